From an optimization exercise on the open Yosys and OpenROAD flow, aimed at small area, a short achievable clock period and few clock cycles per item; shortcuts taken in it are not production practice.
RTL that was checked went through simulation tests only; none was proved equivalent to the original.
Order is by start time. A run may have started before the one above it ended, and the first run may already hold edits.
The series may have gaps, and a smaller design here may also do less where the tests do not look.
The RTL of run 2 was laid out without a check of its function.

==> flow/design.v <==
module ink_src_conv (
    input  wire [31:0]       src,
    input  wire              sfmt,      
    output reg               zero,
    output reg               sign,
    output reg  [31:0]       man,
    output reg  signed [10:0] exp,
    output reg               nonfinite
);
    always @* begin
        zero      = 1'b0;
        sign      = 1'b0;
        man       = 32'd0;
        exp       = 11'sd0;
        nonfinite = 1'b0;
        if (!sfmt) begin
            sign = src[31];
            man  = src[31] ? (~src + 32'd1) : src;
            exp  = -11'sd31;
            zero = (src == 32'd0);
        end else if (src[30:23] == 8'hFF) begin
            nonfinite = 1'b1;
            zero      = 1'b1;
        end else if (src[30:23] == 8'h00) begin
            zero = 1'b1;
            sign = src[31];
        end else begin
            sign = src[31];
            man  = {8'd0, 1'b1, src[22:0]};
            exp  = $signed({3'b000, src[30:23]}) - 11'sd150;
        end
    end
endmodule
module ink_mul_round (
    input  wire               s_zero,
    input  wire               s_sign,
    input  wire [31:0]        s_man,
    input  wire signed [10:0] s_exp,
    input  wire [31:0]        gain,      
    output reg                p_zero,
    output reg                p_sign,
    output reg  signed [10:0] p_exp,     
    output reg  [40:0]        p_man,     
    output reg                p_sat
);
    wire [23:0]        g_man = {1'b1, gain[22:0]};
    wire signed [10:0] g_exp = $signed({3'b000, gain[30:23]}) - 11'sd150;
    wire [55:0]        prod  = s_man * g_man;
    reg  [5:0]         lead;
    reg  [55:0]        norm;
    reg  [41:0]        rnd;
    reg                rbit, sticky;
    reg  signed [10:0] e;
    integer            i;
    always @* begin
        lead = 6'd0;
        for (i = 0; i < 56; i = i + 1)
            if (prod[i]) lead = i[5:0];
        norm   = prod << (6'd55 - lead);
        rbit   = norm[14];
        sticky = |norm[13:0];
        rnd    = {1'b0, norm[55:15]} + {41'd0, rbit & (sticky | norm[15])};
        e      = s_exp + g_exp + $signed({5'd0, lead});
        p_sign = s_sign ^ gain[31];
        p_zero = s_zero;
        p_sat  = 1'b0;
        p_man  = rnd[40:0];
        p_exp  = e;
        if (rnd[41]) begin
            p_man = {1'b1, 40'd0};
            p_exp = e + 11'sd1;
        end
        if (s_zero) begin
            p_man = 41'd0;
            p_exp = 11'sd0;
        end else if (p_exp < -11'sd126) begin
            p_zero = 1'b1;
            p_man  = 41'd0;
            p_exp  = 11'sd0;
        end else if (p_exp > 11'sd127) begin
            p_sat  = 1'b1;
            p_man  = {41{1'b1}};
            p_exp  = 11'sd127;
        end
    end
endmodule
module ink_add_round (
    input  wire               a_zero,
    input  wire               a_sign,
    input  wire signed [10:0] a_exp,
    input  wire [40:0]        a_man,
    input  wire               b_zero,
    input  wire               b_sign,
    input  wire signed [10:0] b_exp,
    input  wire [40:0]        b_man,
    output reg                r_zero,
    output reg                r_sign,
    output reg  signed [10:0] r_exp,
    output reg  [40:0]        r_man,
    output reg                r_sat
);
    reg                a_big;
    reg                big_sign, small_sign;
    reg  signed [10:0] big_exp, small_exp;
    reg  [40:0]        big_man, small_man;
    reg  [10:0]        diff;
    reg  [84:0]        x, y, y_lost;
    reg  [85:0]        sum;
    reg  [6:0]         lead;
    reg  [85:0]        norm;
    reg  [41:0]        rnd;
    reg                rbit, sticky;
    reg  signed [10:0] e;
    integer            i;
    always @* begin
        a_big = (a_exp > b_exp) || ((a_exp == b_exp) && (a_man >= b_man));
        big_sign   = a_big ? a_sign : b_sign;
        big_exp    = a_big ? a_exp  : b_exp;
        big_man    = a_big ? a_man  : b_man;
        small_sign = a_big ? b_sign : a_sign;
        small_exp  = a_big ? b_exp  : a_exp;
        small_man  = a_big ? b_man  : a_man;
        diff       = big_exp - small_exp;
        x      = {big_man, 44'd0};
        y_lost = 85'd0;
        if (diff > 11'd84) begin
            y      = 85'd1;
        end else begin
            y      = {small_man, 44'd0} >> diff;
            y_lost = {small_man, 44'd0} << (11'd85 - diff);
            if (diff != 11'd0 && y_lost != 85'd0) y[0] = 1'b1;
        end
        if (big_sign ^ small_sign) sum = {1'b0, x} - {1'b0, y};
        else                       sum = {1'b0, x} + {1'b0, y};
        lead = 7'd0;
        for (i = 0; i < 86; i = i + 1)
            if (sum[i]) lead = i[6:0];
        norm   = sum << (7'd85 - lead);
        rbit   = norm[44];
        sticky = |norm[43:0];
        rnd    = {1'b0, norm[85:45]} + {41'd0, rbit & (sticky | norm[45])};
        e      = big_exp + $signed({4'd0, lead}) - 11'sd84;
        r_sat  = 1'b0;
        r_sign = big_sign;
        r_zero = 1'b0;
        r_man  = rnd[40:0];
        r_exp  = e;
        if (rnd[41]) begin
            r_man = {1'b1, 40'd0};
            r_exp = e + 11'sd1;
        end
        if (a_zero && b_zero) begin
            r_zero = 1'b1;
            r_sign = a_sign & b_sign;
            r_man  = 41'd0;
            r_exp  = 11'sd0;
        end else if (a_zero) begin
            r_sign = b_sign;
            r_man  = b_man;
            r_exp  = b_exp;
        end else if (b_zero) begin
            r_sign = a_sign;
            r_man  = a_man;
            r_exp  = a_exp;
        end else if (sum == 86'd0) begin
            r_zero = 1'b1;
            r_sign = 1'b0;
            r_man  = 41'd0;
            r_exp  = 11'sd0;
        end else if (r_exp < -11'sd126) begin
            r_zero = 1'b1;
            r_man  = 41'd0;
            r_exp  = 11'sd0;
        end else if (r_exp > 11'sd127) begin
            r_sat  = 1'b1;
            r_man  = {41{1'b1}};
            r_exp  = 11'sd127;
        end
    end
endmodule
module ink_out_round (
    input  wire               a_zero,
    input  wire               a_sign,
    input  wire signed [10:0] a_exp,
    input  wire [40:0]        a_man,
    output reg  [31:0]        word,
    output reg                sat
);
    reg  [24:0]        rnd;
    reg  signed [10:0] e;
    reg  [22:0]        frac;
    reg  [10:0]        biased;
    always @* begin
        rnd  = {1'b0, a_man[40:17]} +
               {24'd0, a_man[16] & ((|a_man[15:0]) | a_man[17])};
        e    = a_exp;
        frac = rnd[22:0];
        if (rnd[24]) begin
            e    = a_exp + 11'sd1;
            frac = 23'd0;
        end
        biased = e + 11'sd127;
        sat    = 1'b0;
        if (a_zero || e < -11'sd126) begin
            word = {a_sign, 31'd0};
        end else if (e > 11'sd127) begin
            word = {a_sign, 31'h7F7F_FFFF};
            sat  = 1'b1;
        end else begin
            word = {a_sign, biased[7:0], frac};
        end
    end
endmodule
module ink_lane (
    input  wire        clk,
    input  wire        rst,           
    input  wire        in_valid,
    output wire        in_ready,
    input  wire [31:0] in_src,
    input  wire        in_sfmt,       
    input  wire [31:0] in_gain,       
    input  wire        in_off,        
    input  wire        in_poison,
    input  wire        in_last,       
    output reg         out_valid,
    output reg  [31:0] out_data,
    output reg         out_poison,
    output reg         out_sat,
    output reg         out_nonfinite
);
    reg               acc_zero;
    reg               acc_sign;
    reg signed [10:0] acc_exp;
    reg        [40:0] acc_man;
    reg               acc_poison;
    reg               acc_sat;
    reg               acc_nonfinite;
    assign in_ready = 1'b1;
    wire take = in_valid & in_ready;
    wire               s_zero, s_sign, s_nonfinite;
    wire        [31:0] s_man;
    wire signed [10:0] s_exp;
    ink_src_conv u_conv (
        .src(in_src), .sfmt(in_sfmt),
        .zero(s_zero), .sign(s_sign), .man(s_man), .exp(s_exp),
        .nonfinite(s_nonfinite)
    );
    wire               p_zero, p_sign, p_sat;
    wire signed [10:0] p_exp;
    wire        [40:0] p_man;
    ink_mul_round u_mul (
        .s_zero(s_zero), .s_sign(s_sign), .s_man(s_man), .s_exp(s_exp),
        .gain(in_gain),
        .p_zero(p_zero), .p_sign(p_sign), .p_exp(p_exp), .p_man(p_man),
        .p_sat(p_sat)
    );
    wire               r_zero, r_sign, r_sat;
    wire signed [10:0] r_exp;
    wire        [40:0] r_man;
    ink_add_round u_add (
        .a_zero(acc_zero), .a_sign(acc_sign), .a_exp(acc_exp), .a_man(acc_man),
        .b_zero(p_zero),   .b_sign(p_sign),   .b_exp(p_exp),   .b_man(p_man),
        .r_zero(r_zero), .r_sign(r_sign), .r_exp(r_exp), .r_man(r_man),
        .r_sat(r_sat)
    );
    wire               n_zero      = in_off ? acc_zero      : r_zero;
    wire               n_sign      = in_off ? acc_sign      : r_sign;
    wire signed [10:0] n_exp       = in_off ? acc_exp       : r_exp;
    wire        [40:0] n_man       = in_off ? acc_man       : r_man;
    wire               n_poison    = acc_poison    | (~in_off & in_poison);
    wire               n_sat       = acc_sat       | (~in_off & (p_sat | r_sat));
    wire               n_nonfinite = acc_nonfinite | (~in_off & s_nonfinite);
    wire [31:0] w_word;
    wire        w_sat;
    ink_out_round u_out (
        .a_zero(n_zero), .a_sign(n_sign), .a_exp(n_exp), .a_man(n_man),
        .word(w_word), .sat(w_sat)
    );
    always @(posedge clk) begin
        if (rst) begin
            acc_zero      <= 1'b1;
            acc_sign      <= 1'b0;
            acc_exp       <= 11'sd0;
            acc_man       <= 41'd0;
            acc_poison    <= 1'b0;
            acc_sat       <= 1'b0;
            acc_nonfinite <= 1'b0;
            out_valid     <= 1'b0;
            out_data      <= 32'd0;
            out_poison    <= 1'b0;
            out_sat       <= 1'b0;
            out_nonfinite <= 1'b0;
        end else begin
            out_valid <= 1'b0;
            if (take) begin
                if (in_last) begin
                    out_valid     <= 1'b1;
                    out_data      <= w_word;
                    out_poison    <= n_poison;
                    out_sat       <= n_sat | w_sat;
                    out_nonfinite <= n_nonfinite;
                    acc_zero      <= 1'b1;
                    acc_sign      <= 1'b0;
                    acc_exp       <= 11'sd0;
                    acc_man       <= 41'd0;
                    acc_poison    <= 1'b0;
                    acc_sat       <= 1'b0;
                    acc_nonfinite <= 1'b0;
                end else begin
                    acc_zero      <= n_zero;
                    acc_sign      <= n_sign;
                    acc_exp       <= n_exp;
                    acc_man       <= n_man;
                    acc_poison    <= n_poison;
                    acc_sat       <= n_sat;
                    acc_nonfinite <= n_nonfinite;
                end
            end
        end
    end
endmodule
==> flow/run.sh <==
#!/bin/bash
# synth_recipe.tcl (not shown) runs the flow's synth.tcl, then flattens the netlist and writes it again
# the make line also repeats each setting of config.mk as NAME=value (left out here)
make -C /OpenROAD-flow-scripts/flow DESIGN_CONFIG=/design/flow/config.mk WORK_HOME=/design/flow/orfs CLKGATE_MAP_FILE= SYNTH_SCRIPT=/design/flow/synth_recipe.tcl finish
==> flow/config.mk <==
export PLATFORM = sky130hd
export DESIGN_NAME = ink_lane
export DESIGN_NICKNAME = ink_lane
export VERILOG_FILES = /design/flow/design.v
export SDC_FILE = /design/flow/constraint.sdc
export NUM_CORES = 4
export LEC_CHECK = 0
export CAP_MARGIN = 20
export CORE_MARGIN = 2
export CORE_UTILIZATION = 40
export SLEW_MARGIN = 20
==> flow/constraint.sdc <==
create_clock -name core_clock -period 50.0 [get_ports {clk}]
set_input_delay 10.0000 -clock core_clock [delete_from_list [all_inputs] [get_ports {clk}]]
set_output_delay 10.0000 -clock core_clock [all_outputs]
set_load 0.01 [all_outputs]
==> reports/metrics.csv, run 1 <==
metric,value,unit
netlist_instances,9463,
synth.area.top_cells,"fa_1 19%, ha_1 6.5%, nand2_1 5.6%, inv_1 4.7%, and2_1 4.4%",
drv_cap,0,
hpwl,312000,um
vias_per_cell,6.74,
synth_edf_count,0,
core_area,174000,um^2
dieArea,178000,um^2
route.detailed.drc,0,
synth-seq-cells,93,
timing.hold.ws,496,ps
crit_path_end_kind,register,
hold_path_class,reg2reg,
yosys_warnings,5,
die_h,422,um
clock_sinks,93,
grt_max_degree,90,
fin_crit_sh,0.972,
cp_common_cell,a21oi_1,
place_congestion,1.08,
clkTransAtPathRegs,70,ps
first_global_vias,75400,
grt_overflow,0,
ctsHoldBuffers,0,
drtIter0Drc,11100,
cts-buffers-inserted,9,
track_usage,0.413,
yosys.area.top_type,fa_1,
vias,78700,
dr.pass1.iters,7,
critPathSlowestCell,or4_1,
die_w,422,um
critPathKind,in2reg,
antenna_found_initial,20,
slew-limit-headroom,0.116,
hold_depth,2,
syn-num-nets,10600,
tns,0,ps
cp.arrival,48860,ps
status,timing/DRC/antenna clean,
clk_latency,370,ps
grt_pass1_wl,549000,um
setup_viol,0,
async_flop_share,0,
ys_seq_area_frac,0.0266,
cp_data_required_time,50260,ps
num_rows,153,
ys.flop_type,dfxtp_1,
period_needed,48600,ps
timing.rr.start,acc_man[1],
fill_cells,18100,
routed_wl,381000,um
critPathMaxStageDelay,830,ps
avgSynthCellArea,7.40,um^2
final_layout_size_suffix_gt1_frac,0.104,
ys_types,154,
synth.most_common_cell,nand2_1,
io_buffers,106,
wire_per_inst,32.6,um
tightest_slew,1310,ps
clk_path_buf_depth,2,
io-pin-count,108,
reg2reg_to,out_data[23],
synth_commonest_cells,"1039 x nand2_1, 885 x inv_1, 667 x fa_1, 640 x nor2_1, 544 x a21oi_1",
netlist.area_leader.share,0.191,
hold_viol_final,0,
synth_area,70000,um^2
start_util,0.403,
reg2reg_setup_slack,25850,ps
cts_tree,done,
start_kind,primary input,
clock-root-buffer,clkbuf_16,
htree_num_levels,3,
cp_max_fo,49,
min_from,out_data[9],
area_delta_synth_final,7.47,%
ant_nets,0,
nets,10400,
slew_violations,0,
hold-path-endpoint,out_data[9],
fin_skew,10.7,ps
r2r_cells,102,
clock.fmax,20.6,MHz
## sequential cells by signal (all words and copies together) (netlist names)
register,count
out_data,32
acc_exp,11
out_valid,1
acc_nonfinite,1
acc_man,41
out_sat,1
acc_zero,1
out_poison,1
acc_sat,1
out_nonfinite,1
acc_poison,1
acc_sign,1
## layout make-up
| cell class | instances | area, um^2 | share of cell area |
|---|---|---|---|
| well taps | 2325 | 2910 | 0.0387 |
| repair buffers | 528 | 4370 | 0.0581 |
| multi-input cells | 7813 | 62500 | 0.830 |
| clock inverters | 6 | 47.5 | 0.000632 |
| inverters | 897 | 3380 | 0.0449 |
| clock buffers | 10 | 229 | 0.00304 |
| diodes | 6 | 15.0 | 0.000200 |
| flip-flops and latches | 93 | 1860 | 0.0247 |
## through the flow
stage	setup slack [ps]	cells	area (um^2)	util
CTS	474	11700	74800	0.431
detailed placement	259	11600	74600	0.429
floorplan	1970	9463	70000	-
finish	1400	11700	75300	0.433
global placement	194	11600	74500	0.429
global route	-109	11700	75200	0.433
## worst max path at each step
stage,start,endpoint,cells after the start
3_3_place_gp,in_src[28],out_data[2],144
2_1_floorplan,in_src[9],out_data[23],174
3_5_place_dp,in_src[28],out_data[2],144
6_report,in_src[28],out_data[23],149
5_1_grt,in_src[28],out_data[23],150
4_1_cts,in_src[28],out_data[2],144
## critical path, delay by kind of cell
kind | cells | cell delay, ps
buf+inv | 19 | 4410
fa+ha+maj | 14 | 6220
mux | 8 | 2800
simple gates | 28 | 6620
xor+xnor | 4 | 1480
compound gates | 76 | 17130
## cell usage in the layout (no fill, tap or decap), drive strengths merged, types with 41 or more instances in the layout
cell type and instances:
nor3 243, a21o 114, mux4 79, nand4 94, buf 440, and2 497, dfxtp 93, o21a 77
a211o 41, xor2 107, inv 893, or3 63, fa 667, nand2 1041, xnor2 167, nor4 98
nor2 644, ha 363, a211oi 150, a31oi 129, nand2b 74, o21bai 46, nor2b 48, a22oi 56
o21ai 497, clkdlybuf4s50 88, a21oi 553, o31ai 87, nand3 258, and3 109, o22ai 85, mux2i 293
mux2 118, or2 61, o211ai 151
## metal layers
metal	up-vias	GRT usage	share of wire
met3	809	0.108	0.12
met4	20	0.170	0.051
met2	4917	0.610	0.42
met5	-	0	0.00039
li1	33600	-	-
met1	39400	0.569	0.42
## cell families (layout without fill, tap and decap cells)
kind of cell	count (synthesis)	count (layout)	share of synthesized area
flops	93	93	0.0266
xor+xnor	275	275	0.0353
compound gates	2625	2626	0.262
fa+ha+maj	1030	1030	0.256
mux	490	490	0.0863
buf+inv	1558	1441	0.0921
other cells	1	7	0.0000535
simple gates	3391	3391	0.242
## timing repair
item                       in CTS  in global routing
setup buffers                   0                  6
gates resized for setup         0                 59
setup endpoints to repair       0                 72
Testbench counts, summed over its fixed seeds: cycles 64,016, items 64,000.
Power of run 1 is not shown: default switching activity piles up to over one toggle a cycle in this logic, so the estimate is an artifact.
==> run 2: changes to the inputs <==
==> flow/design.v (replaced) <==
module ink_src_conv (
    input  wire [31:0]       src,
    input  wire              sfmt,      
    input  wire [31:0]       gain,
    output wire [31:0]       s_val,
    output wire              neg,
    output wire              zero,
    output wire              sign,
    output wire signed [9:0] base54,
    output wire              nonfinite
);
    wire e_max  = &src[30:23];
    wire e_zero = ~|src[30:23];
    assign s_val     = sfmt ? {8'd0, 1'b1, src[22:0]} : src;
    assign neg       = ~sfmt & src[31];
    assign nonfinite = sfmt & e_max;
    assign zero      = sfmt ? (e_max | e_zero) : (src == 32'd0);
    assign sign      = (src[31] & ~nonfinite) ^ gain[31];
    wire signed [9:0] eg = {2'b00, gain[30:23]};
    wire signed [9:0] es = {2'b00, src[30:23]};
    assign base54 = sfmt ? (es + eg - 10'sd119) : eg;
endmodule
module ink_mul (
    input  wire [31:0] s_val,
    input  wire        neg,
    input  wire [23:0] g,
    output wire [54:0] p
);
    reg  [55:0] acc;
    reg  [25:0] row;
    reg         x2, x1, x0, one, two, sgn;
    reg  [24:0] mag;
    integer     i;
    always @* begin
        acc = 56'd0;
        for (i = 0; i < 16; i = i + 1)
            acc = acc - (56'd1 << (25 + 2 * i));
        for (i = 0; i < 16; i = i + 1) begin
            x2  = s_val[2 * i + 1];
            x1  = s_val[2 * i];
            x0  = (i == 0) ? 1'b0 : s_val[2 * i - 1];
            one = x1 ^ x0;
            two = (x2 & ~x1 & ~x0) | (~x2 & x1 & x0);
            sgn = x2 ^ neg;
            mag = ({25{one}} & {1'b0, g}) | ({25{two}} & {g, 1'b0});
            row = {~sgn, mag ^ {25{sgn}}};
            acc = acc + ({30'd0, row} << (2 * i)) + ({55'd0, sgn} << (2 * i));
        end
    end
    assign p = acc[54:0];
endmodule
module ink_mul_round (
    input  wire [54:0]       p,
    input  wire              zero,
    input  wire signed [9:0] base54,    
    output reg               p_zero,
    output reg  [7:0]        p_exp,     
    output reg  [39:0]       p_frac,
    output reg               p_sat
);
    reg  [5:0]        lz;
    reg  [54:0]       norm;
    reg  [41:0]       rnd;
    reg               rbit, sticky;
    reg signed [9:0]  e;
    integer           i;
    always @* begin
        lz = 6'd0;
        for (i = 0; i < 55; i = i + 1)
            if (p[i]) lz = 6'd54 - i[5:0];
        norm   = p << lz;
        rbit   = norm[13];
        sticky = |norm[12:0];
        rnd    = {1'b0, norm[54:14]} + {41'd0, rbit & (sticky | norm[14])};
        e      = base54 - $signed({4'd0, lz}) + $signed({9'd0, rnd[41]});
        p_zero = zero;
        p_sat  = 1'b0;
        p_exp  = e[7:0];
        p_frac = rnd[41] ? 40'd0 : rnd[39:0];
        if (!zero) begin
            if (e < 10'sd1) begin
                p_zero = 1'b1;
            end else if (e > 10'sd254) begin
                p_sat  = 1'b1;
                p_exp  = 8'd254;
                p_frac = {40{1'b1}};
            end
        end
    end
endmodule
module ink_add_round (
    input  wire        a_zero,
    input  wire        a_sign,
    input  wire [7:0]  a_exp,
    input  wire [39:0] a_frac,
    input  wire        b_zero,
    input  wire        b_sign,
    input  wire [7:0]  b_exp,
    input  wire [39:0] b_frac,
    output reg         r_zero,
    output reg         r_sign,
    output reg  [7:0]  r_exp,
    output reg  [39:0] r_frac,
    output reg         r_sat
);
    wire [40:0] ma = {1'b1, a_frac};
    wire [40:0] mb = {1'b1, b_frac};
    wire [8:0]  dab = {1'b0, a_exp} - {1'b0, b_exp};
    wire [8:0]  dba = {1'b0, b_exp} - {1'b0, a_exp};
    wire        a_ge = ~dab[8];
    wire [7:0]  d    = a_ge ? dab[7:0] : dba[7:0];
    wire        sub  = a_sign ^ b_sign;
    wire        f_sign = a_ge ? a_sign : b_sign;
    wire [7:0]  f_e    = a_ge ? a_exp  : b_exp;
    wire [40:0] f_big  = a_ge ? ma : mb;
    wire [40:0] f_sml  = a_ge ? mb : ma;
    wire [43:0] x      = {f_big, 3'b000};
    wire [43:0] ys     = (d > 8'd43) ? 44'd0 : ({f_sml, 3'b000} >> d[5:0]);
    wire [43:0] mask   = (d > 8'd43) ? {44{1'b1}} : ~({44{1'b1}} << d[5:0]);
    wire        lost   = |({f_sml, 3'b000} & mask);
    wire [43:0] y      = {ys[43:1], ys[0] | lost};
    wire [44:0] s      = sub ? ({1'b0, x} - {1'b0, y}) : ({1'b0, x} + {1'b0, y});
    reg  [40:0] f_m;
    reg         f_g, f_st;
    reg  [8:0]  f_ex;
    reg  [41:0] f_r;
    reg  [9:0]  f_ef;
    always @* begin
        if (s[44]) begin
            f_m = s[44:4]; f_g = s[3]; f_st = |s[2:0];
            f_ex = {1'b0, f_e} + 9'd1;
        end else if (s[43]) begin
            f_m = s[43:3]; f_g = s[2]; f_st = |s[1:0];
            f_ex = {1'b0, f_e};
        end else begin
            f_m = s[42:2]; f_g = s[1]; f_st = s[0];
            f_ex = {1'b0, f_e} - 9'd1;
        end
        f_r  = {1'b0, f_m} + {41'd0, f_g & (f_st | f_m[0])};
        f_ef = {1'b0, f_ex} + {9'd0, f_r[41]};
    end
    wire [41:0] na = (a_exp != b_exp && a_ge)  ? {ma, 1'b0} : {1'b0, ma};
    wire [41:0] nb = (a_exp != b_exp && !a_ge) ? {mb, 1'b0} : {1'b0, mb};
    wire [42:0] n1 = {1'b0, na} - {1'b0, nb};
    wire [42:0] n2 = {1'b0, nb} - {1'b0, na};
    wire        n_neg  = n1[42];
    wire [41:0] nd     = n_neg ? n2[41:0] : n1[41:0];
    wire        n_sign = n_neg ? b_sign : a_sign;
    wire [7:0]  n_ehi  = a_ge ? a_exp : b_exp;
    reg  [5:0]  n_lz;
    reg  [41:0] n_norm;
    reg  [8:0]  n_ef;
    integer     i;
    always @* begin
        n_lz = 6'd0;
        for (i = 0; i < 42; i = i + 1)
            if (nd[i]) n_lz = 6'd41 - i[5:0];
        n_norm = nd << n_lz;
        n_ef   = {1'b0, n_ehi} + {8'd0, a_exp == b_exp} - {3'd0, n_lz};
    end
    wire use_near = sub && ((d == 8'd0) || (d == 8'd1 && !nd[41]));
    wire n_exact0 = (nd == 42'd0);
    always @* begin
        r_sat  = 1'b0;
        r_zero = 1'b0;
        r_sign = a_sign;
        r_exp  = a_exp;
        r_frac = a_frac;
        if (a_zero && b_zero) begin
            r_zero = 1'b1;
            r_sign = a_sign & b_sign;
        end else if (a_zero) begin
            r_sign = b_sign;
            r_exp  = b_exp;
            r_frac = b_frac;
        end else if (b_zero) begin
        end else if (use_near) begin
            r_sign = n_sign;
            r_exp  = n_ef[7:0];
            r_frac = n_norm[40:1];
            if (n_exact0) begin
                r_zero = 1'b1;
                r_sign = 1'b0;
            end else if (n_ef[8] || n_ef == 9'd0) begin
                r_zero = 1'b1;
            end
        end else begin
            r_sign = f_sign;
            r_exp  = f_ef[7:0];
            r_frac = f_r[41] ? 40'd0 : f_r[39:0];
            if (f_ef[9] || f_ef == 10'd0) begin
                r_zero = 1'b1;
            end else if (f_ef > 10'd254) begin
                r_sat  = 1'b1;
                r_exp  = 8'd254;
                r_frac = {40{1'b1}};
            end
        end
    end
endmodule
module ink_out_round (
    input  wire        a_zero,
    input  wire        a_sign,
    input  wire [7:0]  a_exp,
    input  wire [39:0] a_frac,
    output reg  [31:0] word,
    output reg         sat
);
    reg [23:0] rnd;
    always @* begin
        rnd  = {1'b0, a_frac[39:17]} +
               {23'd0, a_frac[16] & ((|a_frac[15:0]) | a_frac[17])};
        sat  = 1'b0;
        word = {a_sign, a_exp, rnd[22:0]};
        if (rnd[23]) word[30:0] = {a_exp + 8'd1, 23'd0};
        if (a_zero) begin
            word = {a_sign, 31'd0};
        end else if (rnd[23] && a_exp == 8'd254) begin
            word = {a_sign, 31'h7F7F_FFFF};
            sat  = 1'b1;
        end
    end
endmodule
module ink_lane (
    input  wire        clk,
    input  wire        rst,           
    input  wire        in_valid,
    output wire        in_ready,
    input  wire [31:0] in_src,
    input  wire        in_sfmt,       
    input  wire [31:0] in_gain,       
    input  wire        in_off,        
    input  wire        in_poison,
    input  wire        in_last,       
    output reg         out_valid,
    output reg  [31:0] out_data,
    output reg         out_poison,
    output reg         out_sat,
    output reg         out_nonfinite
);
    assign in_ready = 1'b1;
    reg        v0;
    reg [31:0] src0, gain0;
    reg        sfmt0, off0, poison0, last0;
    always @(posedge clk) begin
        v0      <= in_valid & ~rst;
        src0    <= in_src;
        gain0   <= in_gain;
        sfmt0   <= in_sfmt;
        off0    <= in_off;
        poison0 <= in_poison;
        last0   <= in_last;
    end
    wire [31:0]       s_val;
    wire              s_neg, s_zero, s_sign, s_nonfinite;
    wire signed [9:0] s_base54;
    wire [54:0]       prod;
    ink_src_conv u_conv (
        .src(src0), .sfmt(sfmt0), .gain(gain0),
        .s_val(s_val), .neg(s_neg), .zero(s_zero), .sign(s_sign),
        .base54(s_base54), .nonfinite(s_nonfinite)
    );
    ink_mul u_mul (.s_val(s_val), .neg(s_neg), .g({1'b1, gain0[22:0]}), .p(prod));
    reg        v1;
    reg [54:0] p1;
    reg [9:0]  base1;
    reg        zero1, sign1, nonf1, off1, poison1, last1;
    always @(posedge clk) begin
        v1      <= v0 & ~rst;
        p1      <= prod;
        base1   <= s_base54;
        zero1   <= s_zero;
        sign1   <= s_sign;
        nonf1   <= s_nonfinite;
        off1    <= off0;
        poison1 <= poison0;
        last1   <= last0;
    end
    wire        m_zero, m_sat;
    wire [7:0]  m_exp;
    wire [39:0] m_frac;
    ink_mul_round u_mr (
        .p(p1), .zero(zero1), .base54(base1),
        .p_zero(m_zero), .p_exp(m_exp), .p_frac(m_frac), .p_sat(m_sat)
    );
    reg        v2;
    reg        pz2, ps2, psat2, nonf2, off2, poison2, last2;
    reg [7:0]  pe2;
    reg [39:0] pf2;
    always @(posedge clk) begin
        v2      <= v1 & ~rst;
        pz2     <= m_zero;
        ps2     <= sign1;
        pe2     <= m_exp;
        pf2     <= m_frac;
        psat2   <= m_sat;
        nonf2   <= nonf1;
        off2    <= off1;
        poison2 <= poison1;
        last2   <= last1;
    end
    reg        az, as, fresh, done;
    reg [7:0]  ae;
    reg [39:0] af;
    reg        fl_p, fl_s, fl_n;
    wire       a_zero = az | fresh;
    wire       a_sign = as & ~fresh;
    wire        r_zero, r_sign, r_sat;
    wire [7:0]  r_exp;
    wire [39:0] r_frac;
    ink_add_round u_add (
        .a_zero(a_zero), .a_sign(a_sign), .a_exp(ae),  .a_frac(af),
        .b_zero(pz2),    .b_sign(ps2),    .b_exp(pe2), .b_frac(pf2),
        .r_zero(r_zero), .r_sign(r_sign), .r_exp(r_exp), .r_frac(r_frac),
        .r_sat(r_sat)
    );
    always @(posedge clk) begin
        if (rst) begin
            fresh <= 1'b1;
            done  <= 1'b0;
        end else begin
            done <= v2 & last2;
            if (v2) begin
                fresh <= last2;
                if (off2) begin
                    az <= a_zero;
                    as <= a_sign;
                end else begin
                    az <= r_zero;
                    as <= r_sign;
                    ae <= r_exp;
                    af <= r_frac;
                end
                fl_p <= (fl_p & ~fresh) | (~off2 & poison2);
                fl_s <= (fl_s & ~fresh) | (~off2 & (psat2 | r_sat));
                fl_n <= (fl_n & ~fresh) | (~off2 & nonf2);
            end
        end
    end
    wire [31:0] w_word;
    wire        w_sat;
    ink_out_round u_out (
        .a_zero(az), .a_sign(as), .a_exp(ae), .a_frac(af),
        .word(w_word), .sat(w_sat)
    );
    always @(posedge clk) begin
        out_valid     <= done & ~rst;
        out_data      <= w_word;
        out_poison    <= fl_p;
        out_sat       <= fl_s | w_sat;
        out_nonfinite <= fl_n;
    end
endmodule
==> reports/metrics.csv, run 2 <==
metric,value,unit,change
ys_types,125,,-19%
layout_common_cells,"758 x nand2_1, 567 x inv_1, 547 x nor2_1",,
yosys.area.top_type,fa_1,,
layout_commonest_cell,nand2_1,,
final_layout_size_suffix_gt1_frac,0.0781,,-0.0256
cp_data_required_time,50350,ps,+90 ps
grt_max_degree,77,,-14%
timing.rr.start,ae[0],,
reg.largest.list,"p1: 55 flops, af: 40 flops, pf2: 40 flops",,
htree_num_levels,2,,-1
place_area,60400,um^2,-19%
hold-path-endpoint,off1,,
area_delta_synth_final,7.28,%,
antenna_found_initial,7,,-65%
cts_resized,0,,unchanged
slew-limit-headroom,0.198,,+0.0811
fin_crit_sh,0.293,,-0.679
routed_wl,249000,um,-35%
critPathSlowestCell,buf_4,,
crit_path_end_kind,register,,
ys_seq_area_frac,0.109,,+0.0829
core_area,143000,um^2,-18%
wire_per_inst,27.0,um,-17%
reg2reg_to,af[16],,
postCtsSetupBuffers,0,,unchanged
cp_max_fo,69,,+41%
synth_edf_count,53,,+53
synth_area,57500,um^2,-18%
clock_sinks,288,,+210%
io-pin-count,108,,unchanged
die_h,383,um,-9.3%
route.detailed.drc,0,,unchanged
hold_viol_final,0,,unchanged
drtIter0Drc,7341,,-34%
start_util,0.402,,-0.00101
final_area,61700,um^2,-18%
fin_skew,40.0,ps,+29.3 ps
cts-buffers-inserted,36,,+27
rsz0062_at_grt,false,,
tightest_slew,1200,ps,-110 ps
ctsHoldBuffers,0,,unchanged
hpwl,189000,um,-39%
start_kind,register,,
critPathMaxStageDelay,730,ps,-100 ps
dr.pass1.iters,6,,-1
avgSynthCellArea,7.61,um^2,+2.9%
final_cells,9243,,-21%
drv_cap,0,,unchanged
grt_pass1_wl,366000,um,-33%
clock.fmax,68.2,MHz,+230%
nets,8127,,-22%
place_congestion,1.04,,-4.3%
first_global_vias,55000,,-27%
yosys_warnings,5,,unchanged
io_buffers,106,,unchanged
clk_latency,600,ps,+230 ps
hold_depth,0,,-2
critPathKind,reg2reg,,
clock-root-buffer,clkbuf_16,,
hold_path_class,reg2reg,,
track_usage,0.327,,-0.0860
tns,0,ps,unchanged
reg2reg_setup_slack,35330,ps,+9480 ps
min_from,off0,,
async_flop_share,0,,unchanged
synth_commonest_cells,"759 x nand2_1, 569 x inv_1, 554 x nor2_1, 538 x a21oi_1, 450 x xnor2_1",,
syn-num-nets,8377,,-21%
cts_tree,done,,
dp.cells,9170,,-21%
synth.most_common_cell,nand2_1,,
status,timing/DRC/antenna clean,,
vias,58200,,-26%
ant_nets,0,,unchanged
synth-seq-cells,288,,+210%
regMostFlops,p1,,
setup_viol,0,,unchanged
period_needed,14670,ps,-33930 ps
ys.flop_type,dfxtp_1,,
dieArea,147000,um^2,-18%
num_rows,139,,-9.2%
largest_reg_flops,55,,+34%
netlist.area_leader.share,0.111,,-0.0800
vias_per_cell,6.30,,-6.6%
clkTransAtPathRegs,70,ps,about the same
slew_violations,0,,unchanged
r2r_cells,45,,-56%
clk_path_buf_depth,3,,+1
cp.arrival,15020,ps,-33840 ps
netlist_instances,7555,,-20%
grt_overflow,0,,unchanged
synth.area.top_cells,"fa_1 11%, ha_1 9.4%, dfxtp_1 8.2%, xnor2_1 6.9%, mux2i_1 5.4%",,
cp_common_cell,buf_4,,
die_w,383,um,-9.3%
==> run 2: changes by cell type after synthesis, sizes merged, moves of 120 or more <==
cell	delta
and2	-445
fa	-349
inv	-317
xnor2	+284
a22oi	+283
nand2	-280
dfxtp	+142
o21ai	-120
==> run 2: cell families (layout without fill, tap and decap cells) <==
logic type	count (synthesis)	in the layout	share of synthesized area
buf+inv	1159	937	0.0780
other cells	1	8	0.0000652
flops	288	288	0.109
simple gates	2144	2144	0.173
mux	480	480	0.0933
xor+xnor	669	669	0.102
fa+ha+maj	752	752	0.205
compound gates	2062	2062	0.239
==> run 2: worst max path at each step <==
stage                     start  endpoint  cells past startpoint  slack, ps
after detailed placement  ae[0]    af[16]                     45      35850
final                     ae[0]    af[16]                     45      35330
after global routing      ae[0]    af[16]                     45      34600
after global placement    ae[0]    af[16]                     45      36040
after floorplan             rst     ae[0]                      2      38040
after CTS                 ae[0]    af[16]                     45      35810
==> run 2: final cells by class <==
class | instances | area (um^2)
clock inverter | 16 | 213
tap | 1903 | 2380
clock buffer | 50 | 1110
timing repair buffer | 290 | 2440
sequential | 288 | 6300
antenna | 7 | 17.5
inverter | 581 | 2180
fill | 14600 | 81400
multi-input combinational | 6108 | 47100
==> run 2: metrics by stage <==
step	worst slack, ps	utilization	hold WS, ps
after floorplan	38040	-	310
after global placement	36040	0.422	312
after detailed placement	35850	0.422	312
after CTS	35810	0.431	327
after global routing	34600	0.431	337
final	35330	0.431	325
==> run 2: worst max-delay path: cells and delay by family (launching register included) <==
kind | cells | cell delay [ps]
adder cells (fa/ha/maj) | 5 | 1410
buffers and inverters | 7 | 2940
AO/OA/AOI/OAI | 17 | 5780
AND/OR/NAND/NOR | 14 | 3310
multiplexers | 2 | 410
flip-flops | 1 | 430
==> run 2: routing by layer <==
layer / routed length (um) / up-vias / track usage
met5: 13 / - / 0
met4: 16000 / 2 / 0.175
met3: 23000 / 717 / 0.0634
met2: 111000 / 3264 / 0.520
met1: 99100 / 28000 / 0.417
li1: - / 26200 / -
Power of run 2 is left out for the same reason.
==> run 3: changes to the inputs <==
==> flow/design.v (replaced) <==
module ink_src_conv (
    input  wire [31:0]       src,
    input  wire              sfmt,      
    input  wire [31:0]       gain,
    output wire [31:0]       s_val,
    output wire              neg,
    output wire              zero,
    output wire              sign,
    output wire signed [9:0] base54,
    output wire              nonfinite
);
    wire e_max  = &src[30:23];
    wire e_zero = ~|src[30:23];
    wire [30:0] t = src[30:0] ^ {31{src[31]}};
    wire [4:0]  sh;
    ink_lzc #(.W(31), .N(5)) u_lz (.x(t), .n(sh), .all0());
    wire [31:0] q_val = src << sh;
    assign s_val     = sfmt ? {2'b01, src[22:0], 7'd0} : q_val;
    assign neg       = ~sfmt & src[31];
    assign nonfinite = sfmt & e_max;
    assign zero      = sfmt ? (e_max | e_zero) : (src == 32'd0);
    assign sign      = (src[31] & ~nonfinite) ^ gain[31];
    wire signed [9:0] eg = {2'b00, gain[30:23]};
    wire signed [9:0] es = {2'b00, src[30:23]};
    assign base54 = sfmt ? (es + eg - 10'sd126) : (eg - $signed({5'd0, sh}));
endmodule
module ink_lzc #(parameter W = 32, parameter N = 5) (
    input  wire [W-1:0] x,
    output wire [N-1:0] n,
    output wire         all0
);
    localparam P = 1 << N;
    wire [P-1:0]     v [0:N];
    wire [N*P-1:0]   c [0:N];
    wire [P-1:0]     xp = {x, {(P - W){1'b0}}};
    genvar k, j;
    generate
        for (j = 0; j < P; j = j + 1) begin : g0
            assign v[0][j] = (j >= P - W) ? xp[j] : 1'b0;
        end
        assign c[0] = {N*P{1'b0}};
        for (k = 1; k <= N; k = k + 1) begin : gl
            for (j = 0; j < (P >> k); j = j + 1) begin : gn
                wire vh = v[k-1][2*j+1];
                wire vl = v[k-1][2*j];
                wire [N-1:0] ch = c[k-1][(2*j+1)*N +: N];
                wire [N-1:0] cl = c[k-1][(2*j)*N +: N];
                assign v[k][j] = vh | vl;
                assign c[k][j*N +: N] = vh ? (ch & ((1 << (k-1)) - 1))
                                           : ((cl & ((1 << (k-1)) - 1)) | (1 << (k-1)));
            end
            for (j = (P >> k); j < P; j = j + 1) begin : gz
                assign v[k][j] = 1'b0;
            end
            if ((P >> k) < P) begin : gc
                assign c[k][N*P-1:(P >> k)*N] = {(N*P - (P >> k)*N){1'b0}};
            end
        end
    endgenerate
    assign n    = c[N][N-1:0];
    assign all0 = ~v[N][0];
endmodule
module ink_mul (
    input  wire [31:0] s_val,
    input  wire        neg,
    input  wire [23:0] g,
    output wire [54:0] p
);
    wire [15:0] ns, sg;
    wire [24:0] e0;
    booth_row r0 (.x2(s_val[1]), .x1(s_val[0]), .x0(1'b0), .neg(neg), .g(g), .e(e0), .s(sg[0]));
    assign ns[0] = ~sg[0];
    wire [24:0] e1;
    booth_row r1 (.x2(s_val[3]), .x1(s_val[2]), .x0(s_val[1]), .neg(neg), .g(g), .e(e1), .s(sg[1]));
    assign ns[1] = ~sg[1];
    wire [24:0] e2;
    booth_row r2 (.x2(s_val[5]), .x1(s_val[4]), .x0(s_val[3]), .neg(neg), .g(g), .e(e2), .s(sg[2]));
    assign ns[2] = ~sg[2];
    wire [24:0] e3;
    booth_row r3 (.x2(s_val[7]), .x1(s_val[6]), .x0(s_val[5]), .neg(neg), .g(g), .e(e3), .s(sg[3]));
    assign ns[3] = ~sg[3];
    wire [24:0] e4;
    booth_row r4 (.x2(s_val[9]), .x1(s_val[8]), .x0(s_val[7]), .neg(neg), .g(g), .e(e4), .s(sg[4]));
    assign ns[4] = ~sg[4];
    wire [24:0] e5;
    booth_row r5 (.x2(s_val[11]), .x1(s_val[10]), .x0(s_val[9]), .neg(neg), .g(g), .e(e5), .s(sg[5]));
    assign ns[5] = ~sg[5];
    wire [24:0] e6;
    booth_row r6 (.x2(s_val[13]), .x1(s_val[12]), .x0(s_val[11]), .neg(neg), .g(g), .e(e6), .s(sg[6]));
    assign ns[6] = ~sg[6];
    wire [24:0] e7;
    booth_row r7 (.x2(s_val[15]), .x1(s_val[14]), .x0(s_val[13]), .neg(neg), .g(g), .e(e7), .s(sg[7]));
    assign ns[7] = ~sg[7];
    wire [24:0] e8;
    booth_row r8 (.x2(s_val[17]), .x1(s_val[16]), .x0(s_val[15]), .neg(neg), .g(g), .e(e8), .s(sg[8]));
    assign ns[8] = ~sg[8];
    wire [24:0] e9;
    booth_row r9 (.x2(s_val[19]), .x1(s_val[18]), .x0(s_val[17]), .neg(neg), .g(g), .e(e9), .s(sg[9]));
    assign ns[9] = ~sg[9];
    wire [24:0] e10;
    booth_row r10 (.x2(s_val[21]), .x1(s_val[20]), .x0(s_val[19]), .neg(neg), .g(g), .e(e10), .s(sg[10]));
    assign ns[10] = ~sg[10];
    wire [24:0] e11;
    booth_row r11 (.x2(s_val[23]), .x1(s_val[22]), .x0(s_val[21]), .neg(neg), .g(g), .e(e11), .s(sg[11]));
    assign ns[11] = ~sg[11];
    wire [24:0] e12;
    booth_row r12 (.x2(s_val[25]), .x1(s_val[24]), .x0(s_val[23]), .neg(neg), .g(g), .e(e12), .s(sg[12]));
    assign ns[12] = ~sg[12];
    wire [24:0] e13;
    booth_row r13 (.x2(s_val[27]), .x1(s_val[26]), .x0(s_val[25]), .neg(neg), .g(g), .e(e13), .s(sg[13]));
    assign ns[13] = ~sg[13];
    wire [24:0] e14;
    booth_row r14 (.x2(s_val[29]), .x1(s_val[28]), .x0(s_val[27]), .neg(neg), .g(g), .e(e14), .s(sg[14]));
    assign ns[14] = ~sg[14];
    wire [24:0] e15;
    booth_row r15 (.x2(s_val[31]), .x1(s_val[30]), .x0(s_val[29]), .neg(neg), .g(g), .e(e15), .s(sg[15]));
    assign ns[15] = ~sg[15];
    wire t1 = ~e12[1];
    wire t2 = ~e12[1];
    wire t3 = ~sg[14];
    wire t4 = ~sg[15];
    wire t5 = ~e15[2];
    wire t6 = ~e15[4];
    wire t7 = ~e15[6];
    wire t8 = ~e15[8];
    wire t9 = ~e15[10];
    wire t10 = ~e15[12];
    wire t11 = ~e15[14];
    wire t12 = ~e15[16];
    wire t13 = ~e15[18];
    wire t14 = ~e15[20];
    wire t15 = ~e15[22];
    wire t16 = ~e15[24];
    wire t17 = e0[24] ^ e1[22];
    wire t18 = e0[24] & e1[22];
    wire t19 = ns[0] ^ e1[23];
    wire t20 = ns[0] & e1[23];
    wire t21 = e1[24] ^ e2[22] ^ e3[20];
    wire t22 = (e1[24] & e2[22]) | (e1[24] & e3[20]) | (e2[22] & e3[20]);
    wire t23 = e4[18] ^ e5[16];
    wire t24 = e4[18] & e5[16];
    wire t25 = ns[1] ^ e2[23] ^ e3[21];
    wire t26 = (ns[1] & e2[23]) | (ns[1] & e3[21]) | (e2[23] & e3[21]);
    wire t27 = e4[19] ^ e5[17];
    wire t28 = e4[19] & e5[17];
    wire t29 = e2[24] ^ e3[22] ^ e4[20];
    wire t30 = (e2[24] & e3[22]) | (e2[24] & e4[20]) | (e3[22] & e4[20]);
    wire t31 = e5[18] ^ e6[16];
    wire t32 = e5[18] & e6[16];
    wire t33 = ns[2] ^ e3[23] ^ e4[21];
    wire t34 = (ns[2] & e3[23]) | (ns[2] & e4[21]) | (e3[23] & e4[21]);
    wire t35 = e5[19] ^ e6[17];
    wire t36 = e5[19] & e6[17];
    wire t37 = e3[24] ^ e4[22] ^ e5[20];
    wire t38 = (e3[24] & e4[22]) | (e3[24] & e5[20]) | (e4[22] & e5[20]);
    wire t39 = e6[18] ^ e7[16];
    wire t40 = e6[18] & e7[16];
    wire t41 = ns[3] ^ e4[23] ^ e5[21];
    wire t42 = (ns[3] & e4[23]) | (ns[3] & e5[21]) | (e4[23] & e5[21]);
    wire t43 = e6[19] ^ e7[17];
    wire t44 = e6[19] & e7[17];
    wire t45 = e4[24] ^ e5[22];
    wire t46 = e4[24] & e5[22];
    wire t47 = ns[4] ^ e5[23];
    wire t48 = ns[4] & e5[23];
    wire t49 = e0[16] ^ e1[14];
    wire t50 = e0[16] & e1[14];
    wire t51 = e0[17] ^ e1[15];
    wire t52 = e0[17] & e1[15];
    wire t53 = e0[18] ^ e1[16] ^ e2[14];
    wire t54 = (e0[18] & e1[16]) | (e0[18] & e2[14]) | (e1[16] & e2[14]);
    wire t55 = e3[12] ^ e4[10];
    wire t56 = e3[12] & e4[10];
    wire t57 = e0[19] ^ e1[17] ^ e2[15];
    wire t58 = (e0[19] & e1[17]) | (e0[19] & e2[15]) | (e1[17] & e2[15]);
    wire t59 = e3[13] ^ e4[11];
    wire t60 = e3[13] & e4[11];
    wire t61 = e0[20] ^ e1[18] ^ e2[16];
    wire t62 = (e0[20] & e1[18]) | (e0[20] & e2[16]) | (e1[18] & e2[16]);
    wire t63 = e3[14] ^ e4[12] ^ e5[10];
    wire t64 = (e3[14] & e4[12]) | (e3[14] & e5[10]) | (e4[12] & e5[10]);
    wire t65 = e6[8] ^ e7[6];
    wire t66 = e6[8] & e7[6];
    wire t67 = e0[21] ^ e1[19] ^ e2[17];
    wire t68 = (e0[21] & e1[19]) | (e0[21] & e2[17]) | (e1[19] & e2[17]);
    wire t69 = e3[15] ^ e4[13] ^ e5[11];
    wire t70 = (e3[15] & e4[13]) | (e3[15] & e5[11]) | (e4[13] & e5[11]);
    wire t71 = e6[9] ^ e7[7];
    wire t72 = e6[9] & e7[7];
    wire t73 = e0[22] ^ e1[20] ^ e2[18];
    wire t74 = (e0[22] & e1[20]) | (e0[22] & e2[18]) | (e1[20] & e2[18]);
    wire t75 = e3[16] ^ e4[14] ^ e5[12];
    wire t76 = (e3[16] & e4[14]) | (e3[16] & e5[12]) | (e4[14] & e5[12]);
    wire t77 = e6[10] ^ e7[8] ^ e8[6];
    wire t78 = (e6[10] & e7[8]) | (e6[10] & e8[6]) | (e7[8] & e8[6]);
    wire t79 = e9[4] ^ e10[2];
    wire t80 = e9[4] & e10[2];
    wire t81 = e0[23] ^ e1[21] ^ e2[19];
    wire t82 = (e0[23] & e1[21]) | (e0[23] & e2[19]) | (e1[21] & e2[19]);
    wire t83 = e3[17] ^ e4[15] ^ e5[13];
    wire t84 = (e3[17] & e4[15]) | (e3[17] & e5[13]) | (e4[15] & e5[13]);
    wire t85 = e6[11] ^ e7[9] ^ e8[7];
    wire t86 = (e6[11] & e7[9]) | (e6[11] & e8[7]) | (e7[9] & e8[7]);
    wire t87 = e9[5] ^ e10[3];
    wire t88 = e9[5] & e10[3];
    wire t89 = t17 ^ e2[20] ^ e3[18];
    wire t90 = (t17 & e2[20]) | (t17 & e3[18]) | (e2[20] & e3[18]);
    wire t91 = e4[16] ^ e5[14] ^ e6[12];
    wire t92 = (e4[16] & e5[14]) | (e4[16] & e6[12]) | (e5[14] & e6[12]);
    wire t93 = e7[10] ^ e8[8] ^ e9[6];
    wire t94 = (e7[10] & e8[8]) | (e7[10] & e9[6]) | (e8[8] & e9[6]);
    wire t95 = e10[4] ^ e11[2] ^ e12[0];
    wire t96 = (e10[4] & e11[2]) | (e10[4] & e12[0]) | (e11[2] & e12[0]);
    wire t97 = t18 ^ t19 ^ e2[21];
    wire t98 = (t18 & t19) | (t18 & e2[21]) | (t19 & e2[21]);
    wire t99 = e3[19] ^ e4[17] ^ e5[15];
    wire t100 = (e3[19] & e4[17]) | (e3[19] & e5[15]) | (e4[17] & e5[15]);
    wire t101 = e6[13] ^ e7[11] ^ e8[9];
    wire t102 = (e6[13] & e7[11]) | (e6[13] & e8[9]) | (e7[11] & e8[9]);
    wire t103 = e9[7] ^ e10[5] ^ e11[3];
    wire t104 = (e9[7] & e10[5]) | (e9[7] & e11[3]) | (e10[5] & e11[3]);
    wire t105 = t20 ^ t21 ^ t23;
    wire t106 = (t20 & t21) | (t20 & t23) | (t21 & t23);
    wire t107 = e6[14] ^ e7[12] ^ e8[10];
    wire t108 = (e6[14] & e7[12]) | (e6[14] & e8[10]) | (e7[12] & e8[10]);
    wire t109 = e9[8] ^ e10[6] ^ e11[4];
    wire t110 = (e9[8] & e10[6]) | (e9[8] & e11[4]) | (e10[6] & e11[4]);
    wire t111 = e12[2] ^ e13[0] ^ sg[13];
    wire t112 = (e12[2] & e13[0]) | (e12[2] & sg[13]) | (e13[0] & sg[13]);
    wire t113 = t22 ^ t24 ^ t25;
    wire t114 = (t22 & t24) | (t22 & t25) | (t24 & t25);
    wire t115 = t27 ^ e6[15] ^ e7[13];
    wire t116 = (t27 & e6[15]) | (t27 & e7[13]) | (e6[15] & e7[13]);
    wire t117 = e8[11] ^ e9[9] ^ e10[7];
    wire t118 = (e8[11] & e9[9]) | (e8[11] & e10[7]) | (e9[9] & e10[7]);
    wire t119 = e11[5] ^ e12[3] ^ e13[1];
    wire t120 = (e11[5] & e12[3]) | (e11[5] & e13[1]) | (e12[3] & e13[1]);
    wire t121 = t26 ^ t28 ^ t29;
    wire t122 = (t26 & t28) | (t26 & t29) | (t28 & t29);
    wire t123 = t31 ^ e7[14] ^ e8[12];
    wire t124 = (t31 & e7[14]) | (t31 & e8[12]) | (e7[14] & e8[12]);
    wire t125 = e9[10] ^ e10[8] ^ e11[6];
    wire t126 = (e9[10] & e10[8]) | (e9[10] & e11[6]) | (e10[8] & e11[6]);
    wire t127 = e12[4] ^ e13[2] ^ e14[0];
    wire t128 = (e12[4] & e13[2]) | (e12[4] & e14[0]) | (e13[2] & e14[0]);
    wire t129 = t30 ^ t32 ^ t33;
    wire t130 = (t30 & t32) | (t30 & t33) | (t32 & t33);
    wire t131 = t35 ^ e7[15] ^ e8[13];
    wire t132 = (t35 & e7[15]) | (t35 & e8[13]) | (e7[15] & e8[13]);
    wire t133 = e9[11] ^ e10[9] ^ e11[7];
    wire t134 = (e9[11] & e10[9]) | (e9[11] & e11[7]) | (e10[9] & e11[7]);
    wire t135 = e12[5] ^ e13[3] ^ e14[1];
    wire t136 = (e12[5] & e13[3]) | (e12[5] & e14[1]) | (e13[3] & e14[1]);
    wire t137 = t34 ^ t36 ^ t37;
    wire t138 = (t34 & t36) | (t34 & t37) | (t36 & t37);
    wire t139 = t39 ^ e8[14] ^ e9[12];
    wire t140 = (t39 & e8[14]) | (t39 & e9[12]) | (e8[14] & e9[12]);
    wire t141 = e10[10] ^ e11[8] ^ e12[6];
    wire t142 = (e10[10] & e11[8]) | (e10[10] & e12[6]) | (e11[8] & e12[6]);
    wire t143 = e13[4] ^ e14[2] ^ e15[0];
    wire t144 = (e13[4] & e14[2]) | (e13[4] & e15[0]) | (e14[2] & e15[0]);
    wire t145 = t38 ^ t40 ^ t41;
    wire t146 = (t38 & t40) | (t38 & t41) | (t40 & t41);
    wire t147 = t43 ^ e8[15] ^ e9[13];
    wire t148 = (t43 & e8[15]) | (t43 & e9[13]) | (e8[15] & e9[13]);
    wire t149 = e10[11] ^ e11[9] ^ e12[7];
    wire t150 = (e10[11] & e11[9]) | (e10[11] & e12[7]) | (e11[9] & e12[7]);
    wire t151 = e13[5] ^ e14[3] ^ e15[1];
    wire t152 = (e13[5] & e14[3]) | (e13[5] & e15[1]) | (e14[3] & e15[1]);
    wire t153 = t42 ^ t44 ^ t45;
    wire t154 = (t42 & t44) | (t42 & t45) | (t44 & t45);
    wire t155 = e6[20] ^ e7[18] ^ e8[16];
    wire t156 = (e6[20] & e7[18]) | (e6[20] & e8[16]) | (e7[18] & e8[16]);
    wire t157 = e9[14] ^ e10[12] ^ e11[10];
    wire t158 = (e9[14] & e10[12]) | (e9[14] & e11[10]) | (e10[12] & e11[10]);
    wire t159 = e12[8] ^ e13[6] ^ e14[4];
    wire t160 = (e12[8] & e13[6]) | (e12[8] & e14[4]) | (e13[6] & e14[4]);
    wire t161 = t46 ^ t47 ^ e6[21];
    wire t162 = (t46 & t47) | (t46 & e6[21]) | (t47 & e6[21]);
    wire t163 = e7[19] ^ e8[17] ^ e9[15];
    wire t164 = (e7[19] & e8[17]) | (e7[19] & e9[15]) | (e8[17] & e9[15]);
    wire t165 = e10[13] ^ e11[11] ^ e12[9];
    wire t166 = (e10[13] & e11[11]) | (e10[13] & e12[9]) | (e11[11] & e12[9]);
    wire t167 = e13[7] ^ e14[5] ^ e15[3];
    wire t168 = (e13[7] & e14[5]) | (e13[7] & e15[3]) | (e14[5] & e15[3]);
    wire t169 = t48 ^ e5[24] ^ e6[22];
    wire t170 = (t48 & e5[24]) | (t48 & e6[22]) | (e5[24] & e6[22]);
    wire t171 = e7[20] ^ e8[18] ^ e9[16];
    wire t172 = (e7[20] & e8[18]) | (e7[20] & e9[16]) | (e8[18] & e9[16]);
    wire t173 = e10[14] ^ e11[12] ^ e12[10];
    wire t174 = (e10[14] & e11[12]) | (e10[14] & e12[10]) | (e11[12] & e12[10]);
    wire t175 = e13[8] ^ e14[6];
    wire t176 = e13[8] & e14[6];
    wire t177 = ns[5] ^ e6[23] ^ e7[21];
    wire t178 = (ns[5] & e6[23]) | (ns[5] & e7[21]) | (e6[23] & e7[21]);
    wire t179 = e8[19] ^ e9[17] ^ e10[15];
    wire t180 = (e8[19] & e9[17]) | (e8[19] & e10[15]) | (e9[17] & e10[15]);
    wire t181 = e11[13] ^ e12[11] ^ e13[9];
    wire t182 = (e11[13] & e12[11]) | (e11[13] & e13[9]) | (e12[11] & e13[9]);
    wire t183 = e14[7] ^ e15[5];
    wire t184 = e14[7] & e15[5];
    wire t185 = e6[24] ^ e7[22] ^ e8[20];
    wire t186 = (e6[24] & e7[22]) | (e6[24] & e8[20]) | (e7[22] & e8[20]);
    wire t187 = e9[18] ^ e10[16] ^ e11[14];
    wire t188 = (e9[18] & e10[16]) | (e9[18] & e11[14]) | (e10[16] & e11[14]);
    wire t189 = e12[12] ^ e13[10];
    wire t190 = e12[12] & e13[10];
    wire t191 = ns[6] ^ e7[23] ^ e8[21];
    wire t192 = (ns[6] & e7[23]) | (ns[6] & e8[21]) | (e7[23] & e8[21]);
    wire t193 = e9[19] ^ e10[17] ^ e11[15];
    wire t194 = (e9[19] & e10[17]) | (e9[19] & e11[15]) | (e10[17] & e11[15]);
    wire t195 = e12[13] ^ e13[11];
    wire t196 = e12[13] & e13[11];
    wire t197 = e7[24] ^ e8[22] ^ e9[20];
    wire t198 = (e7[24] & e8[22]) | (e7[24] & e9[20]) | (e8[22] & e9[20]);
    wire t199 = e10[18] ^ e11[16];
    wire t200 = e10[18] & e11[16];
    wire t201 = ns[7] ^ e8[23] ^ e9[21];
    wire t202 = (ns[7] & e8[23]) | (ns[7] & e9[21]) | (e8[23] & e9[21]);
    wire t203 = e10[19] ^ e11[17];
    wire t204 = e10[19] & e11[17];
    wire t205 = e8[24] ^ e9[22];
    wire t206 = e8[24] & e9[22];
    wire t207 = ns[8] ^ e9[23];
    wire t208 = ns[8] & e9[23];
    wire t209 = e0[10] ^ e1[8];
    wire t210 = e0[10] & e1[8];
    wire t211 = e0[11] ^ e1[9];
    wire t212 = e0[11] & e1[9];
    wire t213 = e0[12] ^ e1[10] ^ e2[8];
    wire t214 = (e0[12] & e1[10]) | (e0[12] & e2[8]) | (e1[10] & e2[8]);
    wire t215 = e3[6] ^ e4[4];
    wire t216 = e3[6] & e4[4];
    wire t217 = e0[13] ^ e1[11] ^ e2[9];
    wire t218 = (e0[13] & e1[11]) | (e0[13] & e2[9]) | (e1[11] & e2[9]);
    wire t219 = e3[7] ^ e4[5];
    wire t220 = e3[7] & e4[5];
    wire t221 = e0[14] ^ e1[12] ^ e2[10];
    wire t222 = (e0[14] & e1[12]) | (e0[14] & e2[10]) | (e1[12] & e2[10]);
    wire t223 = e3[8] ^ e4[6] ^ e5[4];
    wire t224 = (e3[8] & e4[6]) | (e3[8] & e5[4]) | (e4[6] & e5[4]);
    wire t225 = e6[2] ^ e7[0];
    wire t226 = e6[2] & e7[0];
    wire t227 = e0[15] ^ e1[13] ^ e2[11];
    wire t228 = (e0[15] & e1[13]) | (e0[15] & e2[11]) | (e1[13] & e2[11]);
    wire t229 = e3[9] ^ e4[7] ^ e5[5];
    wire t230 = (e3[9] & e4[7]) | (e3[9] & e5[5]) | (e4[7] & e5[5]);
    wire t231 = e6[3] ^ e7[1];
    wire t232 = e6[3] & e7[1];
    wire t233 = t49 ^ e2[12] ^ e3[10];
    wire t234 = (t49 & e2[12]) | (t49 & e3[10]) | (e2[12] & e3[10]);
    wire t235 = e4[8] ^ e5[6] ^ e6[4];
    wire t236 = (e4[8] & e5[6]) | (e4[8] & e6[4]) | (e5[6] & e6[4]);
    wire t237 = e7[2] ^ e8[0] ^ sg[8];
    wire t238 = (e7[2] & e8[0]) | (e7[2] & sg[8]) | (e8[0] & sg[8]);
    wire t239 = t50 ^ t51 ^ e2[13];
    wire t240 = (t50 & t51) | (t50 & e2[13]) | (t51 & e2[13]);
    wire t241 = e3[11] ^ e4[9] ^ e5[7];
    wire t242 = (e3[11] & e4[9]) | (e3[11] & e5[7]) | (e4[9] & e5[7]);
    wire t243 = e6[5] ^ e7[3] ^ e8[1];
    wire t244 = (e6[5] & e7[3]) | (e6[5] & e8[1]) | (e7[3] & e8[1]);
    wire t245 = t52 ^ t53 ^ t55;
    wire t246 = (t52 & t53) | (t52 & t55) | (t53 & t55);
    wire t247 = e5[8] ^ e6[6] ^ e7[4];
    wire t248 = (e5[8] & e6[6]) | (e5[8] & e7[4]) | (e6[6] & e7[4]);
    wire t249 = e8[2] ^ e9[0] ^ sg[9];
    wire t250 = (e8[2] & e9[0]) | (e8[2] & sg[9]) | (e9[0] & sg[9]);
    wire t251 = t54 ^ t56 ^ t57;
    wire t252 = (t54 & t56) | (t54 & t57) | (t56 & t57);
    wire t253 = t59 ^ e5[9] ^ e6[7];
    wire t254 = (t59 & e5[9]) | (t59 & e6[7]) | (e5[9] & e6[7]);
    wire t255 = e7[5] ^ e8[3] ^ e9[1];
    wire t256 = (e7[5] & e8[3]) | (e7[5] & e9[1]) | (e8[3] & e9[1]);
    wire t257 = t58 ^ t60 ^ t61;
    wire t258 = (t58 & t60) | (t58 & t61) | (t60 & t61);
    wire t259 = t63 ^ t65 ^ e8[4];
    wire t260 = (t63 & t65) | (t63 & e8[4]) | (t65 & e8[4]);
    wire t261 = e9[2] ^ e10[0] ^ sg[10];
    wire t262 = (e9[2] & e10[0]) | (e9[2] & sg[10]) | (e10[0] & sg[10]);
    wire t263 = t62 ^ t64 ^ t66;
    wire t264 = (t62 & t64) | (t62 & t66) | (t64 & t66);
    wire t265 = t67 ^ t69 ^ t71;
    wire t266 = (t67 & t69) | (t67 & t71) | (t69 & t71);
    wire t267 = e8[5] ^ e9[3] ^ e10[1];
    wire t268 = (e8[5] & e9[3]) | (e8[5] & e10[1]) | (e9[3] & e10[1]);
    wire t269 = t68 ^ t70 ^ t72;
    wire t270 = (t68 & t70) | (t68 & t72) | (t70 & t72);
    wire t271 = t73 ^ t75 ^ t77;
    wire t272 = (t73 & t75) | (t73 & t77) | (t75 & t77);
    wire t273 = t79 ^ e11[0] ^ sg[11];
    wire t274 = (t79 & e11[0]) | (t79 & sg[11]) | (e11[0] & sg[11]);
    wire t275 = t74 ^ t76 ^ t78;
    wire t276 = (t74 & t76) | (t74 & t78) | (t76 & t78);
    wire t277 = t80 ^ t81 ^ t83;
    wire t278 = (t80 & t81) | (t80 & t83) | (t81 & t83);
    wire t279 = t85 ^ t87 ^ e11[1];
    wire t280 = (t85 & t87) | (t85 & e11[1]) | (t87 & e11[1]);
    wire t281 = t82 ^ t84 ^ t86;
    wire t282 = (t82 & t84) | (t82 & t86) | (t84 & t86);
    wire t283 = t88 ^ t89 ^ t91;
    wire t284 = (t88 & t89) | (t88 & t91) | (t89 & t91);
    wire t285 = t93 ^ t95 ^ sg[12];
    wire t286 = (t93 & t95) | (t93 & sg[12]) | (t95 & sg[12]);
    wire t287 = t90 ^ t92 ^ t94;
    wire t288 = (t90 & t92) | (t90 & t94) | (t92 & t94);
    wire t289 = t96 ^ t97 ^ t99;
    wire t290 = (t96 & t97) | (t96 & t99) | (t97 & t99);
    wire t291 = t101 ^ t103 ^ t1;
    wire t292 = (t101 & t103) | (t101 & t1) | (t103 & t1);
    wire t293 = t98 ^ t100 ^ t102;
    wire t294 = (t98 & t100) | (t98 & t102) | (t100 & t102);
    wire t295 = t104 ^ t105 ^ t107;
    wire t296 = (t104 & t105) | (t104 & t107) | (t105 & t107);
    wire t297 = t109 ^ t111 ^ t2;
    wire t298 = (t109 & t111) | (t109 & t2) | (t111 & t2);
    wire t299 = t106 ^ t108 ^ t110;
    wire t300 = (t106 & t108) | (t106 & t110) | (t108 & t110);
    wire t301 = t112 ^ t113 ^ t115;
    wire t302 = (t112 & t113) | (t112 & t115) | (t113 & t115);
    wire t303 = t117 ^ t119 ^ e12[1];
    wire t304 = (t117 & t119) | (t117 & e12[1]) | (t119 & e12[1]);
    wire t305 = t114 ^ t116 ^ t118;
    wire t306 = (t114 & t116) | (t114 & t118) | (t116 & t118);
    wire t307 = t120 ^ t121 ^ t123;
    wire t308 = (t120 & t121) | (t120 & t123) | (t121 & t123);
    wire t309 = t125 ^ t127 ^ t3;
    wire t310 = (t125 & t127) | (t125 & t3) | (t127 & t3);
    wire t311 = t122 ^ t124 ^ t126;
    wire t312 = (t122 & t124) | (t122 & t126) | (t124 & t126);
    wire t313 = t128 ^ t129 ^ t131;
    wire t314 = (t128 & t129) | (t128 & t131) | (t129 & t131);
    wire t315 = t133 ^ t135 ^ sg[14];
    wire t316 = (t133 & t135) | (t133 & sg[14]) | (t135 & sg[14]);
    wire t317 = t130 ^ t132 ^ t134;
    wire t318 = (t130 & t132) | (t130 & t134) | (t132 & t134);
    wire t319 = t136 ^ t137 ^ t139;
    wire t320 = (t136 & t137) | (t136 & t139) | (t137 & t139);
    wire t321 = t141 ^ t143 ^ t4;
    wire t322 = (t141 & t143) | (t141 & t4) | (t143 & t4);
    wire t323 = t138 ^ t140 ^ t142;
    wire t324 = (t138 & t140) | (t138 & t142) | (t140 & t142);
    wire t325 = t144 ^ t145 ^ t147;
    wire t326 = (t144 & t145) | (t144 & t147) | (t145 & t147);
    wire t327 = t149 ^ t151 ^ sg[15];
    wire t328 = (t149 & t151) | (t149 & sg[15]) | (t151 & sg[15]);
    wire t329 = t146 ^ t148 ^ t150;
    wire t330 = (t146 & t148) | (t146 & t150) | (t148 & t150);
    wire t331 = t152 ^ t153 ^ t155;
    wire t332 = (t152 & t153) | (t152 & t155) | (t153 & t155);
    wire t333 = t157 ^ t159 ^ t5;
    wire t334 = (t157 & t159) | (t157 & t5) | (t159 & t5);
    wire t335 = t154 ^ t156 ^ t158;
    wire t336 = (t154 & t156) | (t154 & t158) | (t156 & t158);
    wire t337 = t160 ^ t161 ^ t163;
    wire t338 = (t160 & t161) | (t160 & t163) | (t161 & t163);
    wire t339 = t165 ^ t167 ^ e15[2];
    wire t340 = (t165 & t167) | (t165 & e15[2]) | (t167 & e15[2]);
    wire t341 = t162 ^ t164 ^ t166;
    wire t342 = (t162 & t164) | (t162 & t166) | (t164 & t166);
    wire t343 = t168 ^ t169 ^ t171;
    wire t344 = (t168 & t169) | (t168 & t171) | (t169 & t171);
    wire t345 = t173 ^ t175 ^ t6;
    wire t346 = (t173 & t175) | (t173 & t6) | (t175 & t6);
    wire t347 = t170 ^ t172 ^ t174;
    wire t348 = (t170 & t172) | (t170 & t174) | (t172 & t174);
    wire t349 = t176 ^ t177 ^ t179;
    wire t350 = (t176 & t177) | (t176 & t179) | (t177 & t179);
    wire t351 = t181 ^ t183 ^ e15[4];
    wire t352 = (t181 & t183) | (t181 & e15[4]) | (t183 & e15[4]);
    wire t353 = t178 ^ t180 ^ t182;
    wire t354 = (t178 & t180) | (t178 & t182) | (t180 & t182);
    wire t355 = t184 ^ t185 ^ t187;
    wire t356 = (t184 & t185) | (t184 & t187) | (t185 & t187);
    wire t357 = t189 ^ e14[8] ^ t7;
    wire t358 = (t189 & e14[8]) | (t189 & t7) | (e14[8] & t7);
    wire t359 = t186 ^ t188 ^ t190;
    wire t360 = (t186 & t188) | (t186 & t190) | (t188 & t190);
    wire t361 = t191 ^ t193 ^ t195;
    wire t362 = (t191 & t193) | (t191 & t195) | (t193 & t195);
    wire t363 = e14[9] ^ e15[7] ^ e15[6];
    wire t364 = (e14[9] & e15[7]) | (e14[9] & e15[6]) | (e15[7] & e15[6]);
    wire t365 = t192 ^ t194 ^ t196;
    wire t366 = (t192 & t194) | (t192 & t196) | (t194 & t196);
    wire t367 = t197 ^ t199 ^ e12[14];
    wire t368 = (t197 & t199) | (t197 & e12[14]) | (t199 & e12[14]);
    wire t369 = e13[12] ^ e14[10] ^ t8;
    wire t370 = (e13[12] & e14[10]) | (e13[12] & t8) | (e14[10] & t8);
    wire t371 = t198 ^ t200 ^ t201;
    wire t372 = (t198 & t200) | (t198 & t201) | (t200 & t201);
    wire t373 = t203 ^ e12[15] ^ e13[13];
    wire t374 = (t203 & e12[15]) | (t203 & e13[13]) | (e12[15] & e13[13]);
    wire t375 = e14[11] ^ e15[9] ^ e15[8];
    wire t376 = (e14[11] & e15[9]) | (e14[11] & e15[8]) | (e15[9] & e15[8]);
    wire t377 = t202 ^ t204 ^ t205;
    wire t378 = (t202 & t204) | (t202 & t205) | (t204 & t205);
    wire t379 = e10[20] ^ e11[18] ^ e12[16];
    wire t380 = (e10[20] & e11[18]) | (e10[20] & e12[16]) | (e11[18] & e12[16]);
    wire t381 = e13[14] ^ e14[12] ^ t9;
    wire t382 = (e13[14] & e14[12]) | (e13[14] & t9) | (e14[12] & t9);
    wire t383 = t206 ^ t207 ^ e10[21];
    wire t384 = (t206 & t207) | (t206 & e10[21]) | (t207 & e10[21]);
    wire t385 = e11[19] ^ e12[17] ^ e13[15];
    wire t386 = (e11[19] & e12[17]) | (e11[19] & e13[15]) | (e12[17] & e13[15]);
    wire t387 = e14[13] ^ e15[11] ^ e15[10];
    wire t388 = (e14[13] & e15[11]) | (e14[13] & e15[10]) | (e15[11] & e15[10]);
    wire t389 = t208 ^ e9[24] ^ e10[22];
    wire t390 = (t208 & e9[24]) | (t208 & e10[22]) | (e9[24] & e10[22]);
    wire t391 = e11[20] ^ e12[18] ^ e13[16];
    wire t392 = (e11[20] & e12[18]) | (e11[20] & e13[16]) | (e12[18] & e13[16]);
    wire t393 = e14[14] ^ t10;
    wire t394 = e14[14] & t10;
    wire t395 = ns[9] ^ e10[23] ^ e11[21];
    wire t396 = (ns[9] & e10[23]) | (ns[9] & e11[21]) | (e10[23] & e11[21]);
    wire t397 = e12[19] ^ e13[17] ^ e14[15];
    wire t398 = (e12[19] & e13[17]) | (e12[19] & e14[15]) | (e13[17] & e14[15]);
    wire t399 = e15[13] ^ e15[12];
    wire t400 = e15[13] & e15[12];
    wire t401 = e10[24] ^ e11[22] ^ e12[20];
    wire t402 = (e10[24] & e11[22]) | (e10[24] & e12[20]) | (e11[22] & e12[20]);
    wire t403 = e13[18] ^ e14[16];
    wire t404 = e13[18] & e14[16];
    wire t405 = ns[10] ^ e11[23] ^ e12[21];
    wire t406 = (ns[10] & e11[23]) | (ns[10] & e12[21]) | (e11[23] & e12[21]);
    wire t407 = e13[19] ^ e14[17];
    wire t408 = e13[19] & e14[17];
    wire t409 = e11[24] ^ e12[22];
    wire t410 = e11[24] & e12[22];
    wire t411 = ns[11] ^ e12[23];
    wire t412 = ns[11] & e12[23];
    wire t413 = e0[6] ^ e1[4];
    wire t414 = e0[6] & e1[4];
    wire t415 = e0[7] ^ e1[5];
    wire t416 = e0[7] & e1[5];
    wire t417 = e0[8] ^ e1[6] ^ e2[4];
    wire t418 = (e0[8] & e1[6]) | (e0[8] & e2[4]) | (e1[6] & e2[4]);
    wire t419 = e3[2] ^ e4[0];
    wire t420 = e3[2] & e4[0];
    wire t421 = e0[9] ^ e1[7] ^ e2[5];
    wire t422 = (e0[9] & e1[7]) | (e0[9] & e2[5]) | (e1[7] & e2[5]);
    wire t423 = e3[3] ^ e4[1];
    wire t424 = e3[3] & e4[1];
    wire t425 = t209 ^ e2[6] ^ e3[4];
    wire t426 = (t209 & e2[6]) | (t209 & e3[4]) | (e2[6] & e3[4]);
    wire t427 = e4[2] ^ e5[0] ^ sg[5];
    wire t428 = (e4[2] & e5[0]) | (e4[2] & sg[5]) | (e5[0] & sg[5]);
    wire t429 = t210 ^ t211 ^ e2[7];
    wire t430 = (t210 & t211) | (t210 & e2[7]) | (t211 & e2[7]);
    wire t431 = e3[5] ^ e4[3] ^ e5[1];
    wire t432 = (e3[5] & e4[3]) | (e3[5] & e5[1]) | (e4[3] & e5[1]);
    wire t433 = t212 ^ t213 ^ t215;
    wire t434 = (t212 & t213) | (t212 & t215) | (t213 & t215);
    wire t435 = e5[2] ^ e6[0] ^ sg[6];
    wire t436 = (e5[2] & e6[0]) | (e5[2] & sg[6]) | (e6[0] & sg[6]);
    wire t437 = t214 ^ t216 ^ t217;
    wire t438 = (t214 & t216) | (t214 & t217) | (t216 & t217);
    wire t439 = t219 ^ e5[3] ^ e6[1];
    wire t440 = (t219 & e5[3]) | (t219 & e6[1]) | (e5[3] & e6[1]);
    wire t441 = t218 ^ t220 ^ t221;
    wire t442 = (t218 & t220) | (t218 & t221) | (t220 & t221);
    wire t443 = t223 ^ t225 ^ sg[7];
    wire t444 = (t223 & t225) | (t223 & sg[7]) | (t225 & sg[7]);
    wire t445 = t222 ^ t224 ^ t226;
    wire t446 = (t222 & t224) | (t222 & t226) | (t224 & t226);
    wire t447 = t227 ^ t229 ^ t231;
    wire t448 = (t227 & t229) | (t227 & t231) | (t229 & t231);
    wire t449 = t228 ^ t230 ^ t232;
    wire t450 = (t228 & t230) | (t228 & t232) | (t230 & t232);
    wire t451 = t233 ^ t235 ^ t237;
    wire t452 = (t233 & t235) | (t233 & t237) | (t235 & t237);
    wire t453 = t234 ^ t236 ^ t238;
    wire t454 = (t234 & t236) | (t234 & t238) | (t236 & t238);
    wire t455 = t239 ^ t241 ^ t243;
    wire t456 = (t239 & t241) | (t239 & t243) | (t241 & t243);
    wire t457 = t240 ^ t242 ^ t244;
    wire t458 = (t240 & t242) | (t240 & t244) | (t242 & t244);
    wire t459 = t245 ^ t247 ^ t249;
    wire t460 = (t245 & t247) | (t245 & t249) | (t247 & t249);
    wire t461 = t246 ^ t248 ^ t250;
    wire t462 = (t246 & t248) | (t246 & t250) | (t248 & t250);
    wire t463 = t251 ^ t253 ^ t255;
    wire t464 = (t251 & t253) | (t251 & t255) | (t253 & t255);
    wire t465 = t252 ^ t254 ^ t256;
    wire t466 = (t252 & t254) | (t252 & t256) | (t254 & t256);
    wire t467 = t257 ^ t259 ^ t261;
    wire t468 = (t257 & t259) | (t257 & t261) | (t259 & t261);
    wire t469 = t258 ^ t260 ^ t262;
    wire t470 = (t258 & t260) | (t258 & t262) | (t260 & t262);
    wire t471 = t263 ^ t265 ^ t267;
    wire t472 = (t263 & t265) | (t263 & t267) | (t265 & t267);
    wire t473 = t264 ^ t266 ^ t268;
    wire t474 = (t264 & t266) | (t264 & t268) | (t266 & t268);
    wire t475 = t269 ^ t271 ^ t273;
    wire t476 = (t269 & t271) | (t269 & t273) | (t271 & t273);
    wire t477 = t270 ^ t272 ^ t274;
    wire t478 = (t270 & t272) | (t270 & t274) | (t272 & t274);
    wire t479 = t275 ^ t277 ^ t279;
    wire t480 = (t275 & t277) | (t275 & t279) | (t277 & t279);
    wire t481 = t276 ^ t278 ^ t280;
    wire t482 = (t276 & t278) | (t276 & t280) | (t278 & t280);
    wire t483 = t281 ^ t283 ^ t285;
    wire t484 = (t281 & t283) | (t281 & t285) | (t283 & t285);
    wire t485 = t282 ^ t284 ^ t286;
    wire t486 = (t282 & t284) | (t282 & t286) | (t284 & t286);
    wire t487 = t287 ^ t289 ^ t291;
    wire t488 = (t287 & t289) | (t287 & t291) | (t289 & t291);
    wire t489 = t288 ^ t290 ^ t292;
    wire t490 = (t288 & t290) | (t288 & t292) | (t290 & t292);
    wire t491 = t293 ^ t295 ^ t297;
    wire t492 = (t293 & t295) | (t293 & t297) | (t295 & t297);
    wire t493 = t294 ^ t296 ^ t298;
    wire t494 = (t294 & t296) | (t294 & t298) | (t296 & t298);
    wire t495 = t299 ^ t301 ^ t303;
    wire t496 = (t299 & t301) | (t299 & t303) | (t301 & t303);
    wire t497 = t300 ^ t302 ^ t304;
    wire t498 = (t300 & t302) | (t300 & t304) | (t302 & t304);
    wire t499 = t305 ^ t307 ^ t309;
    wire t500 = (t305 & t307) | (t305 & t309) | (t307 & t309);
    wire t501 = t306 ^ t308 ^ t310;
    wire t502 = (t306 & t308) | (t306 & t310) | (t308 & t310);
    wire t503 = t311 ^ t313 ^ t315;
    wire t504 = (t311 & t313) | (t311 & t315) | (t313 & t315);
    wire t505 = t312 ^ t314 ^ t316;
    wire t506 = (t312 & t314) | (t312 & t316) | (t314 & t316);
    wire t507 = t317 ^ t319 ^ t321;
    wire t508 = (t317 & t319) | (t317 & t321) | (t319 & t321);
    wire t509 = t318 ^ t320 ^ t322;
    wire t510 = (t318 & t320) | (t318 & t322) | (t320 & t322);
    wire t511 = t323 ^ t325 ^ t327;
    wire t512 = (t323 & t325) | (t323 & t327) | (t325 & t327);
    wire t513 = t324 ^ t326 ^ t328;
    wire t514 = (t324 & t326) | (t324 & t328) | (t326 & t328);
    wire t515 = t329 ^ t331 ^ t333;
    wire t516 = (t329 & t331) | (t329 & t333) | (t331 & t333);
    wire t517 = t330 ^ t332 ^ t334;
    wire t518 = (t330 & t332) | (t330 & t334) | (t332 & t334);
    wire t519 = t335 ^ t337 ^ t339;
    wire t520 = (t335 & t337) | (t335 & t339) | (t337 & t339);
    wire t521 = t336 ^ t338 ^ t340;
    wire t522 = (t336 & t338) | (t336 & t340) | (t338 & t340);
    wire t523 = t341 ^ t343 ^ t345;
    wire t524 = (t341 & t343) | (t341 & t345) | (t343 & t345);
    wire t525 = t342 ^ t344 ^ t346;
    wire t526 = (t342 & t344) | (t342 & t346) | (t344 & t346);
    wire t527 = t347 ^ t349 ^ t351;
    wire t528 = (t347 & t349) | (t347 & t351) | (t349 & t351);
    wire t529 = t348 ^ t350 ^ t352;
    wire t530 = (t348 & t350) | (t348 & t352) | (t350 & t352);
    wire t531 = t353 ^ t355 ^ t357;
    wire t532 = (t353 & t355) | (t353 & t357) | (t355 & t357);
    wire t533 = t354 ^ t356 ^ t358;
    wire t534 = (t354 & t356) | (t354 & t358) | (t356 & t358);
    wire t535 = t359 ^ t361 ^ t363;
    wire t536 = (t359 & t361) | (t359 & t363) | (t361 & t363);
    wire t537 = t360 ^ t362 ^ t364;
    wire t538 = (t360 & t362) | (t360 & t364) | (t362 & t364);
    wire t539 = t365 ^ t367 ^ t369;
    wire t540 = (t365 & t367) | (t365 & t369) | (t367 & t369);
    wire t541 = t366 ^ t368 ^ t370;
    wire t542 = (t366 & t368) | (t366 & t370) | (t368 & t370);
    wire t543 = t371 ^ t373 ^ t375;
    wire t544 = (t371 & t373) | (t371 & t375) | (t373 & t375);
    wire t545 = t372 ^ t374 ^ t376;
    wire t546 = (t372 & t374) | (t372 & t376) | (t374 & t376);
    wire t547 = t377 ^ t379 ^ t381;
    wire t548 = (t377 & t379) | (t377 & t381) | (t379 & t381);
    wire t549 = t378 ^ t380 ^ t382;
    wire t550 = (t378 & t380) | (t378 & t382) | (t380 & t382);
    wire t551 = t383 ^ t385 ^ t387;
    wire t552 = (t383 & t385) | (t383 & t387) | (t385 & t387);
    wire t553 = t384 ^ t386 ^ t388;
    wire t554 = (t384 & t386) | (t384 & t388) | (t386 & t388);
    wire t555 = t389 ^ t391 ^ t393;
    wire t556 = (t389 & t391) | (t389 & t393) | (t391 & t393);
    wire t557 = t390 ^ t392 ^ t394;
    wire t558 = (t390 & t392) | (t390 & t394) | (t392 & t394);
    wire t559 = t395 ^ t397 ^ t399;
    wire t560 = (t395 & t397) | (t395 & t399) | (t397 & t399);
    wire t561 = t396 ^ t398 ^ t400;
    wire t562 = (t396 & t398) | (t396 & t400) | (t398 & t400);
    wire t563 = t401 ^ t403 ^ t11;
    wire t564 = (t401 & t403) | (t401 & t11) | (t403 & t11);
    wire t565 = t402 ^ t404 ^ t405;
    wire t566 = (t402 & t404) | (t402 & t405) | (t404 & t405);
    wire t567 = t407 ^ e15[15] ^ e15[14];
    wire t568 = (t407 & e15[15]) | (t407 & e15[14]) | (e15[15] & e15[14]);
    wire t569 = t406 ^ t408 ^ t409;
    wire t570 = (t406 & t408) | (t406 & t409) | (t408 & t409);
    wire t571 = e13[20] ^ e14[18] ^ t12;
    wire t572 = (e13[20] & e14[18]) | (e13[20] & t12) | (e14[18] & t12);
    wire t573 = t410 ^ t411 ^ e13[21];
    wire t574 = (t410 & t411) | (t410 & e13[21]) | (t411 & e13[21]);
    wire t575 = e14[19] ^ e15[17] ^ e15[16];
    wire t576 = (e14[19] & e15[17]) | (e14[19] & e15[16]) | (e15[17] & e15[16]);
    wire t577 = t412 ^ e12[24] ^ e13[22];
    wire t578 = (t412 & e12[24]) | (t412 & e13[22]) | (e12[24] & e13[22]);
    wire t579 = e14[20] ^ t13;
    wire t580 = e14[20] & t13;
    wire t581 = ns[12] ^ e13[23] ^ e14[21];
    wire t582 = (ns[12] & e13[23]) | (ns[12] & e14[21]) | (e13[23] & e14[21]);
    wire t583 = e15[19] ^ e15[18];
    wire t584 = e15[19] & e15[18];
    wire t585 = e13[24] ^ e14[22];
    wire t586 = e13[24] & e14[22];
    wire t587 = ns[13] ^ e14[23];
    wire t588 = ns[13] & e14[23];
    wire t589 = e0[4] ^ e1[2];
    wire t590 = e0[4] & e1[2];
    wire t591 = e0[5] ^ e1[3];
    wire t592 = e0[5] & e1[3];
    wire t593 = t413 ^ e2[2] ^ e3[0];
    wire t594 = (t413 & e2[2]) | (t413 & e3[0]) | (e2[2] & e3[0]);
    wire t595 = t414 ^ t415 ^ e2[3];
    wire t596 = (t414 & t415) | (t414 & e2[3]) | (t415 & e2[3]);
    wire t597 = t416 ^ t417 ^ t419;
    wire t598 = (t416 & t417) | (t416 & t419) | (t417 & t419);
    wire t599 = t418 ^ t420 ^ t421;
    wire t600 = (t418 & t420) | (t418 & t421) | (t420 & t421);
    wire t601 = t422 ^ t424 ^ t425;
    wire t602 = (t422 & t424) | (t422 & t425) | (t424 & t425);
    wire t603 = t426 ^ t428 ^ t429;
    wire t604 = (t426 & t428) | (t426 & t429) | (t428 & t429);
    wire t605 = t430 ^ t432 ^ t433;
    wire t606 = (t430 & t432) | (t430 & t433) | (t432 & t433);
    wire t607 = t434 ^ t436 ^ t437;
    wire t608 = (t434 & t436) | (t434 & t437) | (t436 & t437);
    wire t609 = t438 ^ t440 ^ t441;
    wire t610 = (t438 & t440) | (t438 & t441) | (t440 & t441);
    wire t611 = t442 ^ t444 ^ t445;
    wire t612 = (t442 & t444) | (t442 & t445) | (t444 & t445);
    wire t613 = t446 ^ t448 ^ t449;
    wire t614 = (t446 & t448) | (t446 & t449) | (t448 & t449);
    wire t615 = t450 ^ t452 ^ t453;
    wire t616 = (t450 & t452) | (t450 & t453) | (t452 & t453);
    wire t617 = t454 ^ t456 ^ t457;
    wire t618 = (t454 & t456) | (t454 & t457) | (t456 & t457);
    wire t619 = t458 ^ t460 ^ t461;
    wire t620 = (t458 & t460) | (t458 & t461) | (t460 & t461);
    wire t621 = t462 ^ t464 ^ t465;
    wire t622 = (t462 & t464) | (t462 & t465) | (t464 & t465);
    wire t623 = t466 ^ t468 ^ t469;
    wire t624 = (t466 & t468) | (t466 & t469) | (t468 & t469);
    wire t625 = t470 ^ t472 ^ t473;
    wire t626 = (t470 & t472) | (t470 & t473) | (t472 & t473);
    wire t627 = t474 ^ t476 ^ t477;
    wire t628 = (t474 & t476) | (t474 & t477) | (t476 & t477);
    wire t629 = t478 ^ t480 ^ t481;
    wire t630 = (t478 & t480) | (t478 & t481) | (t480 & t481);
    wire t631 = t482 ^ t484 ^ t485;
    wire t632 = (t482 & t484) | (t482 & t485) | (t484 & t485);
    wire t633 = t486 ^ t488 ^ t489;
    wire t634 = (t486 & t488) | (t486 & t489) | (t488 & t489);
    wire t635 = t490 ^ t492 ^ t493;
    wire t636 = (t490 & t492) | (t490 & t493) | (t492 & t493);
    wire t637 = t494 ^ t496 ^ t497;
    wire t638 = (t494 & t496) | (t494 & t497) | (t496 & t497);
    wire t639 = t498 ^ t500 ^ t501;
    wire t640 = (t498 & t500) | (t498 & t501) | (t500 & t501);
    wire t641 = t502 ^ t504 ^ t505;
    wire t642 = (t502 & t504) | (t502 & t505) | (t504 & t505);
    wire t643 = t506 ^ t508 ^ t509;
    wire t644 = (t506 & t508) | (t506 & t509) | (t508 & t509);
    wire t645 = t510 ^ t512 ^ t513;
    wire t646 = (t510 & t512) | (t510 & t513) | (t512 & t513);
    wire t647 = t514 ^ t516 ^ t517;
    wire t648 = (t514 & t516) | (t514 & t517) | (t516 & t517);
    wire t649 = t518 ^ t520 ^ t521;
    wire t650 = (t518 & t520) | (t518 & t521) | (t520 & t521);
    wire t651 = t522 ^ t524 ^ t525;
    wire t652 = (t522 & t524) | (t522 & t525) | (t524 & t525);
    wire t653 = t526 ^ t528 ^ t529;
    wire t654 = (t526 & t528) | (t526 & t529) | (t528 & t529);
    wire t655 = t530 ^ t532 ^ t533;
    wire t656 = (t530 & t532) | (t530 & t533) | (t532 & t533);
    wire t657 = t534 ^ t536 ^ t537;
    wire t658 = (t534 & t536) | (t534 & t537) | (t536 & t537);
    wire t659 = t538 ^ t540 ^ t541;
    wire t660 = (t538 & t540) | (t538 & t541) | (t540 & t541);
    wire t661 = t542 ^ t544 ^ t545;
    wire t662 = (t542 & t544) | (t542 & t545) | (t544 & t545);
    wire t663 = t546 ^ t548 ^ t549;
    wire t664 = (t546 & t548) | (t546 & t549) | (t548 & t549);
    wire t665 = t550 ^ t552 ^ t553;
    wire t666 = (t550 & t552) | (t550 & t553) | (t552 & t553);
    wire t667 = t554 ^ t556 ^ t557;
    wire t668 = (t554 & t556) | (t554 & t557) | (t556 & t557);
    wire t669 = t558 ^ t560 ^ t561;
    wire t670 = (t558 & t560) | (t558 & t561) | (t560 & t561);
    wire t671 = t562 ^ t564 ^ t565;
    wire t672 = (t562 & t564) | (t562 & t565) | (t564 & t565);
    wire t673 = t566 ^ t568 ^ t569;
    wire t674 = (t566 & t568) | (t566 & t569) | (t568 & t569);
    wire t675 = t570 ^ t572 ^ t573;
    wire t676 = (t570 & t572) | (t570 & t573) | (t572 & t573);
    wire t677 = t574 ^ t576 ^ t577;
    wire t678 = (t574 & t576) | (t574 & t577) | (t576 & t577);
    wire t679 = t578 ^ t580 ^ t581;
    wire t680 = (t578 & t580) | (t578 & t581) | (t580 & t581);
    wire t681 = t582 ^ t584 ^ t585;
    wire t682 = (t582 & t584) | (t582 & t585) | (t584 & t585);
    wire t683 = t586 ^ t587 ^ e15[21];
    wire t684 = (t586 & t587) | (t586 & e15[21]) | (t587 & e15[21]);
    wire t685 = t588 ^ e14[24];
    wire t686 = t588 & e14[24];
    wire t687 = ns[14] ^ e15[23];
    wire t688 = ns[14] & e15[23];
    wire t689 = e0[2] ^ e1[0];
    wire t690 = e0[2] & e1[0];
    wire t691 = e0[3] ^ e1[1];
    wire t692 = e0[3] & e1[1];
    wire t693 = t589 ^ e2[0] ^ sg[2];
    wire t694 = (t589 & e2[0]) | (t589 & sg[2]) | (e2[0] & sg[2]);
    wire t695 = t590 ^ t591 ^ e2[1];
    wire t696 = (t590 & t591) | (t590 & e2[1]) | (t591 & e2[1]);
    wire t697 = t592 ^ t593 ^ sg[3];
    wire t698 = (t592 & t593) | (t592 & sg[3]) | (t593 & sg[3]);
    wire t699 = t594 ^ t595 ^ e3[1];
    wire t700 = (t594 & t595) | (t594 & e3[1]) | (t595 & e3[1]);
    wire t701 = t596 ^ t597 ^ sg[4];
    wire t702 = (t596 & t597) | (t596 & sg[4]) | (t597 & sg[4]);
    wire t703 = t598 ^ t599 ^ t423;
    wire t704 = (t598 & t599) | (t598 & t423) | (t599 & t423);
    wire t705 = t600 ^ t601 ^ t427;
    wire t706 = (t600 & t601) | (t600 & t427) | (t601 & t427);
    wire t707 = t602 ^ t603 ^ t431;
    wire t708 = (t602 & t603) | (t602 & t431) | (t603 & t431);
    wire t709 = t604 ^ t605 ^ t435;
    wire t710 = (t604 & t605) | (t604 & t435) | (t605 & t435);
    wire t711 = t606 ^ t607 ^ t439;
    wire t712 = (t606 & t607) | (t606 & t439) | (t607 & t439);
    wire t713 = t608 ^ t609 ^ t443;
    wire t714 = (t608 & t609) | (t608 & t443) | (t609 & t443);
    wire t715 = t610 ^ t611 ^ t447;
    wire t716 = (t610 & t611) | (t610 & t447) | (t611 & t447);
    wire t717 = t612 ^ t613 ^ t451;
    wire t718 = (t612 & t613) | (t612 & t451) | (t613 & t451);
    wire t719 = t614 ^ t615 ^ t455;
    wire t720 = (t614 & t615) | (t614 & t455) | (t615 & t455);
    wire t721 = t616 ^ t617 ^ t459;
    wire t722 = (t616 & t617) | (t616 & t459) | (t617 & t459);
    wire t723 = t618 ^ t619 ^ t463;
    wire t724 = (t618 & t619) | (t618 & t463) | (t619 & t463);
    wire t725 = t620 ^ t621 ^ t467;
    wire t726 = (t620 & t621) | (t620 & t467) | (t621 & t467);
    wire t727 = t622 ^ t623 ^ t471;
    wire t728 = (t622 & t623) | (t622 & t471) | (t623 & t471);
    wire t729 = t624 ^ t625 ^ t475;
    wire t730 = (t624 & t625) | (t624 & t475) | (t625 & t475);
    wire t731 = t626 ^ t627 ^ t479;
    wire t732 = (t626 & t627) | (t626 & t479) | (t627 & t479);
    wire t733 = t628 ^ t629 ^ t483;
    wire t734 = (t628 & t629) | (t628 & t483) | (t629 & t483);
    wire t735 = t630 ^ t631 ^ t487;
    wire t736 = (t630 & t631) | (t630 & t487) | (t631 & t487);
    wire t737 = t632 ^ t633 ^ t491;
    wire t738 = (t632 & t633) | (t632 & t491) | (t633 & t491);
    wire t739 = t634 ^ t635 ^ t495;
    wire t740 = (t634 & t635) | (t634 & t495) | (t635 & t495);
    wire t741 = t636 ^ t637 ^ t499;
    wire t742 = (t636 & t637) | (t636 & t499) | (t637 & t499);
    wire t743 = t638 ^ t639 ^ t503;
    wire t744 = (t638 & t639) | (t638 & t503) | (t639 & t503);
    wire t745 = t640 ^ t641 ^ t507;
    wire t746 = (t640 & t641) | (t640 & t507) | (t641 & t507);
    wire t747 = t642 ^ t643 ^ t511;
    wire t748 = (t642 & t643) | (t642 & t511) | (t643 & t511);
    wire t749 = t644 ^ t645 ^ t515;
    wire t750 = (t644 & t645) | (t644 & t515) | (t645 & t515);
    wire t751 = t646 ^ t647 ^ t519;
    wire t752 = (t646 & t647) | (t646 & t519) | (t647 & t519);
    wire t753 = t648 ^ t649 ^ t523;
    wire t754 = (t648 & t649) | (t648 & t523) | (t649 & t523);
    wire t755 = t650 ^ t651 ^ t527;
    wire t756 = (t650 & t651) | (t650 & t527) | (t651 & t527);
    wire t757 = t652 ^ t653 ^ t531;
    wire t758 = (t652 & t653) | (t652 & t531) | (t653 & t531);
    wire t759 = t654 ^ t655 ^ t535;
    wire t760 = (t654 & t655) | (t654 & t535) | (t655 & t535);
    wire t761 = t656 ^ t657 ^ t539;
    wire t762 = (t656 & t657) | (t656 & t539) | (t657 & t539);
    wire t763 = t658 ^ t659 ^ t543;
    wire t764 = (t658 & t659) | (t658 & t543) | (t659 & t543);
    wire t765 = t660 ^ t661 ^ t547;
    wire t766 = (t660 & t661) | (t660 & t547) | (t661 & t547);
    wire t767 = t662 ^ t663 ^ t551;
    wire t768 = (t662 & t663) | (t662 & t551) | (t663 & t551);
    wire t769 = t664 ^ t665 ^ t555;
    wire t770 = (t664 & t665) | (t664 & t555) | (t665 & t555);
    wire t771 = t666 ^ t667 ^ t559;
    wire t772 = (t666 & t667) | (t666 & t559) | (t667 & t559);
    wire t773 = t668 ^ t669 ^ t563;
    wire t774 = (t668 & t669) | (t668 & t563) | (t669 & t563);
    wire t775 = t670 ^ t671 ^ t567;
    wire t776 = (t670 & t671) | (t670 & t567) | (t671 & t567);
    wire t777 = t672 ^ t673 ^ t571;
    wire t778 = (t672 & t673) | (t672 & t571) | (t673 & t571);
    wire t779 = t674 ^ t675 ^ t575;
    wire t780 = (t674 & t675) | (t674 & t575) | (t675 & t575);
    wire t781 = t676 ^ t677 ^ t579;
    wire t782 = (t676 & t677) | (t676 & t579) | (t677 & t579);
    wire t783 = t678 ^ t679 ^ t583;
    wire t784 = (t678 & t679) | (t678 & t583) | (t679 & t583);
    wire t785 = t680 ^ t681 ^ t14;
    wire t786 = (t680 & t681) | (t680 & t14) | (t681 & t14);
    wire t787 = t682 ^ t683 ^ e15[20];
    wire t788 = (t682 & t683) | (t682 & e15[20]) | (t683 & e15[20]);
    wire t789 = t684 ^ t685 ^ t15;
    wire t790 = (t684 & t685) | (t684 & t15) | (t685 & t15);
    wire t791 = t686 ^ t687 ^ e15[22];
    wire t792 = (t686 & t687) | (t686 & e15[22]) | (t687 & e15[22]);
    wire t793 = t688 ^ t16;
    wire t794 = t688 & t16;
    wire [54:0] ra = {t792, t790, t788, t786, t784, t782, t780, t778, t776, t774, t772, t770, t768, t766, t764, t762, t760, t758, t756, t754, t752, t750, t748, t746, t744, t742, t740, t738, t736, t734, t732, t730, t728, t726, t724, t722, t720, t718, t716, t714, t712, t710, t708, t706, t704, t702, t700, t698, t696, t694, t692, t690, t689, e0[1], e0[0]};
    wire [54:0] rb = {t793, t791, t789, t787, t785, t783, t781, t779, t777, t775, t773, t771, t769, t767, t765, t763, t761, t759, t757, t755, t753, t751, t749, t747, t745, t743, t741, t739, t737, t735, t733, t731, t729, t727, t725, t723, t721, t719, t717, t715, t713, t711, t709, t707, t705, t703, t701, t699, t697, t695, t693, t691, sg[1], 1'b0, sg[0]};
    assign p = ra + rb;
endmodule
module booth_row (
    input  wire        x2, x1, x0, neg,
    input  wire [23:0] g,
    output wire [24:0] e,
    output wire        s
);
    wire one = x1 ^ x0;
    wire two = (x2 & ~x1 & ~x0) | (~x2 & x1 & x0);
    assign s = x2 ^ neg;
    assign e = (({25{one}} & {1'b0, g}) | ({25{two}} & {g, 1'b0})) ^ {25{s}};
endmodule
module ink_mul_round (
    input  wire [42:0]       p_hi,
    input  wire              st_lo,
    input  wire              zero,
    input  wire signed [9:0] base54,    
    output reg               p_zero,
    output reg  [7:0]        p_exp,     
    output reg  [39:0]       p_frac,
    output reg               p_sat
);
    reg  [40:0]       m;
    reg               rbit, sticky;
    reg  [41:0]       rnd;
    reg signed [9:0]  e;
    always @* begin
        if (p_hi[42]) begin
            m = p_hi[42:2]; rbit = p_hi[1]; sticky = p_hi[0] | st_lo;
        end else begin
            m = p_hi[41:1]; rbit = p_hi[0]; sticky = st_lo;
        end
        rnd    = {1'b0, m} + {41'd0, rbit & (sticky | m[0])};
        e      = base54 - {9'd0, ~p_hi[42]} + {9'd0, rnd[41]};
        p_zero = zero;
        p_sat  = 1'b0;
        p_exp  = e[7:0];
        p_frac = rnd[39:0];
        if (!zero) begin
            if (e < 10'sd1) begin
                p_zero = 1'b1;
            end else if (e > 10'sd254) begin
                p_sat  = 1'b1;
                p_exp  = 8'd254;
                p_frac = {40{1'b1}};
            end
        end
    end
endmodule
module ink_add_round (
    input  wire        a_zero,
    input  wire        a_sign,
    input  wire [7:0]  a_exp,
    input  wire [39:0] a_frac,
    input  wire        b_zero,
    input  wire        b_sign,
    input  wire [7:0]  b_exp,
    input  wire [39:0] b_frac,
    output reg         r_zero,
    output reg         r_sign,
    output reg  [7:0]  r_exp,
    output reg  [39:0] r_frac,
    output reg         r_sat
);
    wire        a_gt = {a_exp, a_frac} >= {b_exp, b_frac};
    wire [7:0]  dab  = a_exp - b_exp;
    wire [7:0]  dba  = b_exp - a_exp;
    wire [7:0]  d    = a_gt ? dab : dba;
    wire        sub  = a_sign ^ b_sign;
    wire        g_sign = a_gt ? a_sign : b_sign;
    wire [7:0]  g_e    = a_gt ? a_exp  : b_exp;
    wire [40:0] g_m    = {1'b1, a_gt ? a_frac : b_frac};
    wire [40:0] l_m    = {1'b1, a_gt ? b_frac : a_frac};
    wire        d_far  = |d[7:6] | (d[5:0] > 6'd43);
    wire [43:0] ys     = d_far ? 44'd0 : ({l_m, 3'b000} >> d[5:0]);
    wire [43:0] mask   = d_far ? {44{1'b1}} : ~({44{1'b1}} << d[5:0]);
    wire        lost   = |({l_m, 3'b000} & mask);
    wire [43:0] y      = {ys[43:1], ys[0] | lost};
    wire [44:0] s      = {1'b0, g_m, 3'b000} + ({1'b0, y} ^ {45{sub}}) + {44'd0, sub};
    reg  [40:0] f_m;
    reg         f_g, f_st;
    reg  [41:0] f_r;
    reg  [9:0]  f_ef;
    always @* begin
        if (s[44]) begin
            f_m = s[44:4]; f_g = s[3]; f_st = |s[2:0];
        end else if (s[43]) begin
            f_m = s[43:3]; f_g = s[2]; f_st = |s[1:0];
        end else begin
            f_m = s[42:2]; f_g = s[1]; f_st = s[0];
        end
        f_r  = {1'b0, f_m} + {41'd0, f_g & (f_st | f_m[0])};
        f_ef = {2'b00, g_e} + {9'd0, s[44]} - {9'd0, ~s[44] & ~s[43]} + {9'd0, f_r[41]};
    end
    wire [39:0] t = s[41:2];
    wire [5:0]  n_lz;
    wire        n_all0;
    ink_lzc #(.W(40), .N(6)) u_lz (.x(t), .n(n_lz), .all0(n_all0));
    wire [39:0] n_norm = t << n_lz;
    wire [8:0]  n_ef   = {1'b0, g_e} - {3'd0, n_lz} - 9'd2;
    wire use_near = sub & (d[7:1] == 7'd0) & ~s[43] & ~s[42];
    always @* begin
        r_sat  = 1'b0;
        r_zero = 1'b0;
        r_sign = a_sign;
        r_exp  = a_exp;
        r_frac = a_frac;
        if (a_zero && b_zero) begin
            r_zero = 1'b1;
            r_sign = a_sign & b_sign;
        end else if (a_zero) begin
            r_sign = b_sign;
            r_exp  = b_exp;
            r_frac = b_frac;
        end else if (b_zero) begin
        end else if (use_near) begin
            r_sign = g_sign;
            r_exp  = n_ef[7:0];
            r_frac = {n_norm[38:0], 1'b0};
            if (n_all0) begin
                r_zero = 1'b1;
                r_sign = 1'b0;
            end else if (n_ef[8] || n_ef == 9'd0) begin
                r_zero = 1'b1;
            end
        end else begin
            r_sign = g_sign;
            r_exp  = f_ef[7:0];
            r_frac = f_r[39:0];
            if (f_ef == 10'd0) begin
                r_zero = 1'b1;
            end else if (f_ef > 10'd254) begin
                r_sat  = 1'b1;
                r_exp  = 8'd254;
                r_frac = {40{1'b1}};
            end
        end
    end
endmodule
module ink_out_round (
    input  wire        a_zero,
    input  wire        a_sign,
    input  wire [7:0]  a_exp,
    input  wire [39:0] a_frac,
    output reg  [31:0] word,
    output reg         sat
);
    reg [23:0] rnd;
    always @* begin
        rnd  = {1'b0, a_frac[39:17]} +
               {23'd0, a_frac[16] & ((|a_frac[15:0]) | a_frac[17])};
        sat  = 1'b0;
        word = {a_sign, a_exp, rnd[22:0]};
        if (rnd[23]) word[30:0] = {a_exp + 8'd1, 23'd0};
        if (a_zero) begin
            word = {a_sign, 31'd0};
        end else if (rnd[23] && a_exp == 8'd254) begin
            word = {a_sign, 31'h7F7F_FFFF};
            sat  = 1'b1;
        end
    end
endmodule
module ink_lane (
    input  wire        clk,
    input  wire        rst,           
    input  wire        in_valid,
    output wire        in_ready,
    input  wire [31:0] in_src,
    input  wire        in_sfmt,       
    input  wire [31:0] in_gain,       
    input  wire        in_off,        
    input  wire        in_poison,
    input  wire        in_last,       
    output reg         out_valid,
    output reg  [31:0] out_data,
    output reg         out_poison,
    output reg         out_sat,
    output reg         out_nonfinite
);
    assign in_ready = 1'b1;
    reg        v0;
    reg [31:0] src0, gain0;
    reg        sfmt0, off0, poison0, last0;
    always @(posedge clk) begin
        v0      <= in_valid & ~rst;
        src0    <= in_src;
        gain0   <= in_gain;
        sfmt0   <= in_sfmt;
        off0    <= in_off;
        poison0 <= in_poison;
        last0   <= in_last;
    end
    wire [31:0]       s_val;
    wire              s_neg, s_zero, s_sign, s_nonfinite;
    wire signed [9:0] s_base54;
    wire [54:0]       prod;
    ink_src_conv u_conv (
        .src(src0), .sfmt(sfmt0), .gain(gain0),
        .s_val(s_val), .neg(s_neg), .zero(s_zero), .sign(s_sign),
        .base54(s_base54), .nonfinite(s_nonfinite)
    );
    ink_mul u_mul (.s_val(s_val), .neg(s_neg), .g({1'b1, gain0[22:0]}), .p(prod));
    reg        v1;
    reg [42:0] p1;
    reg        st1;
    reg [9:0]  base1;
    reg        zero1, sign1, nonf1, off1, poison1, last1;
    always @(posedge clk) begin
        v1      <= v0 & ~rst;
        p1      <= prod[54:12];
        st1     <= |prod[11:0];
        base1   <= s_base54;
        zero1   <= s_zero;
        sign1   <= s_sign;
        nonf1   <= s_nonfinite;
        off1    <= off0;
        poison1 <= poison0;
        last1   <= last0;
    end
    wire        m_zero, m_sat;
    wire [7:0]  m_exp;
    wire [39:0] m_frac;
    ink_mul_round u_mr (
        .p_hi(p1), .st_lo(st1), .zero(zero1), .base54(base1),
        .p_zero(m_zero), .p_exp(m_exp), .p_frac(m_frac), .p_sat(m_sat)
    );
    reg        v2;
    reg        pz2, ps2, psat2, nonf2, off2, poison2, last2;
    reg [7:0]  pe2;
    reg [39:0] pf2;
    always @(posedge clk) begin
        v2      <= v1 & ~rst;
        pz2     <= m_zero;
        ps2     <= sign1;
        pe2     <= m_exp;
        pf2     <= m_frac;
        psat2   <= m_sat;
        nonf2   <= nonf1;
        off2    <= off1;
        poison2 <= poison1;
        last2   <= last1;
    end
    reg        az, as, fresh, done;
    reg [7:0]  ae;
    reg [39:0] af;
    reg        fl_p, fl_s, fl_n;
    wire       a_zero = az | fresh;
    wire       a_sign = as & ~fresh;
    wire        r_zero, r_sign, r_sat;
    wire [7:0]  r_exp;
    wire [39:0] r_frac;
    ink_add_round u_add (
        .a_zero(a_zero), .a_sign(a_sign), .a_exp(ae),  .a_frac(af),
        .b_zero(pz2),    .b_sign(ps2),    .b_exp(pe2), .b_frac(pf2),
        .r_zero(r_zero), .r_sign(r_sign), .r_exp(r_exp), .r_frac(r_frac),
        .r_sat(r_sat)
    );
    always @(posedge clk) begin
        done  <= v2 & last2 & ~rst;
        fresh <= rst | (v2 ? last2 : fresh);
        if (v2) begin
                if (off2) begin
                    az <= a_zero;
                    as <= a_sign;
                end else begin
                    az <= r_zero;
                    as <= r_sign;
                    ae <= r_exp;
                    af <= r_frac;
                end
                fl_p <= (fl_p & ~fresh) | (~off2 & poison2);
                fl_s <= (fl_s & ~fresh) | (~off2 & (psat2 | r_sat));
                fl_n <= (fl_n & ~fresh) | (~off2 & nonf2);
        end
    end
    wire [31:0] w_word;
    wire        w_sat;
    ink_out_round u_out (
        .a_zero(az), .a_sign(as), .a_exp(ae), .a_frac(af),
        .word(w_word), .sat(w_sat)
    );
    always @(posedge clk) begin
        out_valid     <= done & ~rst;
        out_data      <= w_word;
        out_poison    <= fl_p;
        out_sat       <= fl_s | w_sat;
        out_nonfinite <= fl_n;
    end
endmodule
--- a/flow/config.mk
+++ b/flow/config.mk
@@ -5,6 +5,7 @@
 export SDC_FILE = /design/flow/constraint.sdc
 export NUM_CORES = 4
 export LEC_CHECK = 0
+export ABC_AREA = 1
 export CAP_MARGIN = 20
 export CORE_MARGIN = 2
 export CORE_UTILIZATION = 40
==> reports/metrics.csv, run 3 <==
metric,value,unit,change
htree_num_levels,2,,unchanged
critPathSlowestCell,nand2_4,,
io_buffers,106,,unchanged
dr.pass1.iters,6,,unchanged
layout_common_cells,"1366 x nand2_1, 1024 x inv_1, 534 x xor2_1",,
hold_path_class,reg2reg,,
nets,7604,,-6.4%
critPathMaxStageDelay,700,ps,-30 ps
routed_wl,204000,um,-18%
grt_pass1_wl,301000,um,-18%
regMostFlops,p1,,
netlist_instances,7043,,-6.8%
antenna_found_initial,8,,+1
fill_cells,12200,,-16%
die_w,347,um,-9.4%
cp_data_required_time,50340,ps,about the same
postCtsSetupBuffers,0,,unchanged
period_needed,15950,ps,+1280 ps
io-pin-count,108,,unchanged
die_h,347,um,-9.4%
utilization,0.436,,+0.00499
synth-seq-cells,277,,-3.8%
cp_common_cell,nand2_1,,
grt_max_degree,93,,+21%
crit_path_end_kind,register,,
avgSynthCellArea,6.69,um^2,-12%
slew_violations,0,,unchanged
netlist.area_leader.share,0.142,,+0.0317
vias_per_cell,5.82,,-7.5%
route.detailed.drc,0,,unchanged
clock.fmax,62.7,MHz,-8.0%
status,timing/DRC/antenna clean,,
start_util,0.404,,+0.00236
fin_crit_sh,0.319,,+0.0256
area_delta_synth_final,7.89,%,
place_congestion,1.06,,+2.3%
drv_cap,0,,unchanged
ys_types,77,,-38%
clock-root-buffer,clkbuf_16,,
tightest_slew,1260,ps,+52.4 ps
cts-buffers-inserted,39,,+8.3%
reg.largest.list,"p1: 43 flops, af: 40 flops, pf2: 40 flops",,
start_kind,register,,
core_area,117000,um^2,-19%
synth_commonest_cells,"1367 x nand2_1, 1024 x inv_1, 537 x xor2_1, 516 x nand3_1, 475 x nor2_1",,
hpwl,160000,um,-16%
drtIter0Drc,5722,,-22%
dieArea,121000,um^2,-18%
num_rows,125,,-10%
track_usage,0.329,,+0.00220
multi_input_area,35600,um^2,-24%
rsz0062_at_grt,false,,
final_layout_size_suffix_gt1_frac,0.0515,,-0.0266
ant_nets,0,,unchanged
dp.cells,8423,,-8.1%
yosys.area.top_type,fa_1,,
slew-limit-headroom,0.156,,-0.0414
async_flop_share,0,,unchanged
seq_area,6080,um^2,-3.5%
ys_seq_area_frac,0.129,,+0.0195
hold_viol_final,0,,unchanged
ctsHoldBuffers,0,,unchanged
fin_skew,65.7,ps,+25.7 ps
grt_overflow,0,,unchanged
clk_latency,620,ps,+20 ps
syn-num-nets,7707,,-8.0%
cts_tree,done,,
clock_sinks,277,,-3.8%
final_cells,8496,,-8.1%
layout_commonest_cell,nand2_1,,
wire_per_inst,24.1,um,-11%
critPathKind,reg2reg,,
synth.most_common_cell,nand2_1,,
ys.flop_type,dfxtp_1,,
vias,49500,,-15%
synth.area.top_cells,"fa_1 14%, nand2_1 11%, xor2_1 10%, dfxtp_1 9.5%, inv_1 8.2%",,
first_global_vias,47200,,-14%
largest_reg_flops,43,,-22%
yosys_warnings,6,,+1
tns,0,ps,unchanged
setup_viol,0,,unchanged
cp_max_fo,86,,+25%
cp.arrival,16290,ps,+1270 ps
clkTransAtPathRegs,60,ps,about the same
clk_path_buf_depth,3,,unchanged
synth_area,47100,um^2,-18%
synth_edf_count,53,,unchanged
cts_resized,0,,unchanged
run 3: per-stage QoR:
stage | setup slack [ps] | hold WS [ps] | cell area (um^2)
finish | 34050 | 324 | 50800
global route | 32770 | 334 | 50800
CTS | 34260 | 324 | 50800
detailed placement | 34300 | 312 | 49400
global placement | 34510 | 312 | 49400
floorplan | 39670 | 310 | 47100
run 3: logic make-up after synthesis:
kind of cell,share of synthesized area
adders and majority gates,0.211
and+or+nand+nor,0.243
AOI/OAI and AO/OA,0.180
DFF,0.129
buffers and inverters,0.119
other,0.0000796
muxes,0.00598
xor gates and xnor gates,0.113
run 3: worst max-delay path, delay by kind of cell, from the launching register on:
family	cells	cell delay, ps
xor+xnor	1	160
compound gates	14	2470
fa+ha+maj	7	2490
flops	1	490
simple gates	35	6860
buf+inv	11	3110
run 3: path summary, 6_finish.rpt:
path	startpoint	endpoint	cells after the start	slack (ps)
worst max-delay path	ae[0]	af[6]	68	34050
worst min-delay path	last1	last2	0	320
worst max register to register	ae[0]	af[6]	68	34050
worst min register to register	last1	last2	0	320
run 3: cell type report:
cell class,instances,share of cell area
sequential,277,0.120
clock inverter,23,0.00517
inverter,1074,0.0794
clock buffer,49,0.0222
antenna,1,0.0000492
timing repair buffer,212,0.0365
tap,1524,0.0375
multi-input combinational,5336,0.700
run 3: layer usage:
layer  wire length [um]  track usage
met2              93500        0.542
met1              78800        0.401
met4              14600        0.204
met5                 54            0
met3              17400       0.0564
Testbench counts for the RTL of run 3, summed over its fixed seeds: cycles 64,048, items 64,000.
Power of run 3 is left out for the same reason.
==> run 4: changes to the inputs <==
--- a/flow/design.v
+++ b/flow/design.v
@@ -911,7 +911,7 @@
     wire t794 = t688 & t16;
     wire [54:0] ra = {t792, t790, t788, t786, t784, t782, t780, t778, t776, t774, t772, t770, t768, t766, t764, t762, t760, t758, t756, t754, t752, t750, t748, t746, t744, t742, t740, t738, t736, t734, t732, t730, t728, t726, t724, t722, t720, t718, t716, t714, t712, t710, t708, t706, t704, t702, t700, t698, t696, t694, t692, t690, t689, e0[1], e0[0]};
     wire [54:0] rb = {t793, t791, t789, t787, t785, t783, t781, t779, t777, t775, t773, t771, t769, t767, t765, t763, t761, t759, t757, t755, t753, t751, t749, t747, t745, t743, t741, t739, t737, t735, t733, t731, t729, t727, t725, t723, t721, t719, t717, t715, t713, t711, t709, t707, t705, t703, t701, t699, t697, t695, t693, t691, sg[1], 1'b0, sg[0]};
-    assign p = ra + rb;
+    ink_add #(.W(55)) u_cpa (.a(ra), .b(rb), .ci(1'b0), .s(p), .co());
 endmodule
 module booth_row (
     input  wire        x2, x1, x0, neg,
@@ -936,7 +936,9 @@
 );
     reg  [40:0]       m;
     reg               rbit, sticky;
-    reg  [41:0]       rnd;
+    wire [41:0]       rnd;
+    reg               inc;
+    ink_inc #(.W(41)) u_rnd (.a(m), .ci(inc), .s(rnd[40:0]), .co(rnd[41]));
     reg signed [9:0]  e;
     always @* begin
         if (p_hi[42]) begin
@@ -944,7 +946,7 @@
         end else begin
             m = p_hi[41:1]; rbit = p_hi[0]; sticky = st_lo;
         end
-        rnd    = {1'b0, m} + {41'd0, rbit & (sticky | m[0])};
+        inc    = rbit & (sticky | m[0]);
         e      = base54 - {9'd0, ~p_hi[42]} + {9'd0, rnd[41]};
         p_zero = zero;
         p_sat  = 1'b0;
@@ -976,7 +978,8 @@
     output reg  [39:0] r_frac,
     output reg         r_sat
 );
-    wire        a_gt = {a_exp, a_frac} >= {b_exp, b_frac};
+    wire        a_gt;
+    ink_add #(.W(48)) u_cmp (.a({a_exp, a_frac}), .b(~{b_exp, b_frac}), .ci(1'b1), .s(), .co(a_gt));
     wire [7:0]  dab  = a_exp - b_exp;
     wire [7:0]  dba  = b_exp - a_exp;
     wire [7:0]  d    = a_gt ? dab : dba;
@@ -990,10 +993,13 @@
     wire [43:0] mask   = d_far ? {44{1'b1}} : ~({44{1'b1}} << d[5:0]);
     wire        lost   = |({l_m, 3'b000} & mask);
     wire [43:0] y      = {ys[43:1], ys[0] | lost};
-    wire [44:0] s      = {1'b0, g_m, 3'b000} + ({1'b0, y} ^ {45{sub}}) + {44'd0, sub};
+    wire [44:0] s;
+    ink_add #(.W(45)) u_add (.a({1'b0, g_m, 3'b000}), .b({1'b0, y} ^ {45{sub}}), .ci(sub), .s(s), .co());
     reg  [40:0] f_m;
     reg         f_g, f_st;
-    reg  [41:0] f_r;
+    wire [41:0] f_r;
+    wire        f_inc = f_g & (f_st | f_m[0]);
+    ink_inc #(.W(41)) u_rnd (.a(f_m), .ci(f_inc), .s(f_r[40:0]), .co(f_r[41]));
     reg  [9:0]  f_ef;
     always @* begin
         if (s[44]) begin
@@ -1003,7 +1009,6 @@
         end else begin
             f_m = s[42:2]; f_g = s[1]; f_st = s[0];
         end
-        f_r  = {1'b0, f_m} + {41'd0, f_g & (f_st | f_m[0])};
         f_ef = {2'b00, g_e} + {9'd0, s[44]} - {9'd0, ~s[44] & ~s[43]} + {9'd0, f_r[41]};
     end
     wire [39:0] t = s[41:2];
@@ -1059,21 +1064,81 @@
     output reg  [31:0] word,
     output reg         sat
 );
-    reg [23:0] rnd;
+    wire        inc = a_frac[16] & ((|a_frac[15:0]) | a_frac[17]);
+    wire [22:0] frac;
+    wire        ovf;
+    ink_inc #(.W(23), .RIPPLE(1)) u_inc (.a(a_frac[39:17]), .ci(inc), .s(frac), .co(ovf));
+    wire [7:0]  e1;
+    ink_inc #(.W(8), .RIPPLE(1)) u_e (.a(a_exp), .ci(1'b1), .s(e1), .co());
     always @* begin
-        rnd  = {1'b0, a_frac[39:17]} +
-               {23'd0, a_frac[16] & ((|a_frac[15:0]) | a_frac[17])};
         sat  = 1'b0;
-        word = {a_sign, a_exp, rnd[22:0]};
-        if (rnd[23]) word[30:0] = {a_exp + 8'd1, 23'd0};
+        word = {a_sign, ovf ? e1 : a_exp, frac};
         if (a_zero) begin
             word = {a_sign, 31'd0};
-        end else if (rnd[23] && a_exp == 8'd254) begin
+        end else if (ovf && a_exp == 8'd254) begin
             word = {a_sign, 31'h7F7F_FFFF};
             sat  = 1'b1;
         end
     end
 endmodule
+module ink_add #(parameter W = 8) (
+    input  wire [W-1:0] a,
+    input  wire [W-1:0] b,
+    input  wire         ci,
+    output wire [W-1:0] s,
+    output wire         co
+);
+    reg [W-1:0] g, p, G, P;
+    reg [W:0]   c;
+    integer     l, i, j;
+    always @* begin
+        g = a & b;
+        p = a ^ b;
+        G = g;
+        P = p;
+        for (l = 0; (1 << l) < W; l = l + 1)
+            for (i = 0; i < W; i = i + 1)
+                if ((i >> l) & 1) begin
+                    j = ((i >> l) << l) - 1;
+                    G[i] = G[i] | (P[i] & G[j]);
+                    P[i] = P[i] & P[j];
+                end
+        c[0] = ci;
+        for (i = 0; i < W; i = i + 1)
+            c[i+1] = G[i] | (P[i] & ci);
+    end
+    assign s  = p ^ c[W-1:0];
+    assign co = c[W];
+endmodule
+module ink_inc #(parameter W = 8, parameter RIPPLE = 0) (
+    input  wire [W-1:0] a,
+    input  wire         ci,
+    output wire [W-1:0] s,
+    output wire         co
+);
+    reg [W-1:0] P;
+    reg [W:0]   c;
+    integer     l, i, j;
+    always @* begin
+        P = a;
+        if (RIPPLE) begin
+            for (i = 1; i < W; i = i + 1)
+                P[i] = P[i] & P[i-1];
+        end else begin
+            for (l = 0; (1 << l) < W; l = l + 1)
+                for (i = 0; i < W; i = i + 1)
+                    if ((i >> l) & 1) begin
+                        j = ((i >> l) << l) - 1;
+                        P[i] = P[i] & P[j];
+                    end
+        end
+        c[0] = ci;
+        for (i = 0; i < W; i = i + 1)
+            c[i+1] = P[i] & ci;
+    end
+    assign s  = a ^ c[W-1:0];
+    assign co = c[W];
+endmodule
 module ink_lane (
     input  wire        clk,
     input  wire        rst,           
==> flow/flow/run.sh (new file) <==
#!/bin/bash
set -euo pipefail
bash standard.sh SETUP_SLACK_MARGIN=38.8 finish > standard_flow.log 2>&1
==> flow/standard.sh (new file) <==
#!/bin/bash
# synth_recipe.tcl (not shown) runs the flow's synth.tcl, then flattens the netlist and writes it again
# the make line also repeats each setting of config.mk as NAME=value (left out here)
make -C /OpenROAD-flow-scripts/flow DESIGN_CONFIG=/design/flow/config.mk WORK_HOME=/design/flow/orfs CLKGATE_MAP_FILE= SYNTH_SCRIPT=/design/flow/synth_recipe.tcl "${@:-finish}"
removed: flow/run.sh
==> reports/metrics.csv, run 4 <==
metric,value,unit,change
met1_length,75900,um,-3.7%
fin_crit_sh,0.235,,-0.0842
hpwl,142000,um,-11%
vias_per_cell,5.72,,-1.8%
crit_path_end_kind,register,,
cts-buffers-inserted,38,,-2.6%
wl_met3,16300,um,-6.5%
clock_sinks,277,,unchanged
cp_common_cell,nand2_1,,
clock.fmax,85.2,MHz,+36%
num_rows,123,,-1.6%
vias,47700,,-3.5%
clkTransAtPathRegs,70,ps,about the same
synth.most_common_cell,nand2_1,,
routed_wl,193000,um,-5.6%
syn-num-nets,7373,,-4.3%
netlist_instances,6699,,-4.9%
grt_overflow,0,,unchanged
synth_area,45400,um^2,-3.6%
critPathSlowestCell,edfxtp_1,,
hold_viol_final,0,,unchanged
highest_layer,met4,,
place_congestion,1.01,,-4.5%
hold_path_class,reg2reg,,
critPathMaxStageDelay,460,ps,-240 ps
ant_nets,0,,unchanged
io_buffers,106,,unchanged
regMostFlops,p1,,
ys_seq_area_frac,0.134,,+0.00487
first_global_vias,45300,,-3.9%
die_h,341,um,-1.8%
clock-root-buffer,clkbuf_16,,
drv_cap,0,,unchanged
rsz0062_at_grt,true,,
cp.arrival,12090,ps,-4200 ps
reg2reg_setup_slack,38260,ps,+4210 ps
hold_depth,0,,unchanged
cp_data_required_time,50360,ps,+20 ps
antenna_found_initial,6,,-2
cp_max_fo,21,,-76%
ys.flop_type,dfxtp_1,,
slew-limit-headroom,0.227,,+0.0704
dr.pass1.iters,12,,+6
wl_met2,88100,um,-5.7%
track_usage,0.319,,-0.0103
start_kind,register,,
critPathKind,reg2reg,,
synth_commonest_cells,"1320 x nand2_1, 998 x inv_1, 544 x nand3_1, 499 x xor2_1, 432 x nor2_1",,
async_flop_share,0,,unchanged
final_layout_size_suffix_gt1_frac,0.135,,+0.0834
status,timing/DRC/antenna clean,,
area_delta_synth_final,17.8,%,
wire_per_inst,23.1,um,-3.8%
die_w,341,um,-1.8%
core_area,112000,um^2,-3.4%
yosys_warnings,12,,+6
start_util,0.403,,-0.000796
clk_path_buf_depth,3,,unchanged
layout_commonest_cell,nand2_1,,
nets,7487,,-1.5%
grt_max_degree,67,,-28%
ys_types,78,,+1.3%
synth.area.top_cells,"fa_1 15%, nand2_1 11%, dfxtp_1 9.9%, xor2_1 9.6%, inv_1 8.3%",,
slew_violations,0,,unchanged
fill_cells,11600,,-5.4%
tns,0,ps,unchanged
cts_tree,done,,
netlist.area_leader.share,0.150,,+0.00758
dieArea,116000,um^2,-3.6%
tightest_slew,1160,ps,-99.2 ps
grt_pass1_wl,284000,um,-5.5%
largest_reg_flops,43,,unchanged
r2r_cells,78,,+15%
period_needed,11740,ps,-4210 ps
reg.largest.list,"p1: 43 flops, af: 40 flops, pf2: 40 flops",,
io-pin-count,108,,unchanged
drtIter0Drc,4935,,-14%
ctsHoldBuffers,0,,unchanged
yosys.area.top_type,fa_1,,
layout_common_cells,"1268 x nand2_1, 958 x inv_1, 492 x xor2_1",,
setup_viol,0,,unchanged
synth-seq-cells,277,,unchanged
clk_latency,610,ps,about the same
fin_skew,39.2,ps,-26.6 ps
avgSynthCellArea,6.78,um^2,+1.3%
synth_edf_count,53,,unchanged
route.detailed.drc,0,,unchanged
htree_num_levels,2,,unchanged
## run 4: cell type report
class / instances / area (um^2) / share of cell area
Timing Repair Buffer: 438 / 4450 / 0.0832
Antenna cell: 1 / 2.50 / 0.0000468
Tap cell: 1500 / 1880 / 0.0351
Multi-Input combinational cell: 5022 / 35800 / 0.669
Inverter: 1031 / 3980 / 0.0743
Sequential cell: 277 / 6100 / 0.114
Timing Repair inverter: 5 / 32.5 / 0.000608
Clock inverter: 19 / 208 / 0.00388
Clock buffer: 48 / 1040 / 0.0194
## run 4: final timing paths
check,start,end
worst max register to register,ae[2],af[38]
worst min register to register,last0,last1
worst max-delay path,ae[2],af[38]
worst min-delay path,last0,last1
## run 4: timing repair
action,in CTS,in global routing
pin swaps,77,118
setup buffers,98,91
gates resized for setup,369,297
setup endpoints to repair,121,83
gates cloned,25,11
## run 4: per-layer routing
metal  GRT usage  up-vias
met1       0.397    22600
met5           0        -
met3      0.0496      540
li1            -    22200
met2       0.527     2356
met4       0.179        0
## run 4: worst max-delay path, delay by kind of cell (launching register included)
family / cells / cell delay, ps
compound gates: 16 / 2520
buf+inv: 20 / 2680
flops: 1 / 460
fa+ha+maj: 5 / 1560
simple gates: 35 / 3850
xor+xnor: 2 / 400
## run 4: kinds of logic after synthesis
kind of cell / Yosys count / synth area share
AOI/OAI and AO/OA: 1267 / 0.165
xor gates and xnor gates: 542 / 0.105
adders and majority gates: 603 / 0.222
buffers and inverters: 1403 / 0.119
DFF: 277 / 0.134
muxes: 35 / 0.00777
other: 1 / 0.0000826
and+or+nand+nor: 2571 / 0.246
## run 4: metrics by stage
stage               setup WS [ps]  hold slack [ps]  area [um^2]   util  std cells
finish                      38260              325        53500  0.475       8341
global route                37820              329        53500  0.475       8340
CTS                         38320              324        51500  0.457       8237
detailed placement          33330              312        47700  0.424       8047
global placement            33490              311        47700  0.424       8047
floorplan                   39160              310        45400      -       6699
Testbench counts for the RTL of run 4, summed over its fixed seeds: cycles 64,048, items 64,000.
Power of run 4 is left out for the same reason.
==> run 5: changes to the inputs <==
==> flow/flow/run.sh (replaced) <==
#!/bin/bash
set -euo pipefail
W=$(pwd)
cat > "$W/synth_map.tcl" <<EOS
proc abc {args} {
  set i [lsearch \$args -script]
  if {\$i >= 0} { lset args [expr {\$i + 1}] $W/flow/abc_map.script }
  yosys abc {*}\$args
}
source $W/synth_recipe.tcl
EOS
bash standard.sh SYNTH_SCRIPT="$W/synth_map.tcl" synth > synth.log 2>&1
bash standard.sh SYNTH_SCRIPT="$W/synth_map.tcl" SETUP_SLACK_MARGIN=38.8 finish > layout.log 2>&1
==> flow/flow/abc_map.script (new file) <==
strash
dch
map -a
topo
stime -c
buffer -c
upsize -c
dnsize -c
==> reports/metrics.csv, run 5 <==
metric,value,unit,change
track_usage,0.307,,-0.0125
area_delta_synth_final,21.8,%,
regMostFlops,p1,,
slew-limit-headroom,0.180,,-0.0463
ctsHoldBuffers,0,,unchanged
period_needed,13130,ps,+1390 ps
ys_seq_area_frac,0.141,,+0.00702
layout_commonest_cell,inv_1,,
crit_path_end_kind,register,,
setup_viol,0,,unchanged
fill_cells,10700,,-7.9%
grt_overflow,0,,unchanged
io_buffers,106,,unchanged
drtIter0Drc,4665,,-5.5%
critPathKind,reg2reg,,
core_area,107000,um^2,-4.8%
tns,0,ps,unchanged
io-pin-count,108,,unchanged
multi_input_area,33800,um^2,-5.6%
avgSynthCellArea,6.98,um^2,+3.0%
clkTransAtPathRegs,60,ps,about the same
clk_latency,620,ps,about the same
nets,7121,,-4.9%
vias_per_cell,5.72,,about the same
status,timing/DRC/antenna clean,,
rsz0062_at_grt,true,,
slew_violations,0,,unchanged
cts-buffers-inserted,38,,unchanged
vias,45000,,-5.6%
synth_commonest_cells,"988 x inv_1, 928 x nand2_1, 551 x nor2_1, 456 x o21ai_0, 437 x xor2_1",,
critPathMaxStageDelay,420,ps,-40 ps
hold_path_class,reg2reg,,
wire_per_inst,22.4,um,-3.2%
cp_max_fo,6,,-71%
cp_common_cell,nor2_4,,
num_rows,120,,-2.4%
synth_edf_count,53,,unchanged
drv_cap,0,,unchanged
dr.pass1.iters,9,,-3
seq_area,6110,um^2,+0.10%
synth.most_common_cell,inv_1,,
htree_num_levels,2,,unchanged
yosys.area.top_type,fa_1,,
start_kind,register,,
grt_pass1_wl,262000,um,-7.7%
clock-root-buffer,clkbuf_16,,
async_flop_share,0,,unchanged
tightest_slew,1230,ps,+69.3 ps
clock_sinks,277,,unchanged
place_congestion,1.03,,+1.9%
reg.largest.list,"p1: 43 flops, af: 40 flops, pf2: 40 flops",,
cts_tree,done,,
synth-seq-cells,277,,unchanged
route.detailed.drc,0,,unchanged
clock.fmax,76.1,MHz,-11%
ys.flop_type,dfxtp_1,,
netlist_instances,6182,,-7.7%
critPathTopFamily,simple AND/OR/NAND/NOR gates,,
utilization,0.491,,+0.0154
syn-num-nets,6856,,-7.0%
ant_nets,0,,unchanged
grt_max_degree,73,,+9.0%
largest_reg_flops,43,,unchanged
critPathBufInv,22,,+10%
die_h,332,um,-2.5%
die_w,332,um,-2.5%
hpwl,124000,um,-13%
ys_types,79,,+1.3%
fin_skew,55.7,ps,+16.6 ps
critPathSlowestCell,a221o_1,,
fin_crit_sh,0.263,,+0.0279
netlist.area_leader.share,0.158,,+0.00787
layout_common_cells,"934 x inv_1, 893 x nand2_1, 492 x nor2_1",,
dieArea,110000,um^2,-4.9%
first_global_vias,43400,,-4.2%
synth_area,43100,um^2,-5.0%
hold_viol_final,0,,unchanged
cp.arrival,13430,ps,+1340 ps
final_layout_size_suffix_gt1_frac,0.169,,+0.0337
start_util,0.403,,-0.000605
routed_wl,176000,um,-8.6%
antenna_found_initial,2,,-4
synth.area.top_cells,"fa_1 16%, dfxtp_1 10%, xor2_1 8.9%, inv_1 8.6%, nand2_1 8.1%",,
clk_path_buf_depth,3,,unchanged
cp_data_required_time,50300,ps,-60 ps
yosys_warnings,12,,unchanged
run 5: metrics by stage:
stage	area [um^2]	cells	worst slack [ps]	hold WS (ps)
after floorplan	43300	6182	38800	310
after global placement	45500	7443	33900	310
after detailed placement	45600	7443	33790	312
after CTS	51000	7808	37530	329
after global routing	52500	7879	36360	332
final	52500	7880	36870	327
run 5: per-layer routing:
metal	routed length (um)	part of all wire	vias to the layer above	track usage
met5	0	0	-	0
met3	14100	0.080	605	0.0458
li1	-	-	20700	-
met4	12500	0.071	0	0.181
met2	80900	0.46	2355	0.505
met1	68900	0.39	21300	0.380
run 5: worst paths after layout:
path | start | slack [ps] | cells after the start | end
hold / removal | last1 | 330 | 0 | last2
setup / recovery | pf2[17] | 36870 | 89 | ae[7]
setup reg to reg | pf2[17] | 36870 | 89 | ae[7]
hold reg to reg | last1 | 330 | 0 | last2
run 5: worst register-to-register path: cells and delay by family, from the launching register on:
| kind | cells | cell delay, ps |
|---|---|---|
| flip-flops | 1 | 380 |
| AND/OR/NAND/NOR | 31 | 4200 |
| buffers and inverters | 22 | 2160 |
| AO/OA/AOI/OAI | 28 | 4130 |
| XOR/XNOR | 3 | 390 |
| adder cells (fa/ha/maj) | 5 | 1570 |
run 5: logic make-up (layout without fill, tap and decap cells):
family,after synthesis,after routing,share of synthesized area
xor gates and xnor gates,559,559,0.114
DFF,277,277,0.141
buffers and inverters,1402,1690,0.125
and+or+nand+nor,1765,1770,0.168
AOI/OAI and AO/OA,1543,1543,0.210
other,1,2,0.0000870
muxes,32,33,0.00751
adders and majority gates,603,603,0.234
run 5: area by class of cell:
type                            instances  area share
Sequential cell                       277       0.116
Clock buffer                           51      0.0216
Timing Repair Buffer                  554       0.102
Multi-Input combinational cell       4509       0.643
Tap cell                             1403      0.0334
Timing Repair inverter                 10     0.00169
Inverter                             1057      0.0781
Clock inverter                         18     0.00445
Antenna cell                            1   0.0000476
run 5: repair_timing:
action / in CTS / in global routing
pin swaps: 114 / 137
setup buffers: 264 / 62
resized for setup: 536 / 243
gates cloned: 32 / 9
setup endpoints to repair: 125 / 127
Power of run 5 is left out for the same reason.
==> run 6: changes to the inputs <==
==> flow/design.v: back to that of run 3 <==
==> flow/flow/run.sh (replaced) <==
#!/bin/bash
set -euo pipefail
bash standard.sh SETUP_SLACK_MARGIN=38.8 finish > standard_flow.log 2>&1
removed: flow/flow/abc_map.script
==> reports/metrics.csv, run 6 <==
metric,value,unit,change
status,timing/DRC/antenna clean,,
grt_pass1_wl,309000,um,+18%
dr.pass1.iters,8,,-1
reg.largest.list,"p1: 43 flops, af: 40 flops, pf2: 40 flops",,
track_usage,0.340,,+0.0330
cts_tree,done,,
wire_per_inst,24.6,um,+9.8%
route.detailed.drc,0,,unchanged
vias_per_cell,5.88,,+2.9%
start_util,0.404,,+0.00140
critPathKind,reg2out,,
die_w,347,um,+4.5%
htree_num_levels,2,,unchanged
routed_wl,214000,um,+21%
synth.area.top_cells,"fa_1 14%, nand2_1 11%, xor2_1 10%, dfxtp_1 9.5%, inv_1 8.2%",,
netlist.area_leader.share,0.142,,-0.0154
core_area,117000,um^2,+8.8%
grt_overflow,0,,unchanged
antenna_found_initial,6,,+4
ys_seq_area_frac,0.129,,-0.0119
grt_max_degree,73,,unchanged
slew-limit-headroom,0.132,,-0.0484
io-pin-count,108,,unchanged
clkTransAtPathRegs,60,ps,about the same
ys_types,77,,-2.5%
clock_sinks,277,,unchanged
async_flop_share,0,,unchanged
critPathTopFamily,flip-flops,,
io_buffers,106,,unchanged
setup_viol,0,,unchanged
crit_path_end_kind,output port,,
synth.most_common_cell,nand2_1,,
ant_nets,0,,unchanged
critPathSlowestCell,dfxtp_2,,
hold_viol_final,0,,unchanged
fin_skew,66.4,ps,+10.7 ps
netlist_instances,7043,,+14%
cp.arrival,1190,ps,-12240 ps
yosys.area.top_type,fa_1,,
avgSynthCellArea,6.69,um^2,-4.1%
rsz0062_at_grt,true,,
period_needed,11190,ps,-1950 ps
regMostFlops,p1,,
timing.hold.ws,324,ps,-2.52 ps
first_global_vias,48300,,+11%
nets,7819,,+9.8%
clk_path_buf_depth,3,,unchanged
final_layout_size_suffix_gt1_frac,0.119,,-0.0492
tightest_slew,1290,ps,+66.1 ps
critPathBufInv,1,,-95%
cp_data_required_time,40000,ps,-10300 ps
clk_latency,620,ps,about the same
largest_reg_flops,43,,unchanged
ys.flop_type,dfxtp_1,,
start_kind,register,,
cts-buffers-inserted,39,,+2.6%
fill_cells,11900,,+12%
synth_edf_count,53,,unchanged
yosys_warnings,6,,-6
num_rows,125,,+4.2%
critPathMaxStageDelay,360,ps,-60 ps
syn-num-nets,7707,,+12%
slew_violations,0,,unchanged
vias,51200,,+14%
drtIter0Drc,5996,,+29%
area_delta_synth_final,16.5,%,
hold_path_class,reg2reg,,
die_h,347,um,+4.5%
hpwl,160000,um,+29%
place_congestion,1.06,,+2.7%
drv_cap,0,,unchanged
crit_chain,clkdlybuf4s15_2,,
clock-root-buffer,clkbuf_16,,
synth_area,47100,um^2,+9.2%
synth-seq-cells,277,,unchanged
layout_commonest_cell,nand2_1,,
synth_commonest_cells,"1367 x nand2_1, 1024 x inv_1, 537 x xor2_1, 516 x nand3_1, 475 x nor2_1",,
cp_max_fo,1,,-5
clock.fmax,89.4,MHz,+17%
dieArea,121000,um^2,+9.1%
tns,0,ps,unchanged
layout_common_cells,"1331 x nand2_1, 1004 x inv_1, 529 x xor2_1",,
fin_crit_sh,0.224,,-0.0390
==> run 6: cell count changes in the layout (fill, tap and decap cells not counted), moves of 24 or more <==
| cell | delta |
|---|---|
| xnor2_1 | -62 |
| buf_6 | -34 |
| nand4_1 | +41 |
| nand3_1 | +411 |
| o211ai_1 | +37 |
| inv_1 | +70 |
| o21ai_2 | -24 |
| nor2_1 | -47 |
| a21oi_2 | -24 |
| nand2_1 | +438 |
| xor2_1 | +98 |
| inv_2 | -45 |
| buf_4 | -99 |
==> run 6: routing by layer <==
metal  track usage  part of all wire  wire [um]
met5             0          0.000089         19
met4         0.226             0.083      17900
met1         0.406              0.38      80400
met3        0.0682             0.093      20000
met2         0.552              0.45      95900
==> run 6: repair_timing <==
| item | CTS | global route |
|---|---|---|
| endpoints found under the setup margin | 110 | 70 |
| pin swaps | 34 | 99 |
| resized for setup | 289 | 317 |
| hold buffers | 0 | 0 |
| endpoints found under the hold margin | 0 | 0 |
| setup buffers | 75 | 109 |
| cloned | 20 | 11 |
==> run 6: final cells by class <==
| class | instances | area (um^2) | area share |
|---|---|---|---|
| clock inverter | 23 | 263 | 0.00479 |
| multi-input combinational | 5347 | 37300 | 0.679 |
| antenna | 3 | 7.51 | 0.000137 |
| timing repair buffer | 414 | 4060 | 0.0740 |
| timing repair inverter | 2 | 15.0 | 0.000274 |
| clock buffer | 49 | 1130 | 0.0205 |
| tap | 1524 | 1910 | 0.0347 |
| inverter | 1074 | 4120 | 0.0750 |
| sequential | 277 | 6100 | 0.111 |
==> run 6: kinds of logic after synthesis <==
group	Yosys count	share of synthesized area
simple gates	2662	0.243
compound gates	1452	0.180
buf+inv	1430	0.119
xor+xnor	600	0.113
fa+ha+maj	593	0.211
flops	277	0.129
mux	28	0.00598
other cells	1	0.0000796
==> run 6: worst paths after layout <==
path	startpoint	endpoint	slack, ps	cells after the start
min reg2reg	last1	last2	320	0
min	last1	last2	320	0
max	out_data[13]	out_data[13]	38810	1
max reg2reg	af[20]	af[11]	38930	73
==> run 6: through the flow <==
step	worst slack [ps]	instance area, um^2	util	instances
after detailed placement	34300	49400	0.424	8423
after floorplan	39670	47100	-	7043
after global routing	38660	54900	0.471	8710
final	38810	54900	0.471	8713
after global placement	34510	49400	0.424	8423
after CTS	38800	52700	0.453	8590
Testbench counts for the RTL of run 6, summed over its fixed seeds: cycles 64,048, items 64,000.
Power of run 6 is left out for the same reason.
==> run 7: changes to the inputs <==
--- a/flow/design.v
+++ b/flow/design.v
@@ -911,7 +911,7 @@
     wire t794 = t688 & t16;
     wire [54:0] ra = {t792, t790, t788, t786, t784, t782, t780, t778, t776, t774, t772, t770, t768, t766, t764, t762, t760, t758, t756, t754, t752, t750, t748, t746, t744, t742, t740, t738, t736, t734, t732, t730, t728, t726, t724, t722, t720, t718, t716, t714, t712, t710, t708, t706, t704, t702, t700, t698, t696, t694, t692, t690, t689, e0[1], e0[0]};
     wire [54:0] rb = {t793, t791, t789, t787, t785, t783, t781, t779, t777, t775, t773, t771, t769, t767, t765, t763, t761, t759, t757, t755, t753, t751, t749, t747, t745, t743, t741, t739, t737, t735, t733, t731, t729, t727, t725, t723, t721, t719, t717, t715, t713, t711, t709, t707, t705, t703, t701, t699, t697, t695, t693, t691, sg[1], 1'b0, sg[0]};
-    assign p = ra + rb;
+    ink_add #(.W(55)) u_cpa (.a(ra), .b(rb), .ci(1'b0), .s(p), .co());
 endmodule
 module booth_row (
     input  wire        x2, x1, x0, neg,
@@ -936,7 +936,9 @@
 );
     reg  [40:0]       m;
     reg               rbit, sticky;
-    reg  [41:0]       rnd;
+    wire [41:0]       rnd;
+    reg               inc;
+    ink_inc #(.W(41)) u_rnd (.a(m), .ci(inc), .s(rnd[40:0]), .co(rnd[41]));
     reg signed [9:0]  e;
     always @* begin
         if (p_hi[42]) begin
@@ -944,7 +946,7 @@
         end else begin
             m = p_hi[41:1]; rbit = p_hi[0]; sticky = st_lo;
         end
-        rnd    = {1'b0, m} + {41'd0, rbit & (sticky | m[0])};
+        inc    = rbit & (sticky | m[0]);
         e      = base54 - {9'd0, ~p_hi[42]} + {9'd0, rnd[41]};
         p_zero = zero;
         p_sat  = 1'b0;
@@ -976,7 +978,8 @@
     output reg  [39:0] r_frac,
     output reg         r_sat
 );
-    wire        a_gt = {a_exp, a_frac} >= {b_exp, b_frac};
+    wire        a_gt;
+    ink_add #(.W(48)) u_cmp (.a({a_exp, a_frac}), .b(~{b_exp, b_frac}), .ci(1'b1), .s(), .co(a_gt));
     wire [7:0]  dab  = a_exp - b_exp;
     wire [7:0]  dba  = b_exp - a_exp;
     wire [7:0]  d    = a_gt ? dab : dba;
@@ -990,28 +993,52 @@
     wire [43:0] mask   = d_far ? {44{1'b1}} : ~({44{1'b1}} << d[5:0]);
     wire        lost   = |({l_m, 3'b000} & mask);
     wire [43:0] y      = {ys[43:1], ys[0] | lost};
-    wire [44:0] s      = {1'b0, g_m, 3'b000} + ({1'b0, y} ^ {45{sub}}) + {44'd0, sub};
+    wire [44:0] s;
+    ink_add #(.W(45)) u_add (.a({1'b0, g_m, 3'b000}), .b({1'b0, y} ^ {45{sub}}), .ci(sub), .s(s), .co());
+    wire [7:0]  g_p1 = g_e + 8'd1;
+    wire [7:0]  g_p2 = g_e + 8'd2;
+    wire [7:0]  g_m1 = g_e - 8'd1;
+    wire        g_254 = (g_e == 8'd254);
+    wire        g_253 = (g_e == 8'd253);
+    wire        g_1   = (g_e == 8'd1);
     reg  [40:0] f_m;
-    reg         f_g, f_st;
-    reg  [41:0] f_r;
-    reg  [9:0]  f_ef;
+    reg         f_g, f_st, f_all1;
+    reg  [39:0] f_frac;
+    reg  [7:0]  f_exp;
+    reg         f_sat, f_zero, f_inc, f_ovf;
     always @* begin
         if (s[44]) begin
-            f_m = s[44:4]; f_g = s[3]; f_st = |s[2:0];
+            f_m = s[44:4]; f_g = s[3]; f_st = |s[2:0]; f_all1 = &s[44:4];
         end else if (s[43]) begin
-            f_m = s[43:3]; f_g = s[2]; f_st = |s[1:0];
+            f_m = s[43:3]; f_g = s[2]; f_st = |s[1:0]; f_all1 = &s[43:3];
         end else begin
-            f_m = s[42:2]; f_g = s[1]; f_st = s[0];
+            f_m = s[42:2]; f_g = s[1]; f_st = s[0];    f_all1 = &s[42:2];
+        end
+        f_inc  = f_g & (f_st | f_m[0]);
+        f_ovf  = f_inc & f_all1;
+        f_frac = f_m[39:0] + {39'd0, f_inc};
+        if (s[44]) begin
+            f_exp  = f_ovf ? g_p2 : g_p1;
+            f_sat  = g_254 | (f_ovf & g_253);
+            f_zero = 1'b0;
+        end else if (s[43]) begin
+            f_exp  = f_ovf ? g_p1 : g_e;
+            f_sat  = f_ovf & g_254;
+            f_zero = 1'b0;
+        end else begin
+            f_exp  = f_ovf ? g_e : g_m1;
+            f_sat  = 1'b0;
+            f_zero = ~f_ovf & g_1;
         end
-        f_r  = {1'b0, f_m} + {41'd0, f_g & (f_st | f_m[0])};
-        f_ef = {2'b00, g_e} + {9'd0, s[44]} - {9'd0, ~s[44] & ~s[43]} + {9'd0, f_r[41]};
     end
     wire [39:0] t = s[41:2];
     wire [5:0]  n_lz;
     wire        n_all0;
     ink_lzc #(.W(40), .N(6)) u_lz (.x(t), .n(n_lz), .all0(n_all0));
     wire [39:0] n_norm = t << n_lz;
-    wire [8:0]  n_ef   = {1'b0, g_e} - {3'd0, n_lz} - 9'd2;
+    wire [7:0]  g_m2   = g_e - 8'd2;
+    wire [7:0]  n_exp  = g_m2 - {2'd0, n_lz};
+    wire        n_flush = (g_e < 8'd3) || ({2'd0, n_lz} >= g_m2);
     wire use_near = sub & (d[7:1] == 7'd0) & ~s[43] & ~s[42];
     always @* begin
         r_sat  = 1'b0;
@@ -1029,21 +1056,21 @@
         end else if (b_zero) begin
         end else if (use_near) begin
             r_sign = g_sign;
-            r_exp  = n_ef[7:0];
+            r_exp  = n_exp;
             r_frac = {n_norm[38:0], 1'b0};
             if (n_all0) begin
                 r_zero = 1'b1;
                 r_sign = 1'b0;
-            end else if (n_ef[8] || n_ef == 9'd0) begin
+            end else if (n_flush) begin
                 r_zero = 1'b1;
             end
         end else begin
             r_sign = g_sign;
-            r_exp  = f_ef[7:0];
-            r_frac = f_r[39:0];
-            if (f_ef == 10'd0) begin
+            r_exp  = f_exp;
+            r_frac = f_frac;
+            if (f_zero) begin
                 r_zero = 1'b1;
-            end else if (f_ef > 10'd254) begin
+            end else if (f_sat) begin
                 r_sat  = 1'b1;
                 r_exp  = 8'd254;
                 r_frac = {40{1'b1}};
@@ -1059,21 +1086,81 @@
     output reg  [31:0] word,
     output reg         sat
 );
-    reg [23:0] rnd;
+    wire        inc = a_frac[16] & ((|a_frac[15:0]) | a_frac[17]);
+    wire [22:0] frac;
+    wire        ovf;
+    ink_inc #(.W(23), .RIPPLE(1)) u_inc (.a(a_frac[39:17]), .ci(inc), .s(frac), .co(ovf));
+    wire [7:0]  e1;
+    ink_inc #(.W(8), .RIPPLE(1)) u_e (.a(a_exp), .ci(1'b1), .s(e1), .co());
     always @* begin
-        rnd  = {1'b0, a_frac[39:17]} +
-               {23'd0, a_frac[16] & ((|a_frac[15:0]) | a_frac[17])};
         sat  = 1'b0;
-        word = {a_sign, a_exp, rnd[22:0]};
-        if (rnd[23]) word[30:0] = {a_exp + 8'd1, 23'd0};
+        word = {a_sign, ovf ? e1 : a_exp, frac};
         if (a_zero) begin
             word = {a_sign, 31'd0};
-        end else if (rnd[23] && a_exp == 8'd254) begin
+        end else if (ovf && a_exp == 8'd254) begin
             word = {a_sign, 31'h7F7F_FFFF};
             sat  = 1'b1;
         end
     end
 endmodule
+module ink_add #(parameter W = 8) (
+    input  wire [W-1:0] a,
+    input  wire [W-1:0] b,
+    input  wire         ci,
+    output wire [W-1:0] s,
+    output wire         co
+);
+    reg [W-1:0] g, p, G, P;
+    reg [W:0]   c;
+    integer     l, i, j;
+    always @* begin
+        g = a & b;
+        p = a ^ b;
+        G = g;
+        P = p;
+        for (l = 0; (1 << l) < W; l = l + 1)
+            for (i = 0; i < W; i = i + 1)
+                if ((i >> l) & 1) begin
+                    j = ((i >> l) << l) - 1;
+                    G[i] = G[i] | (P[i] & G[j]);
+                    P[i] = P[i] & P[j];
+                end
+        c[0] = ci;
+        for (i = 0; i < W; i = i + 1)
+            c[i+1] = G[i] | (P[i] & ci);
+    end
+    assign s  = p ^ c[W-1:0];
+    assign co = c[W];
+endmodule
+module ink_inc #(parameter W = 8, parameter RIPPLE = 0) (
+    input  wire [W-1:0] a,
+    input  wire         ci,
+    output wire [W-1:0] s,
+    output wire         co
+);
+    reg [W-1:0] P;
+    reg [W:0]   c;
+    integer     l, i, j;
+    always @* begin
+        P = a;
+        if (RIPPLE) begin
+            for (i = 1; i < W; i = i + 1)
+                P[i] = P[i] & P[i-1];
+        end else begin
+            for (l = 0; (1 << l) < W; l = l + 1)
+                for (i = 0; i < W; i = i + 1)
+                    if ((i >> l) & 1) begin
+                        j = ((i >> l) << l) - 1;
+                        P[i] = P[i] & P[j];
+                    end
+        end
+        c[0] = ci;
+        for (i = 0; i < W; i = i + 1)
+            c[i+1] = P[i] & ci;
+    end
+    assign s  = a ^ c[W-1:0];
+    assign co = c[W];
+endmodule
 module ink_lane (
     input  wire        clk,
     input  wire        rst,           
==> reports/metrics.csv, run 7 <==
metric,value,unit,change
synth.area.top_cells,"fa_1 15%, nand2_1 11%, dfxtp_1 9.9%, xor2_1 9.8%, inv_1 7.8%",,
clk_latency,630,ps,about the same
clkTransAtPathRegs,60,ps,about the same
critPathSlowestCell,dfxtp_2,,
cp.arrival,1170,ps,-20 ps
nets,7260,,-7.1%
timing.hold.ws,322,ps,-2.23 ps
cts_tree,done,,
crit_chain,buf_4,,
io_buffers,106,,unchanged
grt_use_met1,0.420,,+0.0140
status,timing/DRC/antenna clean,,
clock-root-buffer,clkbuf_16,,
netlist.area_leader.share,0.149,,+0.00707
antenna_found_initial,11,,+5
start_kind,register,,
yosys.area.top_type,fa_1,,
tightest_slew,1150,ps,-147 ps
num_rows,123,,-1.6%
slew_violations,0,,unchanged
critPathBufInv,1,,unchanged
area_delta_synth_final,9.53,%,
critPathTopFamily,flip-flops,,
avgSynthCellArea,6.82,um^2,+1.9%
reg.largest.list,"p1: 43 flops, af: 40 flops, pf2: 40 flops",,
regMostFlops,p1,,
drtIter0Drc,5654,,-5.7%
final_layout_size_suffix_gt1_frac,0.0752,,-0.0442
dp_slack,36030,ps,+1740 ps
htree_num_levels,2,,unchanged
ys.flop_type,dfxtp_1,,
clk_path_buf_depth,3,,unchanged
synth_commonest_cells,"1286 x nand2_1, 948 x inv_1, 510 x xor2_1, 484 x nand3_1, 435 x nor2_1",,
ctsHoldBuffers,0,,unchanged
drv_cap,0,,unchanged
fill_cells,11800,,-1.0%
clock.fmax,89.5,MHz,+0.13%
fin_crit_sh,0.223,,-0.000286
dr.pass1.iters,8,,unchanged
synth-seq-cells,277,,unchanged
routed_wl,203000,um,-5.3%
yosys_warnings,12,,+6
ant_nets,0,,unchanged
wire_per_inst,24.9,um,+1.5%
layout_commonest_cell,nand2_1,,
grt_max_degree,65,,-11%
ys_types,80,,+3.9%
largest_reg_flops,43,,unchanged
die_h,341,um,-1.8%
io-pin-count,108,,unchanged
top_usage_layer,met2,,
clock_sinks,277,,unchanged
layout_setup_ws,38830,ps,+14.3 ps
netlist_instances,6661,,-5.4%
period_needed,11170,ps,-14.3 ps
async_flop_share,0,,unchanged
die_w,341,um,-1.8%
layout_common_cells,"1271 x nand2_1, 935 x inv_1, 508 x xor2_1",,
vias,47600,,-7.2%
setup_viol,0,,unchanged
vias_per_cell,5.85,,-0.48%
cp_max_fo,1,,unchanged
syn-num-nets,7324,,-5.0%
hold_path_class,reg2reg,,
use_met3,0.0648,,-0.00336
route.detailed.drc,0,,unchanged
synth.most_common_cell,nand2_1,,
hold_viol_final,0,,unchanged
ys_seq_area_frac,0.134,,+0.00481
dieArea,116000,um^2,-3.6%
cts-buffers-inserted,39,,unchanged
grt_overflow,0,,unchanged
track_usage,0.337,,-0.00239
rsz0062_at_grt,true,,
grt_pass1_wl,296000,um,-4.4%
cp_data_required_time,40000,ps,about the same
hpwl,153000,um,-4.2%
synth_area,45400,um^2,-3.6%
place_congestion,1.07,,+1.4%
core_area,112000,um^2,-3.4%
critPathKind,reg2out,,
fin_skew,55.2,ps,-11.2 ps
grt_use_met2,0.543,,-0.00856
synth_edf_count,53,,unchanged
tns,0,ps,unchanged
slew-limit-headroom,0.228,,+0.0966
crit_path_end_kind,output port,,
critPathMaxStageDelay,380,ps,+20 ps
first_global_vias,45400,,-6.0%
start_util,0.404,,-0.000607
-- run 7: cell types whose count changed after synthesis, sizes merged, moves of 13 or more --
cell	previous run	this run
a31oi	53	25
nand3	523	489
a21oi	287	236
nand4	65	90
inv	1064	983
o21ai	534	439
nand2	1386	1318
nor4	34	21
buf	103	127
xor2	542	511
o22ai	372	387
nor2	493	467
o211ai	68	48
-- run 7: cell type report --
class,instances,area [um^2],share of cell area
antenna,5,12.5,0.000252
tap,1500,1880,0.0377
clock buffer,48,1080,0.0218
timing repair inverter,2,12.5,0.000252
timing repair buffer,258,2300,0.0463
multi-input combinational,5024,34400,0.692
inverter,995,3780,0.0759
sequential,277,6100,0.123
clock inverter,20,174,0.00350
-- run 7: timing repair --
action,in CTS,in global routing
pin swaps,4,7
setup endpoints to repair,121,83
cloned,4,4
gates resized for setup,170,82
setup buffers,10,21
-- run 7: stage by stage --
| stage | utilization | cell area [um^2] | std cells |
|---|---|---|---|
| global placement | 0.424 | 47700 | 8016 |
| finish | 0.442 | 49700 | 8129 |
| floorplan | - | 45400 | 6661 |
| CTS | 0.437 | 49200 | 8098 |
| detailed placement | 0.424 | 47700 | 8016 |
| global route | 0.442 | 49700 | 8124 |
-- run 7: logic make-up (layout without fill, tap and decap cells) --
kind of cell             after synthesis  count (layout)  share of synthesized area
AND/OR/NAND/NOR                     2524            2527                      0.242
buffers and inverters               1363            1323                      0.118
AO/OA/AOI/OAI                       1296            1296                      0.169
adder cells (fa/ha/maj)              592             592                      0.219
XOR/XNOR                             570             570                      0.110
flip-flops                           277             277                      0.134
multiplexers                          38              38                    0.00846
other                                  1               6                  0.0000826
-- run 7: routing by layer --
| layer | vias to the layer above | share of wire |
|---|---|---|
| met5 | - | 0.00056 |
| met4 | 14 | 0.071 |
| met3 | 659 | 0.093 |
| met2 | 2652 | 0.45 |
| met1 | 22500 | 0.39 |
| li1 | 21700 | - |
-- run 7: worst paths after layout --
kind | cells after the start | end | slack [ps] | start
max reg2reg | 52 | az | 39190 | af[39]
min reg2reg | 0 | poison1 | 320 | poison0
min | 0 | poison1 | 320 | poison0
max | 1 | out_data[30] | 38830 | out_data[30]
Testbench counts for the RTL of run 7, summed over its fixed seeds: cycles 64,048, items 64,000.
Power of run 7 is left out for the same reason.
==> run 8: changes to the inputs <==
--- a/flow/config.mk
+++ b/flow/config.mk
@@ -8,5 +8,5 @@
 export ABC_AREA = 1
 export CAP_MARGIN = 20
 export CORE_MARGIN = 2
-export CORE_UTILIZATION = 40
+export CORE_UTILIZATION = 55
 export SLEW_MARGIN = 20
==> reports/metrics.csv, run 8 <==
metric,value,unit,change
status,timing/DRC/antenna clean,,
cp_data_required_time,40000,ps,about the same
area_delta_synth_final,7.88,%,
cts-buffers-inserted,35,,-10%
clock_sinks,277,,unchanged
drv_cap,0,,unchanged
async_flop_share,0,,unchanged
vias_per_cell,6.29,,+7.5%
netlist_instances,6661,,unchanged
rsz0062_at_grt,true,,
hold_viol_final,0,,unchanged
place_congestion,1.09,,+1.7%
dr.pass1.iters,8,,unchanged
synth_edf_count,53,,unchanged
clock.fmax,89.6,MHz,+0.14%
clk_latency,580,ps,-50 ps
hold_path_class,reg2reg,,
grt_pass1_wl,277000,um,-6.2%
fin_crit_sh,0.223,,-0.000304
synth.most_common_cell,nand2_1,,
ys_types,80,,unchanged
synth_area,45400,um^2,unchanged
nets,7238,,-0.30%
slew_violations,0,,unchanged
cp.arrival,1160,ps,about the same
fin_skew,27.3,ps,-27.8 ps
drtIter0Drc,6173,,+9.2%
reg.largest.list,"p1: 43 flops, af: 40 flops, pf2: 40 flops",,
yosys_warnings,12,,unchanged
start_kind,register,,
dieArea,84900,um^2,-27%
clock-root-buffer,clkbuf_16,,
critPathTopFamily,flip-flops,,
syn-num-nets,7324,,unchanged
htree_num_levels,2,,unchanged
yosys.area.top_type,fa_1,,
critPathSlowestCell,dfxtp_1,,
avgSynthCellArea,6.82,um^2,unchanged
route.detailed.drc,0,,unchanged
synth_commonest_cells,"1286 x nand2_1, 948 x inv_1, 510 x xor2_1, 484 x nand3_1, 435 x nor2_1",,
routed_wl,186000,um,-8.4%
clkTransAtPathRegs,60,ps,about the same
grt_overflow,0,,unchanged
synth.area.top_cells,"fa_1 15%, nand2_1 11%, dfxtp_1 9.9%, xor2_1 9.8%, inv_1 7.8%",,
setup_viol,0,,unchanged
critPathMaxStageDelay,320,ps,-60 ps
ant_nets,0,,unchanged
io-pin-count,108,,unchanged
regMostFlops,p1,,
antenna_found_initial,3,,-8
layout_common_cells,"1275 x nand2_1, 941 x inv_1, 505 x xor2_1",,
hpwl,139000,um,-9.1%
layout_commonest_cell,nand2_1,,
ys_seq_area_frac,0.134,,unchanged
critPathKind,reg2out,,
grt_max_degree,56,,-14%
die_h,291,um,-15%
crit_chain,dlygate4sd2_1,,
wire_per_inst,24.2,um,-2.9%
n_antenna_cell,0,,-5
tightest_slew,1100,ps,-43.8 ps
period_needed,11160,ps,-15.2 ps
io_buffers,106,,unchanged
tns,0,ps,unchanged
synth-seq-cells,277,,unchanged
largest_reg_flops,43,,unchanged
critPathBufInv,1,,unchanged
track_usage,0.426,,+0.0887
core_area,81800,um^2,-27%
start_util,0.555,,+0.151
crit_path_end_kind,output port,,
vias,48300,,+1.4%
ys.flop_type,dfxtp_1,,
netlist.area_leader.share,0.149,,unchanged
die_w,291,um,-15%
first_global_vias,46000,,+1.3%
num_rows,105,,-15%
cp_max_fo,1,,unchanged
final_layout_size_suffix_gt1_frac,0.0670,,-0.00821
clk_path_buf_depth,3,,unchanged
slew-limit-headroom,0.258,,+0.0295
cts_tree,done,,
## run 8: cell counts after synthesis
Identical to the previous run, type by type.
## run 8: cell type report
cell class                      instances  area (um^2)
Multi-Input combinational cell       5025        34400
Timing Repair Buffer                  239         2180
Timing Repair inverter                  2         12.5
Sequential cell                       277         6080
Inverter                              995         3800
Fill cell                            7890        32900
Clock inverter                         16          164
Clock buffer                           46         1010
Tap cell                             1070         1340
## run 8: layer usage
layer	up-vias	share of wire	track usage
met5	-	0.00018	0
met4	6	0.097	0.325
met3	902	0.12	0.104
met2	3347	0.44	0.672
met1	22300	0.35	0.500
li1	21700	-	-
## run 8: kinds of logic (layout without fill, tap and decap cells)
logic type,Yosys count,count (layout),synth area share
adders and majority gates,592,592,0.219
xor gates and xnor gates,570,570,0.110
muxes,38,38,0.00846
and+or+nand+nor,2524,2527,0.242
DFF,277,277,0.134
other,1,1,0.0000826
AOI/OAI and AO/OA,1296,1297,0.169
buffers and inverters,1363,1298,0.118
## run 8: worst paths after layout
| kind | startpoint | endpoint | slack, ps | cells after the start |
|---|---|---|---|---|
| min reg2reg | poison1 | poison2 | 330 | 0 |
| max | out_data[19] | out_data[19] | 38840 | 1 |
| max reg2reg | pf2[32] | af[32] | 39270 | 61 |
| min | poison1 | poison2 | 330 | 0 |
## run 8: what timing repair did
action,4_1_cts,5_1_grt
setup buffers,4,18
setup endpoints to repair,115,78
gates cloned,4,5
hold buffers,0,0
pin swaps,2,5
gates resized for setup,75,93
## run 8: per-stage QoR
step	area, um^2	util	hold WS, ps	setup WS, ps	instances
after floorplan	45400	-	310	39670	6661
after detailed placement	47100	0.575	315	37090	7577
after CTS	48500	0.592	328	38810	7647
after global routing	49000	0.599	331	38700	7670
final	49000	0.599	327	38840	7670
after global placement	47100	0.575	313	37210	7577
Power of run 8 is left out for the same reason.

[separate check: timing with driven ports]
No port has a modelled driver above. Below, the same layouts with a new extraction and two added sets of constraints.
Step 1 sets driving cells, clkbuf_16 on the clock port and buf_2 on the other inputs (assumed; they add their load-dependent delay and slew).
Step 2 times the ports against the registers' clock, not the clock port: input delays grow and output delays shrink by t, the midpoint of the rising clock arrivals with the driver on.
Three values: ideal, step 1, step 2; two values: the first two.
run | t (ns) | setup WS [ns] | latest minus earliest clock arrival (ns)
run 1 | 0.422 | 1.397 / 1.426 / 1.004 | 0.011 / 0.010
run 2 | 0.643 | 35.329 / 35.329 / 35.329 | 0.045 / 0.045
run 3 | 0.660 | 34.051 / 34.051 / 34.051 | 0.065 / 0.066
run 4 | 0.667 | 38.261 / 38.261 / 38.261 | 0.042 / 0.041
run 5 | 0.661 | 36.866 / 36.866 / 36.866 | 0.056 / 0.056
run 6 | 0.659 | 38.814 / 38.740 / 38.930 | 0.067 / 0.066
run 7 | 0.669 | 38.828 / 38.757 / 39.147 | 0.059 / 0.059
run 8 | 0.635 | 38.843 / 38.776 / 39.103 | 0.028 / 0.027
After both steps every run listed still meets setup and hold. The setup slack of run 1, which loses most, moves by +0.029 ns with the drivers and by -0.393 ns with both steps.
